Background: an optimization exercise with open tools, aiming at small area, a short achievable clock period and few clock cycles per item. Do not read the settings as production practice. At most, simulation tests tie the RTL to the original design; equivalence was not proved. Order is by start time. A run may have started before the one above it ended, and the first run may already hold edits. Not every run is shown, and edits may drop behaviour that the tests do not exercise. Only the layout flow was run in runs 5 and 6; the RTL was not checked for function there. Power and IR drop assume default switching activity.

**config.mk**
```make
export PLATFORM = sky130hd
export DESIGN_NAME = se_list_unit
export DESIGN_NICKNAME = se_list_unit
export VERILOG_FILES = /design/flow/design.v
export SDC_FILE = /design/flow/constraint.sdc
export NUM_CORES = 4
export LEC_CHECK = 0
export CAP_MARGIN = 20
export CORE_MARGIN = 2
export CORE_UTILIZATION = 25
export GPL_ROUTABILITY_DRIVEN = 1
export PLACE_DENSITY = 0.3
export SLEW_MARGIN = 20
```
**run.sh**
```bash
#!/bin/bash
# synth_recipe.tcl (not shown) runs the flow's synth.tcl, then flattens the netlist and writes it again
# the make line also repeats each setting of config.mk as NAME=value (left out here)
make -C /OpenROAD-flow-scripts/flow DESIGN_CONFIG=/design/flow/config.mk WORK_HOME=/design/flow/orfs CLKGATE_MAP_FILE= SYNTH_SCRIPT=/design/flow/synth_recipe.tcl finish
```
**constraint.sdc**
```tcl
create_clock -name core_clock -period 18.0 [get_ports {clk}]
set_input_delay 3.6000 -clock core_clock [delete_from_list [all_inputs] [get_ports {clk}]]
set_output_delay 3.6000 -clock core_clock [all_outputs]
set_load 0.01 [all_outputs]
```
**design.v**
```verilog
module se_list_unit (
    input             clk,
    input             rst,
    input             start,
    input      [4:0]  cfg_m,
    output            idle,
    input             in_valid,
    output            in_ready,
    input      [31:0] in_score,
    input      [63:0] in_id,
    input             in_last,
    output            out_valid,
    input             out_ready,
    output     [31:0] out_key,
    output     [63:0] out_id,
    output            out_last,
    output            rec_valid,
    output     [4:0]  rec_count,
    output     [31:0] rec_scored,
    output     [31:0] rec_nan,
    output     [31:0] rec_dup,
    output     [31:0] rec_tail,
    output     [31:0] rec_max_key,
    output     [31:0] rec_edge_key,
    output     [31:0] rec_edge_ties
);
    localparam M = 8;
    localparam S_IDLE    = 2'd0;
    localparam S_COLLECT = 2'd1;
    localparam S_DONE    = 2'd2;
    reg [1:0]  state;
    reg [4:0]  lim;
    reg [4:0]  cnt;
    reg [4:0]  n_final;
    reg [31:0] keys [0:M-1];
    reg [63:0] ids  [0:M-1];
    reg [31:0] scored, nan_cnt, dup_cnt, tail_cnt, max_key, edge_key, edge_ties;
    wire        c_nan = (in_score[30:23] == 8'hFF) && (in_score[22:0] != 23'd0);
    wire [31:0] s_pz  = (in_score == 32'h8000_0000) ? 32'h0 : in_score;
    wire [31:0] c_key = s_pz[31] ? ~s_pz : (s_pz | 32'h8000_0000);
    wire full = (cnt == lim);
    reg [M-1:0] valid_e;     
    reg [M-1:0] above;       
    reg [M-1:0] id_hit;      
    reg [M-1:0] key_gt;      
    integer i;
    always @* begin
        for (i = 0; i < M; i = i + 1) begin
            valid_e[i] = (i < cnt);
            key_gt[i]  = c_key > keys[i];
            id_hit[i]  = valid_e[i] && (ids[i] == in_id);
            above[i]   = !valid_e[i] || key_gt[i] ||
                         ((c_key == keys[i]) && (in_id < ids[i]));
        end
    end
    wire is_dup  = |id_hit;
    wire dup_upd = |(id_hit & key_gt);
    reg [4:0] p;
    reg [4:0] j;              
    reg [4:0] hit_idx;
    integer k;
    always @* begin
        p = M[4:0];
        for (k = M - 1; k >= 0; k = k - 1)
            if (above[k]) p = k[4:0];
        hit_idx = 5'd0;
        for (k = 0; k < M; k = k + 1)
            if (id_hit[k]) hit_idx = k[4:0];
        if (is_dup)
            j = hit_idx;
        else if (full)
            j = lim - 5'd1;
        else
            j = cnt;
    end
    wire accept  = in_valid && in_ready;
    wire do_new  = accept && !c_nan && !is_dup;
    wire ins_new = do_new && (!full || above[lim-1]);
    wire do_ins  = ins_new || (accept && !c_nan && dup_upd);
    wire to_tail = do_new && full;
    wire [31:0] low_key  = keys[lim-1];
    wire [31:0] tail_key = above[lim-1] ? low_key : c_key;
    reg [31:0] nkeys [0:M-1];
    reg [63:0] nids  [0:M-1];
    always @* begin
        nkeys[0] = (do_ins && p == 5'd0) ? c_key : keys[0];
        nids[0]  = (do_ins && p == 5'd0) ? in_id : ids[0];
        for (i = 1; i < M; i = i + 1) begin
            nkeys[i] = keys[i];
            nids[i]  = ids[i];
            if (do_ins) begin
                if (i == p) begin
                    nkeys[i] = c_key;
                    nids[i]  = in_id;
                end else if (i > p && i <= j) begin
                    nkeys[i] = keys[i-1];
                    nids[i]  = ids[i-1];
                end
            end
        end
    end
    wire [4:0]  ncnt     = (ins_new && !full) ? cnt + 5'd1 : cnt;
    wire        nfull    = (ncnt == lim);
    wire [31:0] nlow_key = nkeys[lim-1];
    wire        reedge   = nfull && (nlow_key != edge_key);
    assign in_ready      = (state == S_COLLECT);
    assign idle          = (state == S_IDLE) || ((state == S_DONE) && (cnt == 5'd0));
    assign out_valid     = (state == S_DONE) && (cnt != 5'd0);
    assign out_key       = keys[0];
    assign out_id        = ids[0];
    assign out_last      = (cnt == 5'd1);
    assign rec_valid     = (state == S_DONE);
    assign rec_count     = n_final;
    assign rec_scored    = scored;
    assign rec_nan       = nan_cnt;
    assign rec_dup       = dup_cnt;
    assign rec_tail      = tail_cnt;
    assign rec_max_key   = max_key;
    assign rec_edge_key  = edge_key;
    assign rec_edge_ties = edge_ties;
    always @(posedge clk) begin
        if (rst) begin
            state <= S_IDLE;
            cnt   <= 5'd0;
        end else begin
            case (state)
            S_IDLE, S_DONE: begin
                if (start && idle) begin
                    state     <= S_COLLECT;
                    lim       <= cfg_m;
                    cnt       <= 5'd0;
                    scored    <= 32'd0;
                    nan_cnt   <= 32'd0;
                    dup_cnt   <= 32'd0;
                    tail_cnt  <= 32'd0;
                    max_key   <= 32'd0;
                    edge_key  <= 32'd0;
                    edge_ties <= 32'd0;
                end else if (out_valid && out_ready) begin
                    for (i = 0; i < M - 1; i = i + 1) begin
                        keys[i] <= keys[i+1];
                        ids[i]  <= ids[i+1];
                    end
                    cnt <= cnt - 5'd1;
                end
            end
            S_COLLECT: begin
                if (accept) begin
                    if (c_nan) begin
                        if (nan_cnt != 32'hFFFF_FFFF)
                            nan_cnt <= nan_cnt + 32'd1;
                    end else if (is_dup) begin
                        dup_cnt <= dup_cnt + 32'd1;
                    end else begin
                        scored <= scored + 32'd1;
                        if (c_key > max_key)
                            max_key <= c_key;
                    end
                    if (to_tail)
                        tail_cnt <= tail_cnt + 32'd1;
                    for (i = 0; i < M; i = i + 1) begin
                        keys[i] <= nkeys[i];
                        ids[i]  <= nids[i];
                    end
                    cnt <= ncnt;
                    if (nfull) begin
                        edge_key <= nlow_key;
                        if (reedge)
                            edge_ties <= (to_tail && tail_key == nlow_key) ? 32'd1 : 32'd0;
                        else if (to_tail && tail_key == nlow_key)
                            edge_ties <= edge_ties + 32'd1;
                    end
                    if (in_last) begin
                        state   <= S_DONE;
                        n_final <= ncnt;
                    end
                end
            end
            default: state <= S_IDLE;
            endcase
        end
    end
endmodule
```
==> results of run 1 <==
==> flip-flops by register name, indices dropped and copies added (netlist names) <==
register	count
cnt	5
dup_cnt	32
edge_key	32
edge_ties	32
ids	512
keys	256
lim	5
max_key	32
n_final	5
nan_cnt	32
scored	32
state	2
tail_cnt	32
==> where the power goes <==
part           switching (mW)  internal (mW)  total, mW  leakage (nW)
sequential              0.104           2.71       2.81          9.26
combinational            1.64          0.634       2.27          25.2
clock                    1.32           1.77       3.09          2.34
==> final timing paths <==
kind	from	to	slack (ps)	cells past startpoint
worst max-delay path	in_score[10]	edge_ties[29]	2280	31
worst min-delay path	keys[7][8]	keys[6][8]	540	1
worst min register to register	keys[7][8]	keys[6][8]	540	1
worst max register to register	keys[0][1]	edge_ties[29]	7460	22
==> per-stage QoR <==
stage               total power, mW  hold WS, ps  setup slack [ps]  cells
finish                         8.17          541              2280  13800
floorplan                      3.91          521              4430   9121
global route                   8.42          576              2180  13800
detailed placement             5.06          536              1360  13500
CTS                            8.21          545              2260  13800
global placement               5.07          531               540  13500
==> cell families after synthesis <==
group | Yosys count
AOI/OAI and AO/OA | 2594
xor gates and xnor gates | 212
adders and majority gates | 813
buffers and inverters | 1450
DFF | 1009
muxes | 164
and+or+nand+nor | 2879
==> cell usage in the layout (no fill, tap or decap), types with 47 or more instances in the layout <==
master,count
a211oi_1,129
a21o_1,56
a21oi_1,529
a221o_1,67
a221oi_1,83
a22oi_1,136
a31oi_1,262
and3_1,64
buf_4,351
clkbuf_16,159
clkdlybuf4s50_1,435
edfxtp_1,1002
ha_1,810
inv_1,864
mux2i_1,162
nand2_1,1202
nand3_1,220
nand4_1,241
nor2_1,691
nor3_1,130
o211ai_1,64
o21ai_0,681
o221ai_1,66
o22ai_1,146
xnor2_1,47
xor2_1,162
==> final cells by class <==
cell class / instances / area [sq um] / area share [%]
inverter: 869 / 3280 / 3.44
tap: 4180 / 5230 / 5.50
sequential: 1009 / 30200 / 31.8
timing repair buffer: 804 / 7340 / 7.72
antenna: 18 / 45.0 / 0.0473
clock inverter: 73 / 698 / 0.734
clock buffer: 194 / 4110 / 4.32
multi-input combinational: 6662 / 44200 / 46.5
==> per-layer routing <==
layer / up-vias / track usage (%) / wire [um]
li1: 34500 / - / -
met1: 39400 / 38.7 / 212000
met2: 3481 / 49.6 / 233000
met3: 938 / 5.47 / 35100
met4: 20 / 14.4 / 27700
met5: - / 0 / 127
==> reports/metrics.csv, run 1 <==
stage;metric;value;unit
logic_synthesis;cells after synthesis;9121;
finish;nets;10400;
logic_synthesis;simple-gate share of the synthesized area;16.4;%
flow_run;Max Cap Viol;0;
worst_setup_path;Crit Path Class;in2reg;
cts;Hold-fix buffers, CTS;0;
logic_synthesis;Adder-Cell Fraction of Synth Area;12.8;%
logic_synthesis;XOR/XNOR Fraction of Synth Area;2.33;%
logic_synthesis;post-synth net total;10000;
global_route;first-pass GRT wire length;682;mm
worst_setup_path;delay-heaviest family, CP;simple AND/OR/NAND/NOR gates;
pwr;VDD IR max;0.0664;mV
logic_synthesis;ys flop type;edfxtp_1;
route;vias;78300;
die;Initial Util;25.1;%
logic_synthesis;Synth cell types;114;
die;I/O Pins;437;
global_route;pin count of the biggest net entering global routing;185;
worst_setup_path;Worst setup SP type;input pin;
cts;setup bufs post-CTS;0;
route;Wirelength per Cell;36.7;um
timing;Final Skew;49.7;ps
timing;max-slew violation count;0;
worst_setup_path;Critical Path Max Stage Delay;940;ps
placed_design;dpl hpwl;380;mm
timing;Tcrit/Tclk final;87.4;%
logic_synthesis;top cells by count, synth;nand2_1 (1207), edfxtp_1 (1002), inv_1 (866);
placed_design;IO buf count;436;
route;total routed wirelength;507;mm
logic_synthesis;post-synthesis mux area share;2.07;%
logic_synthesis;post-synthesis compound-gate area fraction;21.1;%
worst_setup_path;CP Max Fanout;32;
pwr;Pwr per Cell Area;85.9;nW/um^2
timing;post-layout min period;15720;ps
die;core area;317000;sq um
worst_setup_path;most used cell, CP;buf_4;
route;first drt pass iteration count;14;
logic_synthesis;largest family of logic cells by synthesized area;compound AO/OA/AOI/OAI gates;
global_route;Total GRT Usage;30.4;%
worst_setup_path;Critical-path top delay cell;a2111oi_1;
finish;Final Core Density;30.0;%
die;Die Span Y;568;um
finish;design area;95200;sq um
die;die footprint;323000;sq um
logic_synthesis;sequential fraction of the synthesis area;38.0;%
logic_synthesis;area leader, netlist;edfxtp_1;
die;Die W;568;um
placed_design;Placed Instance Area;90300;sq um
timing;Setup-failing EPs final;0;
timing;Slew @ Worst Pin;1220;ps
timing;slew margin rel.;17.2;%
cts;H-tree levels;4;
cts;clk buf depth;4;
logic_synthesis;Yosys top cell area share;37.8;%
logic_synthesis;Async S/R FF share, synth;0;%
run_status;outcome;finished clean;
cts;CTS tree;done;
global_route;total grt overflow;0;
route;vias per std cell;5.67;
min_path;HP Class;reg2reg;
worst_setup_path;worst path bufs/invs;7;
worst_setup_path;worst path arrival time;16240;ps
worst_setup_path;CP Capture Type;flop;
logic_synthesis;Mean Syn Cell Area;8.73;sq um
logic_synthesis;Post-synth EDFFs;1002;
logic_synthesis;#FFs+latches synth;1009;
cts;clock latency on the worst-skew pair;870;ps
route;DRC violations left;0;
logic_synthesis;most frequent cell after synthesis;nand2_1;
finish;Area growth, synth to finish;19.6;%
pwr;LEAKAGE;36.8;nW
placed_design;GPL Wtd Cong;0.965;
logic_synthesis;Yosys Warn Count;5;
timing;fmax;0.0636;GHz
route;Starting DRT DRC Count;8273;
global_route;antenna violations before repair;42;
logic_synthesis;top cells by area, synth;edfxtp_1 (38%), ha_1 (13%), nand2_1 (5.7%), o21ai_0 (4.3%), inv_1 (4.1%);
finish;fraction of layout cells with a size suffix above 1;8.02;%
logic_synthesis;synthesized area;79600;sq um
cts;post_cts resized;0;
die;Site Rows;207;
cts;Worst-path clk slew;60;ps
cts;CTS buffer count;156;
global_route;vias in the first global route;76200;
cts;CTS Root Cell;clkbuf_16;
finish;Fillers;33600;
worst_setup_path;Worst Path Required;18510;ps
route;Antenna Violating Nets Remaining;0;
cts;clock sinks;1009;
timing;RSZ-0062 raised after global routing;false;
timing;final hold violations;0;
timing;setup TNS;0;ps
Testbench counts, summed over its fixed seeds: cycles 49,095, offers 47,503.
==> run 2: changes to the inputs <==
==> design.v (replaced) <==
module se_list_unit (
    input             clk,
    input             rst,
    input             start,
    input      [4:0]  cfg_m,
    output            idle,
    input             in_valid,
    output            in_ready,
    input      [31:0] in_score,
    input      [63:0] in_id,
    input             in_last,
    output            out_valid,
    input             out_ready,
    output     [31:0] out_key,
    output     [63:0] out_id,
    output            out_last,
    output            rec_valid,
    output     [4:0]  rec_count,
    output     [31:0] rec_scored,
    output     [31:0] rec_nan,
    output     [31:0] rec_dup,
    output     [31:0] rec_tail,
    output     [31:0] rec_max_key,
    output     [31:0] rec_edge_key,
    output     [31:0] rec_edge_ties
);
    localparam M = 8;
    reg        idle_r, in_ready_r, out_valid_r, out_last_r, rec_valid_r;
    reg        start_q;
    reg [4:0]  cfg_q;
    reg [M-1:0] lim_oh;      
    reg [M-1:0] vld;         
    reg [3:0]  cnt;
    reg [31:0] keys [0:M-1];
    reg [63:0] ids  [0:M-1];
    reg [31:0] scored, nan_cnt, dup_cnt, tail_cnt, max_key, edge_key, edge_ties;
    reg        a_v, a_last, a_nan;
    reg [31:0] a_key;
    reg [63:0] a_id;
    wire        s_nan = (in_score[30:23] == 8'hFF) && (in_score[22:0] != 23'd0);
    wire        s_mz  = (in_score == 32'h8000_0000);
    wire [31:0] s_key = in_score[31] ? (s_mz ? 32'h8000_0000 : ~in_score)
                                     : (in_score | 32'h8000_0000);
    always @(posedge clk) begin
        a_v    <= in_valid && in_ready_r && !rst;
        a_last <= in_last;
        a_nan  <= s_nan;
        a_key  <= s_key;
        a_id   <= in_id;
        start_q <= start && idle_r && !rst;
        cfg_q  <= cfg_m;
    end
    reg [M-1:0] gt;          
    reg [M-1:0] eq;          
    integer i;
    always @* begin
        for (i = 0; i < M; i = i + 1) begin
            gt[i] = {a_key, ids[i]} > {keys[i], a_id};
            eq[i] = (ids[i] == a_id);
        end
    end
    wire [M-1:0] above  = ~vld | gt;           
    wire [M-1:0] id_hit = vld & eq;
    reg  [M-1:0] hit_ge;                       
    always @* begin
        hit_ge[M-1] = id_hit[M-1];
        for (i = M - 2; i >= 0; i = i - 1)
            hit_ge[i] = hit_ge[i+1] | id_hit[i];
    end
    wire is_dup    = |id_hit;
    wire dup_upd   = |(id_hit & gt);
    wire full      = |(vld & lim_oh);
    wire above_low = |(above & lim_oh);
    wire [M-1:0] above_p = {above[M-2:0], 1'b0};    
    wire a_ok    = a_v && !a_nan;
    wire do_new  = a_ok && !is_dup;
    wire ins_new = do_new && (!full || above_low);
    wire do_ins  = ins_new || (a_ok && dup_upd);
    wire to_tail = do_new && full;
    wire grow    = do_new && !full;
    wire [M-1:0] ins_here = {M{do_ins}} & above & ~above_p;
    wire [M-1:0] shift    = {M{do_ins}} & above_p & ({M{!is_dup}} | hit_ge);
    reg [31:0] lo0, lo1;
    always @* begin
        lo0 = 32'd0;
        lo1 = 32'd0;
        for (i = 0; i < M; i = i + 1) begin
            if (lim_oh[i]) lo0 = keys[i];
            if (i > 0 && lim_oh[i]) lo1 = keys[i-1];
        end
    end
    wire        low_is_c = |(lim_oh & ins_here);
    wire        low_chg  = |(lim_oh & (ins_here | shift));
    wire [31:0] nlow     = low_is_c ? a_key : lo1;
    wire        nlow_eq  = low_is_c ? (a_key == lo0) : (lo1 == lo0);
    wire        fills    = grow && |(lim_oh & {vld[M-2:0], 1'b1});
    wire readout = out_valid_r && out_ready;
    wire fin     = a_v && a_last;
    wire [M-1:0] nvld = grow ? {vld[M-2:0], 1'b1} : vld;
    assign idle          = idle_r;
    assign in_ready      = in_ready_r;
    assign out_valid     = out_valid_r;
    assign out_last      = out_last_r;
    assign out_key       = keys[0];
    assign out_id        = ids[0];
    assign rec_valid     = rec_valid_r;
    assign rec_count     = {1'b0, cnt};
    assign rec_scored    = scored;
    assign rec_nan       = nan_cnt;
    assign rec_dup       = dup_cnt;
    assign rec_tail      = tail_cnt;
    assign rec_max_key   = max_key;
    assign rec_edge_key  = edge_key;
    assign rec_edge_ties = edge_ties;
    always @(posedge clk) begin
        if (rst) begin
            idle_r      <= 1'b1;
            in_ready_r  <= 1'b0;
            out_valid_r <= 1'b0;
            out_last_r  <= 1'b0;
            rec_valid_r <= 1'b0;
        end else begin
            if (start && idle_r) begin
                idle_r      <= 1'b0;
                in_ready_r  <= 1'b1;
                rec_valid_r <= 1'b0;
                out_valid_r <= 1'b0;
            end else begin
                if (in_valid && in_ready_r && in_last)
                    in_ready_r <= 1'b0;
                if (fin) begin
                    rec_valid_r <= 1'b1;
                    out_valid_r <= nvld[0];
                    out_last_r  <= nvld[0] && !nvld[1];
                    idle_r      <= !nvld[0];
                end else if (readout) begin
                    out_valid_r <= vld[1];
                    out_last_r  <= vld[1] && !vld[2];
                    idle_r      <= !vld[1];
                end
            end
        end
    end
    always @(posedge clk) begin
        if (start_q) begin
            vld <= {M{1'b0}};
            cnt <= 4'd0;
            lim_oh <= 8'd1 << (cfg_q[2:0] - 3'd1);
        end else if (readout) begin
            vld <= {1'b0, vld[M-1:1]};
        end else begin
            vld <= nvld;
            if (grow) cnt <= cnt + 4'd1;
        end
        for (i = 0; i < M; i = i + 1) begin
            if (readout) begin
                if (i < M - 1) begin
                    keys[i] <= keys[i+1];
                    ids[i]  <= ids[i+1];
                end
            end else if (ins_here[i]) begin
                keys[i] <= a_key;
                ids[i]  <= a_id;
            end else if (shift[i]) begin
                if (i > 0) begin
                    keys[i] <= keys[i-1];
                    ids[i]  <= ids[i-1];
                end
            end
        end
    end
    always @(posedge clk) begin
        if (start_q) begin
            scored    <= 32'd0;
            nan_cnt   <= 32'd0;
            dup_cnt   <= 32'd0;
            tail_cnt  <= 32'd0;
            max_key   <= 32'd0;
            edge_key  <= 32'd0;
            edge_ties <= 32'd0;
        end else begin
            if (a_v && a_nan && nan_cnt != 32'hFFFF_FFFF)
                nan_cnt <= nan_cnt + 32'd1;
            if (a_ok && is_dup)
                dup_cnt <= dup_cnt + 32'd1;
            if (do_new) begin
                scored <= scored + 32'd1;
                if (a_key > max_key)
                    max_key <= a_key;
            end
            if (to_tail)
                tail_cnt <= tail_cnt + 32'd1;
            if (fills) begin
                edge_key  <= nlow;
                edge_ties <= 32'd0;
            end else if (full && do_ins && low_chg && !nlow_eq) begin
                edge_key  <= nlow;
                edge_ties <= 32'd0;
            end else if (to_tail && (above_low ? 1'b1 : (a_key == lo0))) begin
                edge_ties <= edge_ties + 32'd1;
            end
        end
    end
endmodule
==> run 2 against run 1 <==
  * Critical endpoint is now edge_key[2]
  * Largest cell class unchanged
  * Via count down 19%
  * Still clean
  * Wire length down 32%
  * Final cell count fell by 10%
==> reports/metrics.csv, run 2 <==
stage;metric;value;unit;change
flow_run;Max Cap Viol;0;;unchanged
timing;fmax;0.118;GHz;+85%
pwr;Pwr per Cell Area;83.2;nW/um^2;-3.1%
placed_design;GPL Wtd Cong;0.857;;-11%
pwr;VDD IR max;0.0644;mV;-3.0%
timing;Tcrit/Tclk final;47.1;%;-40 points
cts;Worst-path clk slew;60;ps;about the same
logic_synthesis;top cells by area, synth;edfxtp_1 (31%), ha_1 (13%), dfxtp_1 (9.2%), mux2i_1 (7.9%), o21ai_0 (5.8%);;
finish;max reg flops;512;;unchanged
global_route;Total GRT Usage;22.0;%;-8.4 points
finish;nets;9232;;-11%
timing;slew margin rel.;18.1;%;+0.88 points
min_path;hold path start;edge_key[20];;
cts;H-tree levels;4;;unchanged
timing;Slew @ Worst Pin;1210;ps;-15.1 ps
worst_setup_path;Reg2Reg Launch Point;a_id[43];;
route;vias;63300;;-19%
global_route;total grt overflow;0;;unchanged
logic_synthesis;Async S/R FF share, synth;0;%;unchanged
worst_setup_path;crit path from;a_id[43];;
logic_synthesis;sequential fraction of the synthesis area;40.1;%;+2.2 points
worst_setup_path;Worst Path Required;18690;ps;+180 ps
worst_setup_path;crit-path cells;inv_1 > ha_1 > nand4_1 > nor4_1 > nand4_1 > a311oi_1 > nor3_1 > a32oi_1 > mux2i_1 > or2_1 > o221ai_1 > o311ai_1 > o31a_2 > buf_4 > mux2_2;;
worst_setup_path;Crit Path Class;reg2reg;;
finish;fraction of layout cells with a size suffix above 1;6.60;%;-1.4 points
logic_synthesis;top cells by count, synth;nand2_1 (1058), o21ai_0 (871), ha_1 (806);;
route;total routed wirelength;346;mm;-32%
logic_synthesis;simple-gate share of the synthesized area;14.5;%;-1.9 points
cts;clk buf depth;4;;unchanged
pwr;LEAKAGE;34.8;nW;-5.6%
finish;Final Non-Filler Cells;12400;;-10%
placed_design;IO buf count;433;;-0.69%
finish;Biggest register;ids;;
logic_synthesis;XOR/XNOR Fraction of Synth Area;2.12;%;-0.21 points
die;Site Rows;201;;-2.9%
logic_synthesis;#FFs+latches synth;1120;;+11%
cts;clock sinks;1120;;+11%
global_route;antenna violations before repair;17;;-60%
worst_setup_path;Critical-path top delay cell;o311ai_1;;
global_route;first-pass GRT wire length;490;mm;-28%
logic_synthesis;post-synthesis mux area share;9.37;%;+7.3 points
run_status;outcome;finished clean;;
finish;Top Registers;ids (512), keys (256), a_id (64);;
cts;clock latency on the worst-skew pair;860;ps;about the same
cts;setup bufs post-CTS;0;;unchanged
timing;post-layout min period;8480;ps;-7250 ps
pwr;overall power;7.43;mW;-9.0%
die;Die Span Y;553;um;-2.8%
finish;most common cell after layout, fill and taps aside;nand2_1;;
timing;final hold violations;0;;unchanged
placed_design;dpl hpwl;250;mm;-34%
timing;Fin Hold WS;463;ps;-78.4 ps
finish;Final Core Density;29.8;%;-0.18 points
route;first drt pass iteration count;6;;-8
route;vias per std cell;5.10;;-10%
die;I/O Pins;437;;unchanged
logic_synthesis;post-synthesis compound-gate area fraction;15.6;%;-5.5 points
logic_synthesis;Yosys Warn Count;3;;-2
logic_synthesis;Yosys top cell area share;31.0;%;-6.8 points
logic_synthesis;largest family of logic cells by synthesized area;compound AO/OA/AOI/OAI gates;;
route;Starting DRT DRC Count;4645;;-44%
worst_setup_path;Critical Path Max Stage Delay;1030;ps;+90 ps
logic_synthesis;Synth cell types;95;;-17%
timing;Setup-failing EPs final;0;;unchanged
logic_synthesis;Adder-Cell Fraction of Synth Area;13.4;%;+0.63 points
cts;CTS buffer count;167;;+7.1%
worst_setup_path;CP Capture Type;flop;;
global_route;vias in the first global route;62400;;-18%
logic_synthesis;ys flop type;edfxtp_1;;
die;Initial Util;25.1;%;+0.029 points
worst_setup_path;most used cell, CP;nand4_1;;
route;Antenna Violating Nets Remaining;0;;unchanged
timing;setup TNS;0;ps;unchanged
logic_synthesis;Post-synth EDFFs;776;;-23%
timing;Final Skew;60.3;ps;+10.6 ps
logic_synthesis;most frequent cell after synthesis;nand2_1;;
cts;CTS Root Cell;clkbuf_16;;
logic_synthesis;synthesized area;75200;sq um;-5.5%
worst_setup_path;Worst setup SP type;flop;;
logic_synthesis;cells after synthesis;8012;;-12%
cts;CTS tree;done;;
worst_setup_path;CP Max Fanout;64;;+100%
worst_setup_path;worst path arrival time;9170;ps;-7070 ps
timing;RSZ-0062 raised after global routing;false;;
timing;max-slew violation count;0;;unchanged
logic_synthesis;post-synth net total;8925;;-11%
cts;Hold-fix buffers, CTS;0;;unchanged
logic_synthesis;Mean Syn Cell Area;9.39;sq um;+7.6%
route;Wirelength per Cell;27.9;um;-24%
die;Die W;553;um;-2.8%
placed_design;placed cells;12100;;-10%
finish;most frequent cells in the layout;nand2_1 (1055), o21ai_0 (863), ha_1 (806), edfxtp_1 (776), mux2i_1 (592);;
die;die footprint;305000;sq um;-5.4%
route;DRC violations left;0;;unchanged
global_route;pin count of the biggest net entering global routing;230;;+24%
min_path;HP Class;reg2reg;;
logic_synthesis;area leader, netlist;edfxtp_1;;
finish;Area growth, synth to finish;18.7;%;
cts;post_cts resized;0;;unchanged
finish;Fillers;31500;;-6.3%
die;core area;300000;sq um;-5.6%
## run 2: cell types whose count changed after synthesis, moves of 64 or more
cell	previous run	this run
mux2i_1	162	592
a22oi_1	136	28
edfxtp_1	1002	776
mux2_2	2	72
inv_1	866	431
o21ai_0	691	871
a31oi_1	263	15
o221ai_1	66	2
o22ai_1	146	30
dfxtp_1	7	344
nor2_1	699	268
nand2_1	1207	1058
## run 2: layer usage
layer | vias up | GRT usage, % | wire (um)
met3 | 338 | 2.35 | 12500
met4 | 0 | 5.14 | 8500
met5 | - | 0 | 0
met1 | 31300 | 30.4 | 163000
met2 | 1405 | 36.7 | 162000
li1 | 30300 | - | -
## run 2: cells by family after synthesis
kind of cell / after synthesis
flip-flops: 1120
buffers and inverters: 894
XOR/XNOR: 182
adder cells (fa/ha/maj): 806
other: 1
AND/OR/NAND/NOR: 2307
multiplexers: 685
AO/OA/AOI/OAI: 2017
## run 2: metrics by stage
| step | setup slack, ps | instance area [sq um] |
|---|---|---|
| global placement | 9660 | 84000 |
| global route | 9270 | 89300 |
| floorplan | 6180 | 75200 |
| CTS | 9600 | 89300 |
| finish | 9520 | 89300 |
| detailed placement | 9650 | 84000 |
## run 2: critical path, delay by kind of cell, from the launching register on
kind / cells / cell delay (ps)
buf+inv: 2 / 1030
fa+ha+maj: 1 / 420
simple gates: 5 / 2290
compound gates: 5 / 3140
flops: 1 / 490
mux: 2 / 850
## run 2: layout make-up
| cell class | instances | area (sq um) | share of cell area [%] |
|---|---|---|---|
| diodes | 3 | 7.51 | 0.00841 |
| clock buffers | 233 | 4750 | 5.32 |
| clock inverters | 61 | 473 | 0.530 |
| inverters | 435 | 1630 | 1.83 |
| multi-input cells | 5998 | 41700 | 46.6 |
| flip-flops and latches | 1120 | 30200 | 33.8 |
| well taps | 3958 | 4950 | 5.54 |
| repair buffers | 597 | 5650 | 6.32 |
## run 2: report_power, final
part           switching (mW)  internal, mW
logic                   0.732         0.387
clock network            1.35          1.92
registers               0.141          2.90
total                    2.23          5.21
## run 2: final timing paths
check / end / slack, ps / cells after the start
setup / recovery: edge_key[2] / 9520 / 15
hold / removal: edge_key[20] / 460 / 2
setup reg to reg: edge_key[2] / 9520 / 15
hold reg to reg: edge_key[20] / 460 / 2
Testbench counts for the RTL of run 2, summed over its fixed seeds: cycles 49,287, offers 47,503.
==> run 3: changes to the inputs <==
==> design.v (replaced) <==
module se_list_unit (
    input             clk,
    input             rst,
    input             start,
    input      [4:0]  cfg_m,
    output            idle,
    input             in_valid,
    output            in_ready,
    input      [31:0] in_score,
    input      [63:0] in_id,
    input             in_last,
    output            out_valid,
    input             out_ready,
    output     [31:0] out_key,
    output     [63:0] out_id,
    output            out_last,
    output            rec_valid,
    output     [4:0]  rec_count,
    output     [31:0] rec_scored,
    output     [31:0] rec_nan,
    output     [31:0] rec_dup,
    output     [31:0] rec_tail,
    output     [31:0] rec_max_key,
    output     [31:0] rec_edge_key,
    output     [31:0] rec_edge_ties
);
    localparam M = 8;
    integer i;
    reg         idle_r, in_ready_r, out_valid_r, out_last_r, rec_valid_r;
    reg         start_q;
    reg  [4:0]  cfg_q;
    reg  [M-1:0] lim_oh;     
    reg  [M-1:0] vld;        
    reg  [3:0]  cnt;
    reg  [31:0] keys [0:M-1];
    reg  [63:0] ids  [0:M-1];
    reg  [31:0] scored, nan_cnt, dup_cnt, tail_cnt, max_key, edge_key, edge_ties;
    reg         a_v, a_last, a_nan;
    reg  [31:0] a_key;
    reg  [63:0] a_id;
    wire        s_nan = (in_score[30:23] == 8'hFF) && (in_score[22:0] != 23'd0);
    wire        s_mz  = (in_score == 32'h8000_0000);
    wire [31:0] s_key = in_score[31] ? (s_mz ? 32'h8000_0000 : ~in_score)
                                     : (in_score | 32'h8000_0000);
    always @(posedge clk) begin
        a_v     <= in_valid && in_ready_r && !rst;
        a_last  <= in_last;
        a_nan   <= s_nan;
        a_key   <= s_key;
        a_id    <= in_id;
        start_q <= start && idle_r && !rst;
        cfg_q   <= cfg_m;
    end
    reg         b_v, b_last, b_nan;
    reg  [31:0] b_key;
    reg  [63:0] b_id;
    reg  [M-1:0] b_gt;       
    reg  [M-1:0] b_eq;       
    reg  [M-1:0] x_gt, x_eq;
    always @* begin
        for (i = 0; i < M; i = i + 1) begin
            x_gt[i] = {a_key, ids[i]} > {keys[i], a_id};
            x_eq[i] = (ids[i] == a_id);
        end
    end
    wire y_gt = {a_key, b_id} > {b_key, a_id};
    wire y_eq = (b_id == a_id);
    wire [M-1:0] above  = ~vld | b_gt;         
    wire [M-1:0] id_hit = vld & b_eq;
    reg  [M-1:0] hit_ge;                       
    always @* begin
        hit_ge[M-1] = id_hit[M-1];
        for (i = M - 2; i >= 0; i = i - 1)
            hit_ge[i] = hit_ge[i+1] | id_hit[i];
    end
    wire is_dup    = |id_hit;
    wire dup_upd   = |(id_hit & b_gt);
    wire full      = |(vld & lim_oh);
    wire above_low = |(above & lim_oh);
    wire [M-1:0] above_p = {above[M-2:0], 1'b0};    
    wire b_ok    = b_v && !b_nan;
    wire do_new  = b_ok && !is_dup;
    wire ins_new = do_new && (!full || above_low);
    wire do_ins  = ins_new || (b_ok && dup_upd);
    wire to_tail = do_new && full;
    wire grow    = do_new && !full;
    wire [M-1:0] ins_here = {M{do_ins}} & above & ~above_p;
    wire [M-1:0] shift    = {M{do_ins}} & above_p & ({M{!is_dup}} | hit_ge);
    wire low_chg = |(lim_oh & (ins_here | shift));
    wire fills   = grow && |(lim_oh & {vld[M-2:0], 1'b1});
    wire readout = out_valid_r && out_ready;
    always @(posedge clk) begin
        b_v    <= a_v && !rst;
        b_last <= a_last;
        b_nan  <= a_nan;
        b_key  <= a_key;
        b_id   <= a_id;
        for (i = 0; i < M; i = i + 1) begin
            if (ins_here[i]) begin
                b_gt[i] <= y_gt;
                b_eq[i] <= y_eq;
            end else if (shift[i] && i > 0) begin
                b_gt[i] <= x_gt[i-1];
                b_eq[i] <= x_eq[i-1];
            end else begin
                b_gt[i] <= x_gt[i];
                b_eq[i] <= x_eq[i];
            end
        end
    end
    reg         c_fin, c_fill, c_chg, c_tail;
    reg  [31:0] c_key;
    always @(posedge clk) begin
        c_fin  <= b_v && b_last && !rst;
        c_fill <= fills;
        c_chg  <= full && do_ins && low_chg;
        c_tail <= to_tail;
        c_key  <= b_key;
    end
    reg  [31:0] low_key;                       
    always @* begin
        low_key = 32'd0;
        for (i = 0; i < M; i = i + 1)
            if (lim_oh[i]) low_key = keys[i];
    end
    wire        z_eq = ((c_chg ? low_key : c_key) == edge_key);
    assign idle          = idle_r;
    assign in_ready      = in_ready_r;
    assign out_valid     = out_valid_r;
    assign out_last      = out_last_r;
    assign out_key       = keys[0];
    assign out_id        = ids[0];
    assign rec_valid     = rec_valid_r;
    assign rec_count     = {1'b0, cnt};
    assign rec_scored    = scored;
    assign rec_nan       = nan_cnt;
    assign rec_dup       = dup_cnt;
    assign rec_tail      = tail_cnt;
    assign rec_max_key   = max_key;
    assign rec_edge_key  = edge_key;
    assign rec_edge_ties = edge_ties;
    always @(posedge clk) begin
        if (rst) begin
            idle_r      <= 1'b1;
            in_ready_r  <= 1'b0;
            out_valid_r <= 1'b0;
            out_last_r  <= 1'b0;
            rec_valid_r <= 1'b0;
        end else begin
            if (start && idle_r) begin
                idle_r      <= 1'b0;
                in_ready_r  <= 1'b1;
                rec_valid_r <= 1'b0;
                out_valid_r <= 1'b0;
            end else begin
                if (in_valid && in_ready_r && in_last)
                    in_ready_r <= 1'b0;
                if (c_fin) begin
                    rec_valid_r <= 1'b1;
                    out_valid_r <= vld[0];
                    out_last_r  <= vld[0] && !vld[1];
                    idle_r      <= !vld[0];
                end else if (readout) begin
                    out_valid_r <= vld[1];
                    out_last_r  <= vld[1] && !vld[2];
                    idle_r      <= !vld[1];
                end
            end
        end
    end
    always @(posedge clk) begin
        if (start_q) begin
            vld    <= {M{1'b0}};
            cnt    <= 4'd0;
            lim_oh <= 8'd1 << (cfg_q[2:0] - 3'd1);
        end else if (readout) begin
            vld <= {1'b0, vld[M-1:1]};
        end else if (grow) begin
            vld <= {vld[M-2:0], 1'b1};
            cnt <= cnt + 4'd1;
        end
        for (i = 0; i < M; i = i + 1) begin
            if (readout) begin
                if (i < M - 1) begin
                    keys[i] <= keys[i+1];
                    ids[i]  <= ids[i+1];
                end
            end else if (ins_here[i]) begin
                keys[i] <= b_key;
                ids[i]  <= b_id;
            end else if (shift[i]) begin
                if (i > 0) begin
                    keys[i] <= keys[i-1];
                    ids[i]  <= ids[i-1];
                end
            end
        end
    end
    always @(posedge clk) begin
        if (start_q) begin
            scored    <= 32'd0;
            nan_cnt   <= 32'd0;
            dup_cnt   <= 32'd0;
            tail_cnt  <= 32'd0;
            max_key   <= 32'd0;
            edge_key  <= 32'd0;
            edge_ties <= 32'd0;
        end else begin
            if (b_v && b_nan && nan_cnt != 32'hFFFF_FFFF)
                nan_cnt <= nan_cnt + 32'd1;
            if (b_ok && is_dup)
                dup_cnt <= dup_cnt + 32'd1;
            if (do_new) begin
                scored <= scored + 32'd1;
                if (b_key > max_key)
                    max_key <= b_key;
            end
            if (to_tail)
                tail_cnt <= tail_cnt + 32'd1;
            if (c_fill || (c_chg && !z_eq)) begin
                edge_key  <= low_key;
                edge_ties <= 32'd0;
            end else if (c_tail && z_eq) begin
                edge_ties <= edge_ties + 32'd1;
            end
        end
    end
endmodule
==> run 3 against run 2 <==
  * Die area rose by 3.8%
  * Critical endpoint is now ids[5][51]
  * Clock-buffer cell count up 58
  * Non-clock buffer count grew 4
  * Global-route usage shrank 0.62 points
  * Highest routed layer unchanged
  * Combinational power fell by 35%
  * Critical path type is now in2reg
==> reports/metrics.csv, run 3 <==
stage;metric;value;unit;change
logic_synthesis;cells after synthesis;8050;;+0.47%
worst_setup_path;delay-heaviest family, CP;buffers and inverters;;
logic_synthesis;Yosys top cell area share;29.8;%;-1.1 points
timing;post-layout min period;6920;ps;-1560 ps
die;Die Span Y;563;um;+1.9%
finish;Biggest register;ids;;
logic_synthesis;Synth cell types;86;;-9.5%
finish;most frequent cells in the layout;nand2_1 (1138), ha_1 (902), o21ai_0 (873), edfxtp_1 (776), mux2i_1 (609);;
route;first drt pass iteration count;6;;unchanged
finish;fraction of layout cells with a size suffix above 1;6.64;%;+0.045 points
placed_design;post-place setup slack;10200;ps;+542 ps
cts;Hold-fix buffers, CTS;0;;unchanged
logic_synthesis;top cells by area, synth;edfxtp_1 (30%), ha_1 (14%), dfxtp_1 (13%), mux2i_1 (7.8%), o21ai_0 (5.6%);;
worst_setup_path;Crit Path Class;in2reg;;
pwr;LEAKAGE;37.6;nW;+8.3%
worst_setup_path;CP Capture Type;flop;;
worst_setup_path;Reg2Reg Launch Point;lim_oh[1];;
die;Initial Util;25.1;%;-0.029 points
run_status;outcome;finished clean;;
timing;final hold violations;0;;unchanged
worst_setup_path;Worst setup SP type;input pin;;
route;vias;63200;;-0.19%
global_route;first-pass GRT wire length;491;mm;+0.18%
timing;max-slew violation count;0;;unchanged
finish;nets;9483;;+2.7%
worst_setup_path;crit path from;out_ready;;
timing;Tcrit/Tclk final;38.4;%;-8.7 points
timing;RSZ-0062 raised after global routing;false;;
route;Wirelength per Cell;27.2;um;-2.5%
logic_synthesis;sequential fraction of the synthesis area;42.5;%;+2.4 points
finish;most common cell after layout, fill and taps aside;nand2_1;;
timing;Final Skew;30.3;ps;-30.1 ps
logic_synthesis;Async S/R FF share, synth;0;%;unchanged
timing;Slew @ Worst Pin;1380;ps;+167 ps
worst_setup_path;worst path arrival time;7470;ps;-1700 ps
cts;CTS buffer count;181;;+8.4%
finish;max reg flops;512;;unchanged
cts;post_cts resized;0;;unchanged
placed_design;Placed Instance Area;87600;sq um;+4.3%
logic_synthesis;Post-synth EDFFs;776;;unchanged
cts;setup bufs post-CTS;0;;unchanged
finish;Area growth, synth to finish;19.8;%;
timing;PnR worst setup slack;11080;ps;+1560 ps
logic_synthesis;Yosys Warn Count;5;;+2
timing;setup TNS;0;ps;unchanged
cts;CTS tree;done;;
worst_setup_path;Critical-path top delay cell;buf_4;;
die;I/O Pins;437;;unchanged
placed_design;GPL Wtd Cong;0.848;;-1.1%
route;Starting DRT DRC Count;4636;;-0.19%
die;Die W;563;um;+1.9%
worst_setup_path;Critical Path Max Stage Delay;870;ps;-160 ps
worst_setup_path;crit-path cells;clkdlybuf4s50_1 > and2_4 > buf_4 > buf_12 > buf_4 > o21ai_0;;
route;DRC violations left;0;;unchanged
worst_setup_path;most used cell, CP;buf_4;;
die;die footprint;317000;sq um;+3.8%
min_path;HP Class;reg2reg;;
worst_setup_path;CP Max Fanout;186;;+190%
logic_synthesis;synthesized area;78100;sq um;+3.8%
cts;clk buf depth;4;;unchanged
finish;Final Non-Filler Cells;12800;;+3.0%
finish;design area;93600;sq um;+4.8%
logic_synthesis;post-synth net total;9059;;+1.5%
global_route;antenna violations before repair;12;;-5
cts;clock latency on the worst-skew pair;870;ps;about the same
min_path;hold path start;a_last;;
timing;Fin Hold WS;329;ps;-133 ps
logic_synthesis;most frequent cell after synthesis;nand2_1;;
logic_synthesis;Mean Syn Cell Area;9.70;sq um;+3.3%
cts;CTS Root Cell;clkbuf_16;;
placed_design;IO buf count;433;;unchanged
flow_run;Max Cap Viol;0;;unchanged
cts;clock sinks;1271;;+13%
placed_design;placed cells;12400;;+2.7%
worst_setup_path;reg-to-reg slack, setup;11370;ps;+1850 ps
global_route;total grt overflow;0;;unchanged
logic_synthesis;area leader, netlist;edfxtp_1;;
worst_setup_path;Worst Path Required;18550;ps;-140 ps
logic_synthesis;#FFs+latches synth;1271;;+13%
timing;Setup-failing EPs final;0;;unchanged
timing;fmax;0.145;GHz;+23%
cts;H-tree levels;4;;unchanged
logic_synthesis;ys flop type;edfxtp_1;;
global_route;vias in the first global route;63100;;+1.2%
pwr;Pwr per Cell Area;81.6;nW/um^2;-1.9%
global_route;Total GRT Usage;21.4;%;-0.62 points
cts;Worst-path clk slew;60;ps;about the same
worst_setup_path;worst path bufs/invs;4;;+2
route;Antenna Violating Nets Remaining;0;;unchanged
timing;slew margin rel.;8.24;%;-9.9 points
global_route;pin count of the biggest net entering global routing;207;;-10%
route;vias per std cell;4.95;;-3.1%
logic_synthesis;top cells by count, synth;nand2_1 (1141), ha_1 (902), o21ai_0 (874);;
route;total routed wirelength;348;mm;+0.44%
die;Site Rows;205;;+2.0%
placed_design;dpl hpwl;258;mm;+3.1%
finish;Top Registers;ids (512), keys (256);;
pwr;VDD IR max;0.0644;mV;about the same
die;core area;311000;sq um;+4.0%
run 3: worst paths after layout:
| kind | endpoint | cells past startpoint |
|---|---|---|
| worst max-delay path | ids[5][51] | 6 |
| worst min-delay path | b_last | 0 |
| worst max register to register | edge_key[7] | 12 |
| worst min register to register | b_last | 0 |
run 3: power by group:
part / total, mW / internal [mW] / switching [mW]
logic: 0.731 / 0.272 / 0.458
registers: 3.24 / 3.14 / 0.0977
clock network: 3.67 / 2.16 / 1.50
total: 7.64 / 5.58 / 2.06
run 3: logic make-up (layout without fill, tap and decap cells):
family          after synthesis  after routing  synth area share [%]
mux                         679            679                  8.81
flops                      1271           1271                  42.5
buf+inv                     803           1381                  4.03
xor+xnor                    137            137                  1.54
fa+ha+maj                   902            902                  14.4
simple gates               2349           2349                  13.8
compound gates             1908           1908                  14.9
other cells                   1              9               0.00480
run 3: per-stage QoR:
step	util, %	total power, mW
2_1_floorplan	-	3.66
3_5_place_dp	28.1	4.04
6_report	30.1	7.64
5_1_grt	30.0	7.96
4_1_cts	30.0	7.79
3_3_place_gp	28.1	4.04
run 3: metal layers:
| metal | global-route usage [%] | share of wire [%] | routed length [um] | vias to the layer above |
|---|---|---|---|---|
| met3 | 2.16 | 3.2 | 11000 | 301 |
| met1 | 29.9 | 48 | 167000 | 31200 |
| met2 | 35.0 | 46 | 160000 | 1216 |
| met5 | 0 | 0 | 0 | - |
| met4 | 5.47 | 2.7 | 9420 | 0 |
| li1 | - | - | - | 30500 |
run 3: final cells by class:
cell class	instances	area, sq um
Tap cell	4140	5180
Multi-Input combinational cell	5976	41900
Inverter	443	1660
Fill cell	32600	218000
Clock inverter	46	329
Clock buffer	291	5600
Sequential cell	1271	33200
Antenna cell	8	20.0
Timing Repair Buffer	601	5630
run 3: worst reg2reg max path: cells and delay by family, from the launching register on:
| family | cells | cell delay, ps |
|---|---|---|
| AO/OA/AOI/OAI | 5 | 3290 |
| flip-flops | 1 | 580 |
| AND/OR/NAND/NOR | 3 | 800 |
| multiplexers | 2 | 710 |
| buffers and inverters | 2 | 1090 |
Testbench counts for the RTL of run 3, summed over its fixed seeds: cycles 49,671, offers 47,503.
==> run 4: changes to the inputs <==
==> flow/run.sh (new file) <==
#!/bin/bash
# Standard layout, with repair_timing aiming for a setup margin below the
# clock period so the achieved period shrinks.
set -euo pipefail
bash standard.sh SETUP_SLACK_MARGIN=12.5 finish > standard.log 2>&1
==> standard.sh (new file) <==
#!/bin/bash
# synth_recipe.tcl (not shown) runs the flow's synth.tcl, then flattens the netlist and writes it again
# the make line also repeats each setting of config.mk as NAME=value (left out here)
make -C /OpenROAD-flow-scripts/flow DESIGN_CONFIG=/design/flow/config.mk WORK_HOME=/design/flow/orfs CLKGATE_MAP_FILE= SYNTH_SCRIPT=/design/flow/synth_recipe.tcl "${@:-finish}"
removed: run.sh
==> run 4 against run 3 <==
  * Critical path type is now reg2out
  * Clock skew grew 3.6 ps
  * Highest routed layer unchanged
  * Area after synthesis is the same
  * Sequential share of layout area shrank 0.22 points
  * Fmax grew 27%
  * Clock-buffer cell count shrank 15
  * Register-to-register slack gained 1400 ps
  * Via count grew 0.65%
  * Critical path depth shrank 5
==> reports/metrics.csv, run 4 <==
stage;metric;value;unit;change
pwr;overall power;7.65;mW;about the same
logic_synthesis;post-synth net total;9059;;unchanged
logic_synthesis;top cells by area, synth;edfxtp_1 (30%), ha_1 (14%), dfxtp_1 (13%), mux2i_1 (7.8%), o21ai_0 (5.6%);;
global_route;vias in the first global route;64100;;+1.6%
die;Initial Util;25.1;%;unchanged
worst_setup_path;CP Max Fanout;4;;-98%
pwr;Clock power frac;47.9;%;about the same
timing;Fin Hold WS;323;ps;-6.23 ps
die;Die W;563;um;unchanged
timing;slew margin rel.;26.1;%;+18 points
pwr;Combinational Power Share;9.8;%;+0.2 points
logic_synthesis;Async S/R FF share, synth;0;%;unchanged
timing;fmax;0.184;GHz;+27%
worst_setup_path;worst path arrival time;1830;ps;-5640 ps
finish;nets;9548;;+0.69%
worst_setup_path;Worst Path Required;14400;ps;-4150 ps
global_route;antenna violations before repair;13;;+1
finish;most common cell after layout, fill and taps aside;nand2_1;;
placed_design;dpl hpwl;259;mm;+0.44%
cts;Hold-fix buffers, CTS;0;;unchanged
logic_synthesis;Mean Syn Cell Area;9.70;sq um;unchanged
pwr;LEAKAGE;38.9;nW;+3.5%
pwr;part of the power in registers;42.3;%;about the same
worst_setup_path;crit-path cells;dlygate4sd2_1;;
worst_setup_path;CP Capture Type;primary output;;
timing;Slew @ Worst Pin;1110;ps;-268 ps
logic_synthesis;ys flop type;edfxtp_1;;
finish;Area growth, synth to finish;20.7;%;
pwr;net load switching power;2.08;mW;+0.87%
placed_design;GPL Wtd Cong;0.836;;-1.4%
logic_synthesis;Synth cell types;86;;unchanged
worst_setup_path;worst path bufs/invs;1;;-3
route;first drt pass iteration count;6;;unchanged
route;Wirelength per Cell;27.7;um;+1.7%
logic_synthesis;Yosys top cell area share;29.8;%;unchanged
pwr;Pwr per Cell Area;81.1;nW/um^2;-0.69%
cts;CTS Root Cell;clkbuf_16;;
finish;fraction of layout cells with a size suffix above 1;8.15;%;+1.5 points
pwr;Switching Fraction;27.2;%;+0.21 points
finish;Fillers;32800;;+0.46%
placed_design;IO buf count;433;;unchanged
die;core area;311000;sq um;unchanged
finish;Biggest register;ids;;
worst_setup_path;crit path from;keys[0][19];;
cts;clock latency on the worst-skew pair;860;ps;about the same
placed_design;post-place setup slack;9710;ps;-484 ps
flow_run;Max Cap Viol;0;;unchanged
timing;RSZ-0062 raised after global routing;true;;
pwr;Int Power;5.57;mW;-0.19%
route;total routed wirelength;355;mm;+2.1%
placed_design;Placed Instance Area;87600;sq um;about the same
logic_synthesis;Yosys Warn Count;5;;unchanged
route;vias per std cell;4.96;;+0.18%
worst_setup_path;Critical-path top delay cell;dlygate4sd2_1;;
timing;setup TNS;0;ps;unchanged
route;Antenna Violating Nets Remaining;0;;unchanged
die;I/O Pins;437;;unchanged
global_route;Total GRT Usage;21.7;%;+0.34 points
die;die footprint;317000;sq um;unchanged
timing;PnR worst setup slack;12570;ps;+1490 ps
finish;max reg flops;512;;unchanged
worst_setup_path;Crit Path Class;reg2out;;
pwr;VDD IR max;0.0716;mV;+11%
cts;CTS buffer count;182;;+0.55%
cts;clock sinks;1271;;unchanged
logic_synthesis;synthesized area;78100;sq um;unchanged
timing;post-layout min period;5430;ps;-1490 ps
logic_synthesis;most frequent cell after synthesis;nand2_1;;
timing;max-slew violation count;0;;unchanged
cts;clk buf depth;4;;unchanged
logic_synthesis;Post-synth EDFFs;776;;unchanged
finish;Top Registers;ids (512), keys (256);;
finish;design area;94300;sq um;+0.79%
finish;most frequent cells in the layout;nand2_1 (1137), ha_1 (902), o21ai_0 (871), edfxtp_1 (776), mux2i_1 (609);;
timing;Final Skew;33.9;ps;+3.60 ps
cts;H-tree levels;4;;unchanged
die;Die Span Y;563;um;unchanged
worst_setup_path;Worst setup SP type;flop;;
logic_synthesis;cells after synthesis;8050;;unchanged
global_route;total grt overflow;0;;unchanged
route;vias;63600;;+0.65%
timing;Tcrit/Tclk final;30.2;%;-8.3 points
timing;final hold violations;0;;unchanged
timing;Setup-failing EPs final;0;;unchanged
logic_synthesis;top cells by count, synth;nand2_1 (1141), ha_1 (902), o21ai_0 (874);;
global_route;first-pass GRT wire length;498;mm;+1.4%
cts;CTS tree;done;;
min_path;HP Class;reg2reg;;
worst_setup_path;Critical Path Max Stage Delay;520;ps;-350 ps
die;Site Rows;205;;unchanged
run_status;outcome;finished clean;;
global_route;pin count of the biggest net entering global routing;195;;-5.8%
min_path;hold path start;a_nan;;
worst_setup_path;Reg2Reg Launch Point;lim_oh[6];;
cts;Worst-path clk slew;60;ps;about the same
worst_setup_path;delay-heaviest family, CP;buffers and inverters;;
logic_synthesis;area leader, netlist;edfxtp_1;;
logic_synthesis;#FFs+latches synth;1271;;unchanged
logic_synthesis;sequential fraction of the synthesis area;42.5;%;unchanged
route;DRC violations left;0;;unchanged
route;Starting DRT DRC Count;4163;;-10%
==> run 4: routing by layer <==
layer,share of wire (%),up-vias,GRT usage [%]
met5,0,-,0
met4,2.9,0,5.99
met3,3.3,331,2.22
met2,47,1200,36.7
met1,46,31500,29.3
li1,-,30600,-
==> run 4: cell type report <==
cell class,instances,area [sq um],area share (%)
well taps,4140,5180,5.49
inverters,443,1660,1.76
clock inverters,58,367,0.389
clock buffers,276,5560,5.90
diodes,7,17.5,0.0186
repair buffers,659,6090,6.46
multi-input cells,5982,42200,44.7
flip-flops and latches,1271,33300,35.3
==> run 4: power by group through the flow <==
stage | logic, mW | clock network [mW] | registers (mW)
after floorplan | 0.392 | 0 | 3.27
after CTS | 0.759 | 3.80 | 3.23
after global routing | 0.830 | 3.89 | 3.24
final | 0.748 | 3.67 | 3.23
after detailed placement | 0.752 | 0 | 3.30
after global placement | 0.746 | 0 | 3.30
==> run 4: cell families after synthesis <==
group,synth area share [%]
buffers and inverters,4.03
XOR/XNOR,1.54
multiplexers,8.81
AO/OA/AOI/OAI,14.9
flip-flops,42.5
adder cells (fa/ha/maj),14.4
other,0.00480
AND/OR/NAND/NOR,13.8
==> run 4: path summary, 6_finish.rpt <==
check | end | slack, ps | cells past startpoint
max reg2reg | edge_ties[9] | 12740 | 14
max | out_key[19] | 12570 | 1
min reg2reg | b_nan | 320 | 0
min | b_nan | 320 | 0
==> run 4: timing repair <==
item	in CTS	in global routing
hold endpoints to repair	0	0
resized for setup	326	25
cloned	4	4
setup buffers	59	5
pin swaps	6	2
setup endpoints to repair	1012	495
==> run 4: per-stage QoR <==
stage	util (%)	instances
after global placement	28.1	12400
after floorplan	-	8050
after detailed placement	28.1	12400
after CTS	30.2	12800
after global routing	30.3	12800
final	30.3	12800
==> run 5: changes to the inputs <==
--- a/design.v
+++ b/design.v
@@ -57,13 +57,31 @@
     reg  [M-1:0] b_gt;       
     reg  [M-1:0] b_eq;       
+    function automatic [1:0] cmp(input [31:0] ka, input [63:0] ia,
+                                 input [31:0] kb, input [63:0] ib);
+        reg [127:0] g, e;
+        reg         ideq;
+        integer l, n;
+        begin
+            g = {32'd0, ka & ~kb, ib & ~ia};
+            e = {{32{1'b1}}, ~(ka ^ kb), ~(ib ^ ia)};
+            ideq = 1'b0;
+            for (l = 64; l >= 1; l = l / 2) begin
+                for (n = 0; n < l; n = n + 1) begin
+                    g[n] = g[2*n+1] | (e[2*n+1] & g[2*n]);
+                    e[n] = e[2*n+1] & e[2*n];
+                end
+                if (l == 2) ideq = e[0];
+            end
+            cmp = {g[0], ideq};
+        end
+    endfunction
     reg  [M-1:0] x_gt, x_eq;
     always @* begin
         for (i = 0; i < M; i = i + 1) begin
-            x_gt[i] = {a_key, ids[i]} > {keys[i], a_id};
-            x_eq[i] = (ids[i] == a_id);
-        end
-    end
-    wire y_gt = {a_key, b_id} > {b_key, a_id};
-    wire y_eq = (b_id == a_id);
+            {x_gt[i], x_eq[i]} = cmp(a_key, a_id, keys[i], ids[i]);
+        end
+    end
+    wire y_gt, y_eq;
+    assign {y_gt, y_eq} = cmp(a_key, a_id, b_key, b_id);
     wire [M-1:0] above  = ~vld | b_gt;         
     wire [M-1:0] id_hit = vld & b_eq;
==> flow/run.sh (replaced) <==
#!/bin/bash
# Standard layout; repair_timing aims for a setup margin so that the
# achieved period shrinks.
set -euo pipefail
bash standard.sh SETUP_SLACK_MARGIN=13.0 finish > standard.log 2>&1
--- a/config.mk
+++ b/config.mk
@@ -8,6 +8,6 @@
 export CAP_MARGIN = 20
 export CORE_MARGIN = 2
-export CORE_UTILIZATION = 25
+export CORE_UTILIZATION = 50
 export GPL_ROUTABILITY_DRIVEN = 1
-export PLACE_DENSITY = 0.3
+export PLACE_DENSITY = 0.6
 export SLEW_MARGIN = 20
==> run 5 against run 4 <==
  * Still clean
  * Global-route usage is 12 points higher
  * First-iteration DRC count up 55%
  * Non-clock buffer count rose by 120
  * Clock skew fell by 5.5 ps
  * Cell area fell by 3.0%
  * Die area fell by 50%
  * Via count is 4.8% higher
  * Power decreased by 7.3%
  * Sequential power is essentially flat
  * Final cell count is 16% lower
  * Register-to-register slack improved by 380 ps
  * Synthesized cell count up 1.3%
  * Critical path type unchanged
  * Highest routed layer is now met5
==> reports/metrics.csv, run 5 <==
stage;metric;value;unit;change
route;first drt pass iteration count;6;;unchanged
min_path;Endpoint, Worst Hold;b_nan;;
timing;max-slew violation count;0;;unchanged
finish;most frequent cells in the layout;nand2_1 (1200), ha_1 (902), edfxtp_1 (776), o21ai_0 (721), mux2i_1 (570);;
logic_synthesis;Mean Syn Cell Area;9.58;sq um;-1.3%
timing;slew margin rel.;14.8;%;-11 points
flow_run;Max Cap Viol;0;;unchanged
worst_setup_path;r2r worst-path depth;10;;-4
global_route;vias in the first global route;64000;;-0.24%
logic_synthesis;cells after synthesis;8151;;+1.3%
finish;Area growth, synth to finish;17.2;%;
timing;Setup-failing EPs final;0;;unchanged
route;Wirelength per Cell;25.6;um;-7.5%
logic_synthesis;Yosys top cell area share;29.8;%;about the same
logic_synthesis;Yosys Warn Count;5;;unchanged
route;vias;66700;;+4.8%
cts;clock latency on the worst-skew pair;790;ps;-70 ps
die;Die Span Y;399;um;-29%
pwr;LEAKAGE;36.8;nW;-5.5%
min_path;hold path start;a_nan;;
worst_setup_path;crit-path cells;buf_2;;
run_status;outcome;finished clean;;
worst_setup_path;Reg2Reg Launch Point;vld[1];;
die;core area;156000;sq um;-50%
die;die footprint;159000;sq um;-50%
global_route;first-pass GRT wire length;405;mm;-19%
worst_setup_path;RR Endpoint;ids[2][20];;
cts;clock sinks;1271;;unchanged
timing;post-layout min period;5210;ps;-227 ps
logic_synthesis;most frequent cell after synthesis;nand2_1;;
logic_synthesis;top cells by count, synth;nand2_1 (1206), ha_1 (902), edfxtp_1 (776);;
die;Die W;399;um;-29%
finish;nets;9648;;+1.0%
route;DRC violations left;0;;unchanged
logic_synthesis;Synth cell types;80;;-7.0%
timing;setup TNS;0;ps;unchanged
global_route;antenna violations before repair;7;;-6
logic_synthesis;#FFs+latches synth;1271;;unchanged
logic_synthesis;sequential fraction of the synthesis area;42.5;%;about the same
timing;Tcrit/Tclk final;28.9;%;-1.3 points
worst_setup_path;CP Max Fanout;2;;-2
cts;CTS tree;done;;
worst_setup_path;worst path arrival time;1610;ps;-220 ps
route;vias per std cell;6.16;;+24%
worst_setup_path;reg-to-reg slack, setup;13120;ps;+380 ps
worst_setup_path;Critical-path top delay cell;edfxtp_1;;
worst_setup_path;Crit Path Class;reg2out;;
timing;fmax;0.192;GHz;+4.4%
worst_setup_path;Critical Path Max Stage Delay;600;ps;+80 ps
route;Antenna Violating Nets Remaining;0;;unchanged
worst_setup_path;delay-heaviest family, CP;flip-flops;;
placed_design;GPL Wtd Cong;0.956;;+14%
pwr;VDD IR max;0.103;mV;+43%
cts;H-tree levels;4;;unchanged
logic_synthesis;top cells by area, synth;edfxtp_1 (30%), ha_1 (14%), dfxtp_1 (13%), mux2i_1 (7.3%), nand2_1 (5.8%);;
logic_synthesis;Async S/R FF share, synth;0;%;unchanged
timing;RSZ-0062 raised after global routing;true;;
route;Starting DRT DRC Count;6472;;+55%
logic_synthesis;Post-synth EDFFs;776;;unchanged
route;total routed wirelength;277;mm;-22%
finish;max reg flops;512;;unchanged
logic_synthesis;synthesized area;78100;sq um;about the same
min_path;Hold Path Stages;0;;unchanged
finish;fraction of layout cells with a size suffix above 1;14.6;%;+6.4 points
global_route;pin count of the biggest net entering global routing;122;;-37%
finish;most common cell after layout, fill and taps aside;nand2_1;;
global_route;total grt overflow;0;;unchanged
worst_setup_path;worst path bufs/invs;1;;unchanged
die;I/O Pins;437;;unchanged
worst_setup_path;Worst setup SP type;flop;;
timing;Final Skew;28.4;ps;-5.48 ps
cts;CTS buffer count;150;;-18%
logic_synthesis;post-synth net total;9160;;+1.1%
placed_design;dpl hpwl;189;mm;-27%
min_path;HP Class;reg2reg;;
finish;Top Registers;ids (512), keys (256);;
worst_setup_path;Worst Path Required;14400;ps;about the same
pwr;Pwr per Cell Area;77.5;nW/um^2;-4.4%
timing;Slew @ Worst Pin;1270;ps;+159 ps
finish;Biggest register;ids;;
worst_setup_path;CP Capture Type;primary output;;
cts;Hold-fix buffers, CTS;0;;unchanged
timing;final hold violations;0;;unchanged
placed_design;IO buf count;433;;unchanged
cts;clk buf depth;3;;-1
logic_synthesis;area leader, netlist;edfxtp_1;;
finish;Final Core Density;58.8;%;+28 points
cts;CTS Root Cell;clkbuf_16;;
die;Site Rows;145;;-29%
cts;Worst-path clk slew;60;ps;about the same
die;Initial Util;50.2;%;+25 points
logic_synthesis;ys flop type;edfxtp_1;;
global_route;Total GRT Usage;33.6;%;+12 points
run 5: cell types whose count changed after synthesis, moves of 13 or more:
cell and change:
a21oi_1 +41, nor2_1 +86, clkbuf_1 +103, xor2_1 -15, mux2i_1 -39, nand3_1 -23, nand4_1 -13, nand2_1 +65
o21ai_1 -13, buf_2 -15, a31oi_1 +102, a21o_1 +18, o21ai_0 -152
run 5: logic make-up (layout without fill, tap and decap cells):
logic type                 Yosys count  in the layout  share of synthesized area, %
and+or+nand+nor                   2455           2468                          14.2
buffers and inverters              885           1489                          4.39
adders and majority gates          902            902                          14.5
muxes                              642            642                          8.35
AOI/OAI and AO/OA                 1866           1866                          14.6
other                                1              2                       0.00480
xor gates and xnor gates           129            129                          1.45
DFF                               1271           1271                          42.5
run 5: stage by stage:
step / worst slack, ps / hold WS, ps / instance area [sq um] / total power [mW] / std cells
final: 12790 / 333 / 91500 / 7.09 / 10800
after global placement: 8850 / 316 / 84200 / 3.93 / 10300
after CTS: 12810 / 335 / 90900 / 7.10 / 10800
after detailed placement: 8750 / 323 / 84200 / 3.95 / 10300
after global routing: 12770 / 340 / 91500 / 7.30 / 10800
after floorplan: 11710 / 310 / 78200 / 3.66 / 8151
run 5: worst max-delay path by stage:
stage | slack [ps] | cells after the start | end | startpoint
6_report | 12790 | 1 | out_key[18] | keys[0][18]
5_1_grt | 12770 | 1 | out_key[18] | keys[0][18]
4_1_cts | 12810 | 1 | out_key[18] | keys[0][18]
3_5_place_dp | 8750 | 8 | ids[2][44] | out_ready
3_3_place_gp | 8850 | 8 | ids[4][47] | out_ready
2_1_floorplan | 11710 | 7 | ids[7][0] | out_ready
run 5: report_power, final:
| group | switching, mW | leakage, nW | internal [mW] | total, mW |
|---|---|---|---|---|
| Combinational | 0.416 | 23.1 | 0.266 | 0.681 |
| Clock | 1.33 | 2.54 | 1.85 | 3.18 |
| Sequential | 0.0882 | 11.2 | 3.14 | 3.23 |
run 5: what timing repair did:
| action | CTS | global route |
|---|---|---|
| setup buffers | 167 | 50 |
| pin swaps | 5 | 6 |
| setup endpoints to repair | 1718 | 750 |
| resized for setup | 1545 | 62 |
| gates cloned | 23 | 8 |
run 5: final cells by class:
cell class	instances	area, sq um
diodes	1	2.50
fillers	13700	64200
repair buffers	779	6760
well taps	2058	2570
multi-input cells	6008	41800
clock buffers	214	4530
inverters	429	1620
flip-flops and latches	1271	33600
clock inverters	67	573
run 5: layer usage:
layer	up-vias	GRT usage, %	share of wire, %
li1	30700	-	-
met5	-	0	0.021
met3	557	5.35	8.1
met4	12	13.9	4.4
met2	2898	53.0	45
met1	32500	45.7	42
==> run 6: changes to the inputs <==
--- a/design.v
+++ b/design.v
@@ -33,4 +33,6 @@
     reg  [M-1:0] vld;        
     reg  [3:0]  cnt;
+    reg  [3:0]  rem;         
+    reg         pend;        
     reg  [31:0] keys [0:M-1];
     reg  [63:0] ids  [0:M-1];
@@ -53,4 +55,5 @@
     end
     reg         b_v, b_last, b_nan;
+    reg         c_fin;
     reg  [31:0] b_key;
     reg  [63:0] b_id;
@@ -108,24 +111,39 @@
     wire fills   = grow && |(lim_oh & {vld[M-2:0], 1'b1});
     wire readout = out_valid_r && out_ready;
+    reg  [M-1:0] nb_gt, nb_eq;
+    always @* begin
+        for (i = 0; i < M; i = i + 1) begin
+            if (ins_here[i]) begin
+                nb_gt[i] = y_gt;
+                nb_eq[i] = y_eq;
+            end else if (shift[i] && i > 0) begin
+                nb_gt[i] = x_gt[i-1];
+                nb_eq[i] = x_eq[i-1];
+            end else begin
+                nb_gt[i] = x_gt[i];
+                nb_eq[i] = x_eq[i];
+            end
+        end
+    end
     always @(posedge clk) begin
         b_v    <= a_v && !rst;
         b_last <= a_last;
         b_nan  <= a_nan;
-        b_key  <= a_key;
-        b_id   <= a_id;
-        for (i = 0; i < M; i = i + 1) begin
-            if (ins_here[i]) begin
-                b_gt[i] <= y_gt;
-                b_eq[i] <= y_eq;
-            end else if (shift[i] && i > 0) begin
-                b_gt[i] <= x_gt[i-1];
-                b_eq[i] <= x_eq[i-1];
-            end else begin
-                b_gt[i] <= x_gt[i];
-                b_eq[i] <= x_eq[i];
-            end
-        end
-    end
-    reg         c_fin, c_fill, c_chg, c_tail;
+        b_gt   <= nb_gt;
+        b_eq   <= nb_eq;
+        if (c_fin) begin
+            b_key <= keys[0];
+            b_id  <= ids[0];
+        end else if (out_valid_r) begin
+            if (out_ready) begin
+                b_key <= pend ? keys[1] : keys[0];
+                b_id  <= pend ? ids[1]  : ids[0];
+            end
+        end else begin
+            b_key <= a_key;
+            b_id  <= a_id;
+        end
+    end
+    reg         c_fill, c_chg, c_tail;
     reg  [31:0] c_key;
     always @(posedge clk) begin
@@ -147,6 +165,6 @@
     assign out_valid     = out_valid_r;
     assign out_last      = out_last_r;
-    assign out_key       = keys[0];
-    assign out_id        = ids[0];
+    assign out_key       = b_key;
+    assign out_id        = b_id;
     assign rec_valid     = rec_valid_r;
     assign rec_count     = {1'b0, cnt};
@@ -165,5 +183,7 @@
             out_last_r  <= 1'b0;
             rec_valid_r <= 1'b0;
+            pend        <= 1'b0;
         end else begin
+            pend <= c_fin || readout;
             if (start && idle_r) begin
                 idle_r      <= 1'b0;
@@ -176,11 +196,13 @@
                 if (c_fin) begin
                     rec_valid_r <= 1'b1;
-                    out_valid_r <= vld[0];
-                    out_last_r  <= vld[0] && !vld[1];
-                    idle_r      <= !vld[0];
+                    out_valid_r <= (cnt != 4'd0);
+                    out_last_r  <= (cnt == 4'd1);
+                    idle_r      <= (cnt == 4'd0);
+                    rem         <= cnt - 4'd1;
                 end else if (readout) begin
-                    out_valid_r <= vld[1];
-                    out_last_r  <= vld[1] && !vld[2];
-                    idle_r      <= !vld[1];
+                    out_valid_r <= !out_last_r;
+                    out_last_r  <= (rem == 4'd1);
+                    idle_r      <= out_last_r;
+                    rem         <= rem - 4'd1;
                 end
             end
@@ -192,6 +214,4 @@
             cnt    <= 4'd0;
             lim_oh <= 8'd1 << (cfg_q[2:0] - 3'd1);
-        end else if (readout) begin
-            vld <= {1'b0, vld[M-1:1]};
         end else if (grow) begin
             vld <= {vld[M-2:0], 1'b1};
@@ -199,5 +219,5 @@
         end
         for (i = 0; i < M; i = i + 1) begin
-            if (readout) begin
+            if (pend) begin
                 if (i < M - 1) begin
                     keys[i] <= keys[i+1];
==> run 6 against run 5 <==
  * First-iteration DRC count is 18% higher
  * Global-route usage is 1.3 points higher
  * Sequential share of layout area is 0.47 points higher
  * Critical endpoint is now out_key[6]
  * Core utilization is 0.70 points lower
  * Largest cell class unchanged
  * Synthesized cell count is 0.66% higher
  * Clock-buffer cell count is 1 higher
  * Flip-flop and latch count is 5 higher
  * Worst setup slack better by 29 ps
==> reports/metrics.csv, run 6 <==
stage;metric;value;unit;change
run_status;outcome;finished clean;;
logic_synthesis;area leader, netlist;edfxtp_1;;
worst_setup_path;Worst setup SP type;flop;;
pwr;part of the power in registers;44.8;%;-0.7 points
timing;post-layout min period;5180;ps;-28.6 ps
cts;clk buf depth;3;;unchanged
worst_setup_path;crit path to;out_key[6];;
timing;slew margin rel.;18.9;%;+4.1 points
route;vias;69000;;+3.5%
pwr;Int Power;5.38;mW;+2.5%
timing;final hold violations;0;;unchanged
worst_setup_path;Critical-path top delay cell;edfxtp_1;;
timing;Slew @ Worst Pin;1210;ps;-61.1 ps
timing;fmax;0.193;GHz;+0.55%
worst_setup_path;delay-heaviest family, CP;flip-flops;;
finish;fraction of layout cells with a size suffix above 1;14.4;%;-0.15 points
die;Die W;407;um;+1.9%
cts;H-tree levels;4;;unchanged
logic_synthesis;synthesized area;81100;sq um;+3.8%
finish;nets;9659;;+0.11%
timing;Final Skew;26.0;ps;-2.34 ps
global_route;antenna violations before repair;5;;-2
finish;Area growth, synth to finish;15.1;%;
logic_synthesis;Yosys top cell area share;32.4;%;+2.6 points
cts;clock sinks;1276;;+0.39%
cts;clock latency on the worst-skew pair;810;ps;+20 ps
die;die footprint;165000;sq um;+3.8%
placed_design;IO buf count;433;;unchanged
timing;Tcrit/Tclk final;28.8;%;-0.16 points
pwr;net load switching power;1.92;mW;+4.3%
die;I/O Pins;437;;unchanged
pwr;Combinational Power Share;10.9;%;+1.3 points
logic_synthesis;Mean Syn Cell Area;9.88;sq um;+3.2%
finish;most frequent cells in the layout;ha_1 (907), edfxtp_1 (876), nand2_1 (812), o21ai_0 (758), mux2i_1 (616);;
route;Starting DRT DRC Count;7636;;+18%
global_route;vias in the first global route;65100;;+1.7%
die;Die Span Y;407;um;+1.9%
finish;Biggest register;ids;;
timing;max-slew violation count;0;;unchanged
timing;Setup-failing EPs final;0;;unchanged
placed_design;placed cells;10500;;+1.5%
placed_design;Placed Instance Area;87300;sq um;+3.7%
route;vias per std cell;6.31;;+2.5%
placed_design;GPL Wtd Cong;0.951;;-0.56%
finish;Fillers;14200;;+3.9%
logic_synthesis;post-synth net total;9219;;+0.64%
worst_setup_path;Worst Path Required;14400;ps;about the same
pwr;Pwr per Cell Area;78.2;nW/um^2;+0.91%
die;Site Rows;147;;+1.4%
logic_synthesis;#FFs+latches synth;1276;;+0.39%
pwr;Switching Fraction;26.3;%;+0.34 points
worst_setup_path;worst path arrival time;1580;ps;-30 ps
cts;Worst-path clk slew;60;ps;about the same
logic_synthesis;Async S/R FF share, synth;0;%;unchanged
route;Antenna Violating Nets Remaining;0;;unchanged
global_route;total grt overflow;0;;unchanged
worst_setup_path;Crit Path Class;reg2out;;
logic_synthesis;most frequent cell after synthesis;ha_1;;
timing;setup TNS;0;ps;unchanged
logic_synthesis;cells after synthesis;8205;;+0.66%
finish;design area;93300;sq um;+2.0%
finish;max reg flops;512;;unchanged
logic_synthesis;sequential fraction of the synthesis area;42.3;%;-0.22 points
logic_synthesis;Synth cell types;92;;+15%
cts;CTS buffer count;151;;+0.67%
worst_setup_path;crit path from;b_key[6];;
die;Initial Util;50.4;%;+0.28 points
flow_run;Max Cap Viol;0;;unchanged
min_path;HP Class;reg2reg;;
pwr;LEAKAGE;37.0;nW;+0.47%
cts;Hold-fix buffers, CTS;0;;unchanged
worst_setup_path;CP Capture Type;primary output;;
worst_setup_path;crit-path cells;buf_6;;
logic_synthesis;Post-synth EDFFs;876;;+13%
global_route;pin count of the biggest net entering global routing;232;;+90%
worst_setup_path;CP Max Fanout;3;;+1
global_route;first-pass GRT wire length;432;mm;+6.7%
pwr;Clock power frac;44.3;%;-0.6 points
worst_setup_path;Critical Path Max Stage Delay;560;ps;-40 ps
route;DRC violations left;0;;unchanged
placed_design;dpl hpwl;200;mm;+5.5%
route;Wirelength per Cell;27.1;um;+5.9%
finish;Final Non-Filler Cells;10900;;+1.0%
worst_setup_path;RR Endpoint;ids[6][17];;
min_path;hold path start;a_last;;
logic_synthesis;Yosys Warn Count;5;;unchanged
cts;CTS tree;done;;
worst_setup_path;reg-to-reg slack, setup;13070;ps;-50 ps
cts;CTS Root Cell;clkbuf_16;;
timing;RSZ-0062 raised after global routing;true;;
finish;most common cell after layout, fill and taps aside;ha_1;;
route;first drt pass iteration count;8;;+2
logic_synthesis;ys flop type;edfxtp_1;;
finish;Top Registers;ids (512), keys (256);;
worst_setup_path;Reg2Reg Launch Point;vld[4];;
pwr;VDD IR max;0.0986;mV;-4.0%
global_route;Total GRT Usage;34.9;%;+1.3 points
route;total routed wirelength;297;mm;+7.0%
logic_synthesis;top cells by count, synth;ha_1 (907), edfxtp_1 (876), nand2_1 (816);;
worst_setup_path;worst path bufs/invs;1;;unchanged
worst_setup_path;Worst path depth;1;;unchanged
worst_setup_path;r2r worst-path depth;8;;-2
logic_synthesis;top cells by area, synth;edfxtp_1 (32%), ha_1 (14%), dfxtp_1 (9.9%), mux2i_1 (7.6%), o21ai_0 (4.7%);;
die;core area;161000;sq um;+3.3%
-- run 6: area by class of cell --
cell class | instances | area (sq um) | share of cell area [%]
clock inverters | 69 | 833 | 0.893
clock buffers | 215 | 4310 | 4.61
well taps | 2160 | 2700 | 2.90
repair buffers | 719 | 5520 | 5.91
inverters | 446 | 1680 | 1.80
multi-input cells | 6051 | 43600 | 46.7
flip-flops and latches | 1276 | 34700 | 37.2
diodes | 1 | 2.50 | 0.00268
-- run 6: kinds of logic (layout without fill, tap and decap cells) --
group | count (synthesis) | count (layout) | share of synthesized area, %
flops | 1276 | 1276 | 42.3
mux | 754 | 754 | 9.52
simple gates | 2019 | 2025 | 11.8
compound gates | 2224 | 2224 | 16.7
buf+inv | 884 | 1449 | 4.19
other cells | 1 | 2 | 0.00463
xor+xnor | 140 | 140 | 1.51
fa+ha+maj | 907 | 907 | 14.0
-- run 6: worst min-delay path by stage --
stage | slack, ps | end | depth (start not counted)
after floorplan | 310 | b_last | 0
after detailed placement | 320 | b_nan | 0
after CTS | 350 | b_nan | 0
after global placement | 320 | b_nan | 0
after global routing | 360 | b_last | 0
final | 350 | b_last | 0
-- run 6: stage by stage --
| step | setup slack (ps) | utilization, % | hold WS [ps] | power (mW) |
|---|---|---|---|---|
| 2_1_floorplan | 13020 | - | 310 | 3.76 |
| 3_3_place_gp | 11900 | 54.3 | 321 | 4.07 |
| 3_5_place_dp | 11850 | 54.3 | 322 | 4.09 |
| 4_1_cts | 12680 | 57.9 | 353 | 7.31 |
| 5_1_grt | 12810 | 58.1 | 357 | 7.52 |
| 6_report | 12820 | 58.1 | 352 | 7.30 |
-- run 6: routing by layer --
metal	vias to the layer above	share of wire [%]	global-route usage, %
met4	6	5.0	15.7
li1	31500	-	-
met1	33800	41	46.8
met2	3168	45	54.9
met3	610	8.7	6.29
met5	-	0.016	0
-- run 6: power groups by stage --
stage          combinational, mW  clock, mW  sequential [mW]
2_1_floorplan              0.427          0             3.33
3_3_place_gp               0.697          0             3.37
3_5_place_dp               0.715          0             3.37
4_1_cts                    0.779       3.27             3.27
5_1_grt                    0.868       3.38             3.28
6_report                   0.799       3.23             3.27
-- run 6: timing repair --
item	CTS	global route
setup endpoints to repair	780	394
pin swaps	3	0
gates resized for setup	1603	53
cloned	7	0
endpoints found under the hold margin	0	0
setup buffers	168	22
==> run 7: changes to the inputs <==
--- a/design.v
+++ b/design.v
@@ -28,11 +28,10 @@
     integer i;
     reg         idle_r, in_ready_r, out_valid_r, out_last_r, rec_valid_r;
+    reg         flush;       
     reg         start_q;
     reg  [4:0]  cfg_q;
-    reg  [M-1:0] lim_oh;     
+    reg  [M-1:0] mark;       
     reg  [M-1:0] vld;        
     reg  [3:0]  cnt;
-    reg  [3:0]  rem;         
-    reg         pend;        
     reg  [31:0] keys [0:M-1];
     reg  [63:0] ids  [0:M-1];
@@ -55,5 +54,4 @@
     end
     reg         b_v, b_last, b_nan;
-    reg         c_fin;
     reg  [31:0] b_key;
     reg  [63:0] b_id;
@@ -87,7 +85,7 @@
     wire y_gt, y_eq;
     assign {y_gt, y_eq} = cmp(a_key, a_id, b_key, b_id);
-    wire [M-1:0] above  = ~vld | b_gt;         
+    wire [M-1:0] above  = ~mark & (~vld | b_gt);   
     wire [M-1:0] id_hit = vld & b_eq;
-    reg  [M-1:0] hit_ge;                       
+    reg  [M-1:0] hit_ge;                           
     always @* begin
         hit_ge[M-1] = id_hit[M-1];
@@ -97,10 +95,9 @@
     wire is_dup    = |id_hit;
     wire dup_upd   = |(id_hit & b_gt);
-    wire full      = |(vld & lim_oh);
-    wire above_low = |(above & lim_oh);
+    wire full      = vld[M-1];
     wire [M-1:0] above_p = {above[M-2:0], 1'b0};    
     wire b_ok    = b_v && !b_nan;
     wire do_new  = b_ok && !is_dup;
-    wire ins_new = do_new && (!full || above_low);
+    wire ins_new = do_new && (!full || above[M-1]);
     wire do_ins  = ins_new || (b_ok && dup_upd);
     wire to_tail = do_new && full;
@@ -108,63 +105,38 @@
     wire [M-1:0] ins_here = {M{do_ins}} & above & ~above_p;
     wire [M-1:0] shift    = {M{do_ins}} & above_p & ({M{!is_dup}} | hit_ge);
-    wire low_chg = |(lim_oh & (ins_here | shift));
-    wire fills   = grow && |(lim_oh & {vld[M-2:0], 1'b1});
     wire readout = out_valid_r && out_ready;
-    reg  [M-1:0] nb_gt, nb_eq;
-    always @* begin
-        for (i = 0; i < M; i = i + 1) begin
-            if (ins_here[i]) begin
-                nb_gt[i] = y_gt;
-                nb_eq[i] = y_eq;
-            end else if (shift[i] && i > 0) begin
-                nb_gt[i] = x_gt[i-1];
-                nb_eq[i] = x_eq[i-1];
-            end else begin
-                nb_gt[i] = x_gt[i];
-                nb_eq[i] = x_eq[i];
-            end
-        end
-    end
+    wire move_up = readout || flush;
+    wire        low_is_c = ins_here[M-1];
+    wire        low_chg  = ins_here[M-1] | shift[M-1];
+    wire        fills    = grow && (vld[M-2] || mark[M-2]);
+    wire [31:0] nlow     = low_is_c ? b_key : keys[M-2];
+    wire        c_eq_low = (b_key == keys[M-1]);
+    wire        nlow_eq  = low_is_c ? c_eq_low : (keys[M-2] == keys[M-1]);
     always @(posedge clk) begin
         b_v    <= a_v && !rst;
         b_last <= a_last;
         b_nan  <= a_nan;
-        b_gt   <= nb_gt;
-        b_eq   <= nb_eq;
-        if (c_fin) begin
-            b_key <= keys[0];
-            b_id  <= ids[0];
-        end else if (out_valid_r) begin
-            if (out_ready) begin
-                b_key <= pend ? keys[1] : keys[0];
-                b_id  <= pend ? ids[1]  : ids[0];
-            end
-        end else begin
-            b_key <= a_key;
-            b_id  <= a_id;
-        end
-    end
-    reg         c_fill, c_chg, c_tail;
-    reg  [31:0] c_key;
-    always @(posedge clk) begin
-        c_fin  <= b_v && b_last && !rst;
-        c_fill <= fills;
-        c_chg  <= full && do_ins && low_chg;
-        c_tail <= to_tail;
-        c_key  <= b_key;
-    end
-    reg  [31:0] low_key;                       
-    always @* begin
-        low_key = 32'd0;
-        for (i = 0; i < M; i = i + 1)
-            if (lim_oh[i]) low_key = keys[i];
-    end
-    wire        z_eq = ((c_chg ? low_key : c_key) == edge_key);
+        b_key  <= a_key;
+        b_id   <= a_id;
+        for (i = 0; i < M; i = i + 1) begin
+            if (ins_here[i]) begin
+                b_gt[i] <= y_gt;
+                b_eq[i] <= y_eq;
+            end else if (shift[i] && i > 0) begin
+                b_gt[i] <= x_gt[i-1];
+                b_eq[i] <= x_eq[i-1];
+            end else begin
+                b_gt[i] <= x_gt[i];
+                b_eq[i] <= x_eq[i];
+            end
+        end
+    end
+    wire fin = b_v && b_last;
     assign idle          = idle_r;
     assign in_ready      = in_ready_r;
     assign out_valid     = out_valid_r;
     assign out_last      = out_last_r;
-    assign out_key       = b_key;
-    assign out_id        = b_id;
+    assign out_key       = keys[0];
+    assign out_id        = ids[0];
     assign rec_valid     = rec_valid_r;
     assign rec_count     = {1'b0, cnt};
@@ -176,4 +148,5 @@
     assign rec_edge_key  = edge_key;
     assign rec_edge_ties = edge_ties;
+    wire [M-1:0] nvld = grow ? (vld | ({vld[M-2:0] | mark[M-2:0], 1'b1} & ~mark)) : vld;
     always @(posedge clk) begin
         if (rst) begin
@@ -183,7 +156,6 @@
             out_last_r  <= 1'b0;
             rec_valid_r <= 1'b0;
-            pend        <= 1'b0;
+            flush       <= 1'b0;
         end else begin
-            pend <= c_fin || readout;
             if (start && idle_r) begin
                 idle_r      <= 1'b0;
@@ -194,15 +166,20 @@
                 if (in_valid && in_ready_r && in_last)
                     in_ready_r <= 1'b0;
-                if (c_fin) begin
+                if (fin) begin
                     rec_valid_r <= 1'b1;
-                    out_valid_r <= (cnt != 4'd0);
-                    out_last_r  <= (cnt == 4'd1);
-                    idle_r      <= (cnt == 4'd0);
-                    rem         <= cnt - 4'd1;
-                end else if (readout) begin
-                    out_valid_r <= !out_last_r;
-                    out_last_r  <= (rem == 4'd1);
-                    idle_r      <= out_last_r;
-                    rem         <= rem - 4'd1;
+                    if (mark[0] && nvld != {M{1'b0}}) begin
+                        flush <= 1'b1;
+                    end else begin
+                        out_valid_r <= nvld[0];
+                        out_last_r  <= nvld[0] && !nvld[1];
+                        idle_r      <= !nvld[0];
+                    end
+                end else if (move_up) begin
+                    if (!mark[1]) begin
+                        flush       <= 1'b0;
+                        out_valid_r <= vld[1];
+                        out_last_r  <= vld[1] && !vld[2];
+                        idle_r      <= !vld[1];
+                    end
                 end
             end
@@ -211,13 +188,17 @@
     always @(posedge clk) begin
         if (start_q) begin
-            vld    <= {M{1'b0}};
-            cnt    <= 4'd0;
-            lim_oh <= 8'd1 << (cfg_q[2:0] - 3'd1);
-        end else if (grow) begin
-            vld <= {vld[M-2:0], 1'b1};
-            cnt <= cnt + 4'd1;
+            vld  <= {M{1'b0}};
+            cnt  <= 4'd0;
+            for (i = 0; i < M; i = i + 1)
+                mark[i] <= (i < M - {1'b0, cfg_q[2:0]}) && (cfg_q[2:0] != 3'd0);
+        end else if (move_up) begin
+            vld  <= {1'b0, vld[M-1:1]};
+            mark <= {1'b0, mark[M-1:1]};
+        end else begin
+            vld <= nvld;
+            if (grow) cnt <= cnt + 4'd1;
         end
         for (i = 0; i < M; i = i + 1) begin
-            if (pend) begin
+            if (move_up) begin
                 if (i < M - 1) begin
                     keys[i] <= keys[i+1];
@@ -256,8 +237,8 @@
             if (to_tail)
                 tail_cnt <= tail_cnt + 32'd1;
-            if (c_fill || (c_chg && !z_eq)) begin
-                edge_key  <= low_key;
+            if (fills || (full && do_ins && low_chg && !nlow_eq)) begin
+                edge_key  <= nlow;
                 edge_ties <= 32'd0;
-            end else if (c_tail && z_eq) begin
+            end else if (to_tail && (low_chg || c_eq_low)) begin
                 edge_ties <= edge_ties + 32'd1;
             end
==> flow/run.sh (replaced) <==
#!/bin/bash
# Standard layout with two changes: port buffers are plain buffers instead of
# delay cells, and repair_timing aims for a setup margin so that the achieved
# period shrinks.
set -euo pipefail
bash standard.sh SETUP_SLACK_MARGIN=12.8 "BUFFER_PORTS_ARGS=-buffer_cell sky130_fd_sc_hd__buf_2"  finish > standard.log 2>&1
--- a/config.mk
+++ b/config.mk
@@ -8,6 +8,8 @@
 export CAP_MARGIN = 20
 export CORE_MARGIN = 2
-export CORE_UTILIZATION = 50
+export CORE_UTILIZATION = 45
+export CTS_CLUSTER_DIAMETER = 100
+export CTS_CLUSTER_SIZE = 20
 export GPL_ROUTABILITY_DRIVEN = 1
-export PLACE_DENSITY = 0.6
+export PLACE_DENSITY = 0.55
 export SLEW_MARGIN = 20
==> run 7 against run 6 <==
  * Still clean on timing, DRC and antenna
  * Combinational power fell by 31%
  * Worst setup slack better by 13 ps
  * Critical path depth increased by 4
  * Sequential share of layout area up 2.7 points
  * Clock-buffer cell count down 93
  * Clock skew grew 0.87 ps
  * Wire length decreased by 19%
  * Cell area is 13% lower
  * Global-route usage shrank 7.1 points
  * Power decreased by 23%
  * Highest routed layer unchanged
==> reports/metrics.csv, run 7 <==
stage;metric;value;unit;change
run_status;outcome;finished clean;;
cts;CTS buffer count;74;;-51%
timing;Tcrit/Tclk final;28.7;%;-0.071 points
worst_setup_path;crit-path cells;buf_2 > a21o_4 > buf_16 > buf_16 > o21ai_0;;
pwr;LEAKAGE;31.9;nW;-14%
logic_synthesis;most frequent cell after synthesis;nand2_1;;
logic_synthesis;ys flop type;edfxtp_1;;
placed_design;IO buf count;433;;unchanged
global_route;antenna violations before repair;5;;unchanged
route;first drt pass iteration count;6;;-2
timing;PnR worst setup slack;12830;ps;+12.7 ps
pwr;Pwr per Cell Area;68.7;nW/um^2;-12%
cts;H-tree levels;3;;-1
logic_synthesis;sequential fraction of the synthesis area;43.5;%;+1.1 points
logic_synthesis;top cells by count, synth;nand2_1 (1129), ha_1 (906), o21ai_0 (806);;
pwr;Clock power frac;33.9;%;-10 points
finish;design area;81600;sq um;-13%
timing;setup TNS;0;ps;unchanged
min_path;HP Class;reg2reg;;
die;Initial Util;45.3;%;-5.1 points
global_route;first-pass GRT wire length;362;mm;-16%
finish;Fillers;15400;;+8.5%
worst_setup_path;worst path bufs/invs;3;;+2
die;die footprint;170000;sq um;+2.5%
cts;clock sinks;1236;;-3.1%
finish;Top Registers;ids (512), keys (256);;
placed_design;post-place setup slack;10370;ps;-1480 ps
finish;max reg flops;512;;unchanged
global_route;pin count of the biggest net entering global routing;237;;+2.2%
cts;clk buf depth;3;;unchanged
pwr;Int Power;4.12;mW;-23%
worst_setup_path;CP Max Fanout;236;;+233
finish;Final Non-Filler Cells;10100;;-8.0%
die;I/O Pins;437;;unchanged
timing;post-layout min period;5170;ps;-12.7 ps
finish;Biggest register;ids;;
cts;Worst-path clk slew;90;ps;+30 ps
die;Die W;412;um;+1.2%
timing;RSZ-0062 raised after global routing;true;;
worst_setup_path;delay-heaviest family, CP;buffers and inverters;;
worst_setup_path;Critical-path top delay cell;buf_16;;
cts;CTS Root Cell;clkbuf_16;;
route;Starting DRT DRC Count;5254;;-31%
timing;Slew @ Worst Pin;1120;ps;-89.0 ps
pwr;Combinational Power Share;9.9;%;-1.0 points
logic_synthesis;cells after synthesis;7605;;-7.3%
finish;Area growth, synth to finish;9.07;%;
die;Site Rows;149;;+1.4%
pwr;Switching Fraction;26.5;%;+0.23 points
pwr;overall power;5.60;mW;-23%
pwr;VDD IR max;0.0779;mV;-21%
finish;most frequent cells in the layout;nand2_1 (1122), ha_1 (906), o21ai_0 (806), edfxtp_1 (776), mux2i_1 (649);;
placed_design;Placed Instance Area;78900;sq um;-9.6%
worst_setup_path;Worst Path Required;18420;ps;+4020 ps
timing;fmax;0.194;GHz;+0.25%
global_route;Total GRT Usage;27.8;%;-7.1 points
route;vias per std cell;5.84;;-7.4%
logic_synthesis;Post-synth EDFFs;776;;-11%
finish;register area;32500;sq um;-6.3%
die;core area;165000;sq um;+2.6%
finish;most common cell after layout, fill and taps aside;nand2_1;;
placed_design;GPL Wtd Cong;0.912;;-4.1%
cts;clock latency on the worst-skew pair;710;ps;-100 ps
worst_setup_path;worst path arrival time;5580;ps;+4000 ps
pwr;net load switching power;1.49;mW;-23%
logic_synthesis;area leader, netlist;edfxtp_1;;
logic_synthesis;top cells by area, synth;edfxtp_1 (31%), ha_1 (15%), dfxtp_1 (12%), mux2i_1 (8.7%), nand2_1 (5.7%);;
flow_run;Max Cap Viol;0;;unchanged
finish;nets;8830;;-8.6%
route;total routed wirelength;242;mm;-19%
route;DRC violations left;0;;unchanged
cts;Hold-fix buffers, CTS;0;;unchanged
placed_design;dpl hpwl;179;mm;-10%
logic_synthesis;Async S/R FF share, synth;0;%;unchanged
timing;max-slew violation count;0;;unchanged
logic_synthesis;synthesized area;74800;sq um;-7.7%
timing;final hold violations;0;;unchanged
worst_setup_path;CP Capture Type;flop;;
timing;Final Skew;26.9;ps;+0.870 ps
worst_setup_path;Crit Path Class;in2reg;;
cts;CTS tree;done;;
logic_synthesis;Yosys Warn Count;5;;unchanged
route;Antenna Violating Nets Remaining;0;;unchanged
global_route;vias in the first global route;56800;;-13%
worst_setup_path;Worst setup SP type;input pin;;
placed_design;placed cells;9919;;-5.1%
global_route;total grt overflow;0;;unchanged
worst_setup_path;most used cell, CP;buf_16;;
logic_synthesis;#FFs+latches synth;1236;;-3.1%
finish;fraction of layout cells with a size suffix above 1;9.43;%;-5.0 points
route;vias;58800;;-15%
finish;multi-input logic area;39200;sq um;-10%
logic_synthesis;Synth cell types;89;;-3.3%
pwr;part of the power in registers;56.2;%;+11 points
route;Wirelength per Cell;24.0;um;-11%
die;Die Span Y;412;um;+1.2%
worst_setup_path;Critical Path Max Stage Delay;490;ps;-70 ps
logic_synthesis;post-synth net total;8618;;-6.5%
logic_synthesis;Yosys top cell area share;31.1;%;-1.3 points
logic_synthesis;Mean Syn Cell Area;9.84;sq um;-0.44%
timing;slew margin rel.;25.6;%;+6.7 points
timing;Setup-failing EPs final;0;;unchanged
-- run 7: cell count changes in the layout (fill, tap and decap cells not counted), sizes merged, moves of 69 or more --
cell,previous run,this run
a211oi,106,37
a21o,334,107
a21oi,517,388
clkbuf,216,123
clkdlybuf4s50,103,0
edfxtp,876,776
mux2,138,67
nand2,816,1129
nor2,438,308
o22ai,215,4
-- run 7: cell type report --
cell class,count,share of cell area [%]
clock inverter,8,0.0859
clock buffer,122,2.72
timing repair buffer,528,3.90
multi-input combinational,5535,48.1
sequential,1236,39.8
inverter,442,2.03
antenna,2,0.00613
tap,2189,3.36
-- run 7: worst paths after layout --
| check | endpoint | slack (ps) | depth (start not counted) | start |
|---|---|---|---|---|
| worst max-delay path | ids[4][23] | 12830 | 5 | out_ready |
| worst min-delay path | b_id[28] | 350 | 0 | a_id[28] |
| worst max register to register | b_gt[2] | 13180 | 11 | a_id[38] |
| worst min register to register | b_id[28] | 350 | 0 | a_id[28] |
-- run 7: kinds of logic after synthesis --
group                      after synthesis  synth area share (%)
AOI/OAI and AO/OA                     1573                  12.0
xor gates and xnor gates               190                  2.22
adders and majority gates              906                  15.2
buffers and inverters                  836                  4.40
DFF                                   1236                  43.5
muxes                                  716                  9.69
other                                    1               0.00501
and+or+nand+nor                       2147                  13.1
-- run 7: per-layer routing --
layer | vias up | share of wire [%] | track usage [%]
met5 | - | 0.0074 | 0
met4 | 2 | 2.7 | 7.69
met3 | 258 | 6.9 | 3.78
met2 | 1845 | 43 | 42.2
met1 | 28700 | 47 | 41.2
li1 | 27900 | - | -
-- run 7: repair_timing --
action	CTS	global route
hold endpoints to repair	0	0
setup buffers	0	4
gates cloned	5	1
setup endpoints to repair	672	434
resized for setup	26	7
-- run 7: metrics by stage --
| stage | utilization (%) | hold WS (ps) |
|---|---|---|
| floorplan | - | 310 |
| global placement | 47.8 | 320 |
| detailed placement | 47.8 | 327 |
| CTS | 49.4 | 344 |
| global route | 49.5 | 356 |
| finish | 49.5 | 349 |
-- run 7: power by group through the flow --
stage | Clock [mW] | Sequential, mW | Combinational, mW
floorplan | 0 | 3.16 | 0.372
global placement | 0 | 3.21 | 0.528
detailed placement | 0 | 3.21 | 0.547
CTS | 1.95 | 3.15 | 0.550
global route | 2.03 | 3.16 | 0.626
finish | 1.90 | 3.15 | 0.554
Testbench counts for the RTL of run 7, summed over its fixed seeds: cycles 49,615, offers 47,503.
==> run 8: changes to the inputs <==
==> flow/run.sh (replaced) <==
#!/bin/bash
# Standard layout with two changes: port buffers are plain buffers instead of
# delay cells, and repair_timing aims for a setup margin so that the achieved
# period shrinks.
set -euo pipefail
bash standard.sh SETUP_SLACK_MARGIN=13.2 "BUFFER_PORTS_ARGS=-buffer_cell sky130_fd_sc_hd__buf_2"  finish > standard.log 2>&1
==> run 8 against run 7 <==
  * Largest cell class unchanged
  * Critical endpoint is now out_id[3]
  * Area after synthesis unchanged
  * Hold slack got worse by 17 ps
  * Combinational power increased by 5.4%
  * Worst setup slack better by 65 ps
  * Non-clock buffer count increased by 354
  * Die area did not move
  * Flip-flop and latch count did not move
  * Fmax grew 1.3%
  * Core utilization is 3.1 points higher
  * Final cell count up 3.6%
  * Clock power about the same
==> reports/metrics.csv, run 8 <==
stage;metric;value;unit;change
route;vias;60800;;+3.4%
pwr;overall power;5.62;mW;+0.31%
finish;Biggest register;ids;;
worst_setup_path;Worst setup SP type;flop;;
logic_synthesis;sequential fraction of the synthesis area;43.5;%;unchanged
worst_setup_path;worst path bufs/invs;1;;-2
die;core area;165000;sq um;unchanged
flow_run;Max Cap Viol;0;;unchanged
timing;Slew @ Worst Pin;1230;ps;+110 ps
route;first drt pass iteration count;5;;-1
cts;clock sinks;1236;;unchanged
global_route;pin count of the biggest net entering global routing;125;;-47%
placed_design;GPL Wtd Cong;0.911;;about the same
logic_synthesis;Synth cell types;89;;unchanged
logic_synthesis;simple-gate share of the synthesized area;13.1;%;unchanged
finish;nets;9191;;+4.1%
cts;clock latency on the worst-skew pair;730;ps;+20 ps
pwr;Pwr per Cell Area;64.9;nW/um^2;-5.5%
min_path;hold path start;a_id[20];;
pwr;VDD IR max;0.0721;mV;-7.4%
route;Antenna Violating Nets Remaining;0;;unchanged
die;Site Rows;149;;unchanged
finish;most common cell after layout, fill and taps aside;nand2_1;;
cts;CTS Root Cell;clkbuf_16;;
logic_synthesis;Post-synth EDFFs;776;;unchanged
worst_setup_path;CP Capture Type;primary output;;
finish;Fillers;15000;;-2.7%
global_route;total grt overflow;0;;unchanged
die;Initial Util;45.3;%;unchanged
global_route;Total GRT Usage;28.6;%;+0.80 points
logic_synthesis;ys flop type;edfxtp_1;;
logic_synthesis;#FFs+latches synth;1236;;unchanged
global_route;first-pass GRT wire length;371;mm;+2.3%
logic_synthesis;top cells by area, synth;edfxtp_1 (31%), ha_1 (15%), dfxtp_1 (12%), mux2i_1 (8.7%), nand2_1 (5.7%);;
logic_synthesis;post-synthesis compound-gate area fraction;12.0;%;unchanged
finish;max reg flops;512;;unchanged
placed_design;IO buf count;433;;unchanged
route;DRC violations left;0;;unchanged
logic_synthesis;XOR/XNOR Fraction of Synth Area;2.22;%;unchanged
finish;multi-input logic area;39300;sq um;+0.23%
worst_setup_path;delay-heaviest family, CP;flip-flops;;
finish;fraction of layout cells with a size suffix above 1;16.2;%;+6.8 points
logic_synthesis;Mean Syn Cell Area;9.84;sq um;unchanged
worst_setup_path;Reg2Reg Launch Point;vld[1];;
worst_setup_path;Worst Path Required;14400;ps;-4020 ps
finish;register area;33000;sq um;+1.4%
worst_setup_path;CP Max Fanout;2;;-99%
timing;Setup-failing EPs final;0;;unchanged
logic_synthesis;area leader, netlist;edfxtp_1;;
worst_setup_path;Critical-path top delay cell;edfxtp_1;;
die;die footprint;170000;sq um;unchanged
run_status;outcome;finished clean;;
logic_synthesis;most frequent cell after synthesis;nand2_1;;
cts;clk buf depth;3;;unchanged
timing;setup TNS;0;ps;unchanged
route;Starting DRT DRC Count;5710;;+8.7%
logic_synthesis;largest family of logic cells by synthesized area;adder cells;;
timing;Final Skew;46.3;ps;+19.4 ps
logic_synthesis;Async S/R FF share, synth;0;%;unchanged
die;Die Span Y;412;um;unchanged
die;Die W;412;um;unchanged
worst_setup_path;crit path from;ids[0][3];;
logic_synthesis;Yosys top cell area share;31.1;%;unchanged
die;I/O Pins;437;;unchanged
worst_setup_path;crit-path cells;buf_2;;
logic_synthesis;post-synth net total;8618;;unchanged
timing;fmax;0.196;GHz;+1.3%
logic_synthesis;top cells by count, synth;nand2_1 (1129), ha_1 (906), o21ai_0 (806);;
timing;slew margin rel.;18.1;%;-7.5 points
pwr;LEAKAGE;34.2;nW;+7.1%
placed_design;dpl hpwl;179;mm;about the same
cts;Worst-path clk slew;100;ps;about the same
cts;Hold-fix buffers, CTS;0;;unchanged
worst_setup_path;Critical Path Max Stage Delay;560;ps;+70 ps
finish;Top Registers;ids (512), keys (256);;
worst_setup_path;Crit Path Class;reg2out;;
route;vias per std cell;5.83;;-0.21%
worst_setup_path;worst path arrival time;1500;ps;-4080 ps
finish;most frequent cells in the layout;nand2_1 (1122), ha_1 (906), o21ai_0 (801), edfxtp_1 (776), mux2i_1 (649);;
timing;Tcrit/Tclk final;28.3;%;-0.36 points
logic_synthesis;Adder-Cell Fraction of Synth Area;15.2;%;unchanged
timing;final hold violations;0;;unchanged
timing;max-slew violation count;0;;unchanged
logic_synthesis;post-synthesis mux area share;9.69;%;unchanged
cts;CTS tree;done;;
logic_synthesis;synthesized area;74800;sq um;unchanged
route;total routed wirelength;254;mm;+5.2%
timing;RSZ-0062 raised after global routing;true;;
global_route;antenna violations before repair;12;;+7
logic_synthesis;Yosys Warn Count;5;;unchanged
finish;Final Core Density;52.5;%;+3.1 points
cts;CTS buffer count;74;;unchanged
logic_synthesis;cells after synthesis;7605;;unchanged
timing;post-layout min period;5100;ps;-65.3 ps
min_path;HP Class;reg2reg;;
route;Wirelength per Cell;24.4;um;+1.5%
finish;Area growth, synth to finish;15.8;%;
global_route;vias in the first global route;58200;;+2.4%
cts;H-tree levels;3;;unchanged
==> run 8: kinds of logic (layout without fill, tap and decap cells) <==
kind of cell / Yosys count / in the layout
and+or+nand+nor: 2147 / 2154
AOI/OAI and AO/OA: 1573 / 1575
DFF: 1236 / 1236
adders and majority gates: 906 / 906
buffers and inverters: 836 / 1455
muxes: 716 / 716
xor gates and xnor gates: 190 / 190
other: 1 / 7
==> run 8: timing repair <==
item	CTS	global route
cloned	13	5
pin swaps	6	6
endpoints found under the setup margin	1259	831
setup buffers	284	68
endpoints found under the hold margin	0	0
resized for setup	732	27
==> run 8: metal layers <==
layer  global-route usage (%)  wire length, um  vias up
li1                         -                -    28700
met5                        0               13        -
met4                     9.34             8900        2
met1                     41.4           116000    29700
met2                     44.1           111000     2016
met3                     3.66            17400      333
==> run 8: area by class of cell <==
cell class	instances	area share (%)
multi-input combinational	5542	45.4
sequential	1236	38.1
timing repair buffer	882	8.86
tap	2189	3.16
clock buffer	120	2.44
inverter	442	1.91
clock inverter	11	0.191
antenna	6	0.0173
==> run 8: stage by stage <==
stage               instances  instance area [sq um]  setup slack [ps]  hold WS [ps]
finish                  10400                  86700             12900           333
global placement         9920                  78900             10590           317
floorplan                7605                  75000             10540           310
detailed placement       9920                  78900             10480           316
global route            10400                  86700             12860           353
CTS                     10300                  85900             12850           339
==> run 8: path summary, 6_finish.rpt <==
check	to	slack (ps)	cells past startpoint
worst max-delay path	out_id[3]	12900	1
worst min-delay path	b_id[20]	330	0
worst max register to register	keys[5][29]	13460	9
worst min register to register	b_id[20]	330	0
==> run 8: worst register-to-register path, cell delays in order (launching register included) <==
cell,delay (ps)
dfxtp_1,440
a222oi_1,820
and4_4,390
nand3_4,80
nand2_1,310
and3_4,580
buf_4,600
buf_8,580
mux2i_1,360
o21ai_0,100
==> run 8: report_power, final <==
| group | leakage, nW | total [mW] | internal, mW | switching [mW] |
|---|---|---|---|---|
| Clock | 1.10 | 1.90 | 0.841 | 1.05 |
| Sequential | 10.9 | 3.14 | 3.04 | 0.0993 |
| Combinational | 22.1 | 0.584 | 0.231 | 0.353 |
==> run 9: changes to the inputs <==
==> flow/run.sh (replaced) <==
#!/bin/bash
# Standard layout with two changes: port buffers are plain buffers instead of
# delay cells, and repair_timing aims for a setup margin so that the achieved
# period shrinks.
set -euo pipefail
bash standard.sh SETUP_SLACK_MARGIN=12.4 "BUFFER_PORTS_ARGS=-buffer_cell sky130_fd_sc_hd__buf_2"  finish > standard.log 2>&1
==> run 9 against run 8 <==
  * Non-clock buffer count shrank 359
  * Still clean
  * Synthesized cell count unchanged
  * Final cell count decreased by 3.6%
  * Power down 0.34%
  * Global-route usage shrank 0.93 points
  * Register-to-register slack got worse by 340 ps
  * Largest power group unchanged
  * Cell area down 6.0%
  * Critical path type is now in2reg
==> reports/metrics.csv, run 9 <==
stage;metric;value;unit;change
finish;fraction of layout cells with a size suffix above 1;9.33;%;-6.9 points
run_status;outcome;finished clean;;
die;Site Rows;149;;unchanged
placed_design;dpl hpwl;179;mm;about the same
route;vias;58700;;-3.4%
finish;Final Non-Filler Cells;10100;;-3.6%
worst_setup_path;CP Max Fanout;56;;+54
placed_design;Placed Instance Area;78900;sq um;unchanged
finish;max reg flops;512;;unchanged
cts;Hold-fix buffers, CTS;0;;unchanged
logic_synthesis;Post-synth EDFFs;776;;unchanged
worst_setup_path;worst path arrival time;5900;ps;+4400 ps
finish;register area;32500;sq um;-1.4%
worst_setup_path;r2r worst-path depth;10;;+1
worst_setup_path;RR Endpoint;ids[6][40];;
finish;design area;81400;sq um;-6.0%
logic_synthesis;post-synth net total;8618;;unchanged
finish;most frequent cells in the layout;nand2_1 (1123), ha_1 (906), o21ai_0 (806), edfxtp_1 (776), mux2i_1 (649);;
finish;most common cell after layout, fill and taps aside;nand2_1;;
cts;H-tree levels;3;;unchanged
timing;post-layout min period;5580;ps;+478 ps
logic_synthesis;Yosys Warn Count;5;;unchanged
finish;multi-input logic area;39200;sq um;-0.30%
route;Wirelength per Cell;24.0;um;-1.6%
die;I/O Pins;437;;unchanged
timing;slew margin rel.;20.3;%;+2.2 points
die;Die Span Y;412;um;unchanged
pwr;overall power;5.60;mW;-0.34%
cts;CTS tree;done;;
route;vias per std cell;5.84;;+0.22%
worst_setup_path;Crit Path Class;in2reg;;
route;Antenna Violating Nets Remaining;0;;unchanged
cts;CTS Root Cell;clkbuf_16;;
logic_synthesis;cells after synthesis;7605;;unchanged
logic_synthesis;top cells by count, synth;nand2_1 (1129), ha_1 (906), o21ai_0 (806);;
timing;Setup-failing EPs final;0;;unchanged
timing;setup TNS;0;ps;unchanged
timing;max-slew violation count;0;;unchanged
worst_setup_path;crit path from;out_ready;;
logic_synthesis;ys flop type;edfxtp_1;;
timing;Fin Hold WS;348;ps;+15.1 ps
die;Die W;412;um;unchanged
route;DRC violations left;0;;unchanged
logic_synthesis;sequential fraction of the synthesis area;43.5;%;unchanged
timing;final hold violations;0;;unchanged
global_route;total grt overflow;0;;unchanged
pwr;VDD IR max;0.0784;mV;+8.6%
worst_setup_path;Worst setup SP type;input pin;;
placed_design;placed cells;9919;;-0.010%
timing;fmax;0.179;GHz;-8.6%
cts;clock sinks;1236;;unchanged
finish;Area growth, synth to finish;8.85;%;
logic_synthesis;top cells by area, synth;edfxtp_1 (31%), ha_1 (15%), dfxtp_1 (12%), mux2i_1 (8.7%), nand2_1 (5.7%);;
finish;Biggest register;ids;;
worst_setup_path;Reg2Reg Launch Point;vld[4];;
global_route;antenna violations before repair;7;;-5
logic_synthesis;Synth cell types;89;;unchanged
cts;Worst-path clk slew;80;ps;-20 ps
finish;Top Registers;ids (512), keys (256);;
logic_synthesis;Yosys top cell area share;31.1;%;unchanged
flow_run;Max Cap Viol;0;;unchanged
logic_synthesis;most frequent cell after synthesis;nand2_1;;
logic_synthesis;Async S/R FF share, synth;0;%;unchanged
min_path;HP Class;reg2reg;;
timing;Final Skew;30.3;ps;-16.0 ps
global_route;vias in the first global route;56700;;-2.5%
finish;Fillers;15400;;+2.8%
timing;RSZ-0062 raised after global routing;true;;
logic_synthesis;synthesized area;74800;sq um;unchanged
finish;number of diodes;0;;-6
placed_design;post-place setup slack;10370;ps;-102 ps
logic_synthesis;#FFs+latches synth;1236;;unchanged
finish;nets;8825;;-4.0%
timing;Tcrit/Tclk final;31.0;%;+2.7 points
cts;clk buf depth;3;;unchanged
timing;PnR worst setup slack;12420;ps;-478 ps
logic_synthesis;Mean Syn Cell Area;9.84;sq um;unchanged
finish;Final Core Density;49.4;%;-3.2 points
cts;clock latency on the worst-skew pair;710;ps;-20 ps
route;first drt pass iteration count;6;;+1
die;Initial Util;45.3;%;unchanged
pwr;LEAKAGE;31.8;nW;-6.9%
worst_setup_path;crit path to;keys[1][25];;
placed_design;GPL Wtd Cong;0.912;;about the same
die;die footprint;170000;sq um;unchanged
worst_setup_path;reg-to-reg slack, setup;13120;ps;-340 ps
route;Starting DRT DRC Count;5102;;-11%
global_route;pin count of the biggest net entering global routing;237;;+90%
worst_setup_path;Worst Path Required;18320;ps;+3920 ps
global_route;Total GRT Usage;27.7;%;-0.93 points
logic_synthesis;area leader, netlist;edfxtp_1;;
global_route;first-pass GRT wire length;360;mm;-2.8%
route;total routed wirelength;241;mm;-5.1%
placed_design;IO buf count;433;;unchanged
worst_setup_path;CP Capture Type;flop;;
pwr;Pwr per Cell Area;68.8;nW/um^2;+6.0%
cts;CTS buffer count;74;;unchanged
die;core area;165000;sq um;unchanged
timing;Slew @ Worst Pin;1190;ps;-40.8 ps
run 9: cell counts after synthesis:
Identical to the previous run, type by type.
run 9: cell families (layout without fill, tap and decap cells):
| kind of cell | Yosys count | after routing | share of synthesized area (%) |
|---|---|---|---|
| AOI/OAI and AO/OA | 1573 | 1575 | 12.0 |
| xor gates and xnor gates | 190 | 190 | 2.22 |
| adders and majority gates | 906 | 906 | 15.2 |
| buffers and inverters | 836 | 1095 | 4.40 |
| DFF | 1236 | 1236 | 43.5 |
| muxes | 716 | 716 | 9.69 |
| other | 1 | 1 | 0.00501 |
| and+or+nand+nor | 2147 | 2147 | 13.1 |
run 9: area by class of cell:
cell class / count / share of cell area [%]
clock inverter: 8 / 0.0860
tap: 2189 / 3.36
multi-input combinational: 5535 / 48.1
sequential: 1236 / 39.9
inverter: 442 / 2.04
timing repair buffer: 523 / 3.74
clock buffer: 122 / 2.73
run 9: what timing repair did:
action,in CTS,in global routing
pin swaps,0,0
gates resized for setup,13,1
setup endpoints to repair,343,158
gates cloned,3,2
setup buffers,0,0
hold endpoints to repair,0,0
run 9: metal layers:
layer | part of all wire [%] | GRT usage [%] | vias up
li1 | - | - | 27900
met1 | 47 | 41.0 | 28700
met2 | 43 | 41.9 | 1877
met3 | 7.1 | 3.86 | 286
met4 | 2.8 | 7.81 | 2
met5 | 0.0054 | 0 | -
run 9: how the worst min path moves through the flow:
stage / slack, ps / to / cells past startpoint / from
after CTS: 340 / b_nan / 0 / a_nan
after floorplan: 310 / b_last / 0 / a_last
after global routing: 360 / b_nan / 0 / a_nan
after detailed placement: 330 / b_nan / 0 / a_nan
final: 350 / b_last / 0 / a_last
after global placement: 320 / b_nan / 0 / a_nan
run 9: critical path: stages:
cell and delay, ps:
buf_2 230, a21oi_4 80, buf_4 290, nand2_4 650, buf_4 870
run 9: report_power, final:
group / switching, mW / leakage (nW) / internal [mW]
clock: 1.04 / 1.11 / 0.857
sequential: 0.100 / 10.8 / 3.05
combinational: 0.343 / 19.9 / 0.211
==> run 10: changes to the inputs <==
--- a/design.v
+++ b/design.v
@@ -107,4 +107,5 @@
     wire readout = out_valid_r && out_ready;
     wire move_up = readout || flush;
+    wire up_mode = out_valid_r || flush;    
     wire        low_is_c = ins_here[M-1];
     wire        low_chg  = ins_here[M-1] | shift[M-1];
@@ -200,16 +201,14 @@
         end
         for (i = 0; i < M; i = i + 1) begin
-            if (move_up) begin
-                if (i < M - 1) begin
-                    keys[i] <= keys[i+1];
-                    ids[i]  <= ids[i+1];
-                end
-            end else if (ins_here[i]) begin
-                keys[i] <= b_key;
-                ids[i]  <= b_id;
-            end else if (shift[i]) begin
-                if (i > 0) begin
-                    keys[i] <= keys[i-1];
-                    ids[i]  <= ids[i-1];
+            if (move_up || ins_here[i] || shift[i]) begin
+                if (up_mode) begin
+                    keys[i] <= (i < M - 1) ? keys[(i + 1) % M] : keys[i];
+                    ids[i]  <= (i < M - 1) ? ids[(i + 1) % M]  : ids[i];
+                end else if (ins_here[i] || i == 0) begin
+                    keys[i] <= b_key;
+                    ids[i]  <= b_id;
+                end else begin
+                    keys[i] <= keys[(i + M - 1) % M];
+                    ids[i]  <= ids[(i + M - 1) % M];
                 end
             end
==> flow/run.sh (replaced) <==
#!/bin/bash
# Standard layout with two changes: port buffers are plain buffers instead of
# delay cells, and repair_timing aims for a setup margin so that the achieved
# period shrinks.
set -euo pipefail
bash standard.sh SETUP_SLACK_MARGIN=12.8 "BUFFER_PORTS_ARGS=-buffer_cell sky130_fd_sc_hd__buf_2"  finish > standard.log 2>&1
==> run 10 against run 9 <==
  * Worst setup slack better by 390 ps
  * Still clean on timing, DRC and antenna
  * Wire length is 4.2% lower
  * First-iteration DRC count is 5.6% lower
  * Sequential share of layout area is 0.34 points higher
  * Critical endpoint is now ids[1][43]
  * Final cell count is 2.3% lower
  * Die area is 0.85% lower
  * Largest cell class unchanged
  * Clock skew is 3.4 ps higher
  * Global-route usage is 1.0 points lower
  * Highest routed layer is now met4
==> reports/metrics.csv, run 10 <==
stage;metric;value;unit;change
cts;CTS tree;done;;
placed_design;IO buf count;433;;unchanged
timing;post-layout min period;5190;ps;-393 ps
timing;max-slew violation count;0;;unchanged
cts;clock sinks;1236;;unchanged
worst_setup_path;CP Capture Type;flop;;
timing;Setup-failing EPs final;0;;unchanged
flow_run;Max Cap Viol;0;;unchanged
worst_setup_path;crit path from;out_ready;;
logic_synthesis;sequential fraction of the synthesis area;43.8;%;+0.38 points
finish;Final Non-Filler Cells;9822;;-2.3%
timing;slew margin rel.;11.3;%;-9.0 points
cts;CTS buffer count;72;;-2.7%
placed_design;dpl hpwl;168;mm;-6.1%
min_path;HP Class;reg2reg;;
finish;multi-input logic area;38900;sq um;-0.63%
logic_synthesis;Post-synth EDFFs;776;;unchanged
global_route;Total GRT Usage;26.6;%;-1.0 points
die;Site Rows;148;;-0.67%
logic_synthesis;Yosys Warn Count;5;;unchanged
placed_design;placed cells;9690;;-2.3%
logic_synthesis;cells after synthesis;7318;;-3.8%
logic_synthesis;most frequent cell after synthesis;ha_1;;
cts;setup bufs post-CTS;0;;unchanged
pwr;Pwr per Cell Area;68.6;nW/um^2;-0.33%
finish;Area growth, synth to finish;8.86;%;about the same
timing;RSZ-0062 raised after global routing;true;;
logic_synthesis;#FFs+latches synth;1236;;unchanged
route;vias per std cell;5.79;;-0.93%
logic_synthesis;top cells by area, synth;edfxtp_1 (31%), ha_1 (15%), dfxtp_1 (12%), mux2i_1 (9.1%), o21ai_0 (4.8%);;
die;I/O Pins;437;;unchanged
cts;clk buf depth;3;;unchanged
logic_synthesis;Synth cell types;83;;-6.7%
logic_synthesis;synthesized area;74200;sq um;-0.86%
min_path;hold path start;a_id[63];;
route;DRC violations left;0;;unchanged
die;core area;163000;sq um;-1.1%
finish;Biggest register;ids;;
worst_setup_path;Reg2Reg Launch Point;a_id[51];;
finish;most frequent cells in the layout;ha_1 (906), nand2_1 (890), edfxtp_1 (776), o21ai_0 (707), mux2i_1 (678);;
placed_design;GPL Wtd Cong;0.934;;+2.5%
cts;Worst-path clk slew;90;ps;about the same
pwr;overall power;5.54;mW;-1.2%
finish;fraction of layout cells with a size suffix above 1;10.1;%;+0.74 points
logic_synthesis;Async S/R FF share, synth;0;%;unchanged
die;Die W;410;um;-0.43%
global_route;vias in the first global route;55100;;-2.8%
cts;clock latency on the worst-skew pair;740;ps;+30 ps
global_route;pin count of the biggest net entering global routing;252;;+6.3%
route;vias;56800;;-3.2%
cts;CTS Root Cell;clkbuf_16;;
timing;final hold violations;0;;unchanged
finish;Final Core Density;49.5;%;+0.14 points
run_status;outcome;finished clean;;
finish;Top Registers;ids (512), keys (256);;
route;Antenna Violating Nets Remaining;0;;unchanged
global_route;total grt overflow;0;;unchanged
finish;Fillers;15300;;-0.82%
die;Die Span Y;410;um;-0.43%
worst_setup_path;Worst setup SP type;input pin;;
route;Wirelength per Cell;23.5;um;-1.9%
cts;H-tree levels;3;;unchanged
logic_synthesis;area leader, netlist;edfxtp_1;;
finish;most common cell after layout, fill and taps aside;ha_1;;
die;Initial Util;45.5;%;+0.12 points
timing;Slew @ Worst Pin;1330;ps;+145 ps
worst_setup_path;CP Max Fanout;51;;-8.9%
die;die footprint;168000;sq um;-0.85%
timing;fmax;0.193;GHz;+7.6%
pwr;LEAKAGE;32.1;nW;+1.0%
pwr;VDD IR max;0.0723;mV;-7.7%
logic_synthesis;post-synth net total;8331;;-3.3%
finish;register area;32500;sq um;unchanged
worst_setup_path;Crit Path Class;in2reg;;
timing;Tcrit/Tclk final;28.8;%;-2.2 points
timing;Final Skew;33.7;ps;+3.41 ps
worst_setup_path;Worst Path Required;18320;ps;about the same
logic_synthesis;top cells by count, synth;ha_1 (906), nand2_1 (895), edfxtp_1 (776);;
logic_synthesis;Mean Syn Cell Area;10.1;sq um;+3.0%
logic_synthesis;Yosys top cell area share;31.4;%;+0.27 points
finish;nets;8604;;-2.5%
global_route;first-pass GRT wire length;345;mm;-4.2%
worst_setup_path;worst path arrival time;5510;ps;-390 ps
route;first drt pass iteration count;6;;unchanged
timing;setup TNS;0;ps;unchanged
route;total routed wirelength;231;mm;-4.2%
finish;max reg flops;512;;unchanged
timing;Fin Hold WS;337;ps;-10.7 ps
global_route;antenna violations before repair;6;;-1
logic_synthesis;ys flop type;edfxtp_1;;
route;Starting DRT DRC Count;4814;;-5.6%
## run 10: timing repair
action,4_1_cts,5_1_grt
cloned,1,1
hold buffers,0,0
setup endpoints to repair,190,109
pin swaps,1,0
gates resized for setup,4,1
## run 10: power breakdown
part / leakage [nW] / internal [mW] / switching (mW)
logic: 20.3 / 0.209 / 0.327
clock network: 1.05 / 0.815 / 1.04
registers: 10.8 / 3.05 / 0.0967
total: 32.1 / 4.07 / 1.46
## run 10: through the flow
| step | worst slack (ps) | area [sq um] |
|---|---|---|
| 2_1_floorplan | 12660 | 74200 |
| 3_3_place_gp | 11600 | 78500 |
| 3_5_place_dp | 11660 | 78500 |
| 4_1_cts | 12750 | 80700 |
| 5_1_grt | 12780 | 80700 |
| 6_report | 12810 | 80700 |
## run 10: worst paths after layout
kind	cells after the start	slack, ps	end
setup reg to reg	12	12870	b_gt[1]
setup / recovery	5	12810	ids[1][43]
hold reg to reg	0	340	b_id[63]
hold / removal	0	340	b_id[63]
## run 10: cell families after synthesis
group	share of synthesized area (%)
xor+xnor	2.44
flops	43.8
other cells	0.00506
fa+ha+maj	15.3
buf+inv	3.94
simple gates	11.9
compound gates	11.5
mux	11.1
## run 10: critical path, stage by stage
cell and delay [ps]:
buf_2 110, a21oi_2 120, buf_4 380, nand3_4 550, buf_4 640
## run 10: layer usage
metal / wire length, um / up-vias / GRT usage (%)
met4: 7870 / 0 / 8.46
met3: 13000 / 284 / 3.07
met5: 0 / - / 0
li1: - / 27200 / -
met2: 105000 / 1568 / 43.3
met1: 105000 / 27800 / 37.1
## run 10: final cells by class
class | count | share of cell area [%]
diodes | 3 | 0.00930
clock buffers | 117 | 2.53
clock inverters | 10 | 0.177
inverters | 430 | 2.00
multi-input cells | 5351 | 48.2
flip-flops and latches | 1236 | 40.3
well taps | 2175 | 3.37
repair buffers | 500 | 3.42
Testbench counts for the RTL of run 10, summed over its fixed seeds: cycles 49,615, offers 47,503.
==> run 11: changes to the inputs <==
--- a/design.v
+++ b/design.v
@@ -29,4 +29,6 @@
     reg         idle_r, in_ready_r, out_valid_r, out_last_r, rec_valid_r;
     reg         flush;       
+    reg         pend;        
+    reg  [3:0]  left;        
     reg         start_q;
     reg  [4:0]  cfg_q;
@@ -106,5 +108,4 @@
     wire [M-1:0] shift    = {M{do_ins}} & above_p & ({M{!is_dup}} | hit_ge);
     wire readout = out_valid_r && out_ready;
-    wire move_up = readout || flush;
     wire up_mode = out_valid_r || flush;    
     wire        low_is_c = ins_here[M-1];
@@ -149,4 +150,5 @@
     assign rec_edge_key  = edge_key;
     assign rec_edge_ties = edge_ties;
+    wire [3:0]   ncnt = cnt + {3'd0, grow};
     wire [M-1:0] nvld = grow ? (vld | ({vld[M-2:0] | mark[M-2:0], 1'b1} & ~mark)) : vld;
     always @(posedge clk) begin
@@ -158,5 +160,7 @@
             rec_valid_r <= 1'b0;
             flush       <= 1'b0;
+            pend        <= 1'b0;
         end else begin
+            pend <= readout && !out_last_r;
             if (start && idle_r) begin
                 idle_r      <= 1'b0;
@@ -172,14 +176,23 @@
                         flush <= 1'b1;
                     end else begin
-                        out_valid_r <= nvld[0];
-                        out_last_r  <= nvld[0] && !nvld[1];
-                        idle_r      <= !nvld[0];
+                        out_valid_r <= (ncnt != 4'd0);
+                        out_last_r  <= (ncnt == 4'd1);
+                        idle_r      <= (ncnt == 4'd0);
+                        left        <= ncnt - 4'd1;
                     end
-                end else if (move_up) begin
+                end else if (flush) begin
                     if (!mark[1]) begin
                         flush       <= 1'b0;
-                        out_valid_r <= vld[1];
-                        out_last_r  <= vld[1] && !vld[2];
-                        idle_r      <= !vld[1];
+                        out_valid_r <= 1'b1;
+                        out_last_r  <= (cnt == 4'd1);
+                        left        <= cnt - 4'd1;
+                    end
+                end else if (readout) begin
+                    if (out_last_r) begin
+                        out_valid_r <= 1'b0;
+                        idle_r      <= 1'b1;
+                    end else begin
+                        out_last_r  <= (left == 4'd1);
+                        left        <= left - 4'd1;
                     end
                 end
@@ -193,5 +206,5 @@
             for (i = 0; i < M; i = i + 1)
                 mark[i] <= (i < M - {1'b0, cfg_q[2:0]}) && (cfg_q[2:0] != 3'd0);
-        end else if (move_up) begin
+        end else if (flush) begin
             vld  <= {1'b0, vld[M-1:1]};
             mark <= {1'b0, mark[M-1:1]};
@@ -200,10 +213,19 @@
             if (grow) cnt <= cnt + 4'd1;
         end
-        for (i = 0; i < M; i = i + 1) begin
-            if (move_up || ins_here[i] || shift[i]) begin
+        if (readout || flush || ins_here[0]) begin
+            if (up_mode) begin
+                keys[0] <= pend ? keys[2] : keys[1];
+                ids[0]  <= pend ? ids[2]  : ids[1];
+            end else begin
+                keys[0] <= b_key;
+                ids[0]  <= b_id;
+            end
+        end
+        for (i = 1; i < M; i = i + 1) begin
+            if (flush || pend || ins_here[i] || shift[i]) begin
                 if (up_mode) begin
                     keys[i] <= (i < M - 1) ? keys[(i + 1) % M] : keys[i];
                     ids[i]  <= (i < M - 1) ? ids[(i + 1) % M]  : ids[i];
-                end else if (ins_here[i] || i == 0) begin
+                end else if (ins_here[i]) begin
                     keys[i] <= b_key;
                     ids[i]  <= b_id;
--- a/config.mk
+++ b/config.mk
@@ -8,8 +8,8 @@
 export CAP_MARGIN = 20
 export CORE_MARGIN = 2
-export CORE_UTILIZATION = 45
+export CORE_UTILIZATION = 55
 export CTS_CLUSTER_DIAMETER = 100
 export CTS_CLUSTER_SIZE = 20
 export GPL_ROUTABILITY_DRIVEN = 1
-export PLACE_DENSITY = 0.55
+export PLACE_DENSITY = 0.65
 export SLEW_MARGIN = 20
==> run 11 against run 10 <==
  * Sequential power barely moved
  * Clock-buffer cell count increased by 2
  * Die area is 16% lower
  * Cell area grew 1.0%
  * Clock power fell by 4%
  * Final cell count hardly changed
  * Clock skew decreased by 1.1 ps
  * Critical path depth decreased by 4
  * Worst setup slack better by 51 ps
  * Fmax is 1.0% higher
  * Critical path type is now reg2out
  * Largest cell class unchanged
  * Largest power group unchanged
==> reports/metrics.csv, run 11 <==
stage;metric;value;unit;change
worst_setup_path;reg-to-reg slack, setup;13000;ps;+130 ps
pwr;Int Power;4.05;mW;-0.64%
worst_setup_path;crit-path cells;buf_2;;
worst_setup_path;delay-heaviest family, CP;flip-flops;;
worst_setup_path;CP Capture Type;primary output;;
pwr;net load switching power;1.46;mW;-0.16%
logic_synthesis;sequential fraction of the synthesis area;43.1;%;-0.74 points
pwr;LEAKAGE;32.8;nW;+2.0%
route;met1 WL;101;mm;-3.3%
worst_setup_path;Crit Path Class;reg2out;;
cts;Hold-fix buffers, CTS;0;;unchanged
logic_synthesis;area leader, netlist;edfxtp_1;;
pwr;Clock power frac;32.5;%;-1.0 points
worst_setup_path;CP Max Fanout;3;;-94%
pwr;VDD IR max;0.0654;mV;-9.5%
worst_setup_path;worst path arrival time;1540;ps;-3970 ps
route;Antenna Violating Nets Remaining;0;;unchanged
worst_setup_path;r2r worst-path depth;10;;-2
route;first drt pass iteration count;6;;unchanged
logic_synthesis;Synth cell types;72;;-13%
route;routed wl met3;16.0;mm;+24%
finish;most common cell after layout, fill and taps aside;nand2_1;;
worst_setup_path;Critical-path top delay cell;edfxtp_1;;
route;vias;59800;;+5.1%
cts;clock sinks;1241;;+0.40%
cts;CTS tree;done;;
cts;CTS buffer count;72;;unchanged
route;total routed wirelength;232;mm;+0.24%
pwr;Combinational Power Share;9.9;%;+0.2 points
pwr;part of the power in registers;57.5;%;+0.7 points
logic_synthesis;top cells by count, synth;nand2_1 (1123), ha_1 (914), mux2i_1 (781);;
logic_synthesis;Async S/R FF share, synth;0;%;unchanged
global_route;pin count of the biggest net entering global routing;245;;-2.8%
die;Site Rows;136;;-8.1%
min_path;hold path start;a_last;;
finish;max reg flops;512;;unchanged
global_route;Total GRT Usage;32.1;%;+5.4 points
finish;nets;8996;;+4.6%
timing;RSZ-0062 raised after global routing;false;;
finish;Biggest register;ids;;
min_path;Endpoint, Worst Hold;b_last;;
die;Initial Util;55.2;%;+9.8 points
placed_design;placed cells;9689;;-0.010%
finish;Final Non-Filler Cells;9826;;+0.041%
timing;final hold violations;0;;unchanged
placed_design;IO buf count;433;;unchanged
run_status;outcome;finished clean;;
logic_synthesis;cells after synthesis;7788;;+6.4%
logic_synthesis;top cells by area, synth;edfxtp_1 (31%), ha_1 (15%), dfxtp_1 (12%), mux2i_1 (10%), nand2_1 (5.6%);;
worst_setup_path;worst path bufs/invs;1;;-2
logic_synthesis;synthesized area;75800;sq um;+2.2%
placed_design;GPL Wtd Cong;0.959;;+2.6%
logic_synthesis;post-synth net total;8809;;+5.7%
route;vias per std cell;6.08;;+5.1%
logic_synthesis;Mean Syn Cell Area;9.73;sq um;-4.0%
logic_synthesis;most frequent cell after synthesis;nand2_1;;
min_path;HP Class;reg2reg;;
route;DRC violations left;0;;unchanged
pwr;Pwr per Cell Area;67.5;nW/um^2;-1.5%
timing;Slew @ Worst Pin;1320;ps;-14.8 ps
logic_synthesis;ys flop type;edfxtp_1;;
logic_synthesis;Post-synth EDFFs;780;;+0.52%
worst_setup_path;Worst setup SP type;flop;;
worst_setup_path;Critical Path Max Stage Delay;500;ps;-140 ps
cts;H-tree levels;3;;unchanged
cts;clk buf depth;3;;unchanged
flow_run;Max Cap Viol;0;;unchanged
die;die footprint;141000;sq um;-16%
timing;max-slew violation count;0;;unchanged
logic_synthesis;Yosys top cell area share;30.9;%;-0.50 points
die;Die Span Y;375;um;-8.5%
die;Die W;375;um;-8.5%
finish;Top Registers;ids (512), keys (256);;
finish;fraction of layout cells with a size suffix above 1;7.98;%;-2.1 points
worst_setup_path;RR Endpoint;keys[6][7];;
pwr;Switching Fraction;26.5;%;+0.094 points
global_route;vias in the first global route;57700;;+4.6%
timing;Tcrit/Tclk final;28.5;%;-0.29 points
finish;most frequent cells in the layout;nand2_1 (1116), ha_1 (914), mux2i_1 (781), edfxtp_1 (780), o21ai_0 (720);;
logic_synthesis;#FFs+latches synth;1241;;+0.40%
route;Met2 Wirelength;105;mm;-0.35%
timing;Final Skew;32.7;ps;-1.06 ps
global_route;first-pass GRT wire length;349;mm;+1.1%
worst_setup_path;Reg2Reg Launch Point;vld[2];;
route;uppermost layer routed;met4;;
timing;fmax;0.195;GHz;+1.0%
timing;post-layout min period;5140;ps;-51.3 ps
worst_setup_path;crit path from;ids[0][63];;
min_path;Hold Path Stages;0;;unchanged
placed_design;dpl hpwl;169;mm;+0.68%
timing;slew margin rel.;11.5;%;+0.18 points
route;Wirelength per Cell;23.6;um;+0.20%
die;I/O Pins;437;;unchanged
route;Starting DRT DRC Count;5880;;+22%
cts;clock latency on the worst-skew pair;730;ps;about the same
timing;Setup-failing EPs final;0;;unchanged
finish;Area growth, synth to finish;7.63;%;
die;core area;137000;sq um;-16%
timing;setup TNS;0;ps;unchanged
global_route;antenna violations before repair;4;;-2
cts;CTS Root Cell;clkbuf_16;;
global_route;total grt overflow;0;;unchanged
logic_synthesis;Yosys Warn Count;5;;unchanged
cts;Worst-path clk slew;90;ps;about the same
worst_setup_path;Worst Path Required;14400;ps;-3920 ps
==> run 11: cell type report <==
| class | instances | area (sq um) |
|---|---|---|
| well taps | 1794 | 2240 |
| clock buffers | 119 | 1990 |
| clock inverters | 10 | 104 |
| multi-input cells | 5711 | 40100 |
| flip-flops and latches | 1241 | 32700 |
| inverters | 437 | 1640 |
| repair buffers | 512 | 2820 |
| diodes | 2 | 5.00 |
| fillers | 12000 | 55600 |
==> run 11: what timing repair did <==
| item | in CTS | in global routing |
|---|---|---|
| setup buffers | 0 | 3 |
| pin swaps | 1 | 4 |
| cloned | 1 | 2 |
| resized for setup | 6 | 14 |
| endpoints found under the setup margin | 232 | 315 |
==> run 11: logic make-up (layout without fill, tap and decap cells) <==
group                    count (synthesis)  count (layout)  share of synthesized area, %
adder cells (fa/ha/maj)                914             914                          15.1
multiplexers                           785             785                          10.4
other                                    1               3                       0.00495
XOR/XNOR                               198             198                          2.29
buffers and inverters                  839            1078                          4.31
flip-flops                            1241            1241                          43.1
AND/OR/NAND/NOR                       2208            2211                          13.0
AO/OA/AOI/OAI                         1602            1602                          11.8
==> run 11: worst max path at each step <==
stage / endpoint / slack [ps] / cells past startpoint
2_1_floorplan: ids[0][0] / 11090 / 2
3_3_place_gp: ids[0][45] / 12230 / 4
3_5_place_dp: ids[0][16] / 12200 / 4
4_1_cts: ids[6][46] / 12820 / 9
5_1_grt: ids[6][40] / 12790 / 10
6_report: out_id[63] / 12860 / 1
==> run 11: stage by stage <==
step	util [%]	hold slack (ps)	setup slack, ps	power, mW	instance area, sq um
CTS	59.4	334	12820	5.53	81400
finish	59.5	331	12860	5.51	81600
floorplan	-	310	11090	3.55	75800
detailed placement	57.8	314	12200	3.77	79300
global placement	57.8	316	12230	3.74	79300
global route	59.5	351	12790	5.70	81600
==> run 11: routing by layer <==
layer | vias to the layer above | GRT usage [%]
met4 | 0 | 12.0
li1 | 28500 | -
met5 | - | 0
met1 | 28900 | 43.8
met2 | 2074 | 51.7
met3 | 367 | 4.65
==> run 11: power groups by stage <==
stage                     registers [mW]  clock network, mW  logic [mW]
final                               3.17               1.79       0.547
after floorplan                     3.17                  0       0.378
after detailed placement            3.23                  0       0.537
after CTS                           3.17               1.82       0.541
after global placement              3.23                  0       0.515
after global routing                3.18               1.91       0.614
Testbench counts for the RTL of run 11, summed over its fixed seeds: cycles 49,615, offers 47,503.
==> run 12: changes to the inputs <==
==> flow/run.sh (replaced) <==
#!/bin/bash
# Standard layout with two changes: port buffers are plain buffers instead of
# delay cells, and repair_timing aims for a setup margin so that the achieved
# period shrinks.
set -euo pipefail
bash standard.sh SETUP_SLACK_MARGIN=12.6 "BUFFER_PORTS_ARGS=-buffer_cell sky130_fd_sc_hd__buf_2"  finish > standard.log 2>&1
--- a/config.mk
+++ b/config.mk
@@ -8,8 +8,8 @@
 export CAP_MARGIN = 20
 export CORE_MARGIN = 2
-export CORE_UTILIZATION = 55
+export CORE_UTILIZATION = 45
 export CTS_CLUSTER_DIAMETER = 100
 export CTS_CLUSTER_SIZE = 20
 export GPL_ROUTABILITY_DRIVEN = 1
-export PLACE_DENSITY = 0.65
+export PLACE_DENSITY = 0.55
 export SLEW_MARGIN = 20
==> run 12 against run 11 <==
  * Worst setup slack worse by 47 ps
  * Cell area up 0.96%
  * First-iteration DRC count down 19%
  * Critical endpoint is now rec_count[2]
==> reports/metrics.csv, run 12 <==
stage;metric;value;unit;change
finish;multi-input logic area;40100;sq um;about the same
cts;H-tree levels;3;;unchanged
timing;final hold violations;0;;unchanged
worst_setup_path;delay-heaviest family, CP;flip-flops;;
cts;Worst-path clk slew;100;ps;about the same
route;vias;59000;;-1.3%
cts;clock latency on the worst-skew pair;730;ps;about the same
finish;Area growth, synth to finish;8.67;%;
worst_setup_path;reg-to-reg slack, setup;12990;ps;about the same
logic_synthesis;#FFs+latches synth;1241;;unchanged
logic_synthesis;Synth cell types;72;;unchanged
die;die footprint;172000;sq um;+22%
flow_run;Max Cap Viol;0;;unchanged
placed_design;IO buf count;433;;unchanged
route;first drt pass iteration count;6;;unchanged
worst_setup_path;Worst setup SP type;flop;;
worst_setup_path;Crit Path Class;reg2out;;
logic_synthesis;Yosys Warn Count;5;;unchanged
global_route;GR peak layer;met2;;
logic_synthesis;top cells by count, synth;nand2_1 (1123), ha_1 (914), mux2i_1 (781);;
logic_synthesis;most frequent cell after synthesis;nand2_1;;
logic_synthesis;area leader, netlist;edfxtp_1;;
die;Die W;414;um;+10%
worst_setup_path;CP Max Fanout;11;;+8
finish;fraction of layout cells with a size suffix above 1;8.19;%;+0.21 points
die;I/O Pins;437;;unchanged
global_route;pin count of the biggest net entering global routing;268;;+9.4%
route;total routed wirelength;236;mm;+2.0%
timing;post-layout min period;5180;ps;+47.3 ps
finish;Top Registers;ids (512), keys (256);;
route;Wirelength per Cell;23.0;um;-2.3%
route;vias per std cell;5.76;;-5.4%
worst_setup_path;Critical-path top delay cell;dfxtp_1;;
worst_setup_path;r2r worst-path depth;10;;unchanged
logic_synthesis;simple-gate share of the synthesized area;13.0;%;unchanged
die;Site Rows;150;;+10%
global_route;first-pass GRT wire length;356;mm;+1.9%
timing;Tcrit/Tclk final;28.8;%;+0.26 points
logic_synthesis;synthesized area;75800;sq um;unchanged
pwr;LEAKAGE;32.9;nW;+0.49%
worst_setup_path;Critical Path Max Stage Delay;620;ps;+120 ps
finish;most common cell after layout, fill and taps aside;nand2_1;;
route;DRC violations left;0;;unchanged
finish;most frequent cells in the layout;nand2_1 (1117), ha_1 (914), mux2i_1 (781), edfxtp_1 (780), o21ai_0 (720);;
worst_setup_path;Worst Path Required;14400;ps;about the same
global_route;Total GRT Usage;26.7;%;-5.4 points
logic_synthesis;Async S/R FF share, synth;0;%;unchanged
run_status;outcome;finished clean;;
placed_design;dpl hpwl;174;mm;+2.6%
pwr;VDD IR max;0.0720;mV;+10%
timing;max-slew violation count;0;;unchanged
placed_design;GPL Wtd Cong;0.911;;-5.0%
min_path;HP Class;reg2reg;;
logic_synthesis;post-synthesis compound-gate area fraction;11.8;%;unchanged
global_route;GR Layer Usage met1;36.7;%;-7.2 points
logic_synthesis;cells after synthesis;7788;;unchanged
global_route;total grt overflow;0;;unchanged
global_route;met2 Use GR;44.5;%;-7.3 points
worst_setup_path;CP Capture Type;primary output;;
global_route;antenna violations before repair;9;;+5
worst_setup_path;crit-path cells;buf_2;;
logic_synthesis;top cells by area, synth;edfxtp_1 (31%), ha_1 (15%), dfxtp_1 (12%), mux2i_1 (10%), nand2_1 (5.6%);;
min_path;Hold Path Stages;0;;unchanged
finish;max reg flops;512;;unchanged
cts;CTS Root Cell;clkbuf_16;;
logic_synthesis;post-synth net total;8809;;unchanged
timing;setup TNS;0;ps;unchanged
timing;Final Skew;33.5;ps;+0.847 ps
die;Initial Util;45.3;%;-9.9 points
worst_setup_path;Worst path depth;1;;unchanged
finish;Fillers;15600;;+31%
die;core area;167000;sq um;+22%
logic_synthesis;post-synthesis mux area share;10.4;%;unchanged
logic_synthesis;XOR/XNOR Fraction of Synth Area;2.29;%;unchanged
worst_setup_path;worst path bufs/invs;1;;unchanged
timing;fmax;0.193;GHz;-0.91%
logic_synthesis;Yosys top cell area share;30.9;%;unchanged
cts;clk buf depth;3;;unchanged
timing;slew margin rel.;18.7;%;+7.3 points
worst_setup_path;worst path arrival time;1580;ps;+40 ps
cts;CTS buffer count;74;;+2.8%
timing;Slew @ Worst Pin;1210;ps;-110 ps
route;Starting DRT DRC Count;4789;;-19%
cts;clock sinks;1241;;unchanged
die;Die Span Y;414;um;+10%
global_route;vias in the first global route;57300;;-0.68%
cts;CTS tree;done;;
logic_synthesis;ys flop type;edfxtp_1;;
timing;Setup-failing EPs final;0;;unchanged
finish;Biggest register;ids;;
logic_synthesis;Post-synth EDFFs;780;;unchanged
logic_synthesis;sequential fraction of the synthesis area;43.1;%;unchanged
logic_synthesis;Adder-Cell Fraction of Synth Area;15.1;%;unchanged
timing;RSZ-0062 raised after global routing;false;;
route;Antenna Violating Nets Remaining;0;;unchanged
finish;nets;9009;;+0.14%
finish;Final Non-Filler Cells;10300;;+4.3%
logic_synthesis;Mean Syn Cell Area;9.73;sq um;unchanged
placed_design;placed cells;10100;;+4.4%
logic_synthesis;largest family of logic cells by synthesized area;adder cells;;
finish;register area;32700;sq um;about the same
global_route;met3 global-route usage;2.54;%;-2.1 points
pwr;Pwr per Cell Area;68.1;nW/um^2;+0.81%
==> run 12: path summary, 6_finish.rpt <==
path / from / end
hold reg to reg: a_id[30] / b_id[30]
setup reg to reg: vld[2] / ids[3][51]
setup / recovery: cnt[2] / rec_count[2]
hold / removal: a_id[30] / b_id[30]
==> run 12: repair_timing <==
item | 4_1_cts | 5_1_grt
pin swaps | 0 | 1
hold endpoints to repair | 0 | 0
endpoints found under the setup margin | 55 | 167
gates resized for setup | 2 | 4
cloned | 0 | 1
hold buffers | 0 | 0
setup buffers | 0 | 0
==> run 12: cell families after synthesis <==
family | after synthesis
compound gates | 1602
mux | 785
buf+inv | 839
fa+ha+maj | 914
other cells | 1
xor+xnor | 198
simple gates | 2208
flops | 1241
==> run 12: metal layers <==
metal | wire length (um) | up-vias | share of wire [%]
li1 | - | 28500 | -
met1 | 108000 | 28700 | 46
met2 | 110000 | 1505 | 46
met3 | 10400 | 291 | 4.4
met4 | 8140 | 2 | 3.4
met5 | 19 | - | 0.0080
==> run 12: stage by stage <==
stage / util [%] / hold slack [ps] / setup slack [ps] / cell area (sq um) / power (mW)
2_1_floorplan: - / 310 / 11090 / 75800 / 3.55
3_3_place_gp: 47.8 / 334 / 12230 / 80000 / 3.76
3_5_place_dp: 47.8 / 331 / 12230 / 80000 / 3.78
4_1_cts: 49.2 / 339 / 12630 / 82300 / 5.65
5_1_grt: 49.2 / 348 / 12620 / 82300 / 5.82
6_report: 49.2 / 334 / 12820 / 82300 / 5.61
==> run 12: report_power, final <==
part	total (mW)	switching, mW	internal [mW]
combinational	0.565	0.349	0.215
clock	1.89	1.06	0.825
sequential	3.15	0.0919	3.06
==> run 12: cell type report <==
type	instances	area share [%]
inverter	437	1.99
clock inverter	14	0.164
tap	2204	3.35
timing repair buffer	525	3.60
sequential	1241	39.7
clock buffer	121	2.57
multi-input combinational	5709	48.7
antenna	2	0.00608
==> run 13: changes to the inputs <==
==> flow/run.sh (replaced) <==
#!/bin/bash
# Standard layout with two changes: port buffers are plain buffers instead of
# delay cells, and repair_timing aims for a setup margin so that the achieved
# period shrinks.
set -euo pipefail
bash standard.sh SETUP_SLACK_MARGIN=13.0 "BUFFER_PORTS_ARGS=-buffer_cell sky130_fd_sc_hd__buf_2"  finish > standard.log 2>&1
==> run 13 against run 12 <==
  * Critical endpoint is now out_id[3]
  * Worst setup slack gained 130 ps
  * First-iteration DRC count shrank 0.38%
  * Hold slack gained 2.1 ps
  * Clock skew grew 3.8 ps
  * Sequential power is essentially flat
  * Die area is the same
  * Synthesized cell count is the same
  * Still clean on timing, DRC and antenna
  * Clock power is essentially flat
  * Area after synthesis is the same
==> reports/metrics.csv, run 13 <==
stage;metric;value;unit;change
logic_synthesis;cells after synthesis;7788;;unchanged
logic_synthesis;Post-synth EDFFs;780;;unchanged
timing;max-slew violation count;0;;unchanged
global_route;Total GRT Usage;27.1;%;+0.41 points
finish;Biggest register;ids;;
logic_synthesis;#FFs+latches synth;1241;;unchanged
global_route;vias in the first global route;57800;;+0.99%
logic_synthesis;Mean Syn Cell Area;9.73;sq um;unchanged
pwr;part of the power in registers;56.7;%;+0.4 points
cts;clock latency on the worst-skew pair;720;ps;about the same
logic_synthesis;synthesized area;75800;sq um;unchanged
route;Antenna Violating Nets Remaining;0;;unchanged
worst_setup_path;CP Capture Type;primary output;;
global_route;total grt overflow;0;;unchanged
timing;slew margin rel.;16.3;%;-2.5 points
global_route;first-pass GRT wire length;361;mm;+1.3%
pwr;Pwr per Cell Area;67.5;nW/um^2;-0.88%
global_route;antenna violations before repair;2;;-7
cts;Worst-path clk slew;90;ps;about the same
die;core area;167000;sq um;unchanged
route;vias;59100;;+0.21%
global_route;pin count of the biggest net entering global routing;254;;-5.2%
pwr;LEAKAGE;33.1;nW;+0.57%
logic_synthesis;Synth cell types;72;;unchanged
route;DRC violations left;0;;unchanged
finish;Fillers;15600;;+0.032%
logic_synthesis;sequential fraction of the synthesis area;43.1;%;unchanged
min_path;HP Class;reg2reg;;
logic_synthesis;area leader, netlist;edfxtp_1;;
worst_setup_path;Worst setup SP type;flop;;
finish;Area growth, synth to finish;9.14;%;
timing;fmax;0.198;GHz;+2.6%
cts;CTS Root Cell;clkbuf_16;;
placed_design;IO buf count;433;;unchanged
timing;final hold violations;0;;unchanged
route;vias per std cell;5.75;;about the same
timing;post-layout min period;5050;ps;-130 ps
finish;nets;9044;;+0.39%
logic_synthesis;Async S/R FF share, synth;0;%;unchanged
logic_synthesis;Yosys Warn Count;5;;unchanged
worst_setup_path;CP Max Fanout;2;;-9
placed_design;dpl hpwl;175;mm;+0.52%
logic_synthesis;top cells by area, synth;edfxtp_1 (31%), ha_1 (15%), dfxtp_1 (12%), mux2i_1 (10%), nand2_1 (5.6%);;
finish;most common cell after layout, fill and taps aside;nand2_1;;
die;Die Span Y;414;um;unchanged
route;first drt pass iteration count;6;;unchanged
die;Die W;414;um;unchanged
cts;CTS tree;done;;
timing;Final Skew;37.3;ps;+3.84 ps
timing;RSZ-0062 raised after global routing;true;;
finish;fraction of layout cells with a size suffix above 1;8.81;%;+0.62 points
pwr;Combinational Power Share;9.9;%;-0.2 points
pwr;net load switching power;1.49;mW;-0.75%
worst_setup_path;Crit Path Class;reg2out;;
finish;most frequent cells in the layout;nand2_1 (1115), ha_1 (914), mux2i_1 (781), edfxtp_1 (780), o21ai_0 (720);;
route;Wirelength per Cell;23.3;um;+1.3%
pwr;overall power;5.58;mW;-0.45%
cts;CTS buffer count;73;;-1.4%
die;I/O Pins;437;;unchanged
worst_setup_path;Critical Path Max Stage Delay;540;ps;-80 ps
die;die footprint;172000;sq um;unchanged
finish;Top Registers;ids (512), keys (256);;
die;Initial Util;45.3;%;unchanged
pwr;Clock power frac;33.3;%;-0.3 points
worst_setup_path;Worst Path Required;14400;ps;about the same
run_status;outcome;finished clean;;
worst_setup_path;worst path arrival time;1450;ps;-130 ps
timing;Tcrit/Tclk final;28.1;%;-0.72 points
cts;clock sinks;1241;;unchanged
route;Starting DRT DRC Count;4771;;-0.38%
finish;max reg flops;512;;unchanged
timing;Slew @ Worst Pin;1260;ps;+49.7 ps
worst_setup_path;crit-path cells;buf_2;;
timing;setup TNS;0;ps;unchanged
logic_synthesis;top cells by count, synth;nand2_1 (1123), ha_1 (914), mux2i_1 (781);;
placed_design;GPL Wtd Cong;0.923;;+1.3%
worst_setup_path;worst path bufs/invs;1;;unchanged
cts;Hold-fix buffers, CTS;0;;unchanged
logic_synthesis;most frequent cell after synthesis;nand2_1;;
pwr;Switching Fraction;26.7;%;-0.079 points
pwr;Int Power;4.09;mW;-0.35%
worst_setup_path;delay-heaviest family, CP;flip-flops;;
logic_synthesis;ys flop type;edfxtp_1;;
die;Site Rows;150;;unchanged
cts;H-tree levels;3;;unchanged
worst_setup_path;Critical-path top delay cell;edfxtp_1;;
logic_synthesis;Yosys top cell area share;30.9;%;unchanged
flow_run;Max Cap Viol;0;;unchanged
route;total routed wirelength;240;mm;+1.6%
cts;clk buf depth;3;;unchanged
timing;Setup-failing EPs final;0;;unchanged
pwr;VDD IR max;0.0648;mV;-10%
logic_synthesis;post-synth net total;8809;;unchanged
run 13: per-layer routing:
metal / wire, um / GRT usage, % / vias up
met1: 108000 / 37.0 / 28700
met2: 110000 / 44.1 / 1538
met4: 10200 / 10.7 / 2
met3: 11700 / 2.79 / 333
met5: 13 / 0 / -
li1: - / - / 28600
run 13: path summary, 6_finish.rpt:
path | cells after the start | to | from | slack [ps]
max reg2reg | 10 | b_gt[4] | a_id[63] | 13250
max | 1 | out_id[3] | ids[0][3] | 12950
min | 0 | b_id[4] | a_id[4] | 340
min reg2reg | 0 | b_id[4] | a_id[4] | 340
run 13: area by class of cell:
class	count	area (sq um)	area share (%)
tap	2204	2760	3.33
clock inverter	12	108	0.130
timing repair buffer	560	3350	4.05
multi-input combinational	5710	40100	48.4
clock buffer	118	2080	2.52
antenna	1	2.50	0.00303
inverter	437	1640	1.98
sequential	1241	32700	39.5
run 13: power by group through the flow:
stage	combinational [mW]	clock, mW	sequential [mW]
after floorplan	0.378	0	3.17
after global placement	0.527	0	3.23
after detailed placement	0.546	0	3.23
after CTS	0.553	1.91	3.16
after global routing	0.626	2.00	3.18
final	0.554	1.86	3.17
run 13: per-stage QoR:
stage	utilization [%]	hold slack, ps	instances	cell area, sq um	setup slack (ps)
2_1_floorplan	-	310	7788	75800	11090
3_3_place_gp	47.8	321	10100	79900	11570
3_5_place_dp	47.8	326	10100	79900	11510
4_1_cts	49.4	339	10300	82600	12880
5_1_grt	49.5	343	10300	82700	12910
6_report	49.5	336	10300	82700	12950
run 13: cell families after synthesis:
| kind of cell | share of synthesized area (%) |
|---|---|
| DFF | 43.1 |
| xor gates and xnor gates | 2.29 |
| buffers and inverters | 4.31 |
| muxes | 10.4 |
| adders and majority gates | 15.1 |
| and+or+nand+nor | 13.0 |
| AOI/OAI and AO/OA | 11.8 |
| other | 0.00495 |
run 13: timing repair:
item | 4_1_cts | 5_1_grt
cloned | 3 | 1
resized for setup | 50 | 11
endpoints found under the setup margin | 342 | 364
setup buffers | 34 | 4
pin swaps | 1 | 0
==> run 14: changes to the inputs <==
==> flow/run.sh (replaced) <==
#!/bin/bash
# Standard layout with two changes: port buffers are plain buffers instead of
# delay cells, and repair_timing aims for a setup margin so that the achieved
# period shrinks.
set -euo pipefail
bash standard.sh SETUP_SLACK_MARGIN=12.8 "BUFFER_PORTS_ARGS=-buffer_cell sky130_fd_sc_hd__buf_2"  finish > standard.log 2>&1
==> run 14 against run 13 <==
  * Flip-flop and latch count is the same
  * Clock power is essentially flat
  * Largest cell class unchanged
  * Sequential power is essentially flat
==> reports/metrics.csv, run 14 <==
stage;metric;value;unit;change
logic_synthesis;Async S/R FF share, synth;0;%;unchanged
global_route;GR peak layer;met2;;
finish;Area growth, synth to finish;8.58;%;
placed_design;placed cells;10100;;unchanged
timing;Final Skew;35.3;ps;-2.08 ps
timing;Setup-failing EPs final;0;;unchanged
die;Initial Util;45.3;%;unchanged
route;vias;58900;;-0.44%
pwr;net load switching power;1.49;mW;-0.12%
global_route;pin count of the biggest net entering global routing;254;;unchanged
min_path;HP Class;reg2reg;;
worst_setup_path;worst path arrival time;1500;ps;+50 ps
finish;nets;9005;;-0.43%
timing;PnR worst setup slack;12900;ps;-46.6 ps
timing;post-layout min period;5100;ps;+46.6 ps
timing;RSZ-0062 raised after global routing;false;;
logic_synthesis;cells after synthesis;7788;;unchanged
placed_design;dpl hpwl;175;mm;unchanged
route;Starting DRT DRC Count;4924;;+3.2%
route;total routed wirelength;238;mm;-0.87%
finish;Final Non-Filler Cells;10200;;-0.38%
worst_setup_path;Critical Path Max Stage Delay;570;ps;+30 ps
worst_setup_path;Worst setup SP type;flop;;
cts;H-tree levels;3;;unchanged
cts;Worst-path clk slew;100;ps;about the same
finish;fraction of layout cells with a size suffix above 1;8.11;%;-0.70 points
placed_design;IO buf count;433;;unchanged
die;Site Rows;150;;unchanged
cts;clk buf depth;3;;unchanged
global_route;met2 Use GR;44.0;%;-0.062 points
global_route;vias in the first global route;57700;;-0.28%
logic_synthesis;top cells by count, synth;nand2_1 (1123), ha_1 (914), mux2i_1 (781);;
finish;most common cell after layout, fill and taps aside;nand2_1;;
timing;Slew @ Worst Pin;1320;ps;+67.3 ps
flow_run;Max Cap Viol;0;;unchanged
route;DRC violations left;0;;unchanged
global_route;first-pass GRT wire length;359;mm;-0.42%
finish;Biggest register;ids;;
timing;setup TNS;0;ps;unchanged
route;first drt pass iteration count;7;;+1
worst_setup_path;crit-path cells;buf_2;;
pwr;Int Power;4.09;mW;about the same
worst_setup_path;delay-heaviest family, CP;flip-flops;;
route;Wirelength per Cell;23.2;um;-0.50%
worst_setup_path;r2r worst-path depth;10;;unchanged
logic_synthesis;largest family of logic cells by synthesized area;adder cells;;
timing;fmax;0.196;GHz;-0.91%
logic_synthesis;Mean Syn Cell Area;9.73;sq um;unchanged
worst_setup_path;Critical-path top delay cell;edfxtp_1;;
pwr;LEAKAGE;32.9;nW;-0.70%
logic_synthesis;synthesized area;75800;sq um;unchanged
timing;Tcrit/Tclk final;28.3;%;+0.26 points
logic_synthesis;simple-gate share of the synthesized area;13.0;%;unchanged
logic_synthesis;top cells by area, synth;edfxtp_1 (31%), ha_1 (15%), dfxtp_1 (12%), mux2i_1 (10%), nand2_1 (5.6%);;
placed_design;post-place setup slack;11510;ps;unchanged
cts;Hold-fix buffers, CTS;0;;unchanged
die;core area;167000;sq um;unchanged
die;Die W;414;um;unchanged
run_status;outcome;finished clean;;
placed_design;GPL Wtd Cong;0.923;;unchanged
finish;most frequent cells in the layout;nand2_1 (1116), ha_1 (914), mux2i_1 (781), edfxtp_1 (780), o21ai_0 (720);;
route;vias per std cell;5.75;;about the same
cts;CTS Root Cell;clkbuf_16;;
logic_synthesis;ys flop type;edfxtp_1;;
pwr;Switching Fraction;26.7;%;about the same
pwr;Pwr per Cell Area;67.8;nW/um^2;+0.47%
pwr;part of the power in registers;56.8;%;about the same
logic_synthesis;Synth cell types;72;;unchanged
worst_setup_path;Worst Path Required;14400;ps;about the same
global_route;GR Layer Usage met1;36.8;%;-0.20 points
die;Die Span Y;414;um;unchanged
route;Antenna Violating Nets Remaining;0;;unchanged
logic_synthesis;XOR/XNOR Fraction of Synth Area;2.29;%;unchanged
finish;max reg flops;512;;unchanged
die;I/O Pins;437;;unchanged
timing;final hold violations;0;;unchanged
finish;Top Registers;ids (512), keys (256);;
min_path;Hold Path Stages;0;;unchanged
logic_synthesis;Yosys top cell area share;30.9;%;unchanged
cts;clock latency on the worst-skew pair;720;ps;about the same
pwr;Clock power frac;33.4;%;about the same
logic_synthesis;most frequent cell after synthesis;nand2_1;;
logic_synthesis;sequential fraction of the synthesis area;43.1;%;unchanged
die;die footprint;172000;sq um;unchanged
worst_setup_path;Worst path depth;1;;unchanged
worst_setup_path;CP Max Fanout;3;;+1
global_route;Total GRT Usage;27.0;%;-0.14 points
logic_synthesis;Adder-Cell Fraction of Synth Area;15.1;%;unchanged
logic_synthesis;#FFs+latches synth;1241;;unchanged
logic_synthesis;area leader, netlist;edfxtp_1;;
logic_synthesis;Yosys Warn Count;5;;unchanged
logic_synthesis;post-synth net total;8809;;unchanged
pwr;VDD IR max;0.0647;mV;about the same
worst_setup_path;CP Capture Type;primary output;;
logic_synthesis;post-synthesis compound-gate area fraction;11.8;%;unchanged
timing;slew margin rel.;11.5;%;-4.8 points
cts;CTS tree;done;;
pwr;Combinational Power Share;9.9;%;about the same
global_route;antenna violations before repair;3;;+1
logic_synthesis;post-synthesis mux area share;10.4;%;unchanged
global_route;total grt overflow;0;;unchanged
global_route;met3 global-route usage;2.86;%;+0.075 points
timing;max-slew violation count;0;;unchanged
cts;clock sinks;1241;;unchanged
logic_synthesis;Post-synth EDFFs;780;;unchanged
worst_setup_path;Crit Path Class;reg2out;;
worst_setup_path;worst path bufs/invs;1;;unchanged
cts;CTS buffer count;73;;unchanged
run 14: cell counts after synthesis:
No cell type changed its count.
run 14: repair_timing:
action	CTS	global route
setup buffers	2	0
pin swaps	1	0
setup endpoints to repair	244	314
cloned	2	0
gates resized for setup	9	7
run 14: cell families after synthesis:
logic type,count (synthesis)
multiplexers,785
AO/OA/AOI/OAI,1602
other,1
flip-flops,1241
AND/OR/NAND/NOR,2208
adder cells (fa/ha/maj),914
buffers and inverters,839
XOR/XNOR,198
run 14: layout make-up:
cell class	count	area, sq um
Fill cell	15700	85000
Multi-Input combinational cell	5709	40000
Sequential cell	1241	32700
Timing Repair Buffer	522	2980
Tap cell	2204	2760
Clock buffer	118	2080
Inverter	437	1640
Clock inverter	12	108
Antenna cell	1	2.50
run 14: final timing paths:
kind / from / to / slack, ps
worst max-delay path: ids[0][59] / out_id[59] / 12900
worst min-delay path: a_id[4] / b_id[4] / 330
worst max register to register: a_id[62] / b_gt[4] / 13160
worst min register to register: a_id[4] / b_id[4] / 330
run 14: power groups by stage:
stage | Clock (mW) | Combinational, mW | Sequential [mW]
floorplan | 0 | 0.378 | 3.17
global placement | 0 | 0.527 | 3.23
detailed placement | 0 | 0.546 | 3.23
CTS | 1.91 | 0.551 | 3.17
global route | 2.00 | 0.624 | 3.18
finish | 1.86 | 0.551 | 3.17
run 14: layer usage:
metal,vias to the layer above,share of wire [%]
li1,28500,-
met2,1484,46
met3,325,4.6
met4,6,4.0
met1,28600,45
met5,-,0.030
run 14: stage by stage:
| stage | hold WS, ps | instance area [sq um] | utilization [%] | power, mW |
|---|---|---|---|---|
| 2_1_floorplan | 310 | 75800 | - | 3.55 |
| 3_3_place_gp | 321 | 79900 | 47.8 | 3.76 |
| 3_5_place_dp | 326 | 79900 | 47.8 | 3.78 |
| 4_1_cts | 339 | 82200 | 49.2 | 5.63 |
| 5_1_grt | 343 | 82300 | 49.2 | 5.80 |
| 6_report | 334 | 82300 | 49.2 | 5.58 |
run 14: worst reg2reg max path: cells and delay by family, from the launching register on:
family | cells | cell delay, ps
DFF | 1 | 490
adders and majority gates | 1 | 390
and+or+nand+nor | 6 | 3030
AOI/OAI and AO/OA | 2 | 520
buffers and inverters | 1 | 290
==> run 15: changes to the inputs <==
--- a/config.mk
+++ b/config.mk
@@ -12,4 +12,5 @@
 export CTS_CLUSTER_SIZE = 20
 export GPL_ROUTABILITY_DRIVEN = 1
+export GPL_TIMING_DRIVEN = 1
 export PLACE_DENSITY = 0.55
 export SLEW_MARGIN = 20
==> run 15 against run 14 <==
  * Sequential share of layout area did not move
  * Register-to-register slack hardly changed
  * Fmax unchanged
  * Via count unchanged
  * Area after synthesis did not move
  * Largest cell class unchanged
  * Critical path depth stayed put
  * Wire length did not move
  * Core utilization unchanged
  * Flip-flop and latch count unchanged
  * First-iteration DRC count unchanged
  * Non-clock buffer count is the same
  * Critical endpoint unchanged
  * Still clean
==> reports/metrics.csv, run 15 <==
stage;metric;value;unit;change
timing;post-layout min period;5100;ps;unchanged
logic_synthesis;ys flop type;edfxtp_1;;
route;total routed wirelength;238;mm;unchanged
global_route;total grt overflow;0;;unchanged
route;vias per std cell;5.75;;unchanged
die;core area;167000;sq um;unchanged
worst_setup_path;r2r worst-path depth;10;;unchanged
pwr;LEAKAGE;32.9;nW;unchanged
run_status;outcome;finished clean;;
global_route;Total GRT Usage;27.0;%;unchanged
logic_synthesis;post-synth net total;8809;;unchanged
timing;final hold violations;0;;unchanged
timing;Tcrit/Tclk final;28.3;%;unchanged
logic_synthesis;Yosys top cell area share;30.9;%;unchanged
worst_setup_path;worst path arrival time;1500;ps;about the same
finish;Biggest register;ids;;
placed_design;GPL Wtd Cong;0.923;;unchanged
finish;Final Non-Filler Cells;10200;;unchanged
die;Die W;414;um;unchanged
timing;PnR worst setup slack;12900;ps;unchanged
logic_synthesis;Post-synth EDFFs;780;;unchanged
route;Wirelength per Cell;23.2;um;unchanged
worst_setup_path;worst path bufs/invs;1;;unchanged
logic_synthesis;Synth cell types;72;;unchanged
global_route;pin count of the biggest net entering global routing;254;;unchanged
worst_setup_path;crit path to;out_id[59];;
logic_synthesis;Mean Syn Cell Area;9.73;sq um;unchanged
logic_synthesis;top cells by area, synth;edfxtp_1 (31%), ha_1 (15%), dfxtp_1 (12%), mux2i_1 (10%), nand2_1 (5.6%);;
worst_setup_path;crit path from;ids[0][59];;
logic_synthesis;most frequent cell after synthesis;nand2_1;;
finish;most frequent cells in the layout;nand2_1 (1116), ha_1 (914), mux2i_1 (781), edfxtp_1 (780), o21ai_0 (720);;
timing;Final Skew;35.3;ps;unchanged
die;Site Rows;150;;unchanged
placed_design;IO buf count;433;;unchanged
worst_setup_path;Reg2Reg Launch Point;a_id[62];;
worst_setup_path;Worst setup SP type;flop;;
timing;setup TNS;0;ps;unchanged
pwr;overall power;5.58;mW;unchanged
route;vias;58900;;unchanged
finish;Top Registers;ids (512), keys (256);;
global_route;first-pass GRT wire length;359;mm;unchanged
logic_synthesis;#FFs+latches synth;1241;;unchanged
finish;nets;9005;;unchanged
placed_design;placed cells;10100;;unchanged
route;first drt pass iteration count;7;;unchanged
worst_setup_path;Worst Path Required;14400;ps;about the same
worst_setup_path;Worst path depth;1;;unchanged
logic_synthesis;Yosys Warn Count;5;;unchanged
min_path;HP Class;reg2reg;;
logic_synthesis;cells after synthesis;7788;;unchanged
finish;design area;82300;sq um;unchanged
timing;slew margin rel.;11.5;%;unchanged
worst_setup_path;reg-to-reg slack, setup;13160;ps;about the same
die;Die Span Y;414;um;unchanged
die;I/O Pins;437;;unchanged
worst_setup_path;Crit Path Class;reg2out;;
logic_synthesis;area leader, netlist;edfxtp_1;;
finish;Area growth, synth to finish;8.58;%;unchanged
logic_synthesis;synthesized area;75800;sq um;unchanged
route;DRC violations left;0;;unchanged
worst_setup_path;delay-heaviest family, CP;flip-flops;;
route;Antenna Violating Nets Remaining;0;;unchanged
timing;Setup-failing EPs final;0;;unchanged
worst_setup_path;Critical Path Max Stage Delay;570;ps;about the same
timing;RSZ-0062 raised after global routing;false;;
cts;CTS Root Cell;clkbuf_16;;
finish;fraction of layout cells with a size suffix above 1;8.11;%;unchanged
worst_setup_path;CP Capture Type;primary output;;
cts;clock latency on the worst-skew pair;720;ps;about the same
timing;max-slew violation count;0;;unchanged
timing;Slew @ Worst Pin;1320;ps;unchanged
pwr;VDD IR max;0.0647;mV;unchanged
cts;CTS buffer count;73;;unchanged
cts;clk buf depth;3;;unchanged
finish;max reg flops;512;;unchanged
logic_synthesis;sequential fraction of the synthesis area;43.1;%;unchanged
placed_design;post-place setup slack;11510;ps;unchanged
cts;CTS tree;done;;
route;Starting DRT DRC Count;4924;;unchanged
placed_design;dpl hpwl;175;mm;unchanged
flow_run;Max Cap Viol;0;;unchanged
logic_synthesis;Async S/R FF share, synth;0;%;unchanged
die;die footprint;172000;sq um;unchanged
cts;H-tree levels;3;;unchanged
pwr;Pwr per Cell Area;67.8;nW/um^2;unchanged
worst_setup_path;Critical-path top delay cell;edfxtp_1;;
finish;most common cell after layout, fill and taps aside;nand2_1;;
logic_synthesis;top cells by count, synth;nand2_1 (1123), ha_1 (914), mux2i_1 (781);;
die;Initial Util;45.3;%;unchanged
worst_setup_path;CP Max Fanout;3;;unchanged
timing;fmax;0.196;GHz;unchanged
worst_setup_path;crit-path cells;buf_2;;
cts;clock sinks;1241;;unchanged
cts;Hold-fix buffers, CTS;0;;unchanged
placed_design;Placed Instance Area;79900;sq um;unchanged
cts;Worst-path clk slew;100;ps;about the same
global_route;antenna violations before repair;3;;unchanged
worst_setup_path;RR Endpoint;b_gt[4];;
global_route;vias in the first global route;57700;;unchanged
==> run 15: what timing repair did <==
item,4_1_cts,5_1_grt
gates resized for setup,9,7
setup buffers,2,0
endpoints found under the setup margin,244,314
cloned,2,0
pin swaps,1,0
==> run 15: routing by layer <==
| metal | vias to the layer above | share of wire [%] | GRT usage, % |
|---|---|---|---|
| met1 | 28600 | 45 | 36.8 |
| met5 | - | 0.030 | 0 |
| met4 | 6 | 4.0 | 10.2 |
| met3 | 325 | 4.6 | 2.86 |
| li1 | 28500 | - | - |
| met2 | 1484 | 46 | 44.0 |
==> run 15: area by class of cell <==
| type | instances | area, sq um |
|---|---|---|
| Antenna cell | 1 | 2.50 |
| Clock buffer | 118 | 2080 |
| Clock inverter | 12 | 108 |
| Fill cell | 15700 | 85000 |
| Inverter | 437 | 1640 |
| Multi-Input combinational cell | 5709 | 40000 |
| Sequential cell | 1241 | 32700 |
| Tap cell | 2204 | 2760 |
| Timing Repair Buffer | 522 | 2980 |
==> run 15: how the worst min path moves through the flow <==
stage,from,to,slack [ps],cells past startpoint
after floorplan,a_last,b_last,310,0
after global placement,a_last,b_last,320,0
after detailed placement,a_last,b_last,330,0
after CTS,a_id[4],b_id[4],340,0
after global routing,a_id[4],b_id[4],340,0
final,a_id[4],b_id[4],330,0
==> run 15: metrics by stage <==
stage	hold slack [ps]	util [%]
6_report	334	49.2
5_1_grt	343	49.2
4_1_cts	339	49.2
3_5_place_dp	326	47.8
3_3_place_gp	321	47.8
2_1_floorplan	310	-
==> run 15: logic make-up after synthesis <==
kind of cell,count (synthesis),synth area share (%)
and+or+nand+nor,2208,13.0
AOI/OAI and AO/OA,1602,11.8
DFF,1241,43.1
adders and majority gates,914,15.1
buffers and inverters,839,4.31
muxes,785,10.4
xor gates and xnor gates,198,2.29
other,1,0.00495
==> run 15: power by group <==
group	internal [mW]	switching, mW	leakage, nW
Combinational	0.214	0.338	21.0
Clock	0.811	1.05	1.05
Sequential	3.06	0.103	10.8
==> run 16: changes to the inputs <==
--- a/design.v
+++ b/design.v
@@ -38,5 +38,5 @@
     reg  [31:0] keys [0:M-1];
     reg  [63:0] ids  [0:M-1];
-    reg  [31:0] scored, nan_cnt, dup_cnt, tail_cnt, max_key, edge_key, edge_ties;
+    reg  [31:0] scored, nan_cnt, dup_cnt, tail_cnt, max_key, edge_ties;
     reg         a_v, a_last, a_nan;
     reg  [31:0] a_key;
@@ -108,9 +108,9 @@
     wire [M-1:0] shift    = {M{do_ins}} & above_p & ({M{!is_dup}} | hit_ge);
     wire readout = out_valid_r && out_ready;
+    wire [M-1:0] wr = ins_here | (shift & {vld[M-2], {(M-1){1'b1}}});
     wire up_mode = out_valid_r || flush;    
     wire        low_is_c = ins_here[M-1];
     wire        low_chg  = ins_here[M-1] | shift[M-1];
     wire        fills    = grow && (vld[M-2] || mark[M-2]);
-    wire [31:0] nlow     = low_is_c ? b_key : keys[M-2];
     wire        c_eq_low = (b_key == keys[M-1]);
     wire        nlow_eq  = low_is_c ? c_eq_low : (keys[M-2] == keys[M-1]);
@@ -148,5 +148,5 @@
     assign rec_tail      = tail_cnt;
     assign rec_max_key   = max_key;
-    assign rec_edge_key  = edge_key;
+    assign rec_edge_key  = keys[M-1];
     assign rec_edge_ties = edge_ties;
     wire [3:0]   ncnt = cnt + {3'd0, grow};
@@ -223,5 +223,5 @@
         end
         for (i = 1; i < M; i = i + 1) begin
-            if (flush || pend || ins_here[i] || shift[i]) begin
+            if (flush || pend || wr[i]) begin
                 if (up_mode) begin
                     keys[i] <= (i < M - 1) ? keys[(i + 1) % M] : keys[i];
@@ -236,4 +236,6 @@
             end
         end
+        if (start_q)
+            keys[M-1] <= 32'd0;
     end
     always @(posedge clk) begin
@@ -244,5 +246,4 @@
             tail_cnt  <= 32'd0;
             max_key   <= 32'd0;
-            edge_key  <= 32'd0;
             edge_ties <= 32'd0;
         end else begin
@@ -259,5 +260,4 @@
                 tail_cnt <= tail_cnt + 32'd1;
             if (fills || (full && do_ins && low_chg && !nlow_eq)) begin
-                edge_key  <= nlow;
                 edge_ties <= 32'd0;
             end else if (to_tail && (low_chg || c_eq_low)) begin
--- a/config.mk
+++ b/config.mk
@@ -12,5 +12,4 @@
 export CTS_CLUSTER_SIZE = 20
 export GPL_ROUTABILITY_DRIVEN = 1
-export GPL_TIMING_DRIVEN = 1
 export PLACE_DENSITY = 0.55
 export SLEW_MARGIN = 20
==> run 16 against run 15 <==
  * Largest power group unchanged
  * Cell area shrank 1.2%
  * Fmax down 0.80%
  * Flip-flop and latch count shrank 32
  * Sequential share of layout area fell by 0.69 points
  * Sequential power fell by 2%
  * Still clean
  * Core utilization barely moved
  * Synthesized cell count fell by 2.5%
  * Clock skew fell by 6.3 ps
  * Hold slack worse by 14 ps
  * Global-route usage about the same
==> reports/metrics.csv, run 16 <==
stage;metric;value;unit;change
route;first drt pass iteration count;9;;+2
global_route;pin count of the biggest net entering global routing;230;;-9.4%
finish;most frequent cells in the layout;ha_1 (914), nand2_1 (840), mux2i_1 (757), edfxtp_1 (748), o21ai_0 (719);;
route;Wirelength per Cell;23.5;um;+1.1%
logic_synthesis;Yosys Warn Count;5;;unchanged
die;I/O Pins;437;;unchanged
route;DRC violations left;0;;unchanged
logic_synthesis;post-synth net total;8614;;-2.2%
die;Die W;412;um;-0.54%
worst_setup_path;CP Capture Type;primary output;;
die;Die Span Y;412;um;-0.54%
logic_synthesis;sequential fraction of the synthesis area;42.3;%;-0.81 points
route;total routed wirelength;235;mm;-1.0%
worst_setup_path;worst path arrival time;1540;ps;+40 ps
global_route;met2 Use GR;44.3;%;+0.28 points
global_route;first-pass GRT wire length;351;mm;-2.1%
timing;slew margin rel.;10.0;%;-1.5 points
logic_synthesis;Yosys top cell area share;30.0;%;-0.95 points
global_route;GR peak layer;met2;;
worst_setup_path;crit path to;rec_edge_key[7];;
cts;clock sinks;1209;;-2.6%
worst_setup_path;RR Endpoint;keys[1][16];;
timing;max-slew violation count;0;;unchanged
logic_synthesis;area leader, netlist;edfxtp_1;;
worst_setup_path;r2r worst-path depth;10;;unchanged
global_route;antenna violations before repair;9;;+6
worst_setup_path;Reg2Reg Launch Point;vld[7];;
global_route;total grt overflow;0;;unchanged
worst_setup_path;Critical-path top delay cell;dfxtp_1;;
worst_setup_path;crit-path cells;buf_2;;
run_status;outcome;finished clean;;
timing;setup TNS;0;ps;unchanged
placed_design;IO buf count;433;;unchanged
timing;Slew @ Worst Pin;1340;ps;+14.5 ps
timing;Setup-failing EPs final;0;;unchanged
die;Initial Util;45.4;%;+0.067 points
global_route;met3 global-route usage;3.26;%;+0.40 points
finish;Biggest register;ids;;
logic_synthesis;cells after synthesis;7593;;-2.5%
timing;Final Skew;28.9;ps;-6.32 ps
finish;Final Core Density;49.2;%;about the same
die;die footprint;170000;sq um;-1.1%
cts;clock latency on the worst-skew pair;710;ps;about the same
placed_design;dpl hpwl;172;mm;-1.3%
global_route;Total GRT Usage;27.0;%;about the same
logic_synthesis;top cells by count, synth;ha_1 (914), nand2_1 (844), mux2i_1 (757);;
finish;Top Registers;ids (512), keys (256);;
cts;clk buf depth;3;;unchanged
worst_setup_path;CP Max Fanout;6;;+3
cts;Worst-path clk slew;100;ps;about the same
pwr;LEAKAGE;31.7;nW;-3.5%
cts;CTS tree;done;;
pwr;VDD IR max;0.0681;mV;+5.2%
worst_setup_path;worst path bufs/invs;1;;unchanged
cts;CTS buffer count;72;;-1.4%
flow_run;Max Cap Viol;0;;unchanged
logic_synthesis;synthesized area;75000;sq um;-1.1%
logic_synthesis;Post-synth EDFFs;748;;-4.1%
route;vias per std cell;5.76;;+0.28%
worst_setup_path;Crit Path Class;reg2out;;
cts;CTS Root Cell;clkbuf_16;;
logic_synthesis;Mean Syn Cell Area;9.87;sq um;+1.5%
worst_setup_path;reg-to-reg slack, setup;13060;ps;-100 ps
die;Site Rows;149;;-0.67%
worst_setup_path;Critical Path Max Stage Delay;590;ps;+20 ps
finish;most common cell after layout, fill and taps aside;ha_1;;
global_route;vias in the first global route;55900;;-3.0%
worst_setup_path;Worst Path Required;14400;ps;about the same
timing;Tcrit/Tclk final;28.6;%;+0.23 points
logic_synthesis;Async S/R FF share, synth;0;%;unchanged
route;vias;57800;;-1.8%
timing;final hold violations;0;;unchanged
worst_setup_path;delay-heaviest family, CP;flip-flops;;
finish;max reg flops;512;;unchanged
timing;post-layout min period;5140;ps;+41.0 ps
pwr;Pwr per Cell Area;68.3;nW/um^2;+0.78%
placed_design;GPL Wtd Cong;0.897;;-2.9%
worst_setup_path;Worst path depth;1;;unchanged
timing;RSZ-0062 raised after global routing;false;;
logic_synthesis;ys flop type;edfxtp_1;;
worst_setup_path;Worst setup SP type;flop;;
timing;fmax;0.195;GHz;-0.80%
die;core area;165000;sq um;-1.2%
logic_synthesis;top cells by area, synth;edfxtp_1 (30%), ha_1 (15%), dfxtp_1 (12%), mux2i_1 (10%), o21ai_0 (4.8%);;
finish;fraction of layout cells with a size suffix above 1;9.28;%;+1.2 points
global_route;GR Layer Usage met1;36.7;%;-0.13 points
route;Antenna Violating Nets Remaining;0;;unchanged
logic_synthesis;#FFs+latches synth;1209;;-2.6%
worst_setup_path;crit path from;keys[7][7];;
cts;H-tree levels;3;;unchanged
logic_synthesis;most frequent cell after synthesis;ha_1;;
logic_synthesis;Synth cell types;87;;+21%
finish;Area growth, synth to finish;8.40;%;
min_path;HP Class;reg2reg;;
finish;nets;8809;;-2.2%
finish;Fillers;15500;;-0.76%
route;Starting DRT DRC Count;5053;;+2.6%
-- run 16: metrics by stage --
| step | area [sq um] | setup slack (ps) | cells | total power [mW] | hold WS, ps |
|---|---|---|---|---|---|
| floorplan | 75000 | 12850 | 7593 | 3.52 | 310 |
| detailed placement | 79000 | 12080 | 9902 | 3.77 | 319 |
| global placement | 79000 | 12100 | 9901 | 3.75 | 319 |
| global route | 81200 | 12810 | 10000 | 5.76 | 328 |
| CTS | 81200 | 12800 | 10000 | 5.59 | 327 |
| finish | 81200 | 12860 | 10000 | 5.55 | 320 |
-- run 16: final cells by class --
cell class,count,area (sq um),share of cell area (%)
Clock buffer,121,2110,2.59
Antenna cell,3,7.51,0.00924
Inverter,450,1690,2.08
Timing Repair Buffer,520,2880,3.55
Tap cell,2189,2740,3.37
Multi-Input combinational cell,5535,40000,49.3
Clock inverter,8,81.3,0.100
Sequential cell,1209,31700,39.0
-- run 16: worst min-delay path by stage --
stage | from | depth (start not counted) | to | slack, ps
floorplan | a_last | 0 | b_last | 310
global placement | a_last | 0 | b_last | 320
detailed placement | a_last | 0 | b_last | 320
CTS | a_id[14] | 0 | b_id[14] | 330
global route | a_id[14] | 0 | b_id[14] | 330
finish | a_id[14] | 0 | b_id[14] | 320
-- run 16: metal layers --
layer  part of all wire (%)  up-vias
met1                     45    28100
met5                  0.011        -
met4                    3.7        4
met2                     46     1479
li1                       -    27900
met3                    5.3      302
-- run 16: cells by family (layout without fill, tap and decap cells) --
logic type	Yosys count	in the layout	synth area share (%)
AND/OR/NAND/NOR	1951	1951	11.9
AO/OA/AOI/OAI	1638	1638	12.6
flip-flops	1209	1209	42.3
adder cells (fa/ha/maj)	914	914	15.3
buffers and inverters	849	1099	4.45
multiplexers	825	825	11.1
XOR/XNOR	206	206	2.41
other	1	4	0.00500
-- run 16: report_power, final --
part	internal (mW)	total (mW)	leakage, nW	switching [mW]
combinational	0.237	0.611	20.1	0.375
clock	0.814	1.84	1.05	1.02
sequential	2.99	3.10	10.5	0.112
-- run 16: timing repair --
action,in CTS,in global routing
endpoints found under the setup margin,0,50
hold buffers,0,0
gates resized for setup,0,2
setup buffers,0,0
Testbench counts for the RTL of run 16, summed over its fixed seeds: cycles 49,615, offers 47,503.
==> run 17: changes to the inputs <==
==> flow/run.sh (replaced) <==
#!/bin/bash
# Standard layout with two changes: port buffers are plain buffers instead of
# delay cells, and repair_timing aims for a setup margin so that the achieved
# period shrinks.
set -euo pipefail
bash standard.sh SETUP_SLACK_MARGIN=13.0 "BUFFER_PORTS_ARGS=-buffer_cell sky130_fd_sc_hd__buf_2"  finish > standard.log 2>&1
==> run 17 against run 16 <==
  * Sequential power about the same
  * Critical endpoint is now out_id[1]
  * Combinational power up 1%
  * Largest cell class unchanged
  * Critical path depth unchanged
  * Clock-buffer cell count unchanged
  * Cell area up 0.36%
  * Die area unchanged
  * Still clean
  * Core utilization up 0.18 points
  * Via count up 0.27%
  * Highest routed layer is now met4
  * Wire length about the same
  * Synthesized cell count unchanged
  * Area after synthesis unchanged
==> reports/metrics.csv, run 17 <==
stage;metric;value;unit;change
global_route;Total GRT Usage;27.0;%;+0.059 points
die;Initial Util;45.4;%;unchanged
finish;most common cell after layout, fill and taps aside;ha_1;;
logic_synthesis;area leader, netlist;edfxtp_1;;
timing;Tcrit/Tclk final;28.3;%;-0.21 points
cts;CTS Root Cell;clkbuf_16;;
logic_synthesis;#FFs+latches synth;1209;;unchanged
route;first drt pass iteration count;6;;-3
logic_synthesis;Async S/R FF share, synth;0;%;unchanged
cts;clk buf depth;3;;unchanged
logic_synthesis;ys flop type;edfxtp_1;;
finish;Fillers;15500;;-0.19%
finish;Biggest register;ids;;
logic_synthesis;Mean Syn Cell Area;9.87;sq um;unchanged
global_route;pin count of the biggest net entering global routing;282;;+23%
global_route;vias in the first global route;56600;;+1.2%
die;Site Rows;149;;unchanged
pwr;LEAKAGE;31.9;nW;+0.47%
timing;max-slew violation count;0;;unchanged
cts;Hold-fix buffers, CTS;0;;unchanged
logic_synthesis;sequential fraction of the synthesis area;42.3;%;unchanged
worst_setup_path;CP Capture Type;primary output;;
pwr;overall power;5.54;mW;-0.22%
global_route;first-pass GRT wire length;353;mm;+0.41%
route;Wirelength per Cell;23.4;um;-0.22%
finish;nets;8836;;+0.31%
route;vias;58000;;+0.27%
logic_synthesis;top cells by area, synth;edfxtp_1 (30%), ha_1 (15%), dfxtp_1 (12%), mux2i_1 (10%), o21ai_0 (4.8%);;
logic_synthesis;cells after synthesis;7593;;unchanged
timing;RSZ-0062 raised after global routing;true;;
die;I/O Pins;437;;unchanged
finish;register area;31800;sq um;+0.21%
run_status;outcome;finished clean;;
timing;PnR worst setup slack;12900;ps;+38.2 ps
worst_setup_path;crit-path cells;buf_6;;
finish;Final Core Density;49.4;%;+0.18 points
finish;max reg flops;512;;unchanged
pwr;VDD IR max;0.0724;mV;+6.4%
placed_design;dpl hpwl;172;mm;about the same
worst_setup_path;Crit Path Class;reg2out;;
die;Die W;412;um;unchanged
logic_synthesis;post-synth net total;8614;;unchanged
die;die footprint;170000;sq um;unchanged
timing;Slew @ Worst Pin;1150;ps;-192 ps
die;Die Span Y;412;um;unchanged
logic_synthesis;Yosys Warn Count;5;;unchanged
route;Starting DRT DRC Count;4687;;-7.2%
timing;Setup-failing EPs final;0;;unchanged
global_route;total grt overflow;0;;unchanged
worst_setup_path;worst path bufs/invs;1;;unchanged
logic_synthesis;Synth cell types;87;;unchanged
placed_design;post-place setup slack;12180;ps;+97.6 ps
timing;setup TNS;0;ps;unchanged
route;DRC violations left;0;;unchanged
placed_design;GPL Wtd Cong;0.910;;+1.5%
timing;fmax;0.196;GHz;+0.75%
finish;Area growth, synth to finish;8.79;%;
finish;fraction of layout cells with a size suffix above 1;10.2;%;+0.88 points
logic_synthesis;synthesized area;75000;sq um;unchanged
logic_synthesis;most frequent cell after synthesis;ha_1;;
cts;clock latency on the worst-skew pair;720;ps;about the same
timing;slew margin rel.;23.6;%;+14 points
worst_setup_path;delay-heaviest family, CP;flip-flops;;
cts;CTS buffer count;71;;-1.4%
timing;final hold violations;0;;unchanged
die;core area;165000;sq um;unchanged
placed_design;IO buf count;433;;unchanged
cts;clock sinks;1209;;unchanged
timing;post-layout min period;5100;ps;-38.2 ps
logic_synthesis;Yosys top cell area share;30.0;%;unchanged
flow_run;Max Cap Viol;0;;unchanged
route;Antenna Violating Nets Remaining;0;;unchanged
worst_setup_path;Critical-path top delay cell;edfxtp_1;;
timing;Final Skew;33.5;ps;+4.55 ps
route;vias per std cell;5.76;;about the same
worst_setup_path;Worst setup SP type;flop;;
pwr;Pwr per Cell Area;67.9;nW/um^2;-0.58%
cts;Worst-path clk slew;100;ps;about the same
logic_synthesis;Post-synth EDFFs;748;;unchanged
logic_synthesis;top cells by count, synth;ha_1 (914), nand2_1 (844), mux2i_1 (757);;
worst_setup_path;Critical Path Max Stage Delay;570;ps;-20 ps
min_path;HP Class;reg2reg;;
cts;H-tree levels;3;;unchanged
finish;multi-input logic area;40000;sq um;about the same
finish;Top Registers;ids (512), keys (256);;
cts;CTS tree;done;;
worst_setup_path;Worst Path Required;14400;ps;about the same
worst_setup_path;worst path arrival time;1500;ps;-40 ps
worst_setup_path;CP Max Fanout;2;;-4
global_route;antenna violations before repair;9;;unchanged
finish;most frequent cells in the layout;ha_1 (914), nand2_1 (839), mux2i_1 (757), edfxtp_1 (748), o21ai_0 (719);;
route;total routed wirelength;236;mm;about the same
-- run 17: cell counts after synthesis --
Identical to the previous run, type by type.
-- run 17: routing by layer --
metal	part of all wire [%]	GRT usage (%)	vias to the layer above	routed length (um)
met5	0	0	-	0
met1	45	36.7	28400	106000
li1	-	-	27900	-
met4	3.4	8.51	0	8130
met3	5.0	3.52	296	11800
met2	46	44.6	1377	109000
-- run 17: path summary, 6_finish.rpt --
kind,endpoint,depth (start not counted),start,slack (ps)
worst max-delay path,out_id[1],1,ids[0][1],12900
worst max register to register,max_key[6],11,b_key[30],13230
worst min register to register,b_last,0,a_last,340
worst min-delay path,b_last,0,a_last,340
-- run 17: metrics by stage --
step	hold WS (ps)	area, sq um	cells
finish	337	81500	10100
global route	347	81500	10100
CTS	331	81400	10100
detailed placement	322	79000	9898
global placement	318	79000	9898
floorplan	310	75000	7593
-- run 17: cells by family (layout without fill, tap and decap cells) --
logic type | Yosys count | in the layout | share of synthesized area [%]
muxes | 825 | 825 | 11.1
DFF | 1209 | 1209 | 42.3
other | 1 | 7 | 0.00500
AOI/OAI and AO/OA | 1638 | 1638 | 12.6
and+or+nand+nor | 1951 | 1951 | 11.9
adders and majority gates | 914 | 914 | 15.3
buffers and inverters | 849 | 1125 | 4.45
xor gates and xnor gates | 206 | 206 | 2.41
-- run 17: final cells by class --
| cell class | instances | area share [%] |
|---|---|---|
| clock inverters | 6 | 0.0721 |
| clock buffers | 121 | 2.55 |
| inverters | 450 | 2.07 |
| flip-flops and latches | 1209 | 39.0 |
| diodes | 6 | 0.0184 |
| repair buffers | 548 | 3.86 |
| multi-input cells | 5535 | 49.1 |
| well taps | 2189 | 3.36 |
-- run 17: where the power goes --
part / total (mW) / leakage [nW] / switching [mW] / internal [mW]
registers: 3.10 / 10.6 / 0.108 / 2.99
logic: 0.617 / 20.3 / 0.378 / 0.239
clock network: 1.82 / 1.03 / 1.02 / 0.801
-- run 17: what timing repair did --
item,4_1_cts,5_1_grt
endpoints found under the setup margin,122,111
gates resized for setup,52,16
setup buffers,26,7
==> run 18: changes to the inputs <==
--- a/config.mk
+++ b/config.mk
@@ -10,5 +10,5 @@
 export CORE_UTILIZATION = 45
 export CTS_CLUSTER_DIAMETER = 100
-export CTS_CLUSTER_SIZE = 20
+export CTS_CLUSTER_SIZE = 24
 export GPL_ROUTABILITY_DRIVEN = 1
 export PLACE_DENSITY = 0.55
==> run 18 against run 17 <==
  * Flip-flop and latch count is the same
  * Highest routed layer is now met5
  * Sequential power is essentially flat
  * Synthesized cell count is the same
  * Still clean on timing, DRC and antenna
  * Largest power group unchanged
==> reports/metrics.csv, run 18 <==
stage;metric;value;unit;change
route;Antenna Violating Nets Remaining;0;;unchanged
cts;CTS buffer count;61;;-14%
timing;setup TNS;0;ps;unchanged
logic_synthesis;#FFs+latches synth;1209;;unchanged
die;Initial Util;45.4;%;unchanged
pwr;Combinational Power Share;11.4;%;+0.3 points
global_route;met3 global-route usage;3.31;%;-0.21 points
worst_setup_path;delay-heaviest family, CP;flip-flops;;
placed_design;GPL Wtd Cong;0.910;;unchanged
global_route;Total GRT Usage;27.0;%;-0.046 points
worst_setup_path;CP Capture Type;primary output;;
finish;Top Registers;ids (512), keys (256);;
pwr;Pwr per Cell Area;66.3;nW/um^2;-2.4%
global_route;vias in the first global route;56800;;+0.29%
worst_setup_path;crit path to;out_id[0];;
placed_design;dpl hpwl;172;mm;unchanged
die;core area;165000;sq um;unchanged
die;Site Rows;149;;unchanged
pwr;overall power;5.43;mW;-2.0%
timing;max-slew violation count;0;;unchanged
placed_design;IO buf count;433;;unchanged
logic_synthesis;top cells by count, synth;ha_1 (914), nand2_1 (844), mux2i_1 (757);;
finish;multi-input logic area;40000;sq um;unchanged
timing;fmax;0.194;GHz;-0.90%
timing;PnR worst setup slack;12850;ps;-46.6 ps
pwr;LEAKAGE;32.1;nW;+0.72%
route;total routed wirelength;236;mm;+0.33%
global_route;antenna violations before repair;11;;+2
pwr;VDD IR max;0.0749;mV;+3.5%
die;die footprint;170000;sq um;unchanged
worst_setup_path;RR Endpoint;max_key[10];;
worst_setup_path;Critical Path Max Stage Delay;570;ps;about the same
worst_setup_path;Reg2Reg Launch Point;b_key[31];;
worst_setup_path;r2r worst-path depth;11;;unchanged
logic_synthesis;area leader, netlist;edfxtp_1;;
worst_setup_path;reg-to-reg slack, setup;13180;ps;-50 ps
finish;fraction of layout cells with a size suffix above 1;11.6;%;+1.4 points
placed_design;Placed Instance Area;79000;sq um;unchanged
timing;post-layout min period;5150;ps;+46.6 ps
route;DRC violations left;0;;unchanged
timing;RSZ-0062 raised after global routing;true;;
timing;Slew @ Worst Pin;1210;ps;+66.0 ps
min_path;HP Class;reg2reg;;
logic_synthesis;Mean Syn Cell Area;9.87;sq um;unchanged
finish;Fillers;15500;;-0.090%
route;first drt pass iteration count;6;;unchanged
finish;most common cell after layout, fill and taps aside;ha_1;;
logic_synthesis;most frequent cell after synthesis;ha_1;;
logic_synthesis;Post-synth EDFFs;748;;unchanged
cts;clock sinks;1209;;unchanged
finish;max reg flops;512;;unchanged
finish;nets;8880;;+0.50%
cts;clk buf depth;3;;unchanged
logic_synthesis;top cells by area, synth;edfxtp_1 (30%), ha_1 (15%), dfxtp_1 (12%), mux2i_1 (10%), o21ai_0 (4.8%);;
timing;Tcrit/Tclk final;28.6;%;+0.26 points
finish;most frequent cells in the layout;ha_1 (914), nand2_1 (839), mux2i_1 (757), edfxtp_1 (748), o21ai_0 (719);;
global_route;GR Layer Usage met1;36.7;%;+0.059 points
logic_synthesis;synthesized area;75000;sq um;unchanged
finish;register area;31900;sq um;+0.29%
worst_setup_path;Critical-path top delay cell;edfxtp_1;;
finish;Area growth, synth to finish;9.30;%;
route;vias per std cell;5.75;;-0.27%
logic_synthesis;Synth cell types;87;;unchanged
worst_setup_path;worst path arrival time;1550;ps;+50 ps
pwr;part of the power in registers;57.0;%;+1.1 points
worst_setup_path;worst path bufs/invs;1;;unchanged
timing;final hold violations;0;;unchanged
worst_setup_path;CP Max Fanout;2;;unchanged
logic_synthesis;Async S/R FF share, synth;0;%;unchanged
route;Wirelength per Cell;23.4;um;about the same
finish;design area;81900;sq um;+0.47%
global_route;first-pass GRT wire length;353;mm;+0.15%
global_route;GR peak layer;met2;;
pwr;Int Power;3.93;mW;-2.6%
timing;slew margin rel.;18.5;%;-5.1 points
min_path;hold path start;a_id[14];;
run_status;outcome;finished clean;;
timing;Setup-failing EPs final;0;;unchanged
die;Die Span Y;412;um;unchanged
cts;CTS tree;done;;
logic_synthesis;ys flop type;edfxtp_1;;
worst_setup_path;crit-path cells;buf_2;;
finish;Biggest register;ids;;
flow_run;Max Cap Viol;0;;unchanged
logic_synthesis;sequential fraction of the synthesis area;42.3;%;unchanged
global_route;met2 Use GR;44.5;%;-0.098 points
global_route;total grt overflow;0;;unchanged
pwr;Clock power frac;31.5;%;-1.4 points
pwr;Switching Fraction;27.7;%;+0.46 points
global_route;pin count of the biggest net entering global routing;282;;unchanged
worst_setup_path;crit path from;ids[0][0];;
worst_setup_path;Worst setup SP type;flop;;
die;Die W;412;um;unchanged
logic_synthesis;post-synth net total;8614;;unchanged
cts;Hold-fix buffers, CTS;0;;unchanged
cts;H-tree levels;2;;-1
worst_setup_path;Crit Path Class;reg2out;;
cts;Worst-path clk slew;110;ps;about the same
route;vias;58100;;+0.12%
logic_synthesis;Yosys Warn Count;5;;unchanged
placed_design;post-place setup slack;12180;ps;unchanged
cts;CTS Root Cell;clkbuf_16;;
logic_synthesis;Yosys top cell area share;30.0;%;unchanged
route;Starting DRT DRC Count;4810;;+2.6%
timing;Final Skew;47.8;ps;+14.3 ps
worst_setup_path;Worst path depth;1;;unchanged
cts;clock latency on the worst-skew pair;760;ps;+40 ps
pwr;net load switching power;1.50;mW;-0.30%
die;I/O Pins;437;;unchanged
worst_setup_path;Worst Path Required;14400;ps;about the same
logic_synthesis;cells after synthesis;7593;;unchanged
[run 18: logic make-up (layout without fill, tap and decap cells)]
logic type	Yosys count	count (layout)	share of synthesized area, %
mux	825	825	11.1
flops	1209	1209	42.3
buf+inv	849	1164	4.45
xor+xnor	206	206	2.41
fa+ha+maj	914	914	15.3
compound gates	1638	1638	12.6
simple gates	1951	1951	11.9
other cells	1	8	0.00500
[run 18: worst register-to-register path: stages (launching register included)]
cell and delay (ps):
dfxtp_1 710, ha_1 240, nand4_1 350, nor4_1 370, inv_1 190, or4_1 750, nor2_1 170, o31ai_1 210
a31oi_4 860, buf_4 480, mux2i_1 270, nor2_1 50
[run 18: metal layers]
layer	wire length, um	share of wire, %	up-vias
met1	107000	45	28300
met4	8180	3.5	2
met3	12300	5.2	291
met2	109000	46	1394
met5	9	0.0038	-
li1	-	-	28100
[run 18: what timing repair did]
item,CTS,global route
endpoints found under the setup margin,185,157
resized for setup,122,42
gates cloned,0,0
hold endpoints to repair,0,0
setup buffers,75,12
[run 18: power groups by stage]
stage               combinational [mW]  sequential (mW)  clock (mW)
global route                     0.697             3.11        1.83
global placement                 0.592             3.16           0
floorplan                        0.413             3.11           0
CTS                              0.618             3.10        1.76
finish                           0.621             3.10        1.71
detailed placement               0.610             3.16           0
[run 18: cell type report]
| cell class | count | share of cell area, % |
|---|---|---|
| Antenna cell | 7 | 0.0214 |
| Clock buffer | 94 | 2.12 |
| Clock inverter | 18 | 0.223 |
| Inverter | 450 | 2.06 |
| Multi-Input combinational cell | 5535 | 48.9 |
| Sequential cell | 1209 | 38.9 |
| Tap cell | 2189 | 3.34 |
| Timing Repair Buffer | 602 | 4.46 |
[run 18: how the worst min path moves through the flow]
stage,cells after the start,to
4_1_cts,0,b_id[14]
6_report,0,b_id[14]
3_5_place_dp,0,b_last
3_3_place_gp,0,b_last
2_1_floorplan,0,b_last
5_1_grt,0,b_id[14]
[run 18: stage by stage]
stage,util [%],std cells,hold WS [ps]
floorplan,-,7593,310
global placement,47.8,9898,318
detailed placement,47.8,9898,322
CTS,49.5,10100,338
global route,49.6,10100,345
finish,49.6,10100,329
==> run 19: changes to the inputs <==
--- a/config.mk
+++ b/config.mk
@@ -8,8 +8,8 @@
 export CAP_MARGIN = 20
 export CORE_MARGIN = 2
-export CORE_UTILIZATION = 45
+export CORE_UTILIZATION = 50
 export CTS_CLUSTER_DIAMETER = 100
-export CTS_CLUSTER_SIZE = 24
+export CTS_CLUSTER_SIZE = 20
 export GPL_ROUTABILITY_DRIVEN = 1
-export PLACE_DENSITY = 0.55
+export PLACE_DENSITY = 0.6
 export SLEW_MARGIN = 20
==> run 19 against run 18 <==
  * Still clean
  * Final cell count shrank 2.2%
  * Non-clock buffer count shrank 58
  * Flip-flop and latch count is the same
  * Synthesized cell count is the same
  * Critical path type unchanged
  * Critical endpoint is now out_key[29]
  * Largest cell class unchanged
==> reports/metrics.csv, run 19 <==
stage;metric;value;unit;change
route;uppermost layer routed;met5;;
logic_synthesis;sequential fraction of the synthesis area;42.3;%;unchanged
placed_design;post-place setup slack;12110;ps;-69.1 ps
logic_synthesis;synthesized area;75000;sq um;unchanged
timing;RSZ-0062 raised after global routing;true;;
pwr;Int Power;4.03;mW;+2.6%
min_path;HP Class;reg2reg;;
placed_design;Placed Instance Area;78700;sq um;-0.33%
finish;Final Core Density;54.4;%;+4.8 points
die;Initial Util;50.2;%;+4.8 points
timing;Setup-failing EPs final;0;;unchanged
pwr;overall power;5.52;mW;+1.7%
cts;CTS tree;done;;
placed_design;IO buf count;433;;unchanged
worst_setup_path;Critical-path top delay cell;edfxtp_1;;
worst_setup_path;Worst setup SP type;flop;;
global_route;total grt overflow;0;;unchanged
finish;Final Non-Filler Cells;9885;;-2.2%
route;vias;58000;;-0.098%
finish;most common cell after layout, fill and taps aside;ha_1;;
logic_synthesis;most frequent cell after synthesis;ha_1;;
logic_synthesis;simple-gate share of the synthesized area;11.9;%;unchanged
logic_synthesis;Yosys Warn Count;5;;unchanged
pwr;Clock power frac;32.8;%;+1.3 points
logic_synthesis;post-synth net total;8614;;unchanged
die;Die W;391;um;-5.1%
finish;Area growth, synth to finish;8.50;%;
min_path;hold path start;a_id[14];;
worst_setup_path;CP Capture Type;primary output;;
worst_setup_path;delay-heaviest family, CP;flip-flops;;
logic_synthesis;Async S/R FF share, synth;0;%;unchanged
route;total routed wirelength;229;mm;-3.0%
min_path;Hold Path Stages;0;;unchanged
worst_setup_path;worst path arrival time;1440;ps;-110 ps
logic_synthesis;top cells by count, synth;ha_1 (914), nand2_1 (844), mux2i_1 (757);;
finish;most frequent cells in the layout;ha_1 (914), nand2_1 (838), mux2i_1 (757), edfxtp_1 (748), o21ai_0 (719);;
route;met1 WL;99.6;mm;-6.5%
timing;slew margin rel.;26.0;%;+7.5 points
logic_synthesis;post-synthesis compound-gate area fraction;12.6;%;unchanged
cts;clock sinks;1209;;unchanged
worst_setup_path;Worst Path Required;14400;ps;about the same
pwr;part of the power in registers;56.2;%;-0.8 points
route;routed wl met3;13.6;mm;+11%
finish;fraction of layout cells with a size suffix above 1;10.1;%;-1.5 points
placed_design;GPL Wtd Cong;0.918;;+0.86%
timing;max-slew violation count;0;;unchanged
global_route;pin count of the biggest net entering global routing;237;;-16%
global_route;antenna violations before repair;8;;-3
logic_synthesis;Post-synth EDFFs;748;;unchanged
timing;Slew @ Worst Pin;1100;ps;-111 ps
global_route;vias in the first global route;56200;;-0.98%
worst_setup_path;worst path bufs/invs;1;;unchanged
min_path;Endpoint, Worst Hold;b_id[14];;
worst_setup_path;Reg2Reg Launch Point;vld[7];;
die;die footprint;153000;sq um;-9.9%
finish;Biggest register;ids;;
cts;H-tree levels;3;;+1
cts;Worst-path clk slew;90;ps;-20 ps
timing;post-layout min period;5040;ps;-112 ps
logic_synthesis;Synth cell types;87;;unchanged
flow_run;Max Cap Viol;0;;unchanged
die;core area;149000;sq um;-9.5%
route;Antenna Violating Nets Remaining;0;;unchanged
logic_synthesis;top cells by area, synth;edfxtp_1 (30%), ha_1 (15%), dfxtp_1 (12%), mux2i_1 (10%), o21ai_0 (4.8%);;
logic_synthesis;Mean Syn Cell Area;9.87;sq um;unchanged
global_route;first-pass GRT wire length;345;mm;-2.4%
pwr;Combinational Power Share;11.0;%;-0.4 points
timing;fmax;0.199;GHz;+2.2%
worst_setup_path;r2r worst-path depth;10;;-1
pwr;net load switching power;1.50;mW;-0.58%
pwr;LEAKAGE;31.9;nW;-0.74%
global_route;Total GRT Usage;29.3;%;+2.3 points
worst_setup_path;Critical Path Max Stage Delay;530;ps;-40 ps
cts;CTS buffer count;71;;+16%
worst_setup_path;Crit Path Class;reg2out;;
logic_synthesis;post-synthesis mux area share;11.1;%;unchanged
timing;Tcrit/Tclk final;28.0;%;-0.62 points
cts;CTS Root Cell;clkbuf_16;;
worst_setup_path;CP Max Fanout;2;;unchanged
route;Wirelength per Cell;23.2;um;-0.84%
finish;max reg flops;512;;unchanged
cts;clock latency on the worst-skew pair;730;ps;-30 ps
cts;clk buf depth;3;;unchanged
placed_design;placed cells;9720;;-1.8%
logic_synthesis;Yosys top cell area share;30.0;%;unchanged
route;first drt pass iteration count;7;;+1
run_status;outcome;finished clean;;
logic_synthesis;XOR/XNOR Fraction of Synth Area;2.41;%;unchanged
pwr;Pwr per Cell Area;67.9;nW/um^2;+2.5%
logic_synthesis;Adder-Cell Fraction of Synth Area;15.3;%;unchanged
cts;Hold-fix buffers, CTS;0;;unchanged
timing;Final Skew;29.0;ps;-18.7 ps
pwr;Switching Fraction;27.1;%;-0.62 points
worst_setup_path;crit-path cells;buf_6;;
route;DRC violations left;0;;unchanged
logic_synthesis;largest family of logic cells by synthesized area;adder cells;;
route;Starting DRT DRC Count;4685;;-2.6%
finish;Top Registers;ids (512), keys (256);;
placed_design;dpl hpwl;168;mm;-2.5%
route;Met2 Wirelength;107;mm;-2.3%
logic_synthesis;area leader, netlist;edfxtp_1;;
worst_setup_path;RR Endpoint;ids[1][7];;
die;Die Span Y;391;um;-5.1%
die;Site Rows;142;;-4.7%
finish;Fillers;13500;;-13%
logic_synthesis;ys flop type;edfxtp_1;;
pwr;VDD IR max;0.0801;mV;+6.9%
finish;design area;81300;sq um;-0.73%
timing;setup TNS;0;ps;unchanged
timing;Fin Hold WS;322;ps;-7.30 ps
timing;PnR worst setup slack;12960;ps;+112 ps
logic_synthesis;#FFs+latches synth;1209;;unchanged
worst_setup_path;reg-to-reg slack, setup;13310;ps;+130 ps
logic_synthesis;cells after synthesis;7593;;unchanged
route;vias per std cell;5.87;;+2.1%
timing;final hold violations;0;;unchanged
finish;nets;8832;;-0.54%
die;I/O Pins;437;;unchanged
## run 19: area by class of cell
type                    count  area, sq um  share of cell area [%]
clock buffers             123         2080                    2.56
multi-input cells        5535        40000                    49.2
well taps                2016         2520                    3.10
clock inverters             6         66.3                  0.0815
diodes                      2         5.00                 0.00615
flip-flops and latches   1209        31800                    39.1
inverters                 450         1690                    2.08
repair buffers            544         3140                    3.86
## run 19: timing repair
item                                    CTS  global route
pin swaps                                 0             0
setup buffers                            22            11
endpoints found under the setup margin  148           120
gates resized for setup                  52            28
## run 19: how the worst max path moves through the flow
| stage | startpoint | end | slack (ps) | depth (start not counted) |
|---|---|---|---|---|
| 2_1_floorplan | out_ready | ids[0][0] | 13020 | 2 |
| 3_3_place_gp | out_ready | ids[0][11] | 12150 | 4 |
| 3_5_place_dp | in_score[5] | a_key[7] | 12110 | 8 |
| 4_1_cts | keys[0][27] | out_key[27] | 12930 | 1 |
| 5_1_grt | keys[0][29] | out_key[29] | 12950 | 1 |
| 6_report | keys[0][29] | out_key[29] | 12960 | 1 |
## run 19: kinds of logic after synthesis
kind of cell | after synthesis
compound gates | 1638
xor+xnor | 206
fa+ha+maj | 914
buf+inv | 849
flops | 1209
mux | 825
other cells | 1
simple gates | 1951
## run 19: routing by layer
layer,up-vias,track usage (%)
li1,28000,-
met4,10,10.5
met2,1613,48.3
met3,351,4.35
met1,28100,39.0
met5,-,0
## run 19: power groups by stage
stage | clock network, mW | registers, mW | logic [mW]
after global placement | 0 | 3.16 | 0.578
after global routing | 1.94 | 3.11 | 0.680
after floorplan | 0 | 3.11 | 0.413
after detailed placement | 0 | 3.17 | 0.599
final | 1.81 | 3.10 | 0.608
after CTS | 1.85 | 3.10 | 0.604
## run 19: worst reg2reg max path, stage by stage (launching register included)
cell	delay [ps]
dfxtp_1	610
nand2_1	140
o22ai_1	180
nor3_2	80
o2bb2ai_2	490
nand2_1	230
nor2_4	790
buf_4	780
buf_6	630
mux2i_1	360
o21ai_0	100
==> run 20: changes to the inputs <==
==> flow/run.sh (replaced) <==
#!/bin/bash
# Standard layout with two changes: port buffers are plain buffers instead of
# delay cells, and repair_timing aims for a setup margin so that the achieved
# period shrinks.
set -euo pipefail
bash standard.sh SETUP_SLACK_MARGIN=13.2 "BUFFER_PORTS_ARGS=-buffer_cell sky130_fd_sc_hd__buf_2"  finish > standard.log 2>&1
==> run 20 against run 19 <==
  * Still clean
  * Critical path depth is the same
  * Power grew 0.41%
  * Clock skew grew 7.6 ps
  * Area after synthesis is the same
  * Global-route usage grew 0.54 points
  * Flip-flop and latch count is the same
  * Wire length grew 2.1%
  * Critical endpoint is now out_id[0]
  * Highest routed layer unchanged
==> reports/metrics.csv, run 20 <==
stage;metric;value;unit;change
die;Die Span Y;391;um;unchanged
route;DRC violations left;0;;unchanged
worst_setup_path;worst path bufs/invs;1;;unchanged
global_route;antenna violations before repair;10;;+2
timing;Final Skew;36.6;ps;+7.59 ps
cts;H-tree levels;3;;unchanged
worst_setup_path;Critical-path top delay cell;edfxtp_1;;
placed_design;IO buf count;433;;unchanged
worst_setup_path;crit path from;ids[0][0];;
cts;CTS tree;done;;
route;vias per std cell;5.82;;-0.91%
pwr;overall power;5.55;mW;+0.41%
timing;post-layout min period;5060;ps;+23.9 ps
finish;Top Registers;ids (512), keys (256);;
worst_setup_path;r2r worst-path depth;10;;unchanged
die;Site Rows;142;;unchanged
logic_synthesis;Yosys Warn Count;5;;unchanged
logic_synthesis;Post-synth EDFFs;748;;unchanged
finish;Biggest register;ids;;
worst_setup_path;Crit Path Class;reg2out;;
logic_synthesis;most frequent cell after synthesis;ha_1;;
timing;setup TNS;0;ps;unchanged
placed_design;dpl hpwl;167;mm;-0.60%
cts;Worst-path clk slew;90;ps;about the same
global_route;Total GRT Usage;29.8;%;+0.54 points
timing;final hold violations;0;;unchanged
logic_synthesis;Yosys top cell area share;30.0;%;unchanged
finish;nets;9144;;+3.5%
pwr;VDD IR max;0.0700;mV;-13%
worst_setup_path;Reg2Reg Launch Point;vld[7];;
finish;register area;32200;sq um;+1.2%
logic_synthesis;top cells by area, synth;edfxtp_1 (30%), ha_1 (15%), dfxtp_1 (12%), mux2i_1 (10%), o21ai_0 (4.8%);;
global_route;total grt overflow;0;;unchanged
min_path;HP Class;reg2reg;;
route;Antenna Violating Nets Remaining;0;;unchanged
run_status;outcome;finished clean;;
worst_setup_path;crit-path cells;buf_2;;
logic_synthesis;synthesized area;75000;sq um;unchanged
route;Wirelength per Cell;23.0;um;-1.0%
cts;clock latency on the worst-skew pair;710;ps;-20 ps
finish;most frequent cells in the layout;ha_1 (914), nand2_1 (837), mux2i_1 (757), edfxtp_1 (748), o21ai_0 (720);;
worst_setup_path;delay-heaviest family, CP;flip-flops;;
finish;multi-input logic area;40100;sq um;+0.11%
global_route;first-pass GRT wire length;352;mm;+2.0%
placed_design;Placed Instance Area;78800;sq um;about the same
placed_design;GPL Wtd Cong;0.907;;-1.1%
logic_synthesis;post-synth net total;8614;;unchanged
worst_setup_path;crit path to;out_id[0];;
finish;Final Core Density;57.1;%;+2.7 points
route;first drt pass iteration count;5;;-2
die;core area;149000;sq um;unchanged
route;Starting DRT DRC Count;4798;;+2.4%
global_route;vias in the first global route;57700;;+2.7%
placed_design;placed cells;9723;;+0.031%
timing;max-slew violation count;0;;unchanged
logic_synthesis;ys flop type;edfxtp_1;;
worst_setup_path;reg-to-reg slack, setup;13440;ps;+130 ps
die;I/O Pins;437;;unchanged
flow_run;Max Cap Viol;0;;unchanged
finish;Final Non-Filler Cells;10200;;+3.1%
cts;clk buf depth;3;;unchanged
worst_setup_path;Critical Path Max Stage Delay;550;ps;+20 ps
worst_setup_path;worst path arrival time;1460;ps;+20 ps
worst_setup_path;Worst Path Required;14400;ps;about the same
logic_synthesis;#FFs+latches synth;1209;;unchanged
logic_synthesis;area leader, netlist;edfxtp_1;;
pwr;LEAKAGE;33.8;nW;+6.0%
die;Die W;391;um;unchanged
global_route;pin count of the biggest net entering global routing;266;;+12%
timing;slew margin rel.;11.8;%;-14 points
worst_setup_path;Worst setup SP type;flop;;
timing;Tcrit/Tclk final;28.1;%;+0.13 points
finish;design area;85400;sq um;+5.0%
logic_synthesis;sequential fraction of the synthesis area;42.3;%;unchanged
logic_synthesis;Mean Syn Cell Area;9.87;sq um;unchanged
pwr;Pwr per Cell Area;65.0;nW/um^2;-4.3%
cts;CTS Root Cell;clkbuf_16;;
worst_setup_path;RR Endpoint;ids[1][29];;
timing;Slew @ Worst Pin;1310;ps;+210 ps
worst_setup_path;Worst path depth;1;;unchanged
timing;RSZ-0062 raised after global routing;true;;
finish;fraction of layout cells with a size suffix above 1;15.9;%;+5.8 points
logic_synthesis;top cells by count, synth;ha_1 (914), nand2_1 (844), mux2i_1 (757);;
route;vias;59300;;+2.2%
cts;clock sinks;1209;;unchanged
cts;Hold-fix buffers, CTS;0;;unchanged
finish;Area growth, synth to finish;13.9;%;
die;Initial Util;50.2;%;unchanged
worst_setup_path;CP Max Fanout;2;;unchanged
route;total routed wirelength;234;mm;+2.1%
die;die footprint;153000;sq um;unchanged
logic_synthesis;Async S/R FF share, synth;0;%;unchanged
finish;max reg flops;512;;unchanged
logic_synthesis;cells after synthesis;7593;;unchanged
finish;most common cell after layout, fill and taps aside;ha_1;;
finish;Fillers;13200;;-2.7%
cts;CTS buffer count;71;;unchanged
worst_setup_path;CP Capture Type;primary output;;
logic_synthesis;Synth cell types;87;;unchanged
timing;fmax;0.198;GHz;-0.47%
timing;Setup-failing EPs final;0;;unchanged
==> run 20: what timing repair did <==
item | CTS | global route
endpoints found under the setup margin | 469 | 294
gates resized for setup | 609 | 13
pin swaps | 0 | 0
setup buffers | 310 | 32
gates cloned | 1 | 0
==> run 20: logic make-up after synthesis <==
group	synth area share, %
muxes	11.1
xor gates and xnor gates	2.41
and+or+nand+nor	11.9
AOI/OAI and AO/OA	12.6
DFF	42.3
adders and majority gates	15.3
other	0.00500
buffers and inverters	4.45
==> run 20: cell type report <==
type | instances | area share [%]
Tap cell | 2016 | 2.96
Multi-Input combinational cell | 5536 | 47.0
Antenna cell | 2 | 0.00586
Sequential cell | 1209 | 37.7
Inverter | 450 | 1.98
Timing Repair Buffer | 855 | 7.91
Clock inverter | 8 | 0.0733
Clock buffer | 118 | 2.42
==> run 20: worst min-delay path by stage <==
stage,to,depth (start not counted),slack [ps],from
after global placement,b_last,0,320,a_last
after global routing,b_id[5],0,360,a_id[5]
after floorplan,b_last,0,310,a_last
final,b_id[27],0,350,a_id[27]
after detailed placement,b_last,0,330,a_last
after CTS,b_id[27],0,340,a_id[27]
==> run 20: report_power, final <==
group          total [mW]  internal, mW  switching (mW)
clock network        1.81         0.799            1.01
logic               0.652         0.262           0.390
registers            3.09          2.98           0.102
total                5.55          4.04            1.50
==> run 20: per-layer routing <==
metal  up-vias  global-route usage (%)  part of all wire [%]
met1     28700                    39.6                    43
met2      1631                    49.4                    47
met4         4                    11.7                   4.1
li1      28600                       -                     -
met3       353                    3.71                   5.7
met5         -                       0                 0.012
==> run 20: through the flow <==
stage | hold slack (ps) | setup slack [ps]
5_1_grt | 357 | 12940
3_3_place_gp | 319 | 12070
4_1_cts | 342 | 12920
6_report | 345 | 12940
2_1_floorplan | 310 | 13060
3_5_place_dp | 329 | 12060
==> run 21: changes to the inputs <==
==> flow/run.sh (replaced) <==
#!/bin/bash
# Standard layout with two changes: port buffers are plain buffers instead of
# delay cells, and repair_timing aims for a setup margin so that the achieved
# period shrinks.
set -euo pipefail
bash standard.sh SETUP_SLACK_MARGIN=13.0 "BUFFER_PORTS_ARGS=-buffer_cell sky130_fd_sc_hd__buf_2"  finish > standard.log 2>&1
--- a/config.mk
+++ b/config.mk
@@ -8,8 +8,8 @@
 export CAP_MARGIN = 20
 export CORE_MARGIN = 2
-export CORE_UTILIZATION = 50
+export CORE_UTILIZATION = 55
 export CTS_CLUSTER_DIAMETER = 100
 export CTS_CLUSTER_SIZE = 20
 export GPL_ROUTABILITY_DRIVEN = 1
-export PLACE_DENSITY = 0.6
+export PLACE_DENSITY = 0.65
 export SLEW_MARGIN = 20
==> run 21 against run 20 <==
  * Critical endpoint is now out_key[29]
  * Sequential share of layout area up 1.6 points
  * Sequential power about the same
  * Hold slack worse by 12 ps
  * Flip-flop and latch count unchanged
  * Worst setup slack better by 34 ps
  * Non-clock buffer count down 318
  * Area after synthesis unchanged
  * Largest cell class unchanged
  * First-iteration DRC count up 15%
  * Fmax up 0.68%
  * Still clean
  * Critical path type unchanged
  * Via count down 0.80%
  * Wire length down 4.1%
==> reports/metrics.csv, run 21 <==
stage;metric;value;unit;change
run_status;outcome;finished clean;;
timing;Tcrit/Tclk final;27.9;%;-0.19 points
cts;CTS Root Cell;clkbuf_16;;
worst_setup_path;Critical Path Max Stage Delay;500;ps;-50 ps
route;vias per std cell;6.09;;+4.8%
worst_setup_path;CP Max Fanout;2;;unchanged
pwr;Switching Fraction;26.8;%;-0.24 points
finish;Final Core Density;59.8;%;+2.7 points
pwr;Clock power frac;32.6;%;about the same
die;Site Rows;135;;-4.9%
logic_synthesis;Mean Syn Cell Area;9.87;sq um;unchanged
die;die footprint;139000;sq um;-9.0%
finish;design area;80900;sq um;-5.2%
finish;fraction of layout cells with a size suffix above 1;9.96;%;-6.0 points
logic_synthesis;Yosys Warn Count;5;;unchanged
timing;fmax;0.199;GHz;+0.68%
timing;max-slew violation count;0;;unchanged
logic_synthesis;cells after synthesis;7593;;unchanged
finish;Top Registers;ids (512), keys (256);;
cts;CTS buffer count;71;;unchanged
die;Die W;373;um;-4.6%
global_route;pin count of the biggest net entering global routing;258;;-3.0%
cts;Worst-path clk slew;100;ps;about the same
logic_synthesis;Synth cell types;87;;unchanged
logic_synthesis;post-synth net total;8614;;unchanged
worst_setup_path;Worst setup SP type;flop;;
global_route;vias in the first global route;56400;;-2.3%
logic_synthesis;area leader, netlist;edfxtp_1;;
finish;Biggest register;ids;;
pwr;Pwr per Cell Area;68.1;nW/um^2;+4.8%
finish;nets;8825;;-3.5%
finish;Area growth, synth to finish;7.95;%;
logic_synthesis;top cells by area, synth;edfxtp_1 (30%), ha_1 (15%), dfxtp_1 (12%), mux2i_1 (10%), o21ai_0 (4.8%);;
min_path;HP Class;reg2reg;;
timing;setup TNS;0;ps;unchanged
timing;Slew @ Worst Pin;1210;ps;-103 ps
flow_run;Max Cap Viol;0;;unchanged
die;Die Span Y;373;um;-4.6%
placed_design;dpl hpwl;164;mm;-1.8%
cts;H-tree levels;3;;unchanged
global_route;total grt overflow;0;;unchanged
route;first drt pass iteration count;5;;unchanged
logic_synthesis;Yosys top cell area share;30.0;%;unchanged
logic_synthesis;most frequent cell after synthesis;ha_1;;
cts;clock sinks;1209;;unchanged
timing;RSZ-0062 raised after global routing;true;;
die;I/O Pins;437;;unchanged
finish;max reg flops;512;;unchanged
worst_setup_path;worst path arrival time;1430;ps;-30 ps
logic_synthesis;ys flop type;edfxtp_1;;
finish;Final Non-Filler Cells;9648;;-5.4%
die;Initial Util;55.4;%;+5.2 points
placed_design;post-place setup slack;12130;ps;+72.0 ps
pwr;part of the power in registers;56.2;%;+0.6 points
route;total routed wirelength;225;mm;-4.1%
placed_design;Placed Instance Area;78500;sq um;-0.41%
worst_setup_path;Crit Path Class;reg2out;;
timing;Final Skew;35.2;ps;-1.44 ps
timing;slew margin rel.;19.5;%;+7.7 points
route;vias;58800;;-0.80%
logic_synthesis;sequential fraction of the synthesis area;42.3;%;unchanged
cts;CTS tree;done;;
worst_setup_path;delay-heaviest family, CP;flip-flops;;
worst_setup_path;Critical-path top delay cell;edfxtp_1;;
placed_design;GPL Wtd Cong;0.947;;+4.4%
route;Wirelength per Cell;23.3;um;+1.4%
pwr;VDD IR max;0.0611;mV;-13%
timing;Setup-failing EPs final;0;;unchanged
pwr;net load switching power;1.48;mW;-1.5%
logic_synthesis;synthesized area;75000;sq um;unchanged
timing;PnR worst setup slack;12970;ps;+34.0 ps
route;Starting DRT DRC Count;5527;;+15%
logic_synthesis;top cells by count, synth;ha_1 (914), nand2_1 (844), mux2i_1 (757);;
cts;Hold-fix buffers, CTS;0;;unchanged
logic_synthesis;#FFs+latches synth;1209;;unchanged
cts;clock latency on the worst-skew pair;720;ps;about the same
global_route;first-pass GRT wire length;340;mm;-3.3%
pwr;Combinational Power Share;11.1;%;-0.7 points
finish;most common cell after layout, fill and taps aside;ha_1;;
global_route;Total GRT Usage;31.3;%;+1.5 points
die;core area;135000;sq um;-9.5%
worst_setup_path;crit-path cells;buf_6;;
worst_setup_path;Worst Path Required;14400;ps;about the same
finish;most frequent cells in the layout;ha_1 (914), nand2_1 (839), mux2i_1 (757), edfxtp_1 (748), o21ai_0 (720);;
placed_design;IO buf count;433;;unchanged
route;Antenna Violating Nets Remaining;0;;unchanged
logic_synthesis;Post-synth EDFFs;748;;unchanged
pwr;Int Power;4.03;mW;-0.33%
worst_setup_path;worst path bufs/invs;1;;unchanged
finish;Fillers;11600;;-11%
cts;clk buf depth;3;;unchanged
route;DRC violations left;0;;unchanged
pwr;LEAKAGE;31.8;nW;-5.9%
timing;post-layout min period;5030;ps;-34.0 ps
placed_design;placed cells;9492;;-2.4%
worst_setup_path;CP Capture Type;primary output;;
timing;final hold violations;0;;unchanged
global_route;antenna violations before repair;9;;-1
logic_synthesis;Async S/R FF share, synth;0;%;unchanged
[run 21: worst paths after layout]
kind                from     endpoint  slack [ps]  depth (start not counted)
min               a_last       b_last         330                          0
max reg2reg       vld[6]  keys[1][20]       13270                         11
max          keys[0][29]  out_key[29]       12970                          1
min reg2reg       a_last       b_last         330                          0
[run 21: cell type report]
class	count	area [sq um]	share of cell area, %
Clock buffer	123	2090	2.58
Timing Repair Buffer	537	3020	3.74
Inverter	450	1690	2.09
Multi-Input combinational cell	5535	40000	49.5
Clock inverter	6	55.1	0.0680
Sequential cell	1209	31800	39.2
Antenna cell	7	17.5	0.0217
Tap cell	1781	2230	2.75
[run 21: what timing repair did]
item / CTS / global route
setup buffers: 18 / 2
endpoints found under the hold margin: 0 / 0
gates resized for setup: 45 / 17
endpoints found under the setup margin: 113 / 160
[run 21: cells by family (layout without fill, tap and decap cells)]
group / Yosys count / count (layout) / share of synthesized area, %
adders and majority gates: 914 / 914 / 15.3
muxes: 825 / 825 / 11.1
AOI/OAI and AO/OA: 1638 / 1638 / 12.6
DFF: 1209 / 1209 / 42.3
other: 1 / 8 / 0.00500
and+or+nand+nor: 1951 / 1951 / 11.9
xor gates and xnor gates: 206 / 206 / 2.41
buffers and inverters: 849 / 1116 / 4.45
[run 21: per-stage QoR]
| stage | hold WS [ps] | power [mW] |
|---|---|---|
| floorplan | 310 | 3.52 |
| global placement | 314 | 3.74 |
| detailed placement | 319 | 3.76 |
| CTS | 339 | 5.53 |
| global route | 358 | 5.71 |
| finish | 333 | 5.51 |
[run 21: power by group through the flow]
| stage | clock network, mW | registers, mW | logic, mW |
|---|---|---|---|
| 4_1_cts | 1.83 | 3.10 | 0.607 |
| 3_3_place_gp | 0 | 3.16 | 0.578 |
| 6_report | 1.80 | 3.10 | 0.614 |
| 5_1_grt | 1.91 | 3.11 | 0.685 |
| 2_1_floorplan | 0 | 3.11 | 0.413 |
| 3_5_place_dp | 0 | 3.16 | 0.602 |
[run 21: worst register-to-register path: stages (launching register included)]
cell       delay, ps
dfxtp_1          440
a22oi_4          320
nand4_4          160
nor3_2           120
buf_4            260
o2bb2ai_2        300
nand2_1          220
nor2_4           770
buf_6            710
buf_4            740
mux2i_1          320
o21ai_0          100
[run 21: layer usage]
layer	up-vias	part of all wire, %	global-route usage [%]	routed length, um
met1	28500	43	42.0	96400
li1	27900	-	-	-
met2	1946	45	50.0	102000
met4	2	5.1	14.5	11600
met5	-	0.0053	0	12
met3	441	6.5	4.52	14700

port drivers added, routing unchanged:
The results above use ideal ports. As a check the final layouts listed here were re-extracted and re-timed, cells and wires unchanged.
Step 1 assumes that a clkbuf_16 drives the clock port and a buf_2 every other input.
Step 2 times the ports against the registers' clock, not the clock port: input delays grow and output delays shrink by t, the midpoint of the rising clock arrivals with the driver on.
a / b / c = no drivers / after step 1 / after step 2; a / b = the first two.
run | t (ns) | setup slack, ns | worst setup path at the end | slew at the worst register clock pin (ns) | worst data-port slew with drivers (ns)
run 1 | 0.948 | 2.275 / 2.351 / 1.403 | input to register | 0.07 / 0.07 | 0.14
run 2 | 0.930 | 9.523 / 9.523 / 9.523 | register to register | 0.07 / 0.07 | 0.12
run 3 | 0.958 | 11.080 / 11.107 / 10.149 | input to register | 0.07 / 0.07 | 0.10
run 4 | 0.949 | 12.566 / 12.465 / 11.793 | input to register | 0.07 / 0.07 | 0.11
run 5 | 0.865 | 12.793 / 12.707 / 12.128 | input to register | 0.07 / 0.07 | 0.12
run 6 | 0.889 | 12.821 / 12.731 / 12.242 | input to register | 0.07 / 0.07 | 0.08
run 7 | 0.774 | 12.834 / 12.831 / 12.057 | input to register | 0.10 / 0.10 | 0.10
run 8 | 0.790 | 12.899 / 12.818 / 12.301 | input to register | 0.10 / 0.10 | 0.11
run 9 | 0.774 | 12.421 / 12.418 / 11.644 | input to register | 0.10 / 0.10 | 0.10
run 10 | 0.805 | 12.814 / 12.846 / 12.041 | input to register | 0.11 / 0.11 | 0.07
run 11 | 0.795 | 12.865 / 12.782 / 12.205 | input to register | 0.10 / 0.10 | 0.10
run 12 | 0.799 | 12.818 / 12.732 / 12.315 | input to register | 0.10 / 0.10 | 0.17
run 13 | 0.788 | 12.948 / 12.863 / 12.462 | input to register | 0.10 / 0.10 | 0.14
run 14 | 0.791 | 12.901 / 12.815 / 12.359 | input to register | 0.10 / 0.10 | 0.14
run 15 | 0.791 | 12.901 / 12.815 / 12.359 | input to register | 0.10 / 0.10 | 0.14
run 16 | 0.784 | 12.860 / 12.774 / 12.330 | input to register | 0.10 / 0.10 | 0.10
run 17 | 0.786 | 12.899 / 12.814 / 12.382 | input to register | 0.10 / 0.10 | 0.09
run 18 | 0.823 | 12.852 / 12.765 / 12.393 | input to register | 0.12 / 0.12 | 0.09
run 19 | 0.788 | 12.964 / 12.885 / 12.367 | input to register | 0.10 / 0.10 | 0.10
run 20 | 0.777 | 12.940 / 12.854 / 12.524 | input to register | 0.10 / 0.10 | 0.09
run 21 | 0.792 | 12.975 / 12.889 / 12.319 | input to register | 0.10 / 0.10 | 0.09
After both steps every run listed still meets setup and hold. For run 3, which loses most, drivers alone change the setup slack by +0.027 ns; drivers and shift together by -0.931 ns.
